From an optimization exercise on the open Yosys and OpenROAD flow, aimed at small area; shortcuts taken in it are not production practice. In this exercise RTL edits were held to simulation tests only and were not proved equivalent to the original. Order is by start time. A run may have started before the one above it ended, and the first run may already hold edits. The series may have gaps, and a smaller design here may also do less where the tests do not look.

--- flow/run.sh ---
#!/bin/bash
# synth_recipe.tcl (not shown) runs the flow's synth.tcl, then flattens the netlist and writes it again
# the make line also repeats each setting of config.mk as NAME=value (left out here)
make -C /OpenROAD-flow-scripts/flow DESIGN_CONFIG=/design/flow/config.mk WORK_HOME=/design/flow/orfs CLKGATE_MAP_FILE= SYNTH_SCRIPT=/design/flow/synth_recipe.tcl finish
--- flow/design.v ---
module sk7_sine_rom (
    input  wire [9:0]        idx,
    output reg  signed [11:0] val
);
    always @* begin
        case (idx)
            10'd0: val = 12'sd0;
            10'd1: val = 12'sd13;
            10'd2: val = 12'sd25;
            10'd3: val = 12'sd38;
            10'd4: val = 12'sd50;
            10'd5: val = 12'sd63;
            10'd6: val = 12'sd75;
            10'd7: val = 12'sd88;
            10'd8: val = 12'sd100;
            10'd9: val = 12'sd113;
            10'd10: val = 12'sd126;
            10'd11: val = 12'sd138;
            10'd12: val = 12'sd151;
            10'd13: val = 12'sd163;
            10'd14: val = 12'sd176;
            10'd15: val = 12'sd188;
            10'd16: val = 12'sd201;
            10'd17: val = 12'sd213;
            10'd18: val = 12'sd226;
            10'd19: val = 12'sd238;
            10'd20: val = 12'sd251;
            10'd21: val = 12'sd263;
            10'd22: val = 12'sd275;
            10'd23: val = 12'sd288;
            10'd24: val = 12'sd300;
            10'd25: val = 12'sd313;
            10'd26: val = 12'sd325;
            10'd27: val = 12'sd338;
            10'd28: val = 12'sd350;
            10'd29: val = 12'sd362;
            10'd30: val = 12'sd375;
            10'd31: val = 12'sd387;
            10'd32: val = 12'sd399;
            10'd33: val = 12'sd412;
            10'd34: val = 12'sd424;
            10'd35: val = 12'sd436;
            10'd36: val = 12'sd449;
            10'd37: val = 12'sd461;
            10'd38: val = 12'sd473;
            10'd39: val = 12'sd485;
            10'd40: val = 12'sd497;
            10'd41: val = 12'sd510;
            10'd42: val = 12'sd522;
            10'd43: val = 12'sd534;
            10'd44: val = 12'sd546;
            10'd45: val = 12'sd558;
            10'd46: val = 12'sd570;
            10'd47: val = 12'sd582;
            10'd48: val = 12'sd594;
            10'd49: val = 12'sd606;
            10'd50: val = 12'sd618;
            10'd51: val = 12'sd630;
            10'd52: val = 12'sd642;
            10'd53: val = 12'sd654;
            10'd54: val = 12'sd666;
            10'd55: val = 12'sd678;
            10'd56: val = 12'sd690;
            10'd57: val = 12'sd701;
            10'd58: val = 12'sd713;
            10'd59: val = 12'sd725;
            10'd60: val = 12'sd737;
            10'd61: val = 12'sd748;
            10'd62: val = 12'sd760;
            10'd63: val = 12'sd772;
            10'd64: val = 12'sd783;
            10'd65: val = 12'sd795;
            10'd66: val = 12'sd807;
            10'd67: val = 12'sd818;
            10'd68: val = 12'sd830;
            10'd69: val = 12'sd841;
            10'd70: val = 12'sd852;
            10'd71: val = 12'sd864;
            10'd72: val = 12'sd875;
            10'd73: val = 12'sd887;
            10'd74: val = 12'sd898;
            10'd75: val = 12'sd909;
            10'd76: val = 12'sd920;
            10'd77: val = 12'sd932;
            10'd78: val = 12'sd943;
            10'd79: val = 12'sd954;
            10'd80: val = 12'sd965;
            10'd81: val = 12'sd976;
            10'd82: val = 12'sd987;
            10'd83: val = 12'sd998;
            10'd84: val = 12'sd1009;
            10'd85: val = 12'sd1020;
            10'd86: val = 12'sd1031;
            10'd87: val = 12'sd1042;
            10'd88: val = 12'sd1052;
            10'd89: val = 12'sd1063;
            10'd90: val = 12'sd1074;
            10'd91: val = 12'sd1085;
            10'd92: val = 12'sd1095;
            10'd93: val = 12'sd1106;
            10'd94: val = 12'sd1116;
            10'd95: val = 12'sd1127;
            10'd96: val = 12'sd1137;
            10'd97: val = 12'sd1148;
            10'd98: val = 12'sd1158;
            10'd99: val = 12'sd1168;
            10'd100: val = 12'sd1179;
            10'd101: val = 12'sd1189;
            10'd102: val = 12'sd1199;
            10'd103: val = 12'sd1209;
            10'd104: val = 12'sd1219;
            10'd105: val = 12'sd1229;
            10'd106: val = 12'sd1239;
            10'd107: val = 12'sd1249;
            10'd108: val = 12'sd1259;
            10'd109: val = 12'sd1269;
            10'd110: val = 12'sd1279;
            10'd111: val = 12'sd1289;
            10'd112: val = 12'sd1299;
            10'd113: val = 12'sd1308;
            10'd114: val = 12'sd1318;
            10'd115: val = 12'sd1328;
            10'd116: val = 12'sd1337;
            10'd117: val = 12'sd1347;
            10'd118: val = 12'sd1356;
            10'd119: val = 12'sd1365;
            10'd120: val = 12'sd1375;
            10'd121: val = 12'sd1384;
            10'd122: val = 12'sd1393;
            10'd123: val = 12'sd1402;
            10'd124: val = 12'sd1411;
            10'd125: val = 12'sd1421;
            10'd126: val = 12'sd1430;
            10'd127: val = 12'sd1439;
            10'd128: val = 12'sd1447;
            10'd129: val = 12'sd1456;
            10'd130: val = 12'sd1465;
            10'd131: val = 12'sd1474;
            10'd132: val = 12'sd1483;
            10'd133: val = 12'sd1491;
            10'd134: val = 12'sd1500;
            10'd135: val = 12'sd1508;
            10'd136: val = 12'sd1517;
            10'd137: val = 12'sd1525;
            10'd138: val = 12'sd1533;
            10'd139: val = 12'sd1542;
            10'd140: val = 12'sd1550;
            10'd141: val = 12'sd1558;
            10'd142: val = 12'sd1566;
            10'd143: val = 12'sd1574;
            10'd144: val = 12'sd1582;
            10'd145: val = 12'sd1590;
            10'd146: val = 12'sd1598;
            10'd147: val = 12'sd1606;
            10'd148: val = 12'sd1614;
            10'd149: val = 12'sd1621;
            10'd150: val = 12'sd1629;
            10'd151: val = 12'sd1637;
            10'd152: val = 12'sd1644;
            10'd153: val = 12'sd1652;
            10'd154: val = 12'sd1659;
            10'd155: val = 12'sd1666;
            10'd156: val = 12'sd1674;
            10'd157: val = 12'sd1681;
            10'd158: val = 12'sd1688;
            10'd159: val = 12'sd1695;
            10'd160: val = 12'sd1702;
            10'd161: val = 12'sd1709;
            10'd162: val = 12'sd1716;
            10'd163: val = 12'sd1723;
            10'd164: val = 12'sd1729;
            10'd165: val = 12'sd1736;
            10'd166: val = 12'sd1743;
            10'd167: val = 12'sd1749;
            10'd168: val = 12'sd1756;
            10'd169: val = 12'sd1762;
            10'd170: val = 12'sd1769;
            10'd171: val = 12'sd1775;
            10'd172: val = 12'sd1781;
            10'd173: val = 12'sd1787;
            10'd174: val = 12'sd1793;
            10'd175: val = 12'sd1799;
            10'd176: val = 12'sd1805;
            10'd177: val = 12'sd1811;
            10'd178: val = 12'sd1817;
            10'd179: val = 12'sd1823;
            10'd180: val = 12'sd1828;
            10'd181: val = 12'sd1834;
            10'd182: val = 12'sd1840;
            10'd183: val = 12'sd1845;
            10'd184: val = 12'sd1850;
            10'd185: val = 12'sd1856;
            10'd186: val = 12'sd1861;
            10'd187: val = 12'sd1866;
            10'd188: val = 12'sd1871;
            10'd189: val = 12'sd1876;
            10'd190: val = 12'sd1881;
            10'd191: val = 12'sd1886;
            10'd192: val = 12'sd1891;
            10'd193: val = 12'sd1896;
            10'd194: val = 12'sd1901;
            10'd195: val = 12'sd1905;
            10'd196: val = 12'sd1910;
            10'd197: val = 12'sd1914;
            10'd198: val = 12'sd1919;
            10'd199: val = 12'sd1923;
            10'd200: val = 12'sd1927;
            10'd201: val = 12'sd1932;
            10'd202: val = 12'sd1936;
            10'd203: val = 12'sd1940;
            10'd204: val = 12'sd1944;
            10'd205: val = 12'sd1948;
            10'd206: val = 12'sd1951;
            10'd207: val = 12'sd1955;
            10'd208: val = 12'sd1959;
            10'd209: val = 12'sd1962;
            10'd210: val = 12'sd1966;
            10'd211: val = 12'sd1969;
            10'd212: val = 12'sd1973;
            10'd213: val = 12'sd1976;
            10'd214: val = 12'sd1979;
            10'd215: val = 12'sd1983;
            10'd216: val = 12'sd1986;
            10'd217: val = 12'sd1989;
            10'd218: val = 12'sd1992;
            10'd219: val = 12'sd1994;
            10'd220: val = 12'sd1997;
            10'd221: val = 12'sd2000;
            10'd222: val = 12'sd2003;
            10'd223: val = 12'sd2005;
            10'd224: val = 12'sd2008;
            10'd225: val = 12'sd2010;
            10'd226: val = 12'sd2012;
            10'd227: val = 12'sd2015;
            10'd228: val = 12'sd2017;
            10'd229: val = 12'sd2019;
            10'd230: val = 12'sd2021;
            10'd231: val = 12'sd2023;
            10'd232: val = 12'sd2025;
            10'd233: val = 12'sd2027;
            10'd234: val = 12'sd2028;
            10'd235: val = 12'sd2030;
            10'd236: val = 12'sd2032;
            10'd237: val = 12'sd2033;
            10'd238: val = 12'sd2035;
            10'd239: val = 12'sd2036;
            10'd240: val = 12'sd2037;
            10'd241: val = 12'sd2038;
            10'd242: val = 12'sd2039;
            10'd243: val = 12'sd2040;
            10'd244: val = 12'sd2041;
            10'd245: val = 12'sd2042;
            10'd246: val = 12'sd2043;
            10'd247: val = 12'sd2044;
            10'd248: val = 12'sd2045;
            10'd249: val = 12'sd2045;
            10'd250: val = 12'sd2046;
            10'd251: val = 12'sd2046;
            10'd252: val = 12'sd2046;
            10'd253: val = 12'sd2047;
            10'd254: val = 12'sd2047;
            10'd255: val = 12'sd2047;
            10'd256: val = 12'sd2047;
            10'd257: val = 12'sd2047;
            10'd258: val = 12'sd2047;
            10'd259: val = 12'sd2047;
            10'd260: val = 12'sd2046;
            10'd261: val = 12'sd2046;
            10'd262: val = 12'sd2046;
            10'd263: val = 12'sd2045;
            10'd264: val = 12'sd2045;
            10'd265: val = 12'sd2044;
            10'd266: val = 12'sd2043;
            10'd267: val = 12'sd2042;
            10'd268: val = 12'sd2041;
            10'd269: val = 12'sd2040;
            10'd270: val = 12'sd2039;
            10'd271: val = 12'sd2038;
            10'd272: val = 12'sd2037;
            10'd273: val = 12'sd2036;
            10'd274: val = 12'sd2035;
            10'd275: val = 12'sd2033;
            10'd276: val = 12'sd2032;
            10'd277: val = 12'sd2030;
            10'd278: val = 12'sd2028;
            10'd279: val = 12'sd2027;
            10'd280: val = 12'sd2025;
            10'd281: val = 12'sd2023;
            10'd282: val = 12'sd2021;
            10'd283: val = 12'sd2019;
            10'd284: val = 12'sd2017;
            10'd285: val = 12'sd2015;
            10'd286: val = 12'sd2012;
            10'd287: val = 12'sd2010;
            10'd288: val = 12'sd2008;
            10'd289: val = 12'sd2005;
            10'd290: val = 12'sd2003;
            10'd291: val = 12'sd2000;
            10'd292: val = 12'sd1997;
            10'd293: val = 12'sd1994;
            10'd294: val = 12'sd1992;
            10'd295: val = 12'sd1989;
            10'd296: val = 12'sd1986;
            10'd297: val = 12'sd1983;
            10'd298: val = 12'sd1979;
            10'd299: val = 12'sd1976;
            10'd300: val = 12'sd1973;
            10'd301: val = 12'sd1969;
            10'd302: val = 12'sd1966;
            10'd303: val = 12'sd1962;
            10'd304: val = 12'sd1959;
            10'd305: val = 12'sd1955;
            10'd306: val = 12'sd1951;
            10'd307: val = 12'sd1948;
            10'd308: val = 12'sd1944;
            10'd309: val = 12'sd1940;
            10'd310: val = 12'sd1936;
            10'd311: val = 12'sd1932;
            10'd312: val = 12'sd1927;
            10'd313: val = 12'sd1923;
            10'd314: val = 12'sd1919;
            10'd315: val = 12'sd1914;
            10'd316: val = 12'sd1910;
            10'd317: val = 12'sd1905;
            10'd318: val = 12'sd1901;
            10'd319: val = 12'sd1896;
            10'd320: val = 12'sd1891;
            10'd321: val = 12'sd1886;
            10'd322: val = 12'sd1881;
            10'd323: val = 12'sd1876;
            10'd324: val = 12'sd1871;
            10'd325: val = 12'sd1866;
            10'd326: val = 12'sd1861;
            10'd327: val = 12'sd1856;
            10'd328: val = 12'sd1850;
            10'd329: val = 12'sd1845;
            10'd330: val = 12'sd1840;
            10'd331: val = 12'sd1834;
            10'd332: val = 12'sd1828;
            10'd333: val = 12'sd1823;
            10'd334: val = 12'sd1817;
            10'd335: val = 12'sd1811;
            10'd336: val = 12'sd1805;
            10'd337: val = 12'sd1799;
            10'd338: val = 12'sd1793;
            10'd339: val = 12'sd1787;
            10'd340: val = 12'sd1781;
            10'd341: val = 12'sd1775;
            10'd342: val = 12'sd1769;
            10'd343: val = 12'sd1762;
            10'd344: val = 12'sd1756;
            10'd345: val = 12'sd1749;
            10'd346: val = 12'sd1743;
            10'd347: val = 12'sd1736;
            10'd348: val = 12'sd1729;
            10'd349: val = 12'sd1723;
            10'd350: val = 12'sd1716;
            10'd351: val = 12'sd1709;
            10'd352: val = 12'sd1702;
            10'd353: val = 12'sd1695;
            10'd354: val = 12'sd1688;
            10'd355: val = 12'sd1681;
            10'd356: val = 12'sd1674;
            10'd357: val = 12'sd1666;
            10'd358: val = 12'sd1659;
            10'd359: val = 12'sd1652;
            10'd360: val = 12'sd1644;
            10'd361: val = 12'sd1637;
            10'd362: val = 12'sd1629;
            10'd363: val = 12'sd1621;
            10'd364: val = 12'sd1614;
            10'd365: val = 12'sd1606;
            10'd366: val = 12'sd1598;
            10'd367: val = 12'sd1590;
            10'd368: val = 12'sd1582;
            10'd369: val = 12'sd1574;
            10'd370: val = 12'sd1566;
            10'd371: val = 12'sd1558;
            10'd372: val = 12'sd1550;
            10'd373: val = 12'sd1542;
            10'd374: val = 12'sd1533;
            10'd375: val = 12'sd1525;
            10'd376: val = 12'sd1517;
            10'd377: val = 12'sd1508;
            10'd378: val = 12'sd1500;
            10'd379: val = 12'sd1491;
            10'd380: val = 12'sd1483;
            10'd381: val = 12'sd1474;
            10'd382: val = 12'sd1465;
            10'd383: val = 12'sd1456;
            10'd384: val = 12'sd1447;
            10'd385: val = 12'sd1439;
            10'd386: val = 12'sd1430;
            10'd387: val = 12'sd1421;
            10'd388: val = 12'sd1411;
            10'd389: val = 12'sd1402;
            10'd390: val = 12'sd1393;
            10'd391: val = 12'sd1384;
            10'd392: val = 12'sd1375;
            10'd393: val = 12'sd1365;
            10'd394: val = 12'sd1356;
            10'd395: val = 12'sd1347;
            10'd396: val = 12'sd1337;
            10'd397: val = 12'sd1328;
            10'd398: val = 12'sd1318;
            10'd399: val = 12'sd1308;
            10'd400: val = 12'sd1299;
            10'd401: val = 12'sd1289;
            10'd402: val = 12'sd1279;
            10'd403: val = 12'sd1269;
            10'd404: val = 12'sd1259;
            10'd405: val = 12'sd1249;
            10'd406: val = 12'sd1239;
            10'd407: val = 12'sd1229;
            10'd408: val = 12'sd1219;
            10'd409: val = 12'sd1209;
            10'd410: val = 12'sd1199;
            10'd411: val = 12'sd1189;
            10'd412: val = 12'sd1179;
            10'd413: val = 12'sd1168;
            10'd414: val = 12'sd1158;
            10'd415: val = 12'sd1148;
            10'd416: val = 12'sd1137;
            10'd417: val = 12'sd1127;
            10'd418: val = 12'sd1116;
            10'd419: val = 12'sd1106;
            10'd420: val = 12'sd1095;
            10'd421: val = 12'sd1085;
            10'd422: val = 12'sd1074;
            10'd423: val = 12'sd1063;
            10'd424: val = 12'sd1052;
            10'd425: val = 12'sd1042;
            10'd426: val = 12'sd1031;
            10'd427: val = 12'sd1020;
            10'd428: val = 12'sd1009;
            10'd429: val = 12'sd998;
            10'd430: val = 12'sd987;
            10'd431: val = 12'sd976;
            10'd432: val = 12'sd965;
            10'd433: val = 12'sd954;
            10'd434: val = 12'sd943;
            10'd435: val = 12'sd932;
            10'd436: val = 12'sd920;
            10'd437: val = 12'sd909;
            10'd438: val = 12'sd898;
            10'd439: val = 12'sd887;
            10'd440: val = 12'sd875;
            10'd441: val = 12'sd864;
            10'd442: val = 12'sd852;
            10'd443: val = 12'sd841;
            10'd444: val = 12'sd830;
            10'd445: val = 12'sd818;
            10'd446: val = 12'sd807;
            10'd447: val = 12'sd795;
            10'd448: val = 12'sd783;
            10'd449: val = 12'sd772;
            10'd450: val = 12'sd760;
            10'd451: val = 12'sd748;
            10'd452: val = 12'sd737;
            10'd453: val = 12'sd725;
            10'd454: val = 12'sd713;
            10'd455: val = 12'sd701;
            10'd456: val = 12'sd690;
            10'd457: val = 12'sd678;
            10'd458: val = 12'sd666;
            10'd459: val = 12'sd654;
            10'd460: val = 12'sd642;
            10'd461: val = 12'sd630;
            10'd462: val = 12'sd618;
            10'd463: val = 12'sd606;
            10'd464: val = 12'sd594;
            10'd465: val = 12'sd582;
            10'd466: val = 12'sd570;
            10'd467: val = 12'sd558;
            10'd468: val = 12'sd546;
            10'd469: val = 12'sd534;
            10'd470: val = 12'sd522;
            10'd471: val = 12'sd510;
            10'd472: val = 12'sd497;
            10'd473: val = 12'sd485;
            10'd474: val = 12'sd473;
            10'd475: val = 12'sd461;
            10'd476: val = 12'sd449;
            10'd477: val = 12'sd436;
            10'd478: val = 12'sd424;
            10'd479: val = 12'sd412;
            10'd480: val = 12'sd399;
            10'd481: val = 12'sd387;
            10'd482: val = 12'sd375;
            10'd483: val = 12'sd362;
            10'd484: val = 12'sd350;
            10'd485: val = 12'sd338;
            10'd486: val = 12'sd325;
            10'd487: val = 12'sd313;
            10'd488: val = 12'sd300;
            10'd489: val = 12'sd288;
            10'd490: val = 12'sd275;
            10'd491: val = 12'sd263;
            10'd492: val = 12'sd251;
            10'd493: val = 12'sd238;
            10'd494: val = 12'sd226;
            10'd495: val = 12'sd213;
            10'd496: val = 12'sd201;
            10'd497: val = 12'sd188;
            10'd498: val = 12'sd176;
            10'd499: val = 12'sd163;
            10'd500: val = 12'sd151;
            10'd501: val = 12'sd138;
            10'd502: val = 12'sd126;
            10'd503: val = 12'sd113;
            10'd504: val = 12'sd100;
            10'd505: val = 12'sd88;
            10'd506: val = 12'sd75;
            10'd507: val = 12'sd63;
            10'd508: val = 12'sd50;
            10'd509: val = 12'sd38;
            10'd510: val = 12'sd25;
            10'd511: val = 12'sd13;
            10'd512: val = 12'sd0;
            10'd513: val = -12'sd13;
            10'd514: val = -12'sd25;
            10'd515: val = -12'sd38;
            10'd516: val = -12'sd50;
            10'd517: val = -12'sd63;
            10'd518: val = -12'sd75;
            10'd519: val = -12'sd88;
            10'd520: val = -12'sd100;
            10'd521: val = -12'sd113;
            10'd522: val = -12'sd126;
            10'd523: val = -12'sd138;
            10'd524: val = -12'sd151;
            10'd525: val = -12'sd163;
            10'd526: val = -12'sd176;
            10'd527: val = -12'sd188;
            10'd528: val = -12'sd201;
            10'd529: val = -12'sd213;
            10'd530: val = -12'sd226;
            10'd531: val = -12'sd238;
            10'd532: val = -12'sd251;
            10'd533: val = -12'sd263;
            10'd534: val = -12'sd275;
            10'd535: val = -12'sd288;
            10'd536: val = -12'sd300;
            10'd537: val = -12'sd313;
            10'd538: val = -12'sd325;
            10'd539: val = -12'sd338;
            10'd540: val = -12'sd350;
            10'd541: val = -12'sd362;
            10'd542: val = -12'sd375;
            10'd543: val = -12'sd387;
            10'd544: val = -12'sd399;
            10'd545: val = -12'sd412;
            10'd546: val = -12'sd424;
            10'd547: val = -12'sd436;
            10'd548: val = -12'sd449;
            10'd549: val = -12'sd461;
            10'd550: val = -12'sd473;
            10'd551: val = -12'sd485;
            10'd552: val = -12'sd497;
            10'd553: val = -12'sd510;
            10'd554: val = -12'sd522;
            10'd555: val = -12'sd534;
            10'd556: val = -12'sd546;
            10'd557: val = -12'sd558;
            10'd558: val = -12'sd570;
            10'd559: val = -12'sd582;
            10'd560: val = -12'sd594;
            10'd561: val = -12'sd606;
            10'd562: val = -12'sd618;
            10'd563: val = -12'sd630;
            10'd564: val = -12'sd642;
            10'd565: val = -12'sd654;
            10'd566: val = -12'sd666;
            10'd567: val = -12'sd678;
            10'd568: val = -12'sd690;
            10'd569: val = -12'sd701;
            10'd570: val = -12'sd713;
            10'd571: val = -12'sd725;
            10'd572: val = -12'sd737;
            10'd573: val = -12'sd748;
            10'd574: val = -12'sd760;
            10'd575: val = -12'sd772;
            10'd576: val = -12'sd783;
            10'd577: val = -12'sd795;
            10'd578: val = -12'sd807;
            10'd579: val = -12'sd818;
            10'd580: val = -12'sd830;
            10'd581: val = -12'sd841;
            10'd582: val = -12'sd852;
            10'd583: val = -12'sd864;
            10'd584: val = -12'sd875;
            10'd585: val = -12'sd887;
            10'd586: val = -12'sd898;
            10'd587: val = -12'sd909;
            10'd588: val = -12'sd920;
            10'd589: val = -12'sd932;
            10'd590: val = -12'sd943;
            10'd591: val = -12'sd954;
            10'd592: val = -12'sd965;
            10'd593: val = -12'sd976;
            10'd594: val = -12'sd987;
            10'd595: val = -12'sd998;
            10'd596: val = -12'sd1009;
            10'd597: val = -12'sd1020;
            10'd598: val = -12'sd1031;
            10'd599: val = -12'sd1042;
            10'd600: val = -12'sd1052;
            10'd601: val = -12'sd1063;
            10'd602: val = -12'sd1074;
            10'd603: val = -12'sd1085;
            10'd604: val = -12'sd1095;
            10'd605: val = -12'sd1106;
            10'd606: val = -12'sd1116;
            10'd607: val = -12'sd1127;
            10'd608: val = -12'sd1137;
            10'd609: val = -12'sd1148;
            10'd610: val = -12'sd1158;
            10'd611: val = -12'sd1168;
            10'd612: val = -12'sd1179;
            10'd613: val = -12'sd1189;
            10'd614: val = -12'sd1199;
            10'd615: val = -12'sd1209;
            10'd616: val = -12'sd1219;
            10'd617: val = -12'sd1229;
            10'd618: val = -12'sd1239;
            10'd619: val = -12'sd1249;
            10'd620: val = -12'sd1259;
            10'd621: val = -12'sd1269;
            10'd622: val = -12'sd1279;
            10'd623: val = -12'sd1289;
            10'd624: val = -12'sd1299;
            10'd625: val = -12'sd1308;
            10'd626: val = -12'sd1318;
            10'd627: val = -12'sd1328;
            10'd628: val = -12'sd1337;
            10'd629: val = -12'sd1347;
            10'd630: val = -12'sd1356;
            10'd631: val = -12'sd1365;
            10'd632: val = -12'sd1375;
            10'd633: val = -12'sd1384;
            10'd634: val = -12'sd1393;
            10'd635: val = -12'sd1402;
            10'd636: val = -12'sd1411;
            10'd637: val = -12'sd1421;
            10'd638: val = -12'sd1430;
            10'd639: val = -12'sd1439;
            10'd640: val = -12'sd1447;
            10'd641: val = -12'sd1456;
            10'd642: val = -12'sd1465;
            10'd643: val = -12'sd1474;
            10'd644: val = -12'sd1483;
            10'd645: val = -12'sd1491;
            10'd646: val = -12'sd1500;
            10'd647: val = -12'sd1508;
            10'd648: val = -12'sd1517;
            10'd649: val = -12'sd1525;
            10'd650: val = -12'sd1533;
            10'd651: val = -12'sd1542;
            10'd652: val = -12'sd1550;
            10'd653: val = -12'sd1558;
            10'd654: val = -12'sd1566;
            10'd655: val = -12'sd1574;
            10'd656: val = -12'sd1582;
            10'd657: val = -12'sd1590;
            10'd658: val = -12'sd1598;
            10'd659: val = -12'sd1606;
            10'd660: val = -12'sd1614;
            10'd661: val = -12'sd1621;
            10'd662: val = -12'sd1629;
            10'd663: val = -12'sd1637;
            10'd664: val = -12'sd1644;
            10'd665: val = -12'sd1652;
            10'd666: val = -12'sd1659;
            10'd667: val = -12'sd1666;
            10'd668: val = -12'sd1674;
            10'd669: val = -12'sd1681;
            10'd670: val = -12'sd1688;
            10'd671: val = -12'sd1695;
            10'd672: val = -12'sd1702;
            10'd673: val = -12'sd1709;
            10'd674: val = -12'sd1716;
            10'd675: val = -12'sd1723;
            10'd676: val = -12'sd1729;
            10'd677: val = -12'sd1736;
            10'd678: val = -12'sd1743;
            10'd679: val = -12'sd1749;
            10'd680: val = -12'sd1756;
            10'd681: val = -12'sd1762;
            10'd682: val = -12'sd1769;
            10'd683: val = -12'sd1775;
            10'd684: val = -12'sd1781;
            10'd685: val = -12'sd1787;
            10'd686: val = -12'sd1793;
            10'd687: val = -12'sd1799;
            10'd688: val = -12'sd1805;
            10'd689: val = -12'sd1811;
            10'd690: val = -12'sd1817;
            10'd691: val = -12'sd1823;
            10'd692: val = -12'sd1828;
            10'd693: val = -12'sd1834;
            10'd694: val = -12'sd1840;
            10'd695: val = -12'sd1845;
            10'd696: val = -12'sd1850;
            10'd697: val = -12'sd1856;
            10'd698: val = -12'sd1861;
            10'd699: val = -12'sd1866;
            10'd700: val = -12'sd1871;
            10'd701: val = -12'sd1876;
            10'd702: val = -12'sd1881;
            10'd703: val = -12'sd1886;
            10'd704: val = -12'sd1891;
            10'd705: val = -12'sd1896;
            10'd706: val = -12'sd1901;
            10'd707: val = -12'sd1905;
            10'd708: val = -12'sd1910;
            10'd709: val = -12'sd1914;
            10'd710: val = -12'sd1919;
            10'd711: val = -12'sd1923;
            10'd712: val = -12'sd1927;
            10'd713: val = -12'sd1932;
            10'd714: val = -12'sd1936;
            10'd715: val = -12'sd1940;
            10'd716: val = -12'sd1944;
            10'd717: val = -12'sd1948;
            10'd718: val = -12'sd1951;
            10'd719: val = -12'sd1955;
            10'd720: val = -12'sd1959;
            10'd721: val = -12'sd1962;
            10'd722: val = -12'sd1966;
            10'd723: val = -12'sd1969;
            10'd724: val = -12'sd1973;
            10'd725: val = -12'sd1976;
            10'd726: val = -12'sd1979;
            10'd727: val = -12'sd1983;
            10'd728: val = -12'sd1986;
            10'd729: val = -12'sd1989;
            10'd730: val = -12'sd1992;
            10'd731: val = -12'sd1994;
            10'd732: val = -12'sd1997;
            10'd733: val = -12'sd2000;
            10'd734: val = -12'sd2003;
            10'd735: val = -12'sd2005;
            10'd736: val = -12'sd2008;
            10'd737: val = -12'sd2010;
            10'd738: val = -12'sd2012;
            10'd739: val = -12'sd2015;
            10'd740: val = -12'sd2017;
            10'd741: val = -12'sd2019;
            10'd742: val = -12'sd2021;
            10'd743: val = -12'sd2023;
            10'd744: val = -12'sd2025;
            10'd745: val = -12'sd2027;
            10'd746: val = -12'sd2028;
            10'd747: val = -12'sd2030;
            10'd748: val = -12'sd2032;
            10'd749: val = -12'sd2033;
            10'd750: val = -12'sd2035;
            10'd751: val = -12'sd2036;
            10'd752: val = -12'sd2037;
            10'd753: val = -12'sd2038;
            10'd754: val = -12'sd2039;
            10'd755: val = -12'sd2040;
            10'd756: val = -12'sd2041;
            10'd757: val = -12'sd2042;
            10'd758: val = -12'sd2043;
            10'd759: val = -12'sd2044;
            10'd760: val = -12'sd2045;
            10'd761: val = -12'sd2045;
            10'd762: val = -12'sd2046;
            10'd763: val = -12'sd2046;
            10'd764: val = -12'sd2046;
            10'd765: val = -12'sd2047;
            10'd766: val = -12'sd2047;
            10'd767: val = -12'sd2047;
            10'd768: val = -12'sd2047;
            10'd769: val = -12'sd2047;
            10'd770: val = -12'sd2047;
            10'd771: val = -12'sd2047;
            10'd772: val = -12'sd2046;
            10'd773: val = -12'sd2046;
            10'd774: val = -12'sd2046;
            10'd775: val = -12'sd2045;
            10'd776: val = -12'sd2045;
            10'd777: val = -12'sd2044;
            10'd778: val = -12'sd2043;
            10'd779: val = -12'sd2042;
            10'd780: val = -12'sd2041;
            10'd781: val = -12'sd2040;
            10'd782: val = -12'sd2039;
            10'd783: val = -12'sd2038;
            10'd784: val = -12'sd2037;
            10'd785: val = -12'sd2036;
            10'd786: val = -12'sd2035;
            10'd787: val = -12'sd2033;
            10'd788: val = -12'sd2032;
            10'd789: val = -12'sd2030;
            10'd790: val = -12'sd2028;
            10'd791: val = -12'sd2027;
            10'd792: val = -12'sd2025;
            10'd793: val = -12'sd2023;
            10'd794: val = -12'sd2021;
            10'd795: val = -12'sd2019;
            10'd796: val = -12'sd2017;
            10'd797: val = -12'sd2015;
            10'd798: val = -12'sd2012;
            10'd799: val = -12'sd2010;
            10'd800: val = -12'sd2008;
            10'd801: val = -12'sd2005;
            10'd802: val = -12'sd2003;
            10'd803: val = -12'sd2000;
            10'd804: val = -12'sd1997;
            10'd805: val = -12'sd1994;
            10'd806: val = -12'sd1992;
            10'd807: val = -12'sd1989;
            10'd808: val = -12'sd1986;
            10'd809: val = -12'sd1983;
            10'd810: val = -12'sd1979;
            10'd811: val = -12'sd1976;
            10'd812: val = -12'sd1973;
            10'd813: val = -12'sd1969;
            10'd814: val = -12'sd1966;
            10'd815: val = -12'sd1962;
            10'd816: val = -12'sd1959;
            10'd817: val = -12'sd1955;
            10'd818: val = -12'sd1951;
            10'd819: val = -12'sd1948;
            10'd820: val = -12'sd1944;
            10'd821: val = -12'sd1940;
            10'd822: val = -12'sd1936;
            10'd823: val = -12'sd1932;
            10'd824: val = -12'sd1927;
            10'd825: val = -12'sd1923;
            10'd826: val = -12'sd1919;
            10'd827: val = -12'sd1914;
            10'd828: val = -12'sd1910;
            10'd829: val = -12'sd1905;
            10'd830: val = -12'sd1901;
            10'd831: val = -12'sd1896;
            10'd832: val = -12'sd1891;
            10'd833: val = -12'sd1886;
            10'd834: val = -12'sd1881;
            10'd835: val = -12'sd1876;
            10'd836: val = -12'sd1871;
            10'd837: val = -12'sd1866;
            10'd838: val = -12'sd1861;
            10'd839: val = -12'sd1856;
            10'd840: val = -12'sd1850;
            10'd841: val = -12'sd1845;
            10'd842: val = -12'sd1840;
            10'd843: val = -12'sd1834;
            10'd844: val = -12'sd1828;
            10'd845: val = -12'sd1823;
            10'd846: val = -12'sd1817;
            10'd847: val = -12'sd1811;
            10'd848: val = -12'sd1805;
            10'd849: val = -12'sd1799;
            10'd850: val = -12'sd1793;
            10'd851: val = -12'sd1787;
            10'd852: val = -12'sd1781;
            10'd853: val = -12'sd1775;
            10'd854: val = -12'sd1769;
            10'd855: val = -12'sd1762;
            10'd856: val = -12'sd1756;
            10'd857: val = -12'sd1749;
            10'd858: val = -12'sd1743;
            10'd859: val = -12'sd1736;
            10'd860: val = -12'sd1729;
            10'd861: val = -12'sd1723;
            10'd862: val = -12'sd1716;
            10'd863: val = -12'sd1709;
            10'd864: val = -12'sd1702;
            10'd865: val = -12'sd1695;
            10'd866: val = -12'sd1688;
            10'd867: val = -12'sd1681;
            10'd868: val = -12'sd1674;
            10'd869: val = -12'sd1666;
            10'd870: val = -12'sd1659;
            10'd871: val = -12'sd1652;
            10'd872: val = -12'sd1644;
            10'd873: val = -12'sd1637;
            10'd874: val = -12'sd1629;
            10'd875: val = -12'sd1621;
            10'd876: val = -12'sd1614;
            10'd877: val = -12'sd1606;
            10'd878: val = -12'sd1598;
            10'd879: val = -12'sd1590;
            10'd880: val = -12'sd1582;
            10'd881: val = -12'sd1574;
            10'd882: val = -12'sd1566;
            10'd883: val = -12'sd1558;
            10'd884: val = -12'sd1550;
            10'd885: val = -12'sd1542;
            10'd886: val = -12'sd1533;
            10'd887: val = -12'sd1525;
            10'd888: val = -12'sd1517;
            10'd889: val = -12'sd1508;
            10'd890: val = -12'sd1500;
            10'd891: val = -12'sd1491;
            10'd892: val = -12'sd1483;
            10'd893: val = -12'sd1474;
            10'd894: val = -12'sd1465;
            10'd895: val = -12'sd1456;
            10'd896: val = -12'sd1447;
            10'd897: val = -12'sd1439;
            10'd898: val = -12'sd1430;
            10'd899: val = -12'sd1421;
            10'd900: val = -12'sd1411;
            10'd901: val = -12'sd1402;
            10'd902: val = -12'sd1393;
            10'd903: val = -12'sd1384;
            10'd904: val = -12'sd1375;
            10'd905: val = -12'sd1365;
            10'd906: val = -12'sd1356;
            10'd907: val = -12'sd1347;
            10'd908: val = -12'sd1337;
            10'd909: val = -12'sd1328;
            10'd910: val = -12'sd1318;
            10'd911: val = -12'sd1308;
            10'd912: val = -12'sd1299;
            10'd913: val = -12'sd1289;
            10'd914: val = -12'sd1279;
            10'd915: val = -12'sd1269;
            10'd916: val = -12'sd1259;
            10'd917: val = -12'sd1249;
            10'd918: val = -12'sd1239;
            10'd919: val = -12'sd1229;
            10'd920: val = -12'sd1219;
            10'd921: val = -12'sd1209;
            10'd922: val = -12'sd1199;
            10'd923: val = -12'sd1189;
            10'd924: val = -12'sd1179;
            10'd925: val = -12'sd1168;
            10'd926: val = -12'sd1158;
            10'd927: val = -12'sd1148;
            10'd928: val = -12'sd1137;
            10'd929: val = -12'sd1127;
            10'd930: val = -12'sd1116;
            10'd931: val = -12'sd1106;
            10'd932: val = -12'sd1095;
            10'd933: val = -12'sd1085;
            10'd934: val = -12'sd1074;
            10'd935: val = -12'sd1063;
            10'd936: val = -12'sd1052;
            10'd937: val = -12'sd1042;
            10'd938: val = -12'sd1031;
            10'd939: val = -12'sd1020;
            10'd940: val = -12'sd1009;
            10'd941: val = -12'sd998;
            10'd942: val = -12'sd987;
            10'd943: val = -12'sd976;
            10'd944: val = -12'sd965;
            10'd945: val = -12'sd954;
            10'd946: val = -12'sd943;
            10'd947: val = -12'sd932;
            10'd948: val = -12'sd920;
            10'd949: val = -12'sd909;
            10'd950: val = -12'sd898;
            10'd951: val = -12'sd887;
            10'd952: val = -12'sd875;
            10'd953: val = -12'sd864;
            10'd954: val = -12'sd852;
            10'd955: val = -12'sd841;
            10'd956: val = -12'sd830;
            10'd957: val = -12'sd818;
            10'd958: val = -12'sd807;
            10'd959: val = -12'sd795;
            10'd960: val = -12'sd783;
            10'd961: val = -12'sd772;
            10'd962: val = -12'sd760;
            10'd963: val = -12'sd748;
            10'd964: val = -12'sd737;
            10'd965: val = -12'sd725;
            10'd966: val = -12'sd713;
            10'd967: val = -12'sd701;
            10'd968: val = -12'sd690;
            10'd969: val = -12'sd678;
            10'd970: val = -12'sd666;
            10'd971: val = -12'sd654;
            10'd972: val = -12'sd642;
            10'd973: val = -12'sd630;
            10'd974: val = -12'sd618;
            10'd975: val = -12'sd606;
            10'd976: val = -12'sd594;
            10'd977: val = -12'sd582;
            10'd978: val = -12'sd570;
            10'd979: val = -12'sd558;
            10'd980: val = -12'sd546;
            10'd981: val = -12'sd534;
            10'd982: val = -12'sd522;
            10'd983: val = -12'sd510;
            10'd984: val = -12'sd497;
            10'd985: val = -12'sd485;
            10'd986: val = -12'sd473;
            10'd987: val = -12'sd461;
            10'd988: val = -12'sd449;
            10'd989: val = -12'sd436;
            10'd990: val = -12'sd424;
            10'd991: val = -12'sd412;
            10'd992: val = -12'sd399;
            10'd993: val = -12'sd387;
            10'd994: val = -12'sd375;
            10'd995: val = -12'sd362;
            10'd996: val = -12'sd350;
            10'd997: val = -12'sd338;
            10'd998: val = -12'sd325;
            10'd999: val = -12'sd313;
            10'd1000: val = -12'sd300;
            10'd1001: val = -12'sd288;
            10'd1002: val = -12'sd275;
            10'd1003: val = -12'sd263;
            10'd1004: val = -12'sd251;
            10'd1005: val = -12'sd238;
            10'd1006: val = -12'sd226;
            10'd1007: val = -12'sd213;
            10'd1008: val = -12'sd201;
            10'd1009: val = -12'sd188;
            10'd1010: val = -12'sd176;
            10'd1011: val = -12'sd163;
            10'd1012: val = -12'sd151;
            10'd1013: val = -12'sd138;
            10'd1014: val = -12'sd126;
            10'd1015: val = -12'sd113;
            10'd1016: val = -12'sd100;
            10'd1017: val = -12'sd88;
            10'd1018: val = -12'sd75;
            10'd1019: val = -12'sd63;
            10'd1020: val = -12'sd50;
            10'd1021: val = -12'sd38;
            10'd1022: val = -12'sd25;
            10'd1023: val = -12'sd13;
            default: val = 12'sd0;
        endcase
    end
endmodule
module sk7_mstep (
    input  wire               clk,
    input  wire               rst,         
    input  wire               tick,        
    input  wire signed [31:0] x,           
    input  wire        [15:0] speed,       
    input  wire               vneg,        
    input  wire               at_rest,     
    input  wire               dir,         
    input  wire        [9:0]  e_off,       
    input  wire signed [15:0] lead,        
    input  wire        [2:0]  band_max,    
    input  wire        [11:0] amp,         
    input  wire        [15:0] vbus,        
    output reg                out_valid,
    output reg         [9:0]  addr,        
    output reg         [2:0]  band,        
    output reg  signed [11:0] ent_a,       
    output reg  signed [11:0] ent_b,       
    output reg  signed [16:0] volt_a,      
    output reg  signed [16:0] volt_b       
);
    localparam [15:0] ENTER1 = 16'd600,  ENTER2 = 16'd1500, ENTER3 = 16'd3000, ENTER4 = 16'd5000;
    localparam [15:0] RET1   = 16'd540,  RET2   = 16'd1350, RET3   = 16'd2700, RET4   = 16'd4500;
    localparam [39:0] VDIV  = 40'd8382465;    
    localparam [39:0] VHALF = 40'd4191232;    
    reg  [9:0] e_prev;
    reg        have_prev;
    reg  [2:0] band_q;
    wire [9:0] x_lo   = x[9:0];
    wire [9:0] sx     = dir ? (10'd0 - x_lo) : x_lo;
    wire [9:0] e_exact = e_off + sx + lead[9:0];
    wire       adir_neg = vneg ^ dir;
    wire [9:0] delta     = e_exact - e_prev;
    wire [9:0] delta_neg = e_prev - e_exact;
    wire [7:0] behind    = e_exact[7:0] - 8'd128;    
    wire [7:0] ahead     = 8'd128 - e_exact[7:0];    
    reg crossing;
    always @* begin
        if (!have_prev)
            crossing = 1'b0;
        else if (delta == 10'd0)
            crossing = (e_exact[7:0] == 8'd128);
        else if (!delta[9])
            crossing = ({2'b00, behind} < delta);
        else
            crossing = ({2'b00, ahead} < delta_neg);
    end
    wire [2:0] bmax = (band_max > 3'd4) ? 3'd4 : band_max;
    reg [2:0] up_band;
    always @* begin
        if      (bmax >= 3'd4 && speed >= ENTER4) up_band = 3'd4;
        else if (bmax >= 3'd3 && speed >= ENTER3) up_band = 3'd3;
        else if (bmax >= 3'd2 && speed >= ENTER2) up_band = 3'd2;
        else if (bmax >= 3'd1 && speed >= ENTER1) up_band = 3'd1;
        else                                      up_band = 3'd0;
    end
    reg [2:0] down_band;
    always @* begin
        if      (band_q >= 3'd4 && speed >= RET4) down_band = 3'd4;
        else if (band_q >= 3'd3 && speed >= RET3) down_band = 3'd3;
        else if (band_q >= 3'd2 && speed >= RET2) down_band = 3'd2;
        else if (band_q >= 3'd1 && speed >= RET1) down_band = 3'd1;
        else                                      down_band = 3'd0;
    end
    wire [2:0] want_raw = (up_band > band_q) ? up_band : down_band;
    wire [2:0] want     = (want_raw > bmax) ? bmax : want_raw;
    wire [2:0] band_new = at_rest  ? 3'd0 :
                          crossing ? want : band_q;
    reg [9:0] gmask;    
    always @* begin
        case (band_new)
            3'd0:    gmask = 10'd0;
            3'd1:    gmask = 10'd3;
            3'd2:    gmask = 10'd15;
            3'd3:    gmask = 10'd63;
            default: gmask = 10'd255;
        endcase
    end
    wire [9:0] e_rel  = e_exact - 10'd128;
    wire [9:0] r_back = e_rel & gmask;                     
    wire [9:0] r_fwd  = (10'd0 - e_rel) & gmask;           
    wire [9:0] q      = adir_neg ? (e_exact + r_fwd) : (e_exact - r_back);
    wire signed [11:0] sin_a, sin_b;
    sk7_sine_rom rom_a (.idx(q),           .val(sin_a));
    sk7_sine_rom rom_b (.idx(q + 10'd256), .val(sin_b));
    wire [10:0] mag_a = sin_a[11] ? (11'd0 - sin_a[10:0]) : sin_a[10:0];
    wire [10:0] mag_b = sin_b[11] ? (11'd0 - sin_b[10:0]) : sin_b[10:0];
    wire [27:0] va_amp = vbus * amp;
    wire [39:0] prod_a = va_amp * mag_a;
    wire [39:0] prod_b = va_amp * mag_b;
    wire [39:0] quot_a = (prod_a + VHALF) / VDIV;
    wire [39:0] quot_b = (prod_b + VHALF) / VDIV;
    wire signed [16:0] v_a = sin_a[11] ? -$signed({1'b0, quot_a[15:0]}) : $signed({1'b0, quot_a[15:0]});
    wire signed [16:0] v_b = sin_b[11] ? -$signed({1'b0, quot_b[15:0]}) : $signed({1'b0, quot_b[15:0]});
    always @(posedge clk) begin
        if (rst) begin
            out_valid <= 1'b0;
            have_prev <= 1'b0;
            band_q    <= 3'd0;
            e_prev    <= 10'd0;
            addr      <= 10'd0;
            band      <= 3'd0;
            ent_a     <= 12'sd0;
            ent_b     <= 12'sd0;
            volt_a    <= 17'sd0;
            volt_b    <= 17'sd0;
        end else begin
            out_valid <= tick;
            if (tick) begin
                e_prev    <= e_exact;
                have_prev <= 1'b1;
                band_q    <= band_new;
                addr      <= q;
                band      <= band_new;
                ent_a     <= sin_a;
                ent_b     <= sin_b;
                volt_a    <= v_a;
                volt_b    <= v_b;
            end
        end
    end
endmodule
--- flow/constraint.sdc ---
create_clock -name core_clock -period 60.0 [get_ports {clk}]
set_input_delay 12.0000 -clock core_clock [delete_from_list [all_inputs] [get_ports {clk}]]
set_output_delay 12.0000 -clock core_clock [all_outputs]
set_load 0.01 [all_outputs]
--- flow/config.mk ---
export PLATFORM = sky130hd
export DESIGN_NAME = sk7_mstep
export DESIGN_NICKNAME = sk7_mstep
export VERILOG_FILES = /design/flow/design.v
export SDC_FILE = /design/flow/constraint.sdc
export NUM_CORES = 4
export LEC_CHECK = 0
export CAP_MARGIN = 20
export CORE_MARGIN = 2
export CORE_UTILIZATION = 40
export SLEW_MARGIN = 20
export SYNTH_MEMORY_MAX_BITS = 32768
==> results of run 1 <==
layer usage:
layer | wire, um | share of wire, % | global-route usage [%]
met1 | 103000 | 43 | 36.9
met2 | 110000 | 46 | 45.8
met3 | 15900 | 6.7 | 2.88
met4 | 9110 | 3.8 | 9.88
met5 | 0 | 0 | 0
through the flow:
| stage | utilization [%] | instance area [um^2] | std cells | worst slack, ns | hold slack, ns |
|---|---|---|---|---|---|
| 2_1_floorplan | - | 66400 | 9130 | 10.03 | 0.453 |
| 5_1_grt | 43.3 | 71400 | 11286 | 0.0631 | 0.478 |
| 3_5_place_dp | 43.1 | 71000 | 11269 | 2.64 | 0.444 |
| 6_report | 43.3 | 71400 | 11287 | 2.74 | 0.451 |
| 3_3_place_gp | 43.1 | 71000 | 11269 | 3.15 | 0.441 |
| 4_1_cts | 43.3 | 71300 | 11285 | 2.89 | 0.453 |
final timing paths:
path / start / end / slack (ns)
min reg2reg: volt_b[9] / volt_b[9] / 0.45
max: x[0] / volt_b[14] / 2.74
min: volt_b[9] / volt_b[9] / 0.45
max reg2reg: e_prev[0] / volt_b[14] / 16.60
repair_timing:
| action | 4_1_cts | 5_1_grt |
|---|---|---|
| gates resized for setup | 0 | 8 |
| setup endpoints to repair | 0 | 17 |
| hold buffers | 0 | 0 |
flip-flops by register name, summed over array words and instances, names as in the netlist:
name / cells
volt_a: 17
volt_b: 17
ent_a: 12
ent_b: 12
addr: 10
e_prev: 10
band: 3
have_prev: 1
out_valid: 1
kinds of logic (layout without fill, tap and decap cells):
kind of cell / count (synthesis) / in the layout
AOI/OAI and AO/OA: 2411 / 2411
xor gates and xnor gates: 599 / 599
adders and majority gates: 1000 / 1000
buffers and inverters: 1279 / 1245
DFF: 83 / 83
muxes: 156 / 156
other: 0 / 2
and+or+nand+nor: 3602 / 3602
area by class of cell:
| type | count | area [um^2] |
|---|---|---|
| tap | 2189 | 2740 |
| clock inverter | 5 | 67.6 |
| inverter | 812 | 3050 |
| timing repair buffer | 417 | 3550 |
| multi-input combinational | 7768 | 60100 |
| fill | 17079 | 93400 |
| sequential | 83 | 1660 |
| antenna | 2 | 5.00 |
| clock buffer | 11 | 243 |
layout by cell type (no fill, tap or decap), types with 32 or more instances in the layout:
master / netlist / layout
sky130_fd_sc_hd__nor2_1: 768 / 766
sky130_fd_sc_hd__o21a_1: 59 / 59
sky130_fd_sc_hd__nor4_1: 80 / 80
sky130_fd_sc_hd__nand3_1: 249 / 249
sky130_fd_sc_hd__buf_4: 31 / 263
sky130_fd_sc_hd__or2_2: 55 / 55
sky130_fd_sc_hd__xor2_1: 176 / 166
sky130_fd_sc_hd__dfxtp_1: 83 / 83
sky130_fd_sc_hd__a31oi_1: 125 / 125
sky130_fd_sc_hd__xnor2_2: 13 / 51
sky130_fd_sc_hd__inv_1: 808 / 806
sky130_fd_sc_hd__and2_1: 238 / 238
sky130_fd_sc_hd__clkdlybuf4s50_1: 0 / 151
sky130_fd_sc_hd__a21oi_1: 518 / 517
sky130_fd_sc_hd__a211o_1: 39 / 39
sky130_fd_sc_hd__ha_1: 356 / 355
sky130_fd_sc_hd__a21o_1: 77 / 77
sky130_fd_sc_hd__a211oi_1: 138 / 138
sky130_fd_sc_hd__o21ai_0: 409 / 408
sky130_fd_sc_hd__nor2b_1: 115 / 115
sky130_fd_sc_hd__mux2i_1: 104 / 102
sky130_fd_sc_hd__o311ai_0: 37 / 37
sky130_fd_sc_hd__nand2b_1: 122 / 122
sky130_fd_sc_hd__o211ai_1: 118 / 118
sky130_fd_sc_hd__o21ai_1: 73 / 74
sky130_fd_sc_hd__a311oi_1: 43 / 41
sky130_fd_sc_hd__nand4_1: 87 / 87
sky130_fd_sc_hd__o22ai_1: 50 / 50
sky130_fd_sc_hd__mux2_2: 34 / 34
sky130_fd_sc_hd__or3_1: 75 / 75
sky130_fd_sc_hd__and3_1: 95 / 95
sky130_fd_sc_hd__fa_1: 624 / 624
sky130_fd_sc_hd__nand2_1: 1205 / 1205
sky130_fd_sc_hd__nor3_1: 218 / 218
sky130_fd_sc_hd__o21bai_1: 41 / 41
sky130_fd_sc_hd__or4_1: 32 / 32
sky130_fd_sc_hd__xnor2_1: 398 / 357
sky130_fd_sc_hd__o31ai_1: 48 / 47
critical path: cells and delay by family:
kind,cells,cell delay (ns)
AOI/OAI and AO/OA,59,19.28
buffers and inverters,15,3.70
xor gates and xnor gates,10,2.92
muxes,6,2.41
adders and majority gates,16,6.58
and+or+nand+nor,40,10.51
==> results.toml, run 1 <==
[drt]
ant_nets = 0
route.detailed.wl_per_inst_um = 21.1
avgViaCountPerCell = 6.13
wirelength_um = 238000
detail_route.drc_violations = 0
drtPass1Iterations = 6
via_count = 69135
first_iter_violations = 6643

[yosys]
synth_fa_ha_area_share_pct = 25.8
synth.yosys.seq_area_share_pct = 2.50
post_synth_most_frequent_cells = "sky130_fd_sc_hd__nand2_1, sky130_fd_sc_hd__inv_1, sky130_fd_sc_hd__nor2_1"
syn-cell-area_um2 = 66400
synth_comb_area_leader = "simple AND/OR/NAND/NOR gates"
netlist-cell-type-count = 185
post_synth_mux_area_share_pct = 2.58
synthesis.area_per_instance_um2 = 7.27
ys.flop_type = "sky130_fd_sc_hd__dfxtp_1"
synth_compound_area_share_pct = 26.1
synth.ff_latch_count = 83
area_contributors_post_synth = "sky130_fd_sc_hd__fa_1, sky130_fd_sc_hd__nand2_1, sky130_fd_sc_hd__ha_1, sky130_fd_sc_hd__xnor2_1, sky130_fd_sc_hd__inv_1"
synth-xor-area-share_pct = 8.23
synth_edf_count = 0
synth_fp_nets = 10221
ys_async_sr_fraction_pct = 0
synth.most_common_cell = "sky130_fd_sc_hd__nand2_1"
count_of_yosys_warnings_during_synthesis = 2
syn-instance-count = 9130
synth_largest_area_cell = "sky130_fd_sc_hd__fa_1"
synthSimpleGateAreaFrac_pct = 27.0
post-synth-top-area-fraction_pct = 18.8

[die]
top_level_ports = 183
placementRows = 149
floorplan.die.height_um = 411
initial_core_util_pct = 40.3
core_area_um2 = 165000
die_x_um = 411
dieArea_um2 = 169000

[critical_path]
critical_path.startpoint_type = "input pin"
critical-path-max-stage-delay_ns = 0.87
endpoint_kind = "flop"
worst_setup_path_class = "input pin to flop"
crit_fanout = 29
critical-path-slowest-cell = "sky130_fd_sc_hd__o31ai_2"
cp_data_arrival_time_ns = 57.54
worst-endpoint-required_ns = 60.29
reg2reg_depth = 137

[cts]
cts.htree.levels = 3
cts.root.buffer_cell = "sky130_fd_sc_hd__clkbuf_16"
tritoncts.num_buffers = 9
tritoncts = "done"
clock_path_buffers = 2
path_clk_slew_ns = 0.07
worstSkewPairLatency_ns = 0.42
cts.repair_timing.setup_buffer_count = 0
clkSinkCount = 83

[global_route]
grt_overflow_total = 0
number_of_antenna_violations_at_the_first_check_in_global_routing = 6
global_route.usage.total_pct = 27.6
maximum_number_of_pins_on_one_net_before_global_route_repair = 166
grt_pass1_vias = 67301
grt_first_pass_wirelength_um = 379000

[timing]
fin_skew_ns = 0.0166
min_period_over_period_pct = 95.4
finalSetupViolations = 0
max-slew-margin-rel_pct = 22.1
final-hold-violation-count = 0
setup_total_negative_slack_ns = 0
max_slew.worst_pin.slew_ns = 1.15
setup_repair_after_global_routing_missed_its_margin = "no"
finalCriticalPeriod_ns = 57.26
max_clock_freq_ghz = 0.0175
final_max_slew_viol_count = 0

[placement]
port_buffers = 153
final_replace_weighted_congestion = 0.980
detailedPlacementHpwl_um = 188000

[worst_hold_path]
hold_class = "flop to flop"
hold-path-cell-count = 2

[final_layout]
final_layout_size_suffix_gt1_share_pct = 8.76
final_net_count = 10182
area_added_between_synthesis_and_finish_pct = 7.62

[run_status]
outcome = "no timing/DRC/antenna violations"

[job]
drv_cap = 0
Power of run 1 is left out: the tool's default activity adds up to more than one toggle a clock period on the data nets, which glitch-free logic cannot reach.
==> inputs of run 2 (changes only) <==
==> flow/design.v (replaced) <==
module sk7_sine_rom (
    input  wire        s,
    input  wire [7:0]  k,
    output reg  [10:0] mag
);
    wire [8:0] i = s ? (9'd256 - {1'b0, k}) : {1'b0, k};
    always @* begin
        case (i)
            9'd0: mag = 11'd0;
            9'd1: mag = 11'd13;
            9'd2: mag = 11'd25;
            9'd3: mag = 11'd38;
            9'd4: mag = 11'd50;
            9'd5: mag = 11'd63;
            9'd6: mag = 11'd75;
            9'd7: mag = 11'd88;
            9'd8: mag = 11'd100;
            9'd9: mag = 11'd113;
            9'd10: mag = 11'd126;
            9'd11: mag = 11'd138;
            9'd12: mag = 11'd151;
            9'd13: mag = 11'd163;
            9'd14: mag = 11'd176;
            9'd15: mag = 11'd188;
            9'd16: mag = 11'd201;
            9'd17: mag = 11'd213;
            9'd18: mag = 11'd226;
            9'd19: mag = 11'd238;
            9'd20: mag = 11'd251;
            9'd21: mag = 11'd263;
            9'd22: mag = 11'd275;
            9'd23: mag = 11'd288;
            9'd24: mag = 11'd300;
            9'd25: mag = 11'd313;
            9'd26: mag = 11'd325;
            9'd27: mag = 11'd338;
            9'd28: mag = 11'd350;
            9'd29: mag = 11'd362;
            9'd30: mag = 11'd375;
            9'd31: mag = 11'd387;
            9'd32: mag = 11'd399;
            9'd33: mag = 11'd412;
            9'd34: mag = 11'd424;
            9'd35: mag = 11'd436;
            9'd36: mag = 11'd449;
            9'd37: mag = 11'd461;
            9'd38: mag = 11'd473;
            9'd39: mag = 11'd485;
            9'd40: mag = 11'd497;
            9'd41: mag = 11'd510;
            9'd42: mag = 11'd522;
            9'd43: mag = 11'd534;
            9'd44: mag = 11'd546;
            9'd45: mag = 11'd558;
            9'd46: mag = 11'd570;
            9'd47: mag = 11'd582;
            9'd48: mag = 11'd594;
            9'd49: mag = 11'd606;
            9'd50: mag = 11'd618;
            9'd51: mag = 11'd630;
            9'd52: mag = 11'd642;
            9'd53: mag = 11'd654;
            9'd54: mag = 11'd666;
            9'd55: mag = 11'd678;
            9'd56: mag = 11'd690;
            9'd57: mag = 11'd701;
            9'd58: mag = 11'd713;
            9'd59: mag = 11'd725;
            9'd60: mag = 11'd737;
            9'd61: mag = 11'd748;
            9'd62: mag = 11'd760;
            9'd63: mag = 11'd772;
            9'd64: mag = 11'd783;
            9'd65: mag = 11'd795;
            9'd66: mag = 11'd807;
            9'd67: mag = 11'd818;
            9'd68: mag = 11'd830;
            9'd69: mag = 11'd841;
            9'd70: mag = 11'd852;
            9'd71: mag = 11'd864;
            9'd72: mag = 11'd875;
            9'd73: mag = 11'd887;
            9'd74: mag = 11'd898;
            9'd75: mag = 11'd909;
            9'd76: mag = 11'd920;
            9'd77: mag = 11'd932;
            9'd78: mag = 11'd943;
            9'd79: mag = 11'd954;
            9'd80: mag = 11'd965;
            9'd81: mag = 11'd976;
            9'd82: mag = 11'd987;
            9'd83: mag = 11'd998;
            9'd84: mag = 11'd1009;
            9'd85: mag = 11'd1020;
            9'd86: mag = 11'd1031;
            9'd87: mag = 11'd1042;
            9'd88: mag = 11'd1052;
            9'd89: mag = 11'd1063;
            9'd90: mag = 11'd1074;
            9'd91: mag = 11'd1085;
            9'd92: mag = 11'd1095;
            9'd93: mag = 11'd1106;
            9'd94: mag = 11'd1116;
            9'd95: mag = 11'd1127;
            9'd96: mag = 11'd1137;
            9'd97: mag = 11'd1148;
            9'd98: mag = 11'd1158;
            9'd99: mag = 11'd1168;
            9'd100: mag = 11'd1179;
            9'd101: mag = 11'd1189;
            9'd102: mag = 11'd1199;
            9'd103: mag = 11'd1209;
            9'd104: mag = 11'd1219;
            9'd105: mag = 11'd1229;
            9'd106: mag = 11'd1239;
            9'd107: mag = 11'd1249;
            9'd108: mag = 11'd1259;
            9'd109: mag = 11'd1269;
            9'd110: mag = 11'd1279;
            9'd111: mag = 11'd1289;
            9'd112: mag = 11'd1299;
            9'd113: mag = 11'd1308;
            9'd114: mag = 11'd1318;
            9'd115: mag = 11'd1328;
            9'd116: mag = 11'd1337;
            9'd117: mag = 11'd1347;
            9'd118: mag = 11'd1356;
            9'd119: mag = 11'd1365;
            9'd120: mag = 11'd1375;
            9'd121: mag = 11'd1384;
            9'd122: mag = 11'd1393;
            9'd123: mag = 11'd1402;
            9'd124: mag = 11'd1411;
            9'd125: mag = 11'd1421;
            9'd126: mag = 11'd1430;
            9'd127: mag = 11'd1439;
            9'd128: mag = 11'd1447;
            9'd129: mag = 11'd1456;
            9'd130: mag = 11'd1465;
            9'd131: mag = 11'd1474;
            9'd132: mag = 11'd1483;
            9'd133: mag = 11'd1491;
            9'd134: mag = 11'd1500;
            9'd135: mag = 11'd1508;
            9'd136: mag = 11'd1517;
            9'd137: mag = 11'd1525;
            9'd138: mag = 11'd1533;
            9'd139: mag = 11'd1542;
            9'd140: mag = 11'd1550;
            9'd141: mag = 11'd1558;
            9'd142: mag = 11'd1566;
            9'd143: mag = 11'd1574;
            9'd144: mag = 11'd1582;
            9'd145: mag = 11'd1590;
            9'd146: mag = 11'd1598;
            9'd147: mag = 11'd1606;
            9'd148: mag = 11'd1614;
            9'd149: mag = 11'd1621;
            9'd150: mag = 11'd1629;
            9'd151: mag = 11'd1637;
            9'd152: mag = 11'd1644;
            9'd153: mag = 11'd1652;
            9'd154: mag = 11'd1659;
            9'd155: mag = 11'd1666;
            9'd156: mag = 11'd1674;
            9'd157: mag = 11'd1681;
            9'd158: mag = 11'd1688;
            9'd159: mag = 11'd1695;
            9'd160: mag = 11'd1702;
            9'd161: mag = 11'd1709;
            9'd162: mag = 11'd1716;
            9'd163: mag = 11'd1723;
            9'd164: mag = 11'd1729;
            9'd165: mag = 11'd1736;
            9'd166: mag = 11'd1743;
            9'd167: mag = 11'd1749;
            9'd168: mag = 11'd1756;
            9'd169: mag = 11'd1762;
            9'd170: mag = 11'd1769;
            9'd171: mag = 11'd1775;
            9'd172: mag = 11'd1781;
            9'd173: mag = 11'd1787;
            9'd174: mag = 11'd1793;
            9'd175: mag = 11'd1799;
            9'd176: mag = 11'd1805;
            9'd177: mag = 11'd1811;
            9'd178: mag = 11'd1817;
            9'd179: mag = 11'd1823;
            9'd180: mag = 11'd1828;
            9'd181: mag = 11'd1834;
            9'd182: mag = 11'd1840;
            9'd183: mag = 11'd1845;
            9'd184: mag = 11'd1850;
            9'd185: mag = 11'd1856;
            9'd186: mag = 11'd1861;
            9'd187: mag = 11'd1866;
            9'd188: mag = 11'd1871;
            9'd189: mag = 11'd1876;
            9'd190: mag = 11'd1881;
            9'd191: mag = 11'd1886;
            9'd192: mag = 11'd1891;
            9'd193: mag = 11'd1896;
            9'd194: mag = 11'd1901;
            9'd195: mag = 11'd1905;
            9'd196: mag = 11'd1910;
            9'd197: mag = 11'd1914;
            9'd198: mag = 11'd1919;
            9'd199: mag = 11'd1923;
            9'd200: mag = 11'd1927;
            9'd201: mag = 11'd1932;
            9'd202: mag = 11'd1936;
            9'd203: mag = 11'd1940;
            9'd204: mag = 11'd1944;
            9'd205: mag = 11'd1948;
            9'd206: mag = 11'd1951;
            9'd207: mag = 11'd1955;
            9'd208: mag = 11'd1959;
            9'd209: mag = 11'd1962;
            9'd210: mag = 11'd1966;
            9'd211: mag = 11'd1969;
            9'd212: mag = 11'd1973;
            9'd213: mag = 11'd1976;
            9'd214: mag = 11'd1979;
            9'd215: mag = 11'd1983;
            9'd216: mag = 11'd1986;
            9'd217: mag = 11'd1989;
            9'd218: mag = 11'd1992;
            9'd219: mag = 11'd1994;
            9'd220: mag = 11'd1997;
            9'd221: mag = 11'd2000;
            9'd222: mag = 11'd2003;
            9'd223: mag = 11'd2005;
            9'd224: mag = 11'd2008;
            9'd225: mag = 11'd2010;
            9'd226: mag = 11'd2012;
            9'd227: mag = 11'd2015;
            9'd228: mag = 11'd2017;
            9'd229: mag = 11'd2019;
            9'd230: mag = 11'd2021;
            9'd231: mag = 11'd2023;
            9'd232: mag = 11'd2025;
            9'd233: mag = 11'd2027;
            9'd234: mag = 11'd2028;
            9'd235: mag = 11'd2030;
            9'd236: mag = 11'd2032;
            9'd237: mag = 11'd2033;
            9'd238: mag = 11'd2035;
            9'd239: mag = 11'd2036;
            9'd240: mag = 11'd2037;
            9'd241: mag = 11'd2038;
            9'd242: mag = 11'd2039;
            9'd243: mag = 11'd2040;
            9'd244: mag = 11'd2041;
            9'd245: mag = 11'd2042;
            9'd246: mag = 11'd2043;
            9'd247: mag = 11'd2044;
            9'd248: mag = 11'd2045;
            9'd249: mag = 11'd2045;
            9'd250: mag = 11'd2046;
            9'd251: mag = 11'd2046;
            9'd252: mag = 11'd2046;
            9'd253: mag = 11'd2047;
            9'd254: mag = 11'd2047;
            9'd255: mag = 11'd2047;
            9'd256: mag = 11'd2047;
            default: mag = 11'd0;
        endcase
    end
endmodule
module sk7_mstep (
    input  wire               clk,
    input  wire               rst,         
    input  wire               tick,        
    input  wire signed [31:0] x,           
    input  wire        [15:0] speed,       
    input  wire               vneg,        
    input  wire               at_rest,     
    input  wire               dir,         
    input  wire        [9:0]  e_off,       
    input  wire signed [15:0] lead,        
    input  wire        [2:0]  band_max,    
    input  wire        [11:0] amp,         
    input  wire        [15:0] vbus,        
    output wire               out_valid,
    output wire        [9:0]  addr,        
    output wire        [2:0]  band,        
    output reg  signed [11:0] ent_a,       
    output wire signed [11:0] ent_b,       
    output reg  signed [16:0] volt_a,      
    output wire signed [16:0] volt_b       
);
    reg  [9:0] e_prev;
    reg        have_prev;
    reg  [2:0] band_q;
    reg        adir_q;       
    localparam [1:0] PH_IDLE = 2'd0, PH_C = 2'd1, PH_A = 2'd2, PH_B = 2'd3;
    reg  [1:0] ph;
    reg  [3:0] k;
    reg  [23:0] R;           
    reg  [23:0] W;           
    reg  [11:0] A;           
    reg  [16:0] qacc;        
    wire [9:0] xx  = x[9:0] ^ {10{dir}};
    wire [9:0] cs_s = e_off ^ xx ^ lead[9:0];
    wire [9:0] cs_c = (e_off & xx) | (e_off & lead[9:0]) | (xx & lead[9:0]);
    wire [9:0] e_exact;
    sk7_radd #(10) u_eadd (.a(cs_s), .b({cs_c[8:0], dir}), .ci(1'b0), .s(e_exact), .co());
    wire [9:0] dsum;
    sk7_radd #(10) u_dsub (.a(e_exact), .b(~e_prev), .ci(1'b1), .s(dsum), .co());
    wire       dzero = ~|dsum;
    wire       dneg  = dsum[9];
    wire [1:0] gi_e_up = e_exact[9:8] - {1'b0, ~e_exact[7]};
    wire [1:0] gi_p_up = e_prev[9:8]  - {1'b0, ~e_prev[7]};
    wire [1:0] gi_e_dn = e_exact[9:8] - {1'b0, ~(e_exact[7] & |e_exact[6:0])};
    wire [1:0] gi_p_dn = e_prev[9:8]  - {1'b0, ~(e_prev[7]  & |e_prev[6:0])};
    wire       on_grid = e_exact[7] & ~|e_exact[6:0];
    wire crossing = have_prev & (dzero ? on_grid :
                                 dneg  ? (gi_e_dn != gi_p_dn) :
                                         (gi_e_up != gi_p_up));
    wire s_e1, s_e2, s_e3, s_e4, s_r1, s_r2, s_r3, s_r4;
    sk7_gek #(16, 16'd600)  u_e1 (.a(speed), .ge(s_e1));
    sk7_gek #(16, 16'd1500) u_e2 (.a(speed), .ge(s_e2));
    sk7_gek #(16, 16'd3000) u_e3 (.a(speed), .ge(s_e3));
    sk7_gek #(16, 16'd5000) u_e4 (.a(speed), .ge(s_e4));
    sk7_gek #(16, 16'd540)  u_r1 (.a(speed), .ge(s_r1));
    sk7_gek #(16, 16'd1350) u_r2 (.a(speed), .ge(s_r2));
    sk7_gek #(16, 16'd2700) u_r3 (.a(speed), .ge(s_r3));
    sk7_gek #(16, 16'd4500) u_r4 (.a(speed), .ge(s_r4));
    wire [2:0] bmax = band_max[2] ? 3'd4 : band_max;
    reg [2:0] up_band;
    always @* begin
        if      (bmax >= 3'd4 && s_e4) up_band = 3'd4;
        else if (bmax >= 3'd3 && s_e3) up_band = 3'd3;
        else if (bmax >= 3'd2 && s_e2) up_band = 3'd2;
        else if (bmax >= 3'd1 && s_e1) up_band = 3'd1;
        else                           up_band = 3'd0;
    end
    reg [2:0] down_band;
    always @* begin
        if      (band_q >= 3'd4 && s_r4) down_band = 3'd4;
        else if (band_q >= 3'd3 && s_r3) down_band = 3'd3;
        else if (band_q >= 3'd2 && s_r2) down_band = 3'd2;
        else if (band_q >= 3'd1 && s_r1) down_band = 3'd1;
        else                             down_band = 3'd0;
    end
    wire [2:0] want_raw = (up_band > band_q) ? up_band : down_band;
    wire [2:0] want     = (want_raw > bmax) ? bmax : want_raw;
    wire [2:0] band_new = at_rest  ? 3'd0 :
                          crossing ? want : band_q;
    wire       b4 = band_q[2];
    reg  [9:0] gmask;
    always @* begin
        case (band_q[1:0])
            2'd0:    gmask = 10'd0;
            2'd1:    gmask = 10'd3;
            2'd2:    gmask = 10'd15;
            default: gmask = 10'd63;
        endcase
        if (b4) gmask = 10'd255;
    end
    wire [9:0] qe = b4 ? {e_prev[9:8] - {1'b0, ~e_prev[7]}, ~e_prev[7], e_prev[6:0]} : e_prev;
    wire [10:0] qc;
    wire [9:0]  qr;
    assign qc[0] = 1'b0;
    genvar gi;
    generate
        for (gi = 0; gi < 10; gi = gi + 1) begin : g_q
            assign qr[gi]   = gmask[gi] ? 1'b0 : (qe[gi] ^ qc[gi]);
            assign qc[gi+1] = adir_q & (gmask[gi] ? (qc[gi] | qe[gi]) : (qc[gi] & qe[gi]));
        end
    endgenerate
    wire [9:0] qaddr = {qr[9:8], qr[7] | b4, qr[6:0]};
    assign addr = qaddr;
    assign band = band_q;
    wire ph_c    = (ph == PH_C);
    wire ph_a    = (ph == PH_A);
    wire ph_b    = (ph == PH_B);
    wire k0      = (k == 4'd0);
    wire c_last  = ph_c & k0;                   
    wire a_last  = ph_a & k0;
    wire b_first = ph_b & k[3] & k[1];          
    wire fin     = (ph_a | ph_b) & k0;          
    assign out_valid = ph_b & k0;
    wire        tq_s   = qaddr[8] ^ ph_b;
    wire        tq_neg = qaddr[9] ^ (ph_b & qaddr[8]);
    wire [10:0] mag;
    sk7_sine_rom rom (.s(tq_s), .k(qaddr[7:0]), .mag(mag));
    wire [11:0] nlow;
    assign nlow[0] = 1'b0;
    generate
        for (gi = 0; gi < 11; gi = gi + 1) begin : g_n
            assign nlow[gi+1] = nlow[gi] | mag[gi];
        end
    endgenerate
    wire [11:0] ent = {1'b0, mag} ^ ({12{tq_neg}} & nlow);
    assign ent_b = ent;
    wire [3:0] bidx = {k[3] | ph_c, k[2], k[1] | ph_c, k[0]};
    wire       ebit = mag[bidx];
    wire        b  = ph_c ? A[11] : ebit;
    wire [23:0] bw = {24{b}} & W;
    wire [24:0] T;
    assign T[0] = bw[0];
    sk7_radd #(24) u_tadd (.a(R), .b({1'b0, bw[23:1]}), .ci(1'b0), .s(T[24:1]), .co());
    wire [1:0]  qd = T[24:23];
    reg  [14:0] fk;                       
    always @* begin
        case (qd)
            2'd0:    fk = 15'd0;
            2'd1:    fk = 15'd6143;
            2'd2:    fk = 15'd12286;
            default: fk = 15'd18429;
        endcase
    end
    wire [23:0] Rn;
    wire        fco;
    sk7_radd #(15) u_fold (.a(T[14:0]), .b(fk), .ci(1'b0), .s(Rn[14:0]), .co(fco));
    sk7_rinc #(9)  u_finc (.a({1'b0, T[22:15]}), .ci(fco), .s(Rn[23:15]), .co());
    wire rge;
    sk7_gek #(24, 24'd4191233) u_rnd (.a(Rn), .ge(rge));
    wire rnd = fin & rge;
    wire [4:0]  a_hi;
    sk7_rinc #(5) u_ainc (.a(A[4:0]), .ci(qd[1]), .s(a_hi), .co());
    wire [11:0] A_next = ph_c ? {A[10:5], a_hi, qd[0]} : A;
    wire [5:0]  cq     = A_next[5:0];
    wire [5:0] dg;
    wire       dgc;
    sk7_radd #(6) u_dg (.a({6{ebit}} & cq), .b({4'd0, qd & {2{~ph_c}}}), .ci(rnd), .s(dg), .co(dgc));
    wire        clrq = ph_c | b_first;
    wire [16:0] qbase = {17{~clrq}} & {qacc[15:0], 1'b0};
    wire [16:0] qacc_n;
    sk7_radd #(17) u_qacc (.a(qbase), .b({{10{tq_neg}}, {dgc, dg} ^ {7{tq_neg}}}), .ci(tq_neg), .s(qacc_n), .co());
    assign volt_b = qacc_n;
    wire r_keep = ~(a_last | (c_last & ~ebit));
    always @(posedge clk) begin
        if (tick) begin
            R <= {8'd0, {16{amp[11]}} & vbus};
            W <= {8'd0, vbus};
            A <= {amp[10:0], 1'b0};
        end else begin
            R <= {24{r_keep}} & Rn;
            if (c_last)
                W <= Rn;
            A <= A_next;
        end
        qacc <= qacc_n;
        if (a_last) begin
            volt_a <= qacc_n;
            ent_a  <= ent;
        end
    end
    always @(posedge clk) begin
        if (rst) begin
            ph        <= PH_IDLE;
            have_prev <= 1'b0;
            band_q    <= 3'd0;
        end else begin
            if (tick) begin
                ph <= PH_C;
                k  <= 4'd10;
            end else if (ph != PH_IDLE) begin
                if (k0) begin
                    ph <= ph_c ? PH_A : ph_a ? PH_B : PH_IDLE;
                    k  <= ph_c ? 4'd9 : 4'd10;
                end else begin
                    k  <= k - 4'd1;
                end
            end
            if (tick) begin
                have_prev <= 1'b1;
                band_q    <= band_new;
            end
        end
    end
    always @(posedge clk) begin
        if (tick) begin
            e_prev <= e_exact;
            adir_q <= vneg ^ dir;
        end
    end
endmodule
module sk7_radd #(parameter N = 8) (
    input  wire [N-1:0] a,
    input  wire [N-1:0] b,
    input  wire         ci,
    output wire [N-1:0] s,
    output wire         co
);
    wire [N:0] c;
    assign c[0] = ci;
    genvar i;
    generate
        for (i = 0; i < N; i = i + 1) begin : g_bit
            assign s[i]   = a[i] ^ b[i] ^ c[i];
            assign c[i+1] = (a[i] & b[i]) | (c[i] & (a[i] ^ b[i]));
        end
    endgenerate
    assign co = c[N];
endmodule
module sk7_rinc #(parameter N = 8) (
    input  wire [N-1:0] a,
    input  wire         ci,
    output wire [N-1:0] s,
    output wire         co
);
    wire [N:0] c;
    assign c[0] = ci;
    genvar i;
    generate
        for (i = 0; i < N; i = i + 1) begin : g_bit
            assign s[i]   = a[i] ^ c[i];
            assign c[i+1] = a[i] & c[i];
        end
    endgenerate
    assign co = c[N];
endmodule
module sk7_gek #(parameter N = 8, parameter [N-1:0] K = 0) (
    input  wire [N-1:0] a,
    output wire         ge
);
    wire [N:0] g;
    assign g[0] = 1'b1;
    genvar i;
    generate
        for (i = 0; i < N; i = i + 1) begin : g_bit
            if (K[i])
                assign g[i+1] = a[i] & g[i];
            else
                assign g[i+1] = a[i] | g[i];
        end
    endgenerate
    assign ge = g[N];
endmodule
--- a/flow/config.mk
+++ b/flow/config.mk
@@ -7,2 +7,3 @@
 export LEC_CHECK = 0
+export ABC_AREA = 1
 export CAP_MARGIN = 20
==> run 2 against run 1 <==
Effect of this change:
- setup slack better by 14 ns
- still clean
- final area down 80%
- flip-flop and latch count up 43
- hold slack better by 0.0024 ns
- critical endpoint is now volt_b[16]
- clock skew down 0.0049 ns
- register-to-register slack better by 13 ns
- via count down 85%
- die area down 82%
- core utilization up 5.6 points
==> results.toml, run 2 <==
[run_status]
outcome = "no timing/DRC/antenna violations"

[die]
floorplan.die.height_um = 175
placementRows = 62
die_x_um = 175
top_level_ports = 183
initial_core_util_pct = 40.7
dieArea_um2 = 30600
core_area_um2 = 28700

[yosys]
syn-cell-area_um2 = 11700
post-synth-top-area-fraction_pct = 17.0
synth.yosys.seq_area_share_pct = 27.2
ys_async_sr_fraction_pct = 0
synthesis.area_per_instance_um2 = 7.52
ys.flop_type = "sky130_fd_sc_hd__edfxtp_1"
synth_fp_nets = 1807
synth_largest_area_cell = "sky130_fd_sc_hd__edfxtp_1"
synth_edf_count = 66
netlist-cell-type-count = 54
area_contributors_post_synth = "sky130_fd_sc_hd__edfxtp_1, sky130_fd_sc_hd__nand2_1, sky130_fd_sc_hd__fa_1, sky130_fd_sc_hd__dfxtp_1, sky130_fd_sc_hd__nand3_1"
synth.ff_latch_count = 126
synth.most_common_cell = "sky130_fd_sc_hd__nand2_1"
count_of_yosys_warnings_during_synthesis = 2
post_synth_most_frequent_cells = "sky130_fd_sc_hd__nand2_1, sky130_fd_sc_hd__inv_1, sky130_fd_sc_hd__nand3_1"
syn-instance-count = 1553

[timing]
finalCriticalPeriod_ns = 43.10
final-hold-violation-count = 0
finalSetupViolations = 0
min_period_over_period_pct = 71.8
final_max_slew_viol_count = 0
setup_repair_after_global_routing_missed_its_margin = "no"
fin_skew_ns = 0.0116
max_slew.worst_pin.slew_ns = 0.940
setup_total_negative_slack_ns = 0
max-slew-margin-rel_pct = 37.2
max_clock_freq_ghz = 0.0232

[drt]
via_count = 10595
wirelength_um = 31300
route.detailed.wl_per_inst_um = 15.1
detail_route.drc_violations = 0
first_iter_violations = 727
dr_wl_met3_um = 1920
drtPass1Iterations = 5
wl_met2_um = 14500
uppermost_layer_routed = "met4"
ant_nets = 0
drt-met1-wl_um = 14100
avgViaCountPerCell = 5.13

[cts]
tritoncts.num_buffers = 17
cts.htree.levels = 4
clkSinkCount = 126
post_cts_hold_buffer_count = 0
cts.repair_timing.setup_buffer_count = 0
path_clk_slew_ns = 0.06
worstSkewPairLatency_ns = 0.42
cts.root.buffer_cell = "sky130_fd_sc_hd__clkbuf_16"
tritoncts = "done"
number_of_gates_resized_after_cts = 0
clock_path_buffers = 2

[placement]
final_replace_weighted_congestion = 0.929
port_buffers = 153
detailedPlacementHpwl_um = 23500

[final_layout]
layout_common_cells = "sky130_fd_sc_hd__nand2_1, sky130_fd_sc_hd__inv_1, sky130_fd_sc_hd__nand3_1, sky130_fd_sc_hd__clkdlybuf4s50_1, sky130_fd_sc_hd__nor2_1"
area_added_between_synthesis_and_finish_pct = 20.2
layout.cells.most_common = "sky130_fd_sc_hd__nand2_1"
final_util_pct = 48.9
final_net_count = 1923
largest_registers = "R x24, W x24, volt_a x17"
final_layout_size_suffix_gt1_share_pct = 6.66

[critical_path]
worst_setup_path_class = "flop to output pin"
critical_path.startpoint_type = "flop"
worstSetupStartpoint = "band_q[1]"
worst-endpoint-required_ns = 48.00
endpoint_kind = "output pin"
cp.buffers_inverters = 22
critical-path-max-stage-delay_ns = 0.59
cpMostUsedCell = "sky130_fd_sc_hd__fa_1"
r2r-start = "band_q[1]"
cp_data_arrival_time_ns = 31.10
critical-path-slowest-cell = "sky130_fd_sc_hd__ha_1"
crit_fanout = 16
critPathTopFamily = "adder cells"

[global_route]
grt_first_pass_wirelength_um = 51400
global_route.usage.total_pct = 20.7
grt_overflow_total = 0
maximum_number_of_pins_on_one_net_before_global_route_repair = 71
number_of_antenna_violations_at_the_first_check_in_global_routing = 0
grt_pass1_vias = 10361

[job]
drv_cap = 0

[worst_hold_path]
source_of_the_worst_hold_timing_path = "W[16]"
hold_class = "flop to flop"
## run 2: final timing paths
| check | to | depth (start not counted) | slack [ns] |
|---|---|---|---|
| worst max-delay path | volt_b[16] | 141 | 16.91 |
| worst min-delay path | W[16] | 2 | 0.45 |
| worst max register to register | volt_a[16] | 140 | 29.57 |
| worst min register to register | W[16] | 2 | 0.45 |
## run 2: routing by layer
metal / up-vias / global-route usage (%)
met5: - / 0
met2: 372 / 33.9
met1: 4895 / 27.5
li1: 5267 / -
met4: 0 / 7.88
met3: 61 / 3.63
## run 2: through the flow
stage          setup slack (ns)  std cells  hold WS, ns  area (um^2)
2_1_floorplan             21.13       1553        0.430        11700
3_3_place_gp              17.64       2034        0.439        13400
3_5_place_dp              17.38       2034        0.447        13400
4_1_cts                   16.88       2066        0.458        14000
5_1_grt                   14.93       2066        0.488        14000
6_report                  16.91       2067        0.453        14000
## run 2: cell type report
cell class,instances,area (um^2)
Antenna cell,1,2.50
Clock buffer,21,482
Clock inverter,11,175
Fill cell,2855,14700
Inverter,208,783
Multi-Input combinational cell,1157,7370
Sequential cell,126,3180
Tap cell,384,480
Timing Repair Buffer,159,1570
## run 2: worst reg2reg max path, delay by kind of cell, from the launching register on
kind,cells,cell delay [ns]
fa+ha+maj,70,21.71
flops,1,0.55
compound gates,6,0.74
simple gates,40,5.14
xor+xnor,3,0.54
buf+inv,21,1.49
## run 2: logic make-up after synthesis
group                    Yosys count  share of synthesized area [%]
AO/OA/AOI/OAI                    167                           8.10
XOR/XNOR                          42                           3.15
adder cells (fa/ha/maj)          143                           20.3
buffers and inverters            270                           9.76
flip-flops                       126                           27.2
multiplexers                       4                          0.343
AND/OR/NAND/NOR                  801                           31.1
Power of run 2 is not shown: the default activity estimate is doubtful for this run.
==> inputs of run 3 (changes only) <==
==> flow/flow/run.sh (new file) <==
#!/bin/bash
# Layout flow: the standard flow, with two changes.
#  1. After the standard synthesis, its combinational logic is mapped again by
#     a stronger ABC script (flow/remap.tcl); registers are left untouched.
#  2. Ports are buffered with the smallest buffer, and CTS adds no dummy loads.
# Each tool's output goes to a log file of its own in this folder.
set -euo pipefail
W=$PWD
RES=$W/orfs/results/sky130hd/sk7_mstep/base
LOGS=$W/orfs/logs/sky130hd/sk7_mstep/base

bash standard.sh synth > std_synth.log 2>&1

cp $RES/1_2_yosys.v std_synth_netlist.v.log
# the don't-use cells as the standard synthesis passed them to ABC
DU=$(grep -o -- "-dont_use [^ ]*" $LOGS/1_2_yosys.log | awk '{print $2}' | sort -u | tr '\n' ' ')
export REMAP_LIB=$FLOW_HOME/platforms/sky130hd/lib/sky130_fd_sc_hd__tt_025C_1v80.lib
export REMAP_IN=$W/std_synth_netlist.v.log
export REMAP_OUT=$RES/1_2_yosys.v
export REMAP_TOP=$FLOW_TOP
export REMAP_DONT_USE="$DU"
export REMAP_ABC=$W/flow/remap.abc
export REMAP_STAT_IN=$W/remap_stat_in.log
export REMAP_STAT_OUT=$W/remap_stat_out.log
yosys -c flow/remap.tcl > remap.log 2>&1

export BUFFER_PORTS_ARGS="-buffer_cell sky130_fd_sc_hd__buf_1"
export CTS_ARGS="-sink_clustering_enable -repair_clock_nets -dont_use_dummy_load"
bash standard.sh > std_layout.log 2>&1
==> flow/flow/remap.abc (new file) <==
strash
&get -n
&fraig -x
&put
scorr
dc2
strash
&get -n
&dch -f
&nf -R 1000
&put
mfs2
strash
dch -f
&get -n
&nf -R 1000
&put
mfs2
strash
&get -n
&dch -f
&nf -R 1000
&put
==> flow/flow/remap.tcl (new file) <==
# Re-map the combinational logic of the standard synthesis netlist with a
# stronger ABC script. Flip-flops, full/half adders and tie cells are kept as
# they are (same instances, names and cell types); everything else is read as
# its liberty function and mapped again. Then the standard synthesis's last
# steps are repeated: tie cells, split nets, buffered pass-throughs.
yosys -import
set lib $::env(REMAP_LIB)
read_liberty -ignore_miss_func $lib
blackbox sky130_fd_sc_hd__*df* sky130_fd_sc_hd__*dl* sky130_fd_sc_hd__fa_* sky130_fd_sc_hd__ha_* sky130_fd_sc_hd__conb_*
read_verilog $::env(REMAP_IN)
hierarchy -top $::env(REMAP_TOP)
tee -o $::env(REMAP_STAT_IN) stat -liberty $lib
flatten
opt -purge
set dont_use {}
foreach c $::env(REMAP_DONT_USE) { lappend dont_use -dont_use $c }
abc -script $::env(REMAP_ABC) -liberty $lib {*}$dont_use
opt_clean -purge
hilomap -singleton -hicell sky130_fd_sc_hd__conb_1 HI -locell sky130_fd_sc_hd__conb_1 LO
splitnets
opt_clean -purge
insbuf -buf sky130_fd_sc_hd__buf_4 A X
opt_clean -purge
tee -o $::env(REMAP_STAT_OUT) stat -liberty $lib
write_verilog -noattr -nohex -nodec $::env(REMAP_OUT)
==> flow/standard.sh (new file) <==
#!/bin/bash
# synth_recipe.tcl (not shown) runs the flow's synth.tcl, then flattens the netlist and writes it again
# the make line also repeats each setting of config.mk as NAME=value (left out here)
make -C /OpenROAD-flow-scripts/flow DESIGN_CONFIG=/design/flow/config.mk WORK_HOME=/design/flow/orfs CLKGATE_MAP_FILE= SYNTH_SCRIPT=/design/flow/synth_recipe.tcl "${@:-finish}"
removed: flow/run.sh
==> run 3 against run 2 <==
Effect of this change:
- critical path depth fell by 10
- flip-flop and latch count unchanged
- global-route usage up 1.9 points
- via count decreased by 13%
- setup slack got worse by 0.70 ns
- count of clock-buffer cells in the layout shrank 4
- synthesized area down 13%
- clock skew increased by 0.0084 ns
- largest cell class unchanged
- highest routed layer unchanged
==> results.toml, run 3 <==
[timing]
max_slew.worst_pin.slew_ns = 0.967
final_max_slew_viol_count = 0
min_period_over_period_pct = 73.0
setup_repair_after_global_routing_missed_its_margin = "no"
setup_total_negative_slack_ns = 0
max_clock_freq_ghz = 0.0228
finalSetupViolations = 0
finalCriticalPeriod_ns = 43.79
max-slew-margin-rel_pct = 35.5
final-hold-violation-count = 0
fin_skew_ns = 0.0201

[run_status]
outcome = "no timing/DRC/antenna violations"

[cts]
path_clk_slew_ns = 0.05
clkSinkCount = 126
cts.htree.levels = 4
cts.repair_timing.setup_buffer_count = 0
tritoncts = "done"
number_of_gates_resized_after_cts = 0
worstSkewPairLatency_ns = 0.41
clock_path_buffers = 2
tritoncts.num_buffers = 17
cts.root.buffer_cell = "sky130_fd_sc_hd__clkbuf_16"
post_cts_hold_buffer_count = 0

[die]
core_area_um2 = 25100
die_x_um = 164
top_level_ports = 183
floorplan.die.height_um = 164
initial_core_util_pct = 40.6
placementRows = 58
dieArea_um2 = 26800

[placement]
port_buffers = 153
final_replace_weighted_congestion = 0.966
detailedPlacementHpwl_um = 22200

[worst_hold_path]
hold-path-cell-count = 2
source_of_the_worst_hold_timing_path = "have_prev"
hold_class = "flop to flop"

[global_route]
maximum_number_of_pins_on_one_net_before_global_route_repair = 46
grt_first_pass_wirelength_um = 47800
grt_overflow_total = 0
global_route.usage.total_pct = 22.6
number_of_antenna_violations_at_the_first_check_in_global_routing = 0
grt_pass1_vias = 8898

[drt]
drtPass1Iterations = 6
first_iter_violations = 873
avgViaCountPerCell = 5.64
via_count = 9180
detail_route.drc_violations = 0
ant_nets = 0
route.detailed.wl_per_inst_um = 18.2
wirelength_um = 29600

[yosys]
syn-instance-count = 1112
synth_fp_nets = 1366
syn-cell-area_um2 = 10200
count_of_yosys_warnings_during_synthesis = 2
synthesis.area_per_instance_um2 = 9.17

[final_layout]
area_added_between_synthesis_and_finish_pct = 15.3
final_layout_size_suffix_gt1_share_pct = 3.08
diode_count = 0
layout.cells.most_common = "sky130_fd_sc_hd__buf_1"
largest_registers = "R x24, W x24, volt_a x17"
layout_common_cells = "sky130_fd_sc_hd__buf_1, sky130_fd_sc_hd__clkinv_1, sky130_fd_sc_hd__nor2_1, sky130_fd_sc_hd__nand2_1, sky130_fd_sc_hd__a21oi_1"
final_net_count = 1553

[critical_path]
worst_setup_path_class = "flop to output pin"
reg2reg_depth = 130
worst-endpoint-required_ns = 48.00
worstSetupStartpoint = "band_q[2]"
critical_path.startpoint_type = "flop"
r2r-start = "band_q[2]"
cpMostUsedCell = "sky130_fd_sc_hd__fa_1"
cp_data_arrival_time_ns = 31.79
crit_fanout = 24
endpoint_kind = "output pin"
critical-path-slowest-cell = "sky130_fd_sc_hd__dfxtp_1"
critical-path-max-stage-delay_ns = 0.67

[job]
drv_cap = 0
## run 3: final timing paths
kind | end | slack, ns
worst max-delay path | volt_b[16] | 16.21
worst min-delay path | have_prev | 0.47
worst max register to register | volt_a[16] | 28.59
worst min register to register | have_prev | 0.47
## run 3: per-layer routing
layer / track usage, % / wire, um / vias up
met3: 4.95 / 2330 / 66
li1: - / - / 4337
met4: 8.05 / 710 / 0
met2: 34.6 / 13200 / 395
met5: 0 / 0 / -
met1: 31.5 / 13400 / 4382
## run 3: cell type report
| class | count | area, um^2 |
|---|---|---|
| Clock buffer | 17 | 425 |
| Timing Repair Buffer | 171 | 708 |
| Inverter | 114 | 428 |
| Sequential cell | 126 | 3180 |
| Multi-Input combinational cell | 869 | 6600 |
| Tap cell | 330 | 413 |
| Fill cell | 2521 | 13300 |
## run 3: through the flow
stage	hold slack, ns	instances	area [um^2]	setup WS [ns]	utilization (%)
after floorplan	0.429	1112	10200	17.85	-
after global placement	0.454	1609	11300	16.92	45.1
after detailed placement	0.458	1610	11300	16.73	45.1
after CTS	0.476	1627	11800	16.18	46.8
after global routing	0.482	1627	11800	14.26	46.8
final	0.467	1627	11800	16.21	46.8
## run 3: critical path, delay by kind of cell, from the launching register on
kind / cells / cell delay [ns]
AO/OA/AOI/OAI: 20 / 3.79
adder cells (fa/ha/maj): 71 / 22.05
AND/OR/NAND/NOR: 14 / 1.79
flip-flops: 1 / 0.67
buffers and inverters: 23 / 2.45
XOR/XNOR: 3 / 0.61
Power of run 3 is not shown: default switching activity piles up to over one toggle a cycle in this logic, so the estimate is an artifact.
==> inputs of run 4 (changes only) <==
==> flow/design.v (replaced) <==
module sk7_sine_rom (
    input  wire        s,
    input  wire [7:0]  k,
    output wire [10:0] mag
);
    wire [8:0] i;
    sk7_rinc #(8) u_i (.a(k ^ {8{s}}), .ci(s), .s(i[7:0]), .co(i[8]));
    wire [5:0] a = i[7:2];
    wire [1:0] b = i[1:0];
    reg  [10:0] bs;
    reg  [5:0]  sl;
    reg  [1:0]  of;
    always @* begin
        case (a)
            6'd0: begin bs = 11'd0; sl = 6'd50; of = 2'd2; end
            6'd1: begin bs = 11'd50; sl = 6'd50; of = 2'd2; end
            6'd2: begin bs = 11'd100; sl = 6'd51; of = 2'd2; end
            6'd3: begin bs = 11'd151; sl = 6'd49; of = 2'd2; end
            6'd4: begin bs = 11'd201; sl = 6'd49; of = 2'd2; end
            6'd5: begin bs = 11'd251; sl = 6'd49; of = 2'd1; end
            6'd6: begin bs = 11'd300; sl = 6'd50; of = 2'd2; end
            6'd7: begin bs = 11'd350; sl = 6'd49; of = 2'd2; end
            6'd8: begin bs = 11'd399; sl = 6'd49; of = 2'd3; end
            6'd9: begin bs = 11'd449; sl = 6'd47; of = 2'd3; end
            6'd10: begin bs = 11'd497; sl = 6'd49; of = 2'd3; end
            6'd11: begin bs = 11'd546; sl = 6'd47; of = 2'd3; end
            6'd12: begin bs = 11'd594; sl = 6'd47; of = 2'd3; end
            6'd13: begin bs = 11'd642; sl = 6'd47; of = 2'd3; end
            6'd14: begin bs = 11'd690; sl = 6'd47; of = 2'd0; end
            6'd15: begin bs = 11'd737; sl = 6'd47; of = 2'd0; end
            6'd16: begin bs = 11'd783; sl = 6'd47; of = 2'd2; end
            6'd17: begin bs = 11'd830; sl = 6'd45; of = 2'd1; end
            6'd18: begin bs = 11'd875; sl = 6'd45; of = 2'd3; end
            6'd19: begin bs = 11'd920; sl = 6'd45; of = 2'd3; end
            6'd20: begin bs = 11'd965; sl = 6'd43; of = 2'd3; end
            6'd21: begin bs = 11'd1009; sl = 6'd43; of = 2'd3; end
            6'd22: begin bs = 11'd1052; sl = 6'd43; of = 2'd3; end
            6'd23: begin bs = 11'd1095; sl = 6'd42; of = 2'd2; end
            6'd24: begin bs = 11'd1137; sl = 6'd41; of = 2'd3; end
            6'd25: begin bs = 11'd1179; sl = 6'd39; of = 2'd3; end
            6'd26: begin bs = 11'd1219; sl = 6'd39; of = 2'd3; end
            6'd27: begin bs = 11'd1259; sl = 6'd39; of = 2'd3; end
            6'd28: begin bs = 11'd1299; sl = 6'd39; of = 2'd0; end
            6'd29: begin bs = 11'd1337; sl = 6'd37; of = 2'd3; end
            6'd30: begin bs = 11'd1375; sl = 6'd35; of = 2'd3; end
            6'd31: begin bs = 11'd1411; sl = 6'd37; of = 2'd3; end
            6'd32: begin bs = 11'd1447; sl = 6'd35; of = 2'd3; end
            6'd33: begin bs = 11'd1483; sl = 6'd33; of = 2'd2; end
            6'd34: begin bs = 11'd1517; sl = 6'd33; of = 2'd1; end
            6'd35: begin bs = 11'd1550; sl = 6'd31; of = 2'd3; end
            6'd36: begin bs = 11'd1582; sl = 6'd31; of = 2'd3; end
            6'd37: begin bs = 11'd1614; sl = 6'd31; of = 2'd0; end
            6'd38: begin bs = 11'd1644; sl = 6'd29; of = 2'd3; end
            6'd39: begin bs = 11'd1674; sl = 6'd27; of = 2'd3; end
            6'd40: begin bs = 11'd1702; sl = 6'd27; of = 2'd3; end
            6'd41: begin bs = 11'd1729; sl = 6'd27; of = 2'd2; end
            6'd42: begin bs = 11'd1756; sl = 6'd25; of = 2'd2; end
            6'd43: begin bs = 11'd1781; sl = 6'd23; of = 2'd3; end
            6'd44: begin bs = 11'd1805; sl = 6'd23; of = 2'd3; end
            6'd45: begin bs = 11'd1828; sl = 6'd23; of = 2'd2; end
            6'd46: begin bs = 11'd1850; sl = 6'd21; of = 2'd3; end
            6'd47: begin bs = 11'd1871; sl = 6'd19; of = 2'd3; end
            6'd48: begin bs = 11'd1891; sl = 6'd19; of = 2'd2; end
            6'd49: begin bs = 11'd1910; sl = 6'd17; of = 2'd2; end
            6'd50: begin bs = 11'd1927; sl = 6'd17; of = 2'd3; end
            6'd51: begin bs = 11'd1944; sl = 6'd14; of = 2'd2; end
            6'd52: begin bs = 11'd1959; sl = 6'd13; of = 2'd2; end
            6'd53: begin bs = 11'd1973; sl = 6'd13; of = 2'd1; end
            6'd54: begin bs = 11'd1986; sl = 6'd11; of = 2'd2; end
            6'd55: begin bs = 11'd1997; sl = 6'd11; of = 2'd2; end
            6'd56: begin bs = 11'd2008; sl = 6'd9; of = 2'd1; end
            6'd57: begin bs = 11'd2017; sl = 6'd7; of = 2'd3; end
            6'd58: begin bs = 11'd2025; sl = 6'd6; of = 2'd2; end
            6'd59: begin bs = 11'd2032; sl = 6'd5; of = 2'd2; end
            6'd60: begin bs = 11'd2037; sl = 6'd3; of = 2'd3; end
            6'd61: begin bs = 11'd2041; sl = 6'd3; of = 2'd3; end
            6'd62: begin bs = 11'd2045; sl = 6'd1; of = 2'd2; end
            6'd63: begin bs = 11'd2046; sl = 6'd1; of = 2'd3; end
            default: begin bs = 11'd0; sl = 6'd0; of = 2'd0; end
        endcase
    end
    wire [7:0] p1, p2;
    sk7_radd #(8) u_p1 (.a({6'd0, of}), .b({8{b[0]}} & {2'd0, sl}), .ci(1'b0), .s(p1), .co());
    sk7_radd #(8) u_p2 (.a(p1), .b({8{b[1]}} & {1'd0, sl, 1'b0}), .ci(1'b0), .s(p2), .co());
    wire [10:0] v;
    sk7_radd #(11) u_v (.a(bs), .b({5'd0, p2[7:2]}), .ci(1'b0), .s(v), .co());
    assign mag = i[8] ? 11'd2047 : v;
endmodule
module sk7_mstep (
    input  wire               clk,
    input  wire               rst,         
    input  wire               tick,        
    input  wire signed [31:0] x,           
    input  wire        [15:0] speed,       
    input  wire               vneg,        
    input  wire               at_rest,     
    input  wire               dir,         
    input  wire        [9:0]  e_off,       
    input  wire signed [15:0] lead,        
    input  wire        [2:0]  band_max,    
    input  wire        [11:0] amp,         
    input  wire        [15:0] vbus,        
    output wire               out_valid,
    output wire        [9:0]  addr,        
    output wire        [2:0]  band,        
    output reg  signed [11:0] ent_a,       
    output wire signed [11:0] ent_b,       
    output reg  signed [16:0] volt_a,      
    output wire signed [16:0] volt_b       
);
    reg  [9:0] e_prev;
    reg        have_prev;
    reg  [2:0] band_q;
    reg        adir_q;       
    localparam [1:0] PH_IDLE = 2'd0, PH_C = 2'd1, PH_A = 2'd2, PH_B = 2'd3;
    reg  [1:0] ph;
    reg  [3:0] k;
    reg  [23:0] R;           
    reg  [23:0] W;           
    reg  [11:0] A;           
    reg  [16:0] qacc;        
    wire [9:0] xx  = x[9:0] ^ {10{dir}};
    wire [9:0] cs_s = e_off ^ xx ^ lead[9:0];
    wire [9:0] cs_c = (e_off & xx) | (e_off & lead[9:0]) | (xx & lead[9:0]);
    wire [9:0] e_exact;
    sk7_radd #(10) u_eadd (.a(cs_s), .b({cs_c[8:0], dir}), .ci(1'b0), .s(e_exact), .co());
    wire [1:0] wq = e_exact[9:8] - {1'b0, ~e_exact[7]};
    wire [1:0] uq = e_prev[9:8]  - {1'b0, ~e_prev[7]};
    wire [1:0] dq = wq - uq;
    wire       w0 = e_exact[7] & ~|e_exact[6:0];
    wire       u0 = e_prev[7]  & ~|e_prev[6:0];
    wire crossing = have_prev & ((dq == 2'd0) ? w0 :
                                 (dq == 2'd3) ? ~(u0 & ~w0) : 1'b1);
    wire s_e1, s_e2, s_e3, s_e4, s_r1, s_r2, s_r3, s_r4;
    sk7_gek #(16, 16'd600)  u_e1 (.a(speed), .ge(s_e1));
    sk7_gek #(16, 16'd1500) u_e2 (.a(speed), .ge(s_e2));
    sk7_gek #(16, 16'd3000) u_e3 (.a(speed), .ge(s_e3));
    sk7_gek #(16, 16'd5000) u_e4 (.a(speed), .ge(s_e4));
    sk7_gek #(16, 16'd540)  u_r1 (.a(speed), .ge(s_r1));
    sk7_gek #(16, 16'd1350) u_r2 (.a(speed), .ge(s_r2));
    sk7_gek #(16, 16'd2700) u_r3 (.a(speed), .ge(s_r3));
    sk7_gek #(16, 16'd4500) u_r4 (.a(speed), .ge(s_r4));
    wire [3:0] s_et = {s_e4, s_e3, s_e2, s_e1};
    wire [3:0] s_rt = {s_r4, s_r3, s_r2, s_r1};
    wire [3:0] m_t  = {band_max[2], band_max[2] | (band_max[1] & band_max[0]),
                       |band_max[2:1], |band_max};
    wire [3:0] b_t  = {band_q[2], band_q[2] | (band_q[1] & band_q[0]),
                       |band_q[2:1], |band_q};
    wire [3:0] up_t   = s_et & m_t;                   
    wire       up_gt  = |(up_t & ~b_t);               
    wire [3:0] want_t = up_gt ? up_t : (s_rt & b_t & m_t);
    wire [3:0] new_t  = at_rest ? 4'd0 : crossing ? want_t : b_t;
    wire [2:0] band_new = {new_t[3], new_t[1] & ~new_t[3],
                           (new_t[0] & ~new_t[1]) | (new_t[2] & ~new_t[3])};
    wire       b4 = band_q[2];
    reg  [9:0] gmask;
    always @* begin
        case (band_q[1:0])
            2'd0:    gmask = 10'd0;
            2'd1:    gmask = 10'd3;
            2'd2:    gmask = 10'd15;
            default: gmask = 10'd63;
        endcase
        if (b4) gmask = 10'd255;
    end
    wire [9:0] qe = b4 ? {e_prev[9:8] - {1'b0, ~e_prev[7]}, ~e_prev[7], e_prev[6:0]} : e_prev;
    wire [10:0] qc;
    wire [9:0]  qr;
    assign qc[0] = 1'b0;
    genvar gi;
    generate
        for (gi = 0; gi < 10; gi = gi + 1) begin : g_q
            assign qr[gi]   = gmask[gi] ? 1'b0 : (qe[gi] ^ qc[gi]);
            assign qc[gi+1] = adir_q & (gmask[gi] ? (qc[gi] | qe[gi]) : (qc[gi] & qe[gi]));
        end
    endgenerate
    wire [9:0] qaddr = {qr[9:8], qr[7] | b4, qr[6:0]};
    assign addr = qaddr;
    assign band = band_q;
    wire ph_c    = (ph == PH_C);
    wire ph_a    = (ph == PH_A);
    wire ph_b    = (ph == PH_B);
    wire k0      = (k == 4'd0);
    wire c_last  = ph_c & k0;                   
    wire a_last  = ph_a & k0;
    wire b_first = ph_b & k[3] & k[1];          
    wire fin     = (ph_a | ph_b) & k0;          
    assign out_valid = ph_b & k0;
    wire        tq_s   = qaddr[8] ^ ph_b;
    wire        tq_neg = qaddr[9] ^ (ph_b & qaddr[8]);
    wire [10:0] mag;
    sk7_sine_rom rom (.s(tq_s), .k(qaddr[7:0]), .mag(mag));
    wire [11:0] nlow;
    assign nlow[0] = 1'b0;
    generate
        for (gi = 0; gi < 11; gi = gi + 1) begin : g_n
            assign nlow[gi+1] = nlow[gi] | mag[gi];
        end
    endgenerate
    wire [11:0] ent = {1'b0, mag} ^ ({12{tq_neg}} & nlow);
    assign ent_b = ent;
    wire [3:0] bidx = {k[3] | ph_c, k[2], k[1] | ph_c, k[0]};
    wire       ebit = mag[bidx];
    wire        b  = ph_c ? A[11] : ebit;
    wire [23:0] bw = {24{b}} & W;
    wire [24:0] T;
    assign T[0] = bw[0];
    sk7_radd #(24) u_tadd (.a(R), .b({1'b0, bw[23:1]}), .ci(1'b0), .s(T[24:1]), .co());
    wire [1:0]  qd = T[24:23];
    reg  [14:0] fk;                       
    always @* begin
        case (qd)
            2'd0:    fk = 15'd0;
            2'd1:    fk = 15'd6143;
            2'd2:    fk = 15'd12286;
            default: fk = 15'd18429;
        endcase
    end
    wire [23:0] Rn;
    wire        fco;
    sk7_radd #(15) u_fold (.a(T[14:0]), .b(fk), .ci(1'b0), .s(Rn[14:0]), .co(fco));
    sk7_rinc #(9)  u_finc (.a({1'b0, T[22:15]}), .ci(fco), .s(Rn[23:15]), .co());
    wire rge;
    sk7_gek #(24, 24'd4191233) u_rnd (.a(Rn), .ge(rge));
    wire rnd = fin & rge;
    wire [4:0]  a_hi;
    sk7_rinc #(5) u_ainc (.a(A[4:0]), .ci(qd[1]), .s(a_hi), .co());
    wire [11:0] A_next = ph_c ? {A[10:5], a_hi, qd[0]} : A;
    wire [5:0]  cq     = A_next[5:0];
    wire [5:0] dg;
    wire       dgc;
    sk7_radd #(6) u_dg (.a({6{ebit}} & cq), .b({4'd0, qd & {2{~ph_c}}}), .ci(rnd), .s(dg), .co(dgc));
    wire        clrq = ph_c | b_first;
    wire [16:0] qbase = {17{~clrq}} & {qacc[15:0], 1'b0};
    wire [16:0] qacc_n;
    sk7_radd #(17) u_qacc (.a(qbase), .b({{10{tq_neg}}, {dgc, dg} ^ {7{tq_neg}}}), .ci(tq_neg), .s(qacc_n), .co());
    assign volt_b = qacc_n;
    wire r_keep = ~(a_last | (c_last & ~ebit));
    always @(posedge clk) begin
        if (tick) begin
            R <= {8'd0, {16{amp[11]}} & vbus};
            W <= {8'd0, vbus};
            A <= {amp[10:0], 1'b0};
        end else begin
            R <= {24{r_keep}} & Rn;
            if (c_last)
                W <= Rn;
            A <= A_next;
        end
        qacc <= qacc_n;
        if (a_last) begin
            volt_a <= qacc_n;
            ent_a  <= ent;
        end
    end
    always @(posedge clk) begin
        if (rst) begin
            ph        <= PH_IDLE;
            have_prev <= 1'b0;
            band_q    <= 3'd0;
        end else begin
            if (tick) begin
                ph <= PH_C;
                k  <= 4'd10;
            end else if (ph != PH_IDLE) begin
                if (k0) begin
                    ph <= ph_c ? PH_A : ph_a ? PH_B : PH_IDLE;
                    k  <= ph_c ? 4'd9 : 4'd10;
                end else begin
                    k  <= k - 4'd1;
                end
            end
            if (tick) begin
                have_prev <= 1'b1;
                band_q    <= band_new;
            end
        end
    end
    always @(posedge clk) begin
        if (tick) begin
            e_prev <= e_exact;
            adir_q <= vneg ^ dir;
        end
    end
endmodule
module sk7_radd #(parameter N = 8) (
    input  wire [N-1:0] a,
    input  wire [N-1:0] b,
    input  wire         ci,
    output wire [N-1:0] s,
    output wire         co
);
    wire [N:0] c;
    assign c[0] = ci;
    genvar i;
    generate
        for (i = 0; i < N; i = i + 1) begin : g_bit
            assign s[i]   = a[i] ^ b[i] ^ c[i];
            assign c[i+1] = (a[i] & b[i]) | (c[i] & (a[i] ^ b[i]));
        end
    endgenerate
    assign co = c[N];
endmodule
module sk7_rinc #(parameter N = 8) (
    input  wire [N-1:0] a,
    input  wire         ci,
    output wire [N-1:0] s,
    output wire         co
);
    wire [N:0] c;
    assign c[0] = ci;
    genvar i;
    generate
        for (i = 0; i < N; i = i + 1) begin : g_bit
            assign s[i]   = a[i] ^ c[i];
            assign c[i+1] = a[i] & c[i];
        end
    endgenerate
    assign co = c[N];
endmodule
module sk7_gek #(parameter N = 8, parameter [N-1:0] K = 0) (
    input  wire [N-1:0] a,
    output wire         ge
);
    wire [N:0] g;
    assign g[0] = 1'b1;
    genvar i;
    generate
        for (i = 0; i < N; i = i + 1) begin : g_bit
            if (K[i])
                assign g[i+1] = a[i] & g[i];
            else
                assign g[i+1] = a[i] | g[i];
        end
    endgenerate
    assign ge = g[N];
endmodule
--- a/flow/flow/run.sh
+++ b/flow/flow/run.sh
@@ -4,3 +4,4 @@
 #     a stronger ABC script (flow/remap.tcl); registers are left untouched.
-#  2. Ports are buffered with the smallest buffer, and CTS adds no dummy loads.
+#  2. Ports are buffered with the smallest buffer; CTS uses clkbuf_4 in clusters of 8 and adds
+#     no dummy loads.
 # Each tool's output goes to a log file of its own in this folder.
@@ -27,3 +28,3 @@
 export BUFFER_PORTS_ARGS="-buffer_cell sky130_fd_sc_hd__buf_1"
-export CTS_ARGS="-sink_clustering_enable -repair_clock_nets -dont_use_dummy_load"
+export CTS_ARGS="-sink_clustering_enable -sink_clustering_size 8 -repair_clock_nets -dont_use_dummy_load -buf_list sky130_fd_sc_hd__clkbuf_4"
 bash standard.sh > std_layout.log 2>&1
==> flow/flow/remap.abc (replaced) <==
strash
&get -n
&fraig -x
&put
scorr
dc2
strash
&get -n
&deepsyn -T 120
&put
&get -n
&dch -f
&nf -R 1000
&put
mfs2
strash
&get -n
&dch -f
&nf -R 1000
&put
==> run 4 against run 3 <==
Effect of this change:
- core utilization fell by 0.81 points
- via count shrank 21%
- register-to-register slack got worse by 6.6 ns
- count of clock-buffer cells in the layout unchanged
- die area decreased by 8.3%
==> results.toml, run 4 <==
[critical_path]
crit_fanout = 27
critical_path.startpoint_type = "flop"
cpMostUsedCell = "sky130_fd_sc_hd__fa_1"
worst-endpoint-required_ns = 48.00
endpoint_kind = "output pin"
critical-path-max-stage-delay_ns = 0.85
critical_path.reg2reg.endpoint = "volt_a[16]"
ff2ff_setup_slack_ns = 21.99
r2r-start = "band_q[2]"
reg2reg_depth = 145
worst_setup_path_class = "flop to output pin"
cp_data_arrival_time_ns = 38.50
critical-path-slowest-cell = "sky130_fd_sc_hd__ha_1"

[die]
die_x_um = 157
dieArea_um2 = 24600
placementRows = 55
core_area_um2 = 22800
top_level_ports = 183
floorplan.die.height_um = 157
initial_core_util_pct = 40.9

[placement]
detailedPlacementHpwl_um = 16800
port_buffers = 153
final_replace_weighted_congestion = 0.989

[timing]
max_slew.worst_pin.slew_ns = 0.864
max-slew-margin-rel_pct = 42.4
finalSetupViolations = 0
setup_repair_after_global_routing_missed_its_margin = "no"
final_layout_worst_hold_slack_ns = 0.472
setup_total_negative_slack_ns = 0
final_max_slew_viol_count = 0
finalCriticalPeriod_ns = 50.50
max_clock_freq_ghz = 0.0198
final-hold-violation-count = 0
fin_skew_ns = 0.0410
min_period_over_period_pct = 84.2

[drt]
first_iter_violations = 615
drtPass1Iterations = 5
wirelength_um = 21600
avgViaCountPerCell = 5.03
ant_nets = 0
via_count = 7265
route.detailed.wl_per_inst_um = 15.0
detail_route.drc_violations = 0

[yosys]
synthesis.area_per_instance_um2 = 9.81
syn-cell-area_um2 = 9330
syn-instance-count = 951
count_of_yosys_warnings_during_synthesis = 2
synth_fp_nets = 1215

[cts]
path_clk_slew_ns = 0.08
post_cts_hold_buffer_count = 0
cts.htree.levels = 4
tritoncts.num_buffers = 17
clock_path_buffers = 2
cts.root.buffer_cell = "sky130_fd_sc_hd__clkbuf_4"
number_of_gates_resized_after_cts = 0
clkSinkCount = 126
cts.repair_timing.setup_buffer_count = 0
worstSkewPairLatency_ns = 0.53
tritoncts = "done"

[global_route]
grt_overflow_total = 0
grt_first_pass_wirelength_um = 35500
number_of_antenna_violations_at_the_first_check_in_global_routing = 2
global_route.usage.total_pct = 18.5
grt_pass1_vias = 7007
maximum_number_of_pins_on_one_net_before_global_route_repair = 56

[worst_hold_path]
min_delay_worst_endpoint = "A[0]"
hold_class = "flop to flop"
hold-path-cell-count = 2
source_of_the_worst_hold_timing_path = "A[0]"

[final_layout]
final_layout_size_suffix_gt1_share_pct = 2.57
area_added_between_synthesis_and_finish_pct = 12.4
final_util_pct = 46.0
layout_common_cells = "sky130_fd_sc_hd__buf_1, sky130_fd_sc_hd__clkinv_1, sky130_fd_sc_hd__nand2_1, sky130_fd_sc_hd__nor2_1, sky130_fd_sc_hd__fa_1"
largest_registers = "R x24, W x24, volt_a x17"
layout.cells.most_common = "sky130_fd_sc_hd__buf_1"
final_net_count = 1394

[job]
drv_cap = 0

[run_status]
outcome = "no timing/DRC/antenna violations"
## run 4: cell types whose count changed in the layout (fill, tap and decap cells not counted), moves of 10 or more
cell / previous run / this run
sky130_fd_sc_hd__a21o_1: 17 / 5
sky130_fd_sc_hd__a21oi_1: 96 / 43
sky130_fd_sc_hd__and2_0: 10 / 24
sky130_fd_sc_hd__clkbuf_16: 17 / 0
sky130_fd_sc_hd__clkbuf_4: 0 / 17
sky130_fd_sc_hd__clkinv_1: 114 / 134
sky130_fd_sc_hd__nand3_1: 24 / 10
sky130_fd_sc_hd__nor2_1: 104 / 85
sky130_fd_sc_hd__nor3_1: 32 / 19
sky130_fd_sc_hd__o211ai_1: 16 / 6
sky130_fd_sc_hd__o21ai_0: 77 / 42
## run 4: worst max-delay path by stage
stage	from	to	slack, ns	depth (start not counted)
floorplan	band_q[2]	volt_b[16]	12.46	143
global placement	band_q[2]	volt_b[16]	10.24	146
detailed placement	band_q[2]	volt_b[16]	10.20	148
CTS	band_q[2]	volt_b[16]	9.40	146
global route	band_q[2]	volt_b[16]	7.16	147
finish	band_q[2]	volt_b[16]	9.50	146
## run 4: layout make-up
| type | instances | area [um^2] |
|---|---|---|
| fill | 2261 | 12300 |
| multi-input combinational | 688 | 5620 |
| sequential | 126 | 3180 |
| timing repair buffer | 163 | 651 |
| inverter | 134 | 503 |
| tap | 313 | 392 |
| clock buffer | 17 | 128 |
| antenna | 2 | 5.00 |
## run 4: critical path: cells and delay by family, from the launching register on
family	cells	cell delay, ns
adder cells (fa/ha/maj)	87	28.67
AO/OA/AOI/OAI	20	3.12
AND/OR/NAND/NOR	14	2.67
buffers and inverters	20	1.83
XOR/XNOR	5	1.13
flip-flops	1	0.49
## run 4: per-stage QoR
stage          worst slack [ns]  area [um^2]  std cells
3_5_place_dp              10.20        10400       1424
3_3_place_gp              10.24        10400       1424
5_1_grt                    7.16        10500       1442
6_report                   9.50        10500       1443
4_1_cts                    9.40        10500       1441
2_1_floorplan             12.46         9330        951
## run 4: layer usage
metal  up-vias  wire (um)  GRT usage (%)
met4         0        369           5.33
met3        27       1190           3.82
met2       250       9830           29.3
li1       3594          -              -
met1      3394      10200           25.6
met5         -          0              0
Power of run 4 is left out for the same reason.
==> inputs of run 5 (changes only) <==
--- a/flow/flow/run.sh
+++ b/flow/flow/run.sh
@@ -4,3 +4,3 @@
 #     a stronger ABC script (flow/remap.tcl); registers are left untouched.
-#  2. Ports are buffered with the smallest buffer; CTS uses clkbuf_4 in clusters of 8 and adds
+#  2. Ports are buffered with the smallest buffer; CTS uses clkbuf_8 and adds
 #     no dummy loads.
@@ -28,3 +28,3 @@
 export BUFFER_PORTS_ARGS="-buffer_cell sky130_fd_sc_hd__buf_1"
-export CTS_ARGS="-sink_clustering_enable -sink_clustering_size 8 -repair_clock_nets -dont_use_dummy_load -buf_list sky130_fd_sc_hd__clkbuf_4"
+export CTS_ARGS="-sink_clustering_enable -repair_clock_nets -dont_use_dummy_load -buf_list sky130_fd_sc_hd__clkbuf_8"
 bash standard.sh > std_layout.log 2>&1
==> run 5 against run 4 <==
Effect of this change:
- still clean
- die area stayed put
- via count is 0.19% lower
- synthesized cell count stayed put
- synthesized area stayed put
- global-route usage is 0.13 points higher
- final area is 0.99% higher
- hold slack worse by 0.0051 ns
- non-clock buffer count stayed put
- core utilization is 0.46 points higher
- routed wire length is 0.75% higher
- sequential share of layout area is 0.30 points lower
- final cell count hardly changed
- highest routed layer unchanged
==> results.toml, run 5 <==
[timing]
final-hold-violation-count = 0
final_max_slew_viol_count = 0
max_slew.worst_pin.slew_ns = 0.875
setup_repair_after_global_routing_missed_its_margin = "no"
min_period_over_period_pct = 84.1
finalCriticalPeriod_ns = 50.48
final_layout_worst_hold_slack_ns = 0.467
max_clock_freq_ghz = 0.0198
fin_skew_ns = 0.0281
finalSetupViolations = 0
max-slew-margin-rel_pct = 41.6
setup_total_negative_slack_ns = 0

[critical_path]
worst-endpoint-required_ns = 48.00
critical_path.startpoint_type = "flop"
reg2reg_depth = 145
critical-path-max-stage-delay_ns = 0.86
timing.critical_path.to = "volt_b[16]"
r2r-start = "band_q[2]"
ff2ff_setup_slack_ns = 21.93
worst_setup_path_class = "flop to output pin"
endpoint_kind = "output pin"
critical_path.reg2reg.endpoint = "volt_a[16]"
critical-path-slowest-cell = "sky130_fd_sc_hd__ha_1"
worstSetupStartpoint = "band_q[2]"
crit_fanout = 27
cpMostUsedCell = "sky130_fd_sc_hd__fa_1"
cp_data_arrival_time_ns = 38.48

[final_layout]
final_net_count = 1394
largest_registers = "R x24, W x24, volt_a x17"
layout.cells.most_common = "sky130_fd_sc_hd__buf_1"
final_layout_size_suffix_gt1_share_pct = 2.57
layout_common_cells = "sky130_fd_sc_hd__buf_1, sky130_fd_sc_hd__clkinv_1, sky130_fd_sc_hd__nand2_1, sky130_fd_sc_hd__nor2_1, sky130_fd_sc_hd__fa_1"
fillCellCount = 2252
area_added_between_synthesis_and_finish_pct = 13.6

[yosys]
synthesis.area_per_instance_um2 = 9.81
syn-instance-count = 951
syn-cell-area_um2 = 9330
count_of_yosys_warnings_during_synthesis = 2
synth_fp_nets = 1215

[die]
initial_core_util_pct = 40.9
core_area_um2 = 22800
die_x_um = 157
dieArea_um2 = 24600
top_level_ports = 183
floorplan.die.height_um = 157
placementRows = 55

[drt]
route.detailed.wl_per_inst_um = 15.1
first_iter_violations = 503
drtPass1Iterations = 5
wl_met2_um = 9970
wirelength_um = 21800
detail_route.drc_violations = 0
via_count = 7251
dr_wl_met3_um = 1150
ant_nets = 0
drt-met1-wl_um = 10300
avgViaCountPerCell = 5.03
uppermost_layer_routed = "met4"

[global_route]
grt_first_pass_wirelength_um = 35700
global_route.usage.total_pct = 18.6
grt_overflow_total = 0
number_of_antenna_violations_at_the_first_check_in_global_routing = 1
maximum_number_of_pins_on_one_net_before_global_route_repair = 56
grt_pass1_vias = 7015

[cts]
clkSinkCount = 126
worstSkewPairLatency_ns = 0.45
clock_path_buffers = 2
cts.htree.levels = 4
number_of_gates_resized_after_cts = 0
tritoncts.num_buffers = 17
post_cts_hold_buffer_count = 0
cts.repair_timing.setup_buffer_count = 0
cts.root.buffer_cell = "sky130_fd_sc_hd__clkbuf_8"
tritoncts = "done"
path_clk_slew_ns = 0.05

[run_status]
outcome = "no timing/DRC/antenna violations"

[worst_hold_path]
hold_class = "flop to flop"
source_of_the_worst_hold_timing_path = "have_prev"

[placement]
port_buffers = 153
final_replace_weighted_congestion = 0.989
detailedPlacementHpwl_um = 16800

[job]
drv_cap = 0
[run 5: worst min path at each step]
stage          slack, ns        end  depth (start not counted)
6_report            0.47  have_prev                          2
5_1_grt             0.49  have_prev                          2
4_1_cts             0.47  have_prev                          2
3_5_place_dp        0.45      W[22]                          1
3_3_place_gp        0.44  have_prev                          2
2_1_floorplan       0.43  have_prev                          2
[run 5: cell type report]
type                            instances  area, um^2  area share, %
Timing Repair Buffer                  163         651           6.14
Inverter                              134         503           4.75
Tap cell                              313         392           3.70
Sequential cell                       126        3180           30.1
Multi-Input combinational cell        688        5620           53.1
Clock buffer                           17         234           2.21
Antenna cell                            1        2.50         0.0236
[run 5: worst max-delay path, delay by kind of cell (launching register included)]
kind,cells,cell delay [ns]
adder cells (fa/ha/maj),87,28.68
AO/OA/AOI/OAI,20,3.12
AND/OR/NAND/NOR,14,2.71
buffers and inverters,20,1.83
XOR/XNOR,5,1.13
flip-flops,1,0.48
[run 5: metrics by stage]
| stage | instances | area, um^2 | setup slack [ns] | utilization, % |
|---|---|---|---|---|
| 2_1_floorplan | 951 | 9330 | 12.46 | - |
| 3_3_place_gp | 1424 | 10400 | 10.24 | 45.4 |
| 3_5_place_dp | 1424 | 10400 | 10.20 | 45.4 |
| 4_1_cts | 1441 | 10600 | 9.49 | 46.5 |
| 5_1_grt | 1441 | 10600 | 7.27 | 46.5 |
| 6_report | 1442 | 10600 | 9.52 | 46.5 |
[run 5: per-layer routing]
metal / vias up / global-route usage [%]
li1: 3585 / -
met1: 3401 / 25.6
met2: 234 / 29.4
met3: 31 / 3.49
met4: 0 / 6.51
met5: - / 0
Power of run 5 is left out for the same reason.
==> inputs of run 6 (changes only) <==
--- a/flow/flow/run.sh
+++ b/flow/flow/run.sh
@@ -4,3 +4,3 @@
 #     a stronger ABC script (flow/remap.tcl); registers are left untouched.
-#  2. Ports are buffered with the smallest buffer; CTS uses clkbuf_8 and adds
+#  2. Ports are buffered with the smallest buffer; CTS uses clkbuf_4 in clusters of 6 and adds
 #     no dummy loads.
@@ -28,3 +28,3 @@
 export BUFFER_PORTS_ARGS="-buffer_cell sky130_fd_sc_hd__buf_1"
-export CTS_ARGS="-sink_clustering_enable -repair_clock_nets -dont_use_dummy_load -buf_list sky130_fd_sc_hd__clkbuf_8"
+export CTS_ARGS="-sink_clustering_enable -sink_clustering_size 6 -repair_clock_nets -dont_use_dummy_load -buf_list sky130_fd_sc_hd__clkbuf_4"
 bash standard.sh > std_layout.log 2>&1
--- a/flow/flow/remap.tcl
+++ b/flow/flow/remap.tcl
@@ -2,3 +2,4 @@
 # stronger ABC script. Flip-flops, full/half adders and tie cells are kept as
-# they are (same instances, names and cell types); everything else is read as
+# they are (same instances, names and cell types); everything else, half adders
+# included, is read as
 # its liberty function and mapped again. Then the standard synthesis's last
@@ -8,3 +9,3 @@
 read_liberty -ignore_miss_func $lib
-blackbox sky130_fd_sc_hd__*df* sky130_fd_sc_hd__*dl* sky130_fd_sc_hd__fa_* sky130_fd_sc_hd__ha_* sky130_fd_sc_hd__conb_*
+blackbox sky130_fd_sc_hd__*df* sky130_fd_sc_hd__*dl* sky130_fd_sc_hd__fa_* sky130_fd_sc_hd__conb_*
 read_verilog $::env(REMAP_IN)
==> run 6 against run 5 <==
Effect of this change:
- still clean
- clock skew grew 0.011 ns
- setup slack gained 1.3 ns
- hold slack got worse by 0.010 ns
- non-clock buffer count rose by 2
- routed wire length up 0.23%
- fmax increased by 2.6%
- flip-flop and latch count unchanged
- via count rose by 0.83%
- synthesized area decreased by 5.9%
- sequential share of layout area up 2.0 points
- critical path type unchanged
- largest cell class unchanged
- highest routed layer unchanged
==> results.toml, run 6 <==
[die]
core_area_um2 = 21700
placementRows = 54
floorplan.die.height_um = 152
die_x_um = 152
top_level_ports = 183
dieArea_um2 = 23100
initial_core_util_pct = 40.5

[timing]
final_layout_worst_hold_slack_ns = 0.457
max-slew-margin-rel_pct = 32.3
finalSetupViolations = 0
min_period_over_period_pct = 82.0
final-hold-violation-count = 0
setup_total_negative_slack_ns = 0
max_clock_freq_ghz = 0.0203
max_slew.worst_pin.slew_ns = 1.02
fin_skew_ns = 0.0394
setup_repair_after_global_routing_missed_its_margin = "no"
fin_ws_ns = 10.79
final_max_slew_viol_count = 0
finalCriticalPeriod_ns = 49.21

[final_layout]
largest_registers = "R x24, W x24, volt_a x17"
multi_input_area_um2 = 5180
layout.cells.most_common = "sky130_fd_sc_hd__buf_1"
layout_common_cells = "sky130_fd_sc_hd__buf_1, sky130_fd_sc_hd__nand2_1, sky130_fd_sc_hd__clkinv_1, sky130_fd_sc_hd__nor2_1, sky130_fd_sc_hd__o21ai_0"
final_net_count = 1342
final-seq-area_um2 = 3180
area_added_between_synthesis_and_finish_pct = 13.0
final_layout_size_suffix_gt1_share_pct = 2.79
final-instance-count-excl-fill = 1428
fillCellCount = 2155

[yosys]
synthesis.area_per_instance_um2 = 9.06
syn-instance-count = 969
syn-cell-area_um2 = 8770
count_of_yosys_warnings_during_synthesis = 2
synth_fp_nets = 1162

[placement]
place.detailed.instances = 1410
detailedPlacementHpwl_um = 16800
port_buffers = 153
final_replace_weighted_congestion = 0.940
post_placement_worst_setup_slack_ns = 11.38

[drt]
avgViaCountPerCell = 5.12
via_count = 7311
detail_route.drc_violations = 0
route.detailed.wl_per_inst_um = 15.3
drtPass1Iterations = 5
ant_nets = 0
wirelength_um = 21800
first_iter_violations = 631

[cts]
path_clk_slew_ns = 0.10
number_of_gates_resized_after_cts = 0
tritoncts = "done"
tritoncts.num_buffers = 17
post_cts_hold_buffer_count = 0
cts.htree.levels = 4
clkSinkCount = 126
cts.repair_timing.setup_buffer_count = 0
worstSkewPairLatency_ns = 0.53
clock_path_buffers = 2
cts.root.buffer_cell = "sky130_fd_sc_hd__clkbuf_4"

[job]
drv_cap = 0

[critical_path]
ff2ff_setup_slack_ns = 23.26
r2r-start = "band_q[2]"
cpMostUsedCell = "sky130_fd_sc_hd__fa_1"
critical_path.reg2reg.endpoint = "volt_a[16]"
worst_setup_path_class = "flop to output pin"
reg2reg_depth = 127
cp.buffers_inverters = 17
critical-path-slowest-cell = "sky130_fd_sc_hd__xnor2_1"
crit_fanout = 26
critPathTopFamily = "adder cells"
critical-path-max-stage-delay_ns = 0.71
endpoint_kind = "output pin"
cp_data_arrival_time_ns = 37.21
critical_path.startpoint_type = "flop"
worst-endpoint-required_ns = 48.00

[worst_hold_path]
min_delay_worst_endpoint = "W[22]"
hold_class = "flop to flop"
hold-path-cell-count = 2
source_of_the_worst_hold_timing_path = "W[22]"

[global_route]
grt_overflow_total = 0
maximum_number_of_pins_on_one_net_before_global_route_repair = 74
grt_first_pass_wirelength_um = 36900
global_route.usage.total_pct = 19.7
number_of_antenna_violations_at_the_first_check_in_global_routing = 1
grt_pass1_vias = 7183

[run_status]
outcome = "no timing/DRC/antenna violations"
## run 6: how the worst max path moves through the flow
stage | cells past startpoint | start | to | slack [ns]
final | 128 | band_q[2] | volt_b[16] | 10.79
after global placement | 126 | band_q[2] | volt_b[16] | 11.58
after global routing | 129 | band_q[2] | volt_b[16] | 8.31
after CTS | 128 | band_q[2] | volt_b[16] | 10.72
after floorplan | 122 | band_q[2] | volt_b[16] | 14.50
after detailed placement | 128 | band_q[2] | volt_b[16] | 11.38
## run 6: worst min-delay path: stages, from the launching register on
cell                      delay (ns)
sky130_fd_sc_hd__dfxtp_1        0.33
sky130_fd_sc_hd__nand2_1        0.05
sky130_fd_sc_hd__o21ai_0        0.05
## run 6: per-stage QoR
| stage | util [%] | area [um^2] |
|---|---|---|
| 2_1_floorplan | - | 8770 |
| 3_3_place_gp | 45.1 | 9780 |
| 3_5_place_dp | 45.1 | 9780 |
| 4_1_cts | 45.7 | 9900 |
| 5_1_grt | 45.7 | 9910 |
| 6_report | 45.7 | 9910 |
## run 6: area by class of cell
| type | instances | area share [%] |
|---|---|---|
| Tap cell | 280 | 3.53 |
| Timing Repair Buffer | 165 | 6.71 |
| Sequential cell | 126 | 32.1 |
| Inverter | 107 | 4.05 |
| Clock buffer | 17 | 1.29 |
| Antenna cell | 1 | 0.0252 |
| Multi-Input combinational cell | 732 | 52.3 |
## run 6: routing by layer
metal / up-vias / GRT usage, % / wire length, um
met1: 3466 / 25.9 / 9680
met3: 30 / 3.82 / 1080
li1: 3626 / - / -
met2: 189 / 32.9 / 10600
met5: - / 0 / 0
met4: 0 / 6.19 / 437
Power of run 6 is left out for the same reason.
==> inputs of run 7 (changes only) <==
--- a/flow/flow/run.sh
+++ b/flow/flow/run.sh
@@ -2,4 +2,6 @@
 # Layout flow: the standard flow, with two changes.
-#  1. After the standard synthesis, its combinational logic is mapped again by
-#     a stronger ABC script (flow/remap.tcl); registers are left untouched.
+#  1. After the standard synthesis, full adders among inverters are flipped to
+#     the inverted polarity (flow/faflip.py) and the combinational logic is
+#     mapped again by a stronger ABC script (flow/remap.tcl); registers are
+#     left untouched.
 #  2. Ports are buffered with the smallest buffer; CTS uses clkbuf_4 in clusters of 6 and adds
@@ -18,3 +20,4 @@
 export REMAP_LIB=$FLOW_HOME/platforms/sky130hd/lib/sky130_fd_sc_hd__tt_025C_1v80.lib
-export REMAP_IN=$W/std_synth_netlist.v.log
+python3 flow/faflip.py std_synth_netlist.v.log faflip_netlist.v.log > faflip.log 2>&1
+export REMAP_IN=$W/faflip_netlist.v.log
 export REMAP_OUT=$RES/1_2_yosys.v
==> flow/flow/faflip.py (new file) <==
#!/usr/bin/env python3
"""Flip the polarity of full-adder cells that sit among inverters.

A full adder is self-dual: FA(~a, ~b, ~c) = (~sum, ~cout). A cell with at least
2 of its 5 terminals on inverters (inputs driven by one, outputs feeding only
inverters) is rewired to the inverted signals: a NOT on each input and output.
The ABC re-map that follows merges those NOTs into the surrounding logic. The
function of the netlist is unchanged.
usage: faflip.py in.v out.v
"""
import re, sys

src = open(sys.argv[1]).read()
cell_re = re.compile(r'(sky130_fd_sc_hd__\w+)\s+(\S+)\s*\((.*?)\);', re.S)
pin_re = re.compile(r'\.(\w+)\(([^()]*)\)')
OUTP = ('Y', 'X', 'Q', 'Q_N', 'SUM', 'COUT', 'HI', 'LO')
cells, drv, loads = [], {}, {}
for m in cell_re.finditer(src):
    pins = {p: n.strip() for p, n in pin_re.findall(m.group(3))}
    cells.append((m, m.group(1), pins))
    for p, n in pins.items():
        if p in OUTP:
            drv[n] = m.group(1)
        else:
            loads.setdefault(n, []).append(m.group(1))
isinv = lambda t: t is not None and ('__inv_' in t or '__clkinv_' in t)

out, extra, last, k = [], [], 0, 0
for m, typ, pins in cells:
    if not typ.startswith('sky130_fd_sc_hd__fa_'):
        continue
    s = sum(isinv(drv.get(pins[p])) for p in ('A', 'B', 'CIN'))
    s += sum(1 for p in ('SUM', 'COUT') if loads.get(pins[p]) and all(isinv(t) for t in loads[pins[p]]))
    if s < 2:
        continue
    body = m.group(3)
    for p in ('A', 'B', 'CIN', 'SUM', 'COUT'):
        w = f'faflip_{k}_{p}'
        extra.append(f'  wire {w};')
        if p in ('SUM', 'COUT'):
            extra.append(f'  assign {pins[p]} = ~{w} ;')
        else:
            extra.append(f'  assign {w} = ~{pins[p]} ;')
        body = re.sub(r'\.' + p + r'\([^()]*\)', f'.{p}({w})', body)
    out.append(src[last:m.start(3)])
    out.append(body)
    last = m.end(3)
    k += 1
out.append(src[last:])
res = ''.join(out)
i = res.rindex('endmodule')
open(sys.argv[2], 'w').write(res[:i] + '\n'.join(extra) + '\n' + res[i:])
print(f'flipped {k} full adders')
--- a/flow/flow/remap.tcl
+++ b/flow/flow/remap.tcl
@@ -1,7 +1,7 @@
 # Re-map the combinational logic of the standard synthesis netlist with a
-# stronger ABC script. Flip-flops, full/half adders and tie cells are kept as
-# they are (same instances, names and cell types); everything else, half adders
-# included, is read as
-# its liberty function and mapped again. Then the standard synthesis's last
-# steps are repeated: tie cells, split nets, buffered pass-throughs.
+# stronger ABC script. Flip-flops, full adders and tie cells are kept as they
+# are (same instances, names and cell types); every other cell, half adders
+# included, is read as its liberty function and mapped again. Then the
+# standard synthesis's last steps are repeated: tie cells, split nets,
+# buffered pass-throughs.
 yosys -import
==> run 7 against run 6 <==
Effect of this change:
- the run now fails in netlist read-in after synthesis (1_synth)
==> results.toml, run 7 <==
[run_status]
outcome = "aborted with a tool error"
flow.stopped_at = "netlist read-in after synthesis (1_synth)"
first-error = "[ERROR STA-0171] /design/flow/orfs/results/sky130hd/sk7_mstep/base/1_2_yosys.v line 4886, syntax error"

[yosys]
count_of_yosys_warnings_during_synthesis = 2
==> inputs of run 8 (changes only) <==
--- a/flow/design.v
+++ b/flow/design.v
@@ -105,3 +105,3 @@
     output wire        [2:0]  band,        
-    output reg  signed [11:0] ent_a,       
+    output wire signed [11:0] ent_a,       
     output wire signed [11:0] ent_b,       
@@ -120,2 +120,3 @@
     reg  [11:0] A;           
+    reg  [5:0]  ent_a_lo;    
     reg  [16:0] qacc;        
@@ -227,3 +228,3 @@
     sk7_rinc #(5) u_ainc (.a(A[4:0]), .ci(qd[1]), .s(a_hi), .co());
-    wire [11:0] A_next = ph_c ? {A[10:5], a_hi, qd[0]} : A;
+    wire [11:0] A_next = ph_c ? {A[10:5], a_hi, qd[0]} : {a_last ? ent[11:6] : A[11:6], A[5:0]};
     wire [5:0]  cq     = A_next[5:0];
@@ -237,2 +238,3 @@
     assign volt_b = qacc_n;
+    assign ent_a  = {A[11:6], ent_a_lo};
     wire r_keep = ~(a_last | (c_last & ~ebit));
@@ -252,3 +254,3 @@
             volt_a <= qacc_n;
-            ent_a  <= ent;
+            ent_a_lo <= ent[5:0];
         end
--- a/flow/flow/remap.tcl
+++ b/flow/flow/remap.tcl
@@ -14,2 +14,3 @@
 flatten
+simplemap
 opt -purge
==> run 8 against run 7 <==
Effect of this change:
- now clean on timing, DRC and antenna
==> results.toml, run 8 <==
[placement]
detailedPlacementHpwl_um = 17200
post_placement_worst_setup_slack_ns = 14.48
port_buffers = 153
final_replace_weighted_congestion = 0.919

[die]
top_level_ports = 183
floorplan.die.height_um = 151
die_x_um = 151
initial_core_util_pct = 41.0
dieArea_um2 = 22900
placementRows = 53
core_area_um2 = 21200

[run_status]
outcome = "no timing/DRC/antenna violations"

[critical_path]
worstSetupStartpoint = "band_q[2]"
reg2reg_depth = 128
critical_path.reg2reg.endpoint = "volt_a[16]"
critical-path-slowest-cell = "sky130_fd_sc_hd__xnor2_1"
endpoint_kind = "output pin"
worst-endpoint-required_ns = 48.00
r2r-start = "band_q[2]"
critical-path-max-stage-delay_ns = 0.76
timing.critical_path.to = "volt_b[16]"
cp_data_arrival_time_ns = 34.14
ff2ff_setup_slack_ns = 26.36
worst_setup_path_class = "flop to output pin"
critical_path.startpoint_type = "flop"
cpMostUsedCell = "sky130_fd_sc_hd__fa_1"
crit_fanout = 26

[drt]
ant_nets = 0
first_iter_violations = 549
drtPass1Iterations = 6
wirelength_um = 22000
detail_route.drc_violations = 0
avgViaCountPerCell = 5.22
route.detailed.wl_per_inst_um = 15.5
via_count = 7394

[timing]
final_layout_worst_hold_slack_ns = 0.455
finalCriticalPeriod_ns = 46.14
max_clock_freq_ghz = 0.0217
fin_skew_ns = 0.0431
setup_total_negative_slack_ns = 0
min_period_over_period_pct = 76.9
fin_ws_ns = 13.86
max-slew-margin-rel_pct = 35.0
final_max_slew_viol_count = 0
finalSetupViolations = 0
setup_repair_after_global_routing_missed_its_margin = "no"
final-hold-violation-count = 0
max_slew.worst_pin.slew_ns = 0.971

[yosys]
syn-cell-area_um2 = 8670
syn-instance-count = 970
synth_fp_nets = 1163
synthesis.area_per_instance_um2 = 8.94
count_of_yosys_warnings_during_synthesis = 2

[final_layout]
final_layout_size_suffix_gt1_share_pct = 2.63
multi_input_area_um2 = 5330
layout_common_cells = "sky130_fd_sc_hd__buf_1, sky130_fd_sc_hd__nand2_1, sky130_fd_sc_hd__nor2_1, sky130_fd_sc_hd__o21ai_0, sky130_fd_sc_hd__fa_1"
final_net_count = 1335
final_util_pct = 46.1
area_added_between_synthesis_and_finish_pct = 12.4
layout.cells.most_common = "sky130_fd_sc_hd__buf_1"
largest_registers = "R x24, W x24, volt_a x17"
fillCellCount = 2115
final-seq-area_um2 = 3000

[worst_hold_path]
hold_class = "flop to flop"
hold-path-cell-count = 2
source_of_the_worst_hold_timing_path = "W[21]"

[cts]
worstSkewPairLatency_ns = 0.52
tritoncts = "done"
number_of_gates_resized_after_cts = 0
cts.htree.levels = 4
clock_path_buffers = 2
post_cts_hold_buffer_count = 0
tritoncts.num_buffers = 17
path_clk_slew_ns = 0.11
clkSinkCount = 120
cts.repair_timing.setup_buffer_count = 0
cts.root.buffer_cell = "sky130_fd_sc_hd__clkbuf_4"

[global_route]
maximum_number_of_pins_on_one_net_before_global_route_repair = 76
grt_first_pass_wirelength_um = 36600
grt_overflow_total = 0
number_of_antenna_violations_at_the_first_check_in_global_routing = 1
global_route.usage.total_pct = 20.2
grt_pass1_vias = 7479

[job]
drv_cap = 0
run 8: final cells by class:
| cell class | count | area share (%) |
|---|---|---|
| tap | 275 | 3.53 |
| multi-input combinational | 765 | 54.7 |
| timing repair buffer | 163 | 6.68 |
| antenna | 1 | 0.0257 |
| inverter | 75 | 2.89 |
| sequential | 120 | 30.8 |
| clock buffer | 17 | 1.31 |
run 8: metal layers:
metal	up-vias	routed length (um)	global-route usage, %
li1	3637	-	-
met1	3459	10100	27.3
met2	258	9840	32.5
met3	40	1490	4.46
met4	0	492	6.36
met5	-	0	0
run 8: through the flow:
stage / instance area (um^2) / std cells
6_report: 9740 / 1416
5_1_grt: 9740 / 1416
4_1_cts: 9740 / 1415
3_5_place_dp: 9610 / 1398
3_3_place_gp: 9610 / 1398
2_1_floorplan: 8670 / 970
run 8: worst min path at each step:
stage	endpoint	slack, ns
3_3_place_gp	W[20]	0.43
5_1_grt	W[21]	0.49
2_1_floorplan	W[16]	0.42
3_5_place_dp	W[18]	0.44
6_report	W[21]	0.45
4_1_cts	W[21]	0.46
run 8: critical path: cells and delay by family, from the launching register on:
kind	cells	cell delay (ns)
adder cells (fa/ha/maj)	61	20.71
flip-flops	1	0.42
buffers and inverters	20	1.81
AO/OA/AOI/OAI	17	3.04
XOR/XNOR	9	2.44
AND/OR/NAND/NOR	22	5.13
Power of run 8 is left out for the same reason.
==> inputs of run 9 (changes only) <==
--- a/flow/design.v
+++ b/flow/design.v
@@ -110,3 +110,3 @@
 );
-    reg  [9:0] e_prev;
+    reg  [9:0] w_prev;       
     reg        have_prev;
@@ -127,7 +127,6 @@
     sk7_radd #(10) u_eadd (.a(cs_s), .b({cs_c[8:0], dir}), .ci(1'b0), .s(e_exact), .co());
-    wire [1:0] wq = e_exact[9:8] - {1'b0, ~e_exact[7]};
-    wire [1:0] uq = e_prev[9:8]  - {1'b0, ~e_prev[7]};
-    wire [1:0] dq = wq - uq;
-    wire       w0 = e_exact[7] & ~|e_exact[6:0];
-    wire       u0 = e_prev[7]  & ~|e_prev[6:0];
+    wire [9:0] w_exact = {e_exact[9:8] - {1'b0, ~e_exact[7]}, ~e_exact[7], e_exact[6:0]};
+    wire [1:0] dq = w_exact[9:8] - w_prev[9:8];
+    wire       w0 = ~|w_exact[7:0];
+    wire       u0 = ~|w_prev[7:0];
     wire crossing = have_prev & ((dq == 2'd0) ? w0 :
@@ -155,14 +154,3 @@
                            (new_t[0] & ~new_t[1]) | (new_t[2] & ~new_t[3])};
-    wire       b4 = band_q[2];
-    reg  [9:0] gmask;
-    always @* begin
-        case (band_q[1:0])
-            2'd0:    gmask = 10'd0;
-            2'd1:    gmask = 10'd3;
-            2'd2:    gmask = 10'd15;
-            default: gmask = 10'd63;
-        endcase
-        if (b4) gmask = 10'd255;
-    end
-    wire [9:0] qe = b4 ? {e_prev[9:8] - {1'b0, ~e_prev[7]}, ~e_prev[7], e_prev[6:0]} : e_prev;
+    wire [9:0] gmask = {2'b00, {2{b_t[3]}}, {2{b_t[2]}}, {2{b_t[1]}}, {2{b_t[0]}}};
     wire [10:0] qc;
@@ -173,7 +161,7 @@
         for (gi = 0; gi < 10; gi = gi + 1) begin : g_q
-            assign qr[gi]   = gmask[gi] ? 1'b0 : (qe[gi] ^ qc[gi]);
-            assign qc[gi+1] = adir_q & (gmask[gi] ? (qc[gi] | qe[gi]) : (qc[gi] & qe[gi]));
+            assign qr[gi]   = gmask[gi] ? 1'b0 : (w_prev[gi] ^ qc[gi]);
+            assign qc[gi+1] = adir_q & (gmask[gi] ? (qc[gi] | w_prev[gi]) : (qc[gi] & w_prev[gi]));
         end
     endgenerate
-    wire [9:0] qaddr = {qr[9:8], qr[7] | b4, qr[6:0]};
+    wire [9:0] qaddr = {qr[9:8] + {1'b0, qr[7]}, ~qr[7], qr[6:0]};
     assign addr = qaddr;
@@ -282,3 +270,3 @@
         if (tick) begin
-            e_prev <= e_exact;
+            w_prev <= w_exact;
             adir_q <= vneg ^ dir;
==> run 9 against run 8 <==
Effect of this change:
- count of clock-buffer cells in the layout unchanged
- register-to-register slack better by 0.53 ns
- via count down 1.0%
- clock skew down 0.0055 ns
- critical path type unchanged
- setup slack better by 0.54 ns
- sequential share of layout area up 0.22 points
- hold slack worse by 0.0085 ns
- first-iteration DRC count down 30%
- core utilization about the same
- routed wire length down 0.76%
- fmax up 1.2%
- flip-flop and latch count unchanged
==> results.toml, run 9 <==
[global_route]
maximum_number_of_pins_on_one_net_before_global_route_repair = 64
grt_pass1_vias = 7230
number_of_antenna_violations_at_the_first_check_in_global_routing = 1
global_route.usage.total_pct = 20.2
grt_overflow_total = 0
grt_first_pass_wirelength_um = 35700

[critical_path]
r2r-start = "band_q[2]"
worst-endpoint-required_ns = 48.00
crit_fanout = 26
cp_data_arrival_time_ns = 33.60
critical_path.startpoint_type = "flop"
reg2reg_depth = 127
critical-path-slowest-cell = "sky130_fd_sc_hd__nor2_1"
ff2ff_setup_slack_ns = 26.89
endpoint_kind = "output pin"
cpMostUsedCell = "sky130_fd_sc_hd__fa_1"
critical_path.reg2reg.endpoint = "volt_a[16]"
worst_setup_path_class = "flop to output pin"
critical-path-max-stage-delay_ns = 0.69

[cts]
tritoncts = "done"
cts.repair_timing.setup_buffer_count = 0
tritoncts.num_buffers = 17
worstSkewPairLatency_ns = 0.53
clkSinkCount = 120
post_cts_hold_buffer_count = 0
clock_path_buffers = 2
cts.htree.levels = 4
cts.root.buffer_cell = "sky130_fd_sc_hd__clkbuf_4"
number_of_gates_resized_after_cts = 0
path_clk_slew_ns = 0.09

[timing]
final_max_slew_viol_count = 0
final_layout_worst_hold_slack_ns = 0.446
finalCriticalPeriod_ns = 45.60
final-hold-violation-count = 0
max_slew.worst_pin.slew_ns = 1.09
setup_total_negative_slack_ns = 0
fin_skew_ns = 0.0375
setup_repair_after_global_routing_missed_its_margin = "no"
finalSetupViolations = 0
max-slew-margin-rel_pct = 27.1
min_period_over_period_pct = 76.0
max_clock_freq_ghz = 0.0219

[die]
placementRows = 53
dieArea_um2 = 22600
core_area_um2 = 21000
top_level_ports = 183
initial_core_util_pct = 40.8
die_x_um = 150
floorplan.die.height_um = 150

[drt]
ant_nets = 0
first_iter_violations = 386
via_count = 7319
avgViaCountPerCell = 5.18
route.detailed.wl_per_inst_um = 15.4
detail_route.drc_violations = 0
drtPass1Iterations = 5
wirelength_um = 21800

[job]
drv_cap = 0

[placement]
detailedPlacementHpwl_um = 17100
port_buffers = 153
place.detailed.instances = 1395
final_replace_weighted_congestion = 0.938

[yosys]
synth_fp_nets = 1154
count_of_yosys_warnings_during_synthesis = 2
synthesis.area_per_instance_um2 = 8.92
syn-instance-count = 962
syn-cell-area_um2 = 8580

[worst_hold_path]
min_delay_worst_endpoint = "W[23]"
hold-path-cell-count = 2
source_of_the_worst_hold_timing_path = "W[23]"
hold_class = "flop to flop"

[final_layout]
final-instance-count-excl-fill = 1413
layout.cells.most_common = "sky130_fd_sc_hd__nand2_1"
fillCellCount = 2111
area_added_between_synthesis_and_finish_pct = 12.7
largest_registers = "R x24, W x24, volt_a x17"
layout_common_cells = "sky130_fd_sc_hd__nand2_1, sky130_fd_sc_hd__buf_1, sky130_fd_sc_hd__nor2_1, sky130_fd_sc_hd__o21ai_0, sky130_fd_sc_hd__fa_1"
final_layout_size_suffix_gt1_share_pct = 3.08
final_net_count = 1331

[run_status]
outcome = "no timing/DRC/antenna violations"
## run 9: layout make-up
class / count / area (um^2) / share of cell area (%)
multi-input cells: 757 / 5230 / 54.0
flip-flops and latches: 120 / 3000 / 31.0
repair buffers: 168 / 688 / 7.11
well taps: 275 / 344 / 3.56
inverters: 75 / 282 / 2.91
clock buffers: 17 / 128 / 1.32
diodes: 1 / 2.50 / 0.0259
## run 9: how the worst max path moves through the flow
stage | from | to | cells past startpoint
after floorplan | band_q[2] | volt_b[16] | 124
after global placement | band_q[2] | volt_b[16] | 127
after detailed placement | band_q[2] | volt_b[16] | 126
after CTS | band_q[2] | volt_b[16] | 126
after global routing | band_q[2] | volt_b[16] | 125
final | band_q[2] | volt_b[16] | 128
## run 9: stage by stage
stage | area (um^2) | util, % | setup slack, ns
floorplan | 8580 | - | 17.22
global placement | 9540 | 45.4 | 15.05
detailed placement | 9540 | 45.4 | 14.93
CTS | 9670 | 46.0 | 14.31
global route | 9670 | 46.0 | 12.17
finish | 9670 | 46.0 | 14.40
## run 9: per-layer routing
layer  vias up  wire length, um  track usage, %
li1       3629                -               -
met1      3416             9560            25.5
met2       236            10300            34.0
met3        38             1350            4.70
met4         0              546            6.84
met5         -                0               0
## run 9: critical path, delay by kind of cell, from the launching register on
family          cells  cell delay [ns]
simple gates       22             4.55
flops               1             0.41
compound gates     18             2.74
xor+xnor            7             1.97
fa+ha+maj          62            21.47
buf+inv            19             1.94
Power of run 9 is left out for the same reason.
==> inputs of run 10 (changes only) <==
--- a/flow/flow/remap.tcl
+++ b/flow/flow/remap.tcl
@@ -22,2 +22,5 @@
 splitnets
+# the standard netlist's internal net names (_NNN_, _NNN_.PIN) become private, so
+# that no output port is left as an alias of such a net
+yosys rename -hide w:_*
 opt_clean -purge
==> run 10 against run 9 <==
Effect of this change:
- largest cell class unchanged
- die area shrank 0.86%
- routed wire length rose by 1.9%
- synthesized area fell by 0.87%
- count of clock-buffer cells in the layout unchanged
- core utilization up 0.15 points
- setup slack got worse by 0.40 ns
- final cell count did not move
- hold slack better by 0.0054 ns
- global-route usage increased by 0.46 points
==> results.toml, run 10 <==
[drt]
uppermost_layer_routed = "met4"
detail_route.drc_violations = 0
avgViaCountPerCell = 5.23
dr_wl_met3_um = 1310
wirelength_um = 22200
drtPass1Iterations = 4
route.detailed.wl_per_inst_um = 15.7
ant_nets = 0
drt-met1-wl_um = 10200
via_count = 7395
wl_met2_um = 10200
first_iter_violations = 541

[final_layout]
fillCellCount = 2148
largest_registers = "R x24, W x24, volt_a x17"
final_layout_size_suffix_gt1_share_pct = 3.08
layout_common_cells = "sky130_fd_sc_hd__nand2_1, sky130_fd_sc_hd__buf_1, sky130_fd_sc_hd__nor2_1, sky130_fd_sc_hd__o21ai_0, sky130_fd_sc_hd__fa_1"
final-seq-area_um2 = 3000
final_net_count = 1331
area_added_between_synthesis_and_finish_pct = 13.7
layout.cells.most_common = "sky130_fd_sc_hd__nand2_1"
multi_input_area_um2 = 5230

[die]
initial_core_util_pct = 40.6
placementRows = 53
floorplan.die.height_um = 150
core_area_um2 = 21000
top_level_ports = 183
die_x_um = 150
dieArea_um2 = 22400

[yosys]
count_of_yosys_warnings_during_synthesis = 2
synthesis.area_per_instance_um2 = 8.93
syn-cell-area_um2 = 8510
syn-instance-count = 952
synth_fp_nets = 1144

[timing]
final-hold-violation-count = 0
max_slew.worst_pin.slew_ns = 1.09
finalCriticalPeriod_ns = 46.01
max_clock_freq_ghz = 0.0217
setup_total_negative_slack_ns = 0
setup_repair_after_global_routing_missed_its_margin = "no"
finalSetupViolations = 0
min_period_over_period_pct = 76.7
max-slew-margin-rel_pct = 27.5
final_max_slew_viol_count = 0
fin_skew_ns = 0.0384

[cts]
cts.root.buffer_cell = "sky130_fd_sc_hd__clkbuf_4"
path_clk_slew_ns = 0.10
clkSinkCount = 120
cts.htree.levels = 4
worstSkewPairLatency_ns = 0.54
cts.repair_timing.setup_buffer_count = 0
number_of_gates_resized_after_cts = 0
post_cts_hold_buffer_count = 0
clock_path_buffers = 2
tritoncts = "done"
tritoncts.num_buffers = 17

[critical_path]
worst-endpoint-required_ns = 48.00
cp_data_arrival_time_ns = 34.01
critical_path.startpoint_type = "flop"
crit_fanout = 26
critical-path-max-stage-delay_ns = 0.70
worst_setup_path_class = "flop to output pin"
cpMostUsedCell = "sky130_fd_sc_hd__fa_1"
critical-path-slowest-cell = "sky130_fd_sc_hd__o21ai_0"
endpoint_kind = "output pin"

[global_route]
number_of_antenna_violations_at_the_first_check_in_global_routing = 1
maximum_number_of_pins_on_one_net_before_global_route_repair = 64
grt_overflow_total = 0
global_route.usage.total_pct = 20.6
grt_pass1_vias = 7285
grt_first_pass_wirelength_um = 36600

[worst_hold_path]
hold_class = "flop to flop"

[placement]
final_replace_weighted_congestion = 0.947
port_buffers = 153
detailedPlacementHpwl_um = 16900

[job]
drv_cap = 0

[run_status]
outcome = "no timing/DRC/antenna violations"
## run 10: path summary, 6_finish.rpt
kind	from	end	slack, ns	cells past startpoint
worst max-delay path	band_q[2]	volt_b[16]	13.99	128
worst min-delay path	W[23]	W[23]	0.45	2
worst max register to register	band_q[2]	volt_a[16]	26.49	127
worst min register to register	W[23]	W[23]	0.45	2
## run 10: critical path, delay by kind of cell, from the launching register on
kind	cells	cell delay (ns)
flops	1	0.42
xor+xnor	7	2.08
simple gates	24	4.73
compound gates	16	2.81
fa+ha+maj	62	21.51
buf+inv	19	1.92
## run 10: cell type report
cell class              count  area share [%]
diodes                      1          0.0259
clock buffers              17            1.32
inverters                  75            2.91
multi-input cells         757            54.0
flip-flops and latches    120            31.0
well taps                 275            3.56
repair buffers            168            7.11
## run 10: layer usage
metal / up-vias / track usage, %
met1: 3495 / 27.6
met2: 232 / 33.9
li1: 3630 / -
met4: 0 / 6.37
met3: 38 / 3.96
met5: - / 0
## run 10: stage by stage
stage / instance area [um^2] / utilization (%) / hold slack [ns] / instances / worst slack (ns)
CTS: 9670 / 46.2 / 0.456 / 1412 / 13.86
finish: 9670 / 46.2 / 0.451 / 1413 / 13.99
global placement: 9540 / 45.5 / 0.430 / 1395 / 14.78
floorplan: 8510 / - / 0.418 / 952 / 17.18
global route: 9670 / 46.2 / 0.481 / 1413 / 11.55
detailed placement: 9540 / 45.5 / 0.437 / 1395 / 14.57
Power of run 10 is left out for the same reason.
==> inputs of run 11 (changes only) <==
--- a/flow/flow/run.sh
+++ b/flow/flow/run.sh
@@ -4,4 +4,4 @@
 #     the inverted polarity (flow/faflip.py) and the combinational logic is
-#     mapped again by a stronger ABC script (flow/remap.tcl); registers are
-#     left untouched.
+#     mapped again by a stronger ABC script (flow/remap.tcl), in three rounds;
+#     the smallest netlist is kept. Registers are left untouched.
 #  2. Ports are buffered with the smallest buffer; CTS uses clkbuf_4 in clusters of 6 and adds
@@ -20,5 +20,2 @@
 export REMAP_LIB=$FLOW_HOME/platforms/sky130hd/lib/sky130_fd_sc_hd__tt_025C_1v80.lib
-python3 flow/faflip.py std_synth_netlist.v.log faflip_netlist.v.log > faflip.log 2>&1
-export REMAP_IN=$W/faflip_netlist.v.log
-export REMAP_OUT=$RES/1_2_yosys.v
 export REMAP_TOP=$FLOW_TOP
@@ -26,5 +23,23 @@
 export REMAP_ABC=$W/flow/remap.abc
-export REMAP_STAT_IN=$W/remap_stat_in.log
-export REMAP_STAT_OUT=$W/remap_stat_out.log
-yosys -c flow/remap.tcl > remap.log 2>&1
+
+# Three rounds of flip + re-map, each starting from the previous round's
+# netlist; the smallest netlist is kept.
+prev=std_synth_netlist.v.log
+best=""
+best_area=""
+for r in 1 2 3; do
+  python3 flow/faflip.py $prev faflip_$r.v.log r${r}_ > faflip_$r.log 2>&1
+  REMAP_IN=$W/faflip_$r.v.log REMAP_OUT=$W/remap_$r.v.log \
+    REMAP_STAT_IN=$W/remap_stat_in_$r.log REMAP_STAT_OUT=$W/remap_stat_out_$r.log \
+    yosys -c flow/remap.tcl > remap_$r.log 2>&1
+  area=$(grep "Chip area" remap_stat_out_$r.log | tail -1 | awk '{print $NF}')
+  echo "round $r: area $area" >> remap_rounds.log
+  if [[ -z "$best" ]] || awk "BEGIN{exit !($area < $best_area)}"; then
+    best=remap_$r.v.log
+    best_area=$area
+  fi
+  prev=remap_$r.v.log
+done
+echo "kept $best ($best_area)" >> remap_rounds.log
+cp $best $RES/1_2_yosys.v
 
--- a/flow/flow/faflip.py
+++ b/flow/flow/faflip.py
@@ -8,3 +8,3 @@
 function of the netlist is unchanged.
-usage: faflip.py in.v out.v
+usage: faflip.py in.v out.v [prefix]   (prefix for the new wire names)
 """
@@ -13,2 +13,3 @@
 src = open(sys.argv[1]).read()
+pfx = sys.argv[3] if len(sys.argv) > 3 else ''
 cell_re = re.compile(r'(sky130_fd_sc_hd__\w+)\s+(\S+)\s*\((.*?)\);', re.S)
@@ -37,3 +38,3 @@
     for p in ('A', 'B', 'CIN', 'SUM', 'COUT'):
-        w = f'faflip_{k}_{p}'
+        w = f'{pfx}faflip_{k}_{p}'
         extra.append(f'  wire {w};')
==> run 11 against run 10 <==
Effect of this change:
- final cell count fell by 2.2%
- synthesized cell count fell by 3.3%
- clock skew up 0.015 ns
- first-iteration DRC count shrank 10%
- routed wire length shrank 0.68%
- count of clock-buffer cells in the layout did not move
- critical path type unchanged
- critical endpoint unchanged
==> results.toml, run 11 <==
[drt]
detail_route.drc_violations = 0
wl_met2_um = 10200
route.detailed.wl_per_inst_um = 16.0
uppermost_layer_routed = "met4"
dr_wl_met3_um = 1490
ant_nets = 0
avgViaCountPerCell = 5.24
drtPass1Iterations = 6
first_iter_violations = 487
drt-met1-wl_um = 9800
wirelength_um = 22000
via_count = 7236

[timing]
min_period_over_period_pct = 76.8
max_slew.worst_pin.slew_ns = 0.915
finalSetupViolations = 0
final-hold-violation-count = 0
final_max_slew_viol_count = 0
setup_repair_after_global_routing_missed_its_margin = "no"
max-slew-margin-rel_pct = 39.0
setup_total_negative_slack_ns = 0
finalCriticalPeriod_ns = 46.11
fin_skew_ns = 0.0532
max_clock_freq_ghz = 0.0217

[final_layout]
fillCellCount = 2091
layout.cells.most_common = "sky130_fd_sc_hd__buf_1"
final_layout_size_suffix_gt1_share_pct = 3.25
layout_common_cells = "sky130_fd_sc_hd__buf_1, sky130_fd_sc_hd__nor2_1, sky130_fd_sc_hd__nand2_1, sky130_fd_sc_hd__fa_1, sky130_fd_sc_hd__o21ai_0"
largest_registers = "R x24, W x24, volt_a x17"
final_net_count = 1300
area_added_between_synthesis_and_finish_pct = 13.9

[worst_hold_path]
source_of_the_worst_hold_timing_path = "W[17]"
hold_class = "flop to flop"

[placement]
port_buffers = 153
final_replace_weighted_congestion = 0.937
detailedPlacementHpwl_um = 16800

[critical_path]
timing.critical_path.to = "volt_b[16]"
cpMostUsedCell = "sky130_fd_sc_hd__fa_1"
worstSetupStartpoint = "band_q[2]"
critical-path-slowest-cell = "sky130_fd_sc_hd__xnor2_1"
r2r-start = "band_q[2]"
worst_setup_path_class = "flop to output pin"
worst-endpoint-required_ns = 48.00
critical_path.reg2reg.endpoint = "volt_a[16]"
reg2reg_depth = 133
ff2ff_setup_slack_ns = 26.39
cp_data_arrival_time_ns = 34.11
critical-path-max-stage-delay_ns = 0.76
critical_path.startpoint_type = "flop"
crit_fanout = 26
endpoint_kind = "output pin"

[global_route]
grt_first_pass_wirelength_um = 35900
grt_overflow_total = 0
global_route.usage.total_pct = 20.5
grt_pass1_vias = 7141
maximum_number_of_pins_on_one_net_before_global_route_repair = 71
number_of_antenna_violations_at_the_first_check_in_global_routing = 1

[yosys]
count_of_yosys_warnings_during_synthesis = 2
synth_fp_nets = 1113
syn-cell-area_um2 = 8470
syn-instance-count = 921
synthesis.area_per_instance_um2 = 9.19

[cts]
clock_path_buffers = 2
cts.htree.levels = 4
tritoncts = "done"
clkSinkCount = 120
cts.root.buffer_cell = "sky130_fd_sc_hd__clkbuf_4"
path_clk_slew_ns = 0.08
cts.repair_timing.setup_buffer_count = 0
number_of_gates_resized_after_cts = 0
post_cts_hold_buffer_count = 0
worstSkewPairLatency_ns = 0.54
tritoncts.num_buffers = 17

[die]
initial_core_util_pct = 40.5
die_x_um = 149
floorplan.die.height_um = 149
dieArea_um2 = 22300
core_area_um2 = 20900
placementRows = 53
top_level_ports = 183

[run_status]
outcome = "no timing/DRC/antenna violations"

[job]
drv_cap = 0
## run 11: worst min path at each step
stage,end,slack [ns],cells past startpoint
2_1_floorplan,W[16],0.42,2
3_3_place_gp,W[20],0.43,2
3_5_place_dp,W[17],0.44,2
4_1_cts,W[17],0.45,2
5_1_grt,W[20],0.48,2
6_report,W[17],0.45,2
## run 11: metal layers
layer | track usage (%) | up-vias
li1 | - | 3535
met1 | 27.1 | 3398
met2 | 33.7 | 259
met3 | 4.39 | 44
met4 | 6.81 | 0
met5 | 0 | -
## run 11: critical path: cells and delay by family (launching register included)
family	cells	cell delay [ns]
AO/OA/AOI/OAI	17	2.95
XOR/XNOR	7	2.40
adder cells (fa/ha/maj)	61	20.84
buffers and inverters	24	2.16
flip-flops	1	0.47
AND/OR/NAND/NOR	25	4.77
## run 11: area by class of cell
cell class | instances | area, um^2 | area share [%]
Tap cell | 275 | 344 | 3.57
Antenna cell | 1 | 2.50 | 0.0259
Timing Repair Buffer | 168 | 688 | 7.14
Multi-Input combinational cell | 737 | 5240 | 54.3
Sequential cell | 120 | 3000 | 31.1
Clock buffer | 17 | 128 | 1.32
Inverter | 64 | 240 | 2.49
## run 11: metrics by stage
stage,instance area (um^2),setup WS (ns),hold WS [ns],util (%),instances
2_1_floorplan,8470,16.96,0.418,-,921
3_3_place_gp,9510,14.85,0.432,45.5,1364
3_5_place_dp,9510,14.51,0.437,45.5,1364
4_1_cts,9640,13.85,0.452,46.1,1381
5_1_grt,9640,11.74,0.484,46.2,1382
6_report,9640,13.89,0.448,46.2,1382
Power of run 11 is left out for the same reason.
==> inputs of run 12 (changes only) <==
--- a/flow/flow/run.sh
+++ b/flow/flow/run.sh
@@ -6,3 +6,3 @@
 #     the smallest netlist is kept. Registers are left untouched.
-#  2. Ports are buffered with the smallest buffer; CTS uses clkbuf_4 in clusters of 6 and adds
+#  2. Ports are buffered with the smallest buffer; CTS uses clkbuf_4 and clkbuf_8 in clusters of 6 and adds
 #     no dummy loads.
@@ -46,3 +46,3 @@
 export BUFFER_PORTS_ARGS="-buffer_cell sky130_fd_sc_hd__buf_1"
-export CTS_ARGS="-sink_clustering_enable -sink_clustering_size 6 -repair_clock_nets -dont_use_dummy_load -buf_list sky130_fd_sc_hd__clkbuf_4"
+export CTS_ARGS="-sink_clustering_enable -sink_clustering_size 6 -repair_clock_nets -dont_use_dummy_load -buf_list {sky130_fd_sc_hd__clkbuf_4 sky130_fd_sc_hd__clkbuf_8}"
 bash standard.sh > std_layout.log 2>&1
==> run 12 against run 11 <==
Effect of this change:
- final cell count is essentially flat
- clock skew shrank 0.020 ns
- die area is the same
- critical path depth is the same
- count of clock-buffer cells in the layout is the same
- synthesized cell count is the same
- synthesized area is the same
- hold slack lost 0.0038 ns
- core utilization grew 0.50 points
==> results.toml, run 12 <==
[final_layout]
diode_count = 0
layout_common_cells = "sky130_fd_sc_hd__buf_1, sky130_fd_sc_hd__nor2_1, sky130_fd_sc_hd__nand2_1, sky130_fd_sc_hd__fa_1, sky130_fd_sc_hd__o21ai_0"
largest_registers = "R x24, W x24, volt_a x17"
final_layout_size_suffix_gt1_share_pct = 3.25
area_added_between_synthesis_and_finish_pct = 15.1
layout.cells.most_common = "sky130_fd_sc_hd__buf_1"
fillCellCount = 2073
multi_input_area_um2 = 5240
final_net_count = 1300
final-seq-area_um2 = 3000
final_design_area_no_fill_um2 = 9750

[drt]
wirelength_um = 22000
first_iter_violations = 491
route.detailed.wl_per_inst_um = 15.9
ant_nets = 0
detail_route.drc_violations = 0
avgViaCountPerCell = 5.28
via_count = 7285
drtPass1Iterations = 5

[timing]
fin_skew_ns = 0.0331
min_period_over_period_pct = 76.6
setup_repair_after_global_routing_missed_its_margin = "no"
max-slew-margin-rel_pct = 39.1
max_clock_freq_ghz = 0.0218
max_slew.worst_pin.slew_ns = 0.912
setup_total_negative_slack_ns = 0
final_max_slew_viol_count = 0
finalSetupViolations = 0
final-hold-violation-count = 0
finalCriticalPeriod_ns = 45.94

[global_route]
grt_first_pass_wirelength_um = 36000
grt_util_met1_pct = 26.9
gr_layer_usage_met2_pct = 33.9
grt_pass1_vias = 7170
busiest_layer = "met2"
grt_overflow_total = 0
global_route.usage.total_pct = 20.6
number_of_antenna_violations_at_the_first_check_in_global_routing = 0
met3_usage_pct = 4.39
maximum_number_of_pins_on_one_net_before_global_route_repair = 71

[run_status]
outcome = "no timing/DRC/antenna violations"

[critical_path]
crit_fanout = 26
critical-path-slowest-cell = "sky130_fd_sc_hd__xnor2_1"
ff2ff_setup_slack_ns = 26.47
cp_data_arrival_time_ns = 33.94
critical-path-max-stage-delay_ns = 0.73
worst_setup_path_class = "flop to output pin"
worst-endpoint-required_ns = 48.00
cpMostUsedCell = "sky130_fd_sc_hd__fa_1"
critical_path.startpoint_type = "flop"
endpoint_kind = "output pin"

[die]
top_level_ports = 183
die_x_um = 149
core_area_um2 = 20900
placementRows = 53
dieArea_um2 = 22300
floorplan.die.height_um = 149
initial_core_util_pct = 40.5

[yosys]
synthesis.area_per_instance_um2 = 9.19
synth_fp_nets = 1113
count_of_yosys_warnings_during_synthesis = 2
syn-instance-count = 921
syn-cell-area_um2 = 8470

[worst_hold_path]
hold_class = "flop to flop"

[cts]
cts.root.buffer_cell = "sky130_fd_sc_hd__clkbuf_8"
worstSkewPairLatency_ns = 0.45
tritoncts = "done"
number_of_gates_resized_after_cts = 0
post_cts_hold_buffer_count = 0
clock_path_buffers = 2
cts.repair_timing.setup_buffer_count = 0
cts.htree.levels = 4
path_clk_slew_ns = 0.06
tritoncts.num_buffers = 17
clkSinkCount = 120

[placement]
port_buffers = 153
placedInstanceArea_um2 = 9510
detailedPlacementHpwl_um = 16800
final_replace_weighted_congestion = 0.937

[job]
drv_cap = 0
## run 12: final timing paths
kind	from	endpoint	cells after the start
max	band_q[2]	volt_b[16]	134
max reg2reg	band_q[2]	volt_a[16]	133
min reg2reg	W[17]	W[17]	2
min	W[17]	W[17]	2
## run 12: metal layers
layer | vias to the layer above | part of all wire (%)
met1 | 3416 | 44
li1 | 3535 | -
met2 | 286 | 46
met4 | 0 | 2.7
met3 | 48 | 6.5
met5 | - | 0
## run 12: area by class of cell
cell class / count / area share (%)
Clock buffer: 17 / 2.40
Inverter: 64 / 2.46
Multi-Input combinational cell: 737 / 53.7
Sequential cell: 120 / 30.8
Tap cell: 275 / 3.53
Timing Repair Buffer: 168 / 7.06
## run 12: critical path, delay by kind of cell, from the launching register on
kind	cells	cell delay [ns]
DFF	1	0.46
and+or+nand+nor	25	4.74
buffers and inverters	24	2.16
AOI/OAI and AO/OA	17	2.94
xor gates and xnor gates	7	2.37
adders and majority gates	61	20.81
## run 12: per-stage QoR
| step | util (%) | setup slack [ns] | instances | hold slack [ns] |
|---|---|---|---|---|
| 3_5_place_dp | 45.5 | 14.51 | 1364 | 0.437 |
| 6_report | 46.7 | 14.06 | 1381 | 0.444 |
| 3_3_place_gp | 45.5 | 14.85 | 1364 | 0.432 |
| 4_1_cts | 46.6 | 13.98 | 1381 | 0.448 |
| 2_1_floorplan | - | 16.96 | 921 | 0.418 |
| 5_1_grt | 46.7 | 11.86 | 1381 | 0.477 |
Power of run 12 is left out for the same reason.
==> inputs of run 13 (changes only) <==
--- a/flow/design.v
+++ b/flow/design.v
@@ -7,81 +7,135 @@
     sk7_rinc #(8) u_i (.a(k ^ {8{s}}), .ci(s), .s(i[7:0]), .co(i[8]));
-    wire [5:0] a = i[7:2];
-    wire [1:0] b = i[1:0];
+    wire [4:0] a = i[7:3];
+    wire [2:0] b = i[2:0];
     reg  [10:0] bs;
-    reg  [5:0]  sl;
-    reg  [1:0]  of;
+    reg  [6:0]  sl;
+    reg  [2:0]  of;
     always @* begin
         case (a)
-            6'd0: begin bs = 11'd0; sl = 6'd50; of = 2'd2; end
-            6'd1: begin bs = 11'd50; sl = 6'd50; of = 2'd2; end
-            6'd2: begin bs = 11'd100; sl = 6'd51; of = 2'd2; end
-            6'd3: begin bs = 11'd151; sl = 6'd49; of = 2'd2; end
-            6'd4: begin bs = 11'd201; sl = 6'd49; of = 2'd2; end
-            6'd5: begin bs = 11'd251; sl = 6'd49; of = 2'd1; end
-            6'd6: begin bs = 11'd300; sl = 6'd50; of = 2'd2; end
-            6'd7: begin bs = 11'd350; sl = 6'd49; of = 2'd2; end
-            6'd8: begin bs = 11'd399; sl = 6'd49; of = 2'd3; end
-            6'd9: begin bs = 11'd449; sl = 6'd47; of = 2'd3; end
-            6'd10: begin bs = 11'd497; sl = 6'd49; of = 2'd3; end
-            6'd11: begin bs = 11'd546; sl = 6'd47; of = 2'd3; end
-            6'd12: begin bs = 11'd594; sl = 6'd47; of = 2'd3; end
-            6'd13: begin bs = 11'd642; sl = 6'd47; of = 2'd3; end
-            6'd14: begin bs = 11'd690; sl = 6'd47; of = 2'd0; end
-            6'd15: begin bs = 11'd737; sl = 6'd47; of = 2'd0; end
-            6'd16: begin bs = 11'd783; sl = 6'd47; of = 2'd2; end
-            6'd17: begin bs = 11'd830; sl = 6'd45; of = 2'd1; end
-            6'd18: begin bs = 11'd875; sl = 6'd45; of = 2'd3; end
-            6'd19: begin bs = 11'd920; sl = 6'd45; of = 2'd3; end
-            6'd20: begin bs = 11'd965; sl = 6'd43; of = 2'd3; end
-            6'd21: begin bs = 11'd1009; sl = 6'd43; of = 2'd3; end
-            6'd22: begin bs = 11'd1052; sl = 6'd43; of = 2'd3; end
-            6'd23: begin bs = 11'd1095; sl = 6'd42; of = 2'd2; end
-            6'd24: begin bs = 11'd1137; sl = 6'd41; of = 2'd3; end
-            6'd25: begin bs = 11'd1179; sl = 6'd39; of = 2'd3; end
-            6'd26: begin bs = 11'd1219; sl = 6'd39; of = 2'd3; end
-            6'd27: begin bs = 11'd1259; sl = 6'd39; of = 2'd3; end
-            6'd28: begin bs = 11'd1299; sl = 6'd39; of = 2'd0; end
-            6'd29: begin bs = 11'd1337; sl = 6'd37; of = 2'd3; end
-            6'd30: begin bs = 11'd1375; sl = 6'd35; of = 2'd3; end
-            6'd31: begin bs = 11'd1411; sl = 6'd37; of = 2'd3; end
-            6'd32: begin bs = 11'd1447; sl = 6'd35; of = 2'd3; end
-            6'd33: begin bs = 11'd1483; sl = 6'd33; of = 2'd2; end
-            6'd34: begin bs = 11'd1517; sl = 6'd33; of = 2'd1; end
-            6'd35: begin bs = 11'd1550; sl = 6'd31; of = 2'd3; end
-            6'd36: begin bs = 11'd1582; sl = 6'd31; of = 2'd3; end
-            6'd37: begin bs = 11'd1614; sl = 6'd31; of = 2'd0; end
-            6'd38: begin bs = 11'd1644; sl = 6'd29; of = 2'd3; end
-            6'd39: begin bs = 11'd1674; sl = 6'd27; of = 2'd3; end
-            6'd40: begin bs = 11'd1702; sl = 6'd27; of = 2'd3; end
-            6'd41: begin bs = 11'd1729; sl = 6'd27; of = 2'd2; end
-            6'd42: begin bs = 11'd1756; sl = 6'd25; of = 2'd2; end
-            6'd43: begin bs = 11'd1781; sl = 6'd23; of = 2'd3; end
-            6'd44: begin bs = 11'd1805; sl = 6'd23; of = 2'd3; end
-            6'd45: begin bs = 11'd1828; sl = 6'd23; of = 2'd2; end
-            6'd46: begin bs = 11'd1850; sl = 6'd21; of = 2'd3; end
-            6'd47: begin bs = 11'd1871; sl = 6'd19; of = 2'd3; end
-            6'd48: begin bs = 11'd1891; sl = 6'd19; of = 2'd2; end
-            6'd49: begin bs = 11'd1910; sl = 6'd17; of = 2'd2; end
-            6'd50: begin bs = 11'd1927; sl = 6'd17; of = 2'd3; end
-            6'd51: begin bs = 11'd1944; sl = 6'd14; of = 2'd2; end
-            6'd52: begin bs = 11'd1959; sl = 6'd13; of = 2'd2; end
-            6'd53: begin bs = 11'd1973; sl = 6'd13; of = 2'd1; end
-            6'd54: begin bs = 11'd1986; sl = 6'd11; of = 2'd2; end
-            6'd55: begin bs = 11'd1997; sl = 6'd11; of = 2'd2; end
-            6'd56: begin bs = 11'd2008; sl = 6'd9; of = 2'd1; end
-            6'd57: begin bs = 11'd2017; sl = 6'd7; of = 2'd3; end
-            6'd58: begin bs = 11'd2025; sl = 6'd6; of = 2'd2; end
-            6'd59: begin bs = 11'd2032; sl = 6'd5; of = 2'd2; end
-            6'd60: begin bs = 11'd2037; sl = 6'd3; of = 2'd3; end
-            6'd61: begin bs = 11'd2041; sl = 6'd3; of = 2'd3; end
-            6'd62: begin bs = 11'd2045; sl = 6'd1; of = 2'd2; end
-            6'd63: begin bs = 11'd2046; sl = 6'd1; of = 2'd3; end
-            default: begin bs = 11'd0; sl = 6'd0; of = 2'd0; end
+            5'd0: begin bs = 11'd0; sl = 7'd100; of = 3'd4; end
+            5'd1: begin bs = 11'd100; sl = 7'd99; of = 3'd6; end
+            5'd2: begin bs = 11'd201; sl = 7'd99; of = 3'd4; end
+            5'd3: begin bs = 11'd300; sl = 7'd99; of = 3'd7; end
+            5'd4: begin bs = 11'd399; sl = 7'd97; of = 3'd4; end
+            5'd5: begin bs = 11'd497; sl = 7'd97; of = 3'd7; end
+            5'd6: begin bs = 11'd594; sl = 7'd95; of = 3'd7; end
+            5'd7: begin bs = 11'd690; sl = 7'd94; of = 3'd0; end
+            5'd8: begin bs = 11'd783; sl = 7'd91; of = 3'd4; end
+            5'd9: begin bs = 11'd875; sl = 7'd90; of = 3'd6; end
+            5'd10: begin bs = 11'd965; sl = 7'd87; of = 3'd7; end
+            5'd11: begin bs = 11'd1052; sl = 7'd84; of = 3'd4; end
+            5'd12: begin bs = 11'd1137; sl = 7'd81; of = 3'd4; end
+            5'd13: begin bs = 11'd1219; sl = 7'd79; of = 3'd7; end
+            5'd14: begin bs = 11'd1299; sl = 7'd75; of = 3'd1; end
+            5'd15: begin bs = 11'd1375; sl = 7'd73; of = 3'd3; end
+            5'd16: begin bs = 11'd1447; sl = 7'd69; of = 3'd4; end
+            5'd17: begin bs = 11'd1517; sl = 7'd65; of = 3'd5; end
+            5'd18: begin bs = 11'd1582; sl = 7'd63; of = 3'd4; end
+            5'd19: begin bs = 11'd1644; sl = 7'd57; of = 3'd4; end
+            5'd20: begin bs = 11'd1702; sl = 7'd53; of = 3'd2; end
+            5'd21: begin bs = 11'd1756; sl = 7'd49; of = 3'd6; end
+            5'd22: begin bs = 11'd1805; sl = 7'd45; of = 3'd2; end
+            5'd23: begin bs = 11'd1850; sl = 7'd41; of = 3'd7; end
+            5'd24: begin bs = 11'd1891; sl = 7'd35; of = 3'd6; end
+            5'd25: begin bs = 11'd1927; sl = 7'd31; of = 3'd5; end
+            5'd26: begin bs = 11'd1959; sl = 7'd27; of = 3'd4; end
+            5'd27: begin bs = 11'd1986; sl = 7'd22; of = 3'd4; end
+            5'd28: begin bs = 11'd2008; sl = 7'd17; of = 3'd5; end
+            5'd29: begin bs = 11'd2025; sl = 7'd13; of = 3'd4; end
+            5'd30: begin bs = 11'd2037; sl = 7'd7; of = 3'd7; end
+            5'd31: begin bs = 11'd2045; sl = 7'd3; of = 3'd2; end
+            default: begin bs = 11'd0; sl = 7'd0; of = 3'd0; end
         endcase
     end
-    wire [7:0] p1, p2;
-    sk7_radd #(8) u_p1 (.a({6'd0, of}), .b({8{b[0]}} & {2'd0, sl}), .ci(1'b0), .s(p1), .co());
-    sk7_radd #(8) u_p2 (.a(p1), .b({8{b[1]}} & {1'd0, sl, 1'b0}), .ci(1'b0), .s(p2), .co());
+    reg r;
+    always @* begin
+        case (i[7:0])
+            8'd10: r = 1'b1;
+            8'd11: r = 1'b1;
+            8'd12: r = 1'b1;
+            8'd13: r = 1'b1;
+            8'd14: r = 1'b1;
+            8'd15: r = 1'b1;
+            8'd33: r = 1'b1;
+            8'd34: r = 1'b1;
+            8'd35: r = 1'b1;
+            8'd36: r = 1'b1;
+            8'd37: r = 1'b1;
+            8'd38: r = 1'b1;
+            8'd39: r = 1'b1;
+            8'd65: r = 1'b1;
+            8'd66: r = 1'b1;
+            8'd67: r = 1'b1;
+            8'd68: r = 1'b1;
+            8'd69: r = 1'b1;
+            8'd70: r = 1'b1;
+            8'd71: r = 1'b1;
+            8'd90: r = 1'b1;
+            8'd91: r = 1'b1;
+            8'd92: r = 1'b1;
+            8'd93: r = 1'b1;
+            8'd94: r = 1'b1;
+            8'd95: r = 1'b1;
+            8'd97: r = 1'b1;
+            8'd98: r = 1'b1;
+            8'd99: r = 1'b1;
+            8'd100: r = 1'b1;
+            8'd101: r = 1'b1;
+            8'd102: r = 1'b1;
+            8'd103: r = 1'b1;
+            8'd114: r = 1'b1;
+            8'd115: r = 1'b1;
+            8'd116: r = 1'b1;
+            8'd117: r = 1'b1;
+            8'd118: r = 1'b1;
+            8'd119: r = 1'b1;
+            8'd130: r = 1'b1;
+            8'd131: r = 1'b1;
+            8'd132: r = 1'b1;
+            8'd133: r = 1'b1;
+            8'd134: r = 1'b1;
+            8'd135: r = 1'b1;
+            8'd153: r = 1'b1;
+            8'd154: r = 1'b1;
+            8'd155: r = 1'b1;
+            8'd156: r = 1'b1;
+            8'd157: r = 1'b1;
+            8'd158: r = 1'b1;
+            8'd159: r = 1'b1;
+            8'd161: r = 1'b1;
+            8'd162: r = 1'b1;
+            8'd163: r = 1'b1;
+            8'd164: r = 1'b1;
+            8'd165: r = 1'b1;
+            8'd166: r = 1'b1;
+            8'd167: r = 1'b1;
+            8'd177: r = 1'b1;
+            8'd178: r = 1'b1;
+            8'd179: r = 1'b1;
+            8'd180: r = 1'b1;
+            8'd181: r = 1'b1;
+            8'd182: r = 1'b1;
+            8'd183: r = 1'b1;
+            8'd194: r = 1'b1;
+            8'd195: r = 1'b1;
+            8'd196: r = 1'b1;
+            8'd197: r = 1'b1;
+            8'd198: r = 1'b1;
+            8'd199: r = 1'b1;
+            8'd201: r = 1'b1;
+            8'd202: r = 1'b1;
+            8'd203: r = 1'b1;
+            8'd204: r = 1'b1;
+            8'd205: r = 1'b1;
+            8'd206: r = 1'b1;
+            8'd207: r = 1'b1;
+            default: r = 1'b0;
+        endcase
+    end
+    wire [9:0] p1, p2, p3;
+    sk7_radd #(10) u_p1 (.a({7'd0, of}), .b({10{b[0]}} & {3'd0, sl}), .ci(1'b0), .s(p1), .co());
+    sk7_radd #(10) u_p2 (.a(p1), .b({10{b[1]}} & {2'd0, sl, 1'b0}), .ci(1'b0), .s(p2), .co());
+    sk7_radd #(10) u_p3 (.a(p2), .b({10{b[2]}} & {1'd0, sl, 2'b0}), .ci(1'b0), .s(p3), .co());
     wire [10:0] v;
-    sk7_radd #(11) u_v (.a(bs), .b({5'd0, p2[7:2]}), .ci(1'b0), .s(v), .co());
+    sk7_radd #(11) u_v (.a(bs), .b({4'd0, p3[9:3]}), .ci(r), .s(v), .co());
     assign mag = i[8] ? 11'd2047 : v;
--- a/flow/flow/run.sh
+++ b/flow/flow/run.sh
@@ -6,3 +6,3 @@
 #     the smallest netlist is kept. Registers are left untouched.
-#  2. Ports are buffered with the smallest buffer; CTS uses clkbuf_4 and clkbuf_8 in clusters of 6 and adds
+#  2. Ports are buffered with the smallest buffer; CTS uses clkbuf_4 in clusters of 6 and adds
 #     no dummy loads.
@@ -46,3 +46,3 @@
 export BUFFER_PORTS_ARGS="-buffer_cell sky130_fd_sc_hd__buf_1"
-export CTS_ARGS="-sink_clustering_enable -sink_clustering_size 6 -repair_clock_nets -dont_use_dummy_load -buf_list {sky130_fd_sc_hd__clkbuf_4 sky130_fd_sc_hd__clkbuf_8}"
+export CTS_ARGS="-sink_clustering_enable -sink_clustering_size 6 -repair_clock_nets -dont_use_dummy_load -buf_list sky130_fd_sc_hd__clkbuf_4"
 bash standard.sh > std_layout.log 2>&1
==> run 13 against run 12 <==
Effect of this change:
- sequential share of layout area is 0.51 points higher
- flip-flop and latch count stayed put
- via count is 4.0% lower
- synthesized cell count is 3.6% lower
- die area is 0.32% lower
- highest routed layer unchanged
- setup slack worse by 3.5 ns
- global-route usage is 1.0 points lower
- critical path depth is 1 higher
- clock skew is 0.0058 ns lower
- hold slack better by 0.011 ns
==> results.toml, run 13 <==
[cts]
clock_path_buffers = 2
tritoncts = "done"
cts.root.buffer_cell = "sky130_fd_sc_hd__clkbuf_4"
number_of_gates_resized_after_cts = 0
path_clk_slew_ns = 0.08
tritoncts.num_buffers = 17
cts.htree.levels = 4
clkSinkCount = 120
post_cts_hold_buffer_count = 0
cts.repair_timing.setup_buffer_count = 0
worstSkewPairLatency_ns = 0.54

[die]
placementRows = 53
dieArea_um2 = 22300
die_x_um = 149
top_level_ports = 183
initial_core_util_pct = 40.4
core_area_um2 = 20900
floorplan.die.height_um = 149

[yosys]
syn-instance-count = 888
count_of_yosys_warnings_during_synthesis = 2
syn-cell-area_um2 = 8440
synth_fp_nets = 1090
synthesis.area_per_instance_um2 = 9.50

[drt]
wirelength_um = 21300
ant_nets = 0
drtPass1Iterations = 5
detail_route.drc_violations = 0
route.detailed.wl_per_inst_um = 15.8
avgViaCountPerCell = 5.19
wl_met2_um = 9820
first_iter_violations = 338
uppermost_layer_routed = "met4"
dr_wl_met3_um = 1480
drt-met1-wl_um = 9570
via_count = 6990

[worst_hold_path]
hold_class = "flop to flop"

[global_route]
grt_first_pass_wirelength_um = 34600
number_of_antenna_violations_at_the_first_check_in_global_routing = 1
maximum_number_of_pins_on_one_net_before_global_route_repair = 46
global_route.usage.total_pct = 19.6
grt_pass1_vias = 6904
grt_overflow_total = 0

[placement]
post_placement_worst_setup_slack_ns = 10.94
detailedPlacementHpwl_um = 16500
port_buffers = 153
final_replace_weighted_congestion = 0.899

[critical_path]
cp_data_arrival_time_ns = 37.41
endpoint_kind = "output pin"
critical-path-slowest-cell = "sky130_fd_sc_hd__fa_1"
critical_path.startpoint_type = "flop"
critical-path-max-stage-delay_ns = 0.63
worst-endpoint-required_ns = 48.00
cpMostUsedCell = "sky130_fd_sc_hd__fa_1"
worst_setup_path_class = "flop to output pin"
crit_fanout = 26

[timing]
fin_ws_ns = 10.59
final_max_slew_viol_count = 0
setup_total_negative_slack_ns = 0
min_period_over_period_pct = 82.3
max_slew.worst_pin.slew_ns = 0.986
setup_repair_after_global_routing_missed_its_margin = "no"
max-slew-margin-rel_pct = 34.2
finalSetupViolations = 0
final-hold-violation-count = 0
finalCriticalPeriod_ns = 49.41
fin_skew_ns = 0.0273
max_clock_freq_ghz = 0.0202
final_layout_worst_hold_slack_ns = 0.455

[final_layout]
layout_common_cells = "sky130_fd_sc_hd__buf_1, sky130_fd_sc_hd__nand2_1, sky130_fd_sc_hd__nor2_1, sky130_fd_sc_hd__fa_1, sky130_fd_sc_hd__o21ai_0"
layout.cells.most_common = "sky130_fd_sc_hd__buf_1"
final_net_count = 1275
final_layout_size_suffix_gt1_share_pct = 3.08
largest_registers = "R x24, W x24, volt_a x17"
area_added_between_synthesis_and_finish_pct = 13.6

[run_status]
outcome = "no timing/DRC/antenna violations"

[job]
drv_cap = 0
-- run 13: layout make-up --
cell class,instances,area (um^2)
inverter,71,267
fill,2103,11300
tap,275,344
antenna,1,2.50
clock buffer,17,128
timing repair buffer,166,673
multi-input combinational,697,5170
sequential,120,3000
-- run 13: layer usage --
layer	vias up	track usage, %
met5	-	0
met4	0	5.19
met3	30	5.20
met2	243	31.7
met1	3323	26.2
li1	3394	-
-- run 13: worst max-delay path: cells and delay by family, from the launching register on --
| kind | cells | cell delay, ns |
|---|---|---|
| compound gates | 16 | 3.17 |
| fa+ha+maj | 64 | 23.50 |
| simple gates | 23 | 4.91 |
| buf+inv | 23 | 2.37 |
| flops | 1 | 0.36 |
| xor+xnor | 9 | 2.49 |
-- run 13: final timing paths --
path | from | end | slack, ns | cells past startpoint
setup / recovery | w_prev[1] | volt_b[16] | 10.59 | 135
hold / removal | W[17] | W[17] | 0.46 | 2
setup reg to reg | w_prev[1] | volt_a[16] | 23.12 | 134
hold reg to reg | W[17] | W[17] | 0.46 | 2
-- run 13: per-stage QoR --
| step | instances | utilization (%) | area [um^2] |
|---|---|---|---|
| 2_1_floorplan | 888 | - | 8440 |
| 3_3_place_gp | 1329 | 45.3 | 9460 |
| 3_5_place_dp | 1329 | 45.3 | 9460 |
| 4_1_cts | 1346 | 45.9 | 9590 |
| 5_1_grt | 1347 | 45.9 | 9590 |
| 6_report | 1347 | 45.9 | 9590 |
Power of run 13 is left out for the same reason.

-- afterwards: timing with drivers on the ports --
The flow's constraints put no driver on any port. The routed layouts listed below were extracted and timed again, unchanged, in two steps. Step 1: set_driving_cell puts a clkbuf_16 on clk and a buf_2 on each other input, an assumption about the parent block. Step 2, shift: input delay + t, output delay - t, t = (earliest + latest rising clock arrival at the registers) / 2. This alone moves slack from input paths to output paths. Three values: no drivers, after step 1, after step 2; two values: the first two.
run	t (ns)	setup slack, ns	latest minus earliest clock arrival (ns)
run 1	0.494	2.745 / 2.802 / 2.308	0.018 / 0.018
run 2	0.462	16.905 / 16.859 / 17.321	0.012 / 0.012
run 3	0.449	16.205 / 16.158 / 16.606	0.020 / 0.021
run 4	0.553	9.501 / 9.460 / 10.014	0.041 / 0.041
run 5	0.481	9.522 / 9.479 / 9.959	0.028 / 0.029
run 6	0.551	10.792 / 10.752 / 11.303	0.040 / 0.040
run 8	0.534	13.859 / 13.821 / 14.355	0.043 / 0.043
run 9	0.551	14.397 / 14.357 / 14.908	0.037 / 0.037
run 10	0.557	13.992 / 13.952 / 14.509	0.040 / 0.041
run 11	0.553	13.891 / 13.855 / 14.408	0.053 / 0.053
run 12	0.472	14.061 / 14.022 / 14.494	0.033 / 0.033
run 13	0.568	10.591 / 10.550 / 11.117	0.027 / 0.027
After both steps setup and hold are still met in every run listed. For run 1, which loses most, drivers alone change the setup slack by +0.057 ns; drivers and shift together by -0.437 ns.
